From an optimization exercise on the open Yosys and OpenROAD flow, aimed at small area, a short achievable clock period and few clock cycles per item; shortcuts taken in it are not production practice.
At most, simulation tests tie the RTL to the original design; equivalence was not proved.
The runs stand in the order in which they began. Some may have run side by side, so a run need not build on the results above it, and the first need not be the original design.
The series may have gaps, and a smaller design here may also do less where the tests do not look.
The RTL of runs 5 to 8, 12, 13, 18 to 20 and 30 was laid out without a check of its function.

**flow/config.mk**
```make
export PLATFORM = sky130hd
export DESIGN_NAME = bv2_ctr_xor
export DESIGN_NICKNAME = bv2_ctr_xor
export VERILOG_FILES = /design/flow/design.v
export SDC_FILE = /design/flow/constraint.sdc
export NUM_CORES = 4
export LEC_CHECK = 0
export CAP_MARGIN = 20
export CORE_MARGIN = 2
export CORE_UTILIZATION = 40
export SLEW_MARGIN = 20
```
**flow/constraint.sdc**
```tcl
create_clock -name core_clock -period 10.0 [get_ports {clk}]
set_input_delay 2.0000 -clock core_clock [delete_from_list [all_inputs] [get_ports {clk}]]
set_output_delay 2.0000 -clock core_clock [all_outputs]
set_load 0.01 [all_outputs]
```
**flow/design.v**
```verilog
module bv2_ctr_xor (
    input  wire         clk,
    input  wire         rst,           
    input  wire         in_valid,
    output wire         in_ready,
    input  wire         in_link,       
    input  wire [23:0]  in_major,      
    input  wire [5:0]   in_minor,      
    input  wire [31:0]  in_line,       
    input  wire [3:0]   in_casc_id,    
    input  wire [1:0]   in_port,       
    input  wire [47:0]  in_frame_ctr,  
    input  wire [15:0]  in_blk,        
    input  wire [255:0] in_key,        
    input  wire [127:0] in_data,       
    output wire         out_valid,
    input  wire         out_ready,
    output wire [127:0] out_data
);
    function [7:0] to_tower;
        input [7:0] a;
        begin
        to_tower[0] = a[0] ^ a[5] ^ a[7];
        to_tower[1] = a[2];
        to_tower[2] = a[2] ^ a[3] ^ a[4] ^ a[5] ^ a[6] ^ a[7];
        to_tower[3] = a[3] ^ a[4];
        to_tower[4] = a[4] ^ a[5] ^ a[6];
        to_tower[5] = a[1] ^ a[4] ^ a[6] ^ a[7];
        to_tower[6] = a[2] ^ a[3] ^ a[5] ^ a[7];
        to_tower[7] = a[5] ^ a[7];
        end
    endfunction
    function [7:0] from_tower;
        input [7:0] a;
        begin
        from_tower[0] = ~(a[0] ^ a[2] ^ a[6]);
        from_tower[1] = ~(a[0] ^ a[1] ^ a[2] ^ a[3] ^ a[4] ^ a[5]);
        from_tower[2] = a[0] ^ a[3] ^ a[5] ^ a[6];
        from_tower[3] = a[0] ^ a[2] ^ a[5];
        from_tower[4] = a[0] ^ a[1] ^ a[3] ^ a[4] ^ a[5];
        from_tower[5] = ~(a[1] ^ a[2] ^ a[3] ^ a[5] ^ a[6] ^ a[7]);
        from_tower[6] = ~(a[4] ^ a[6] ^ a[7]);
        from_tower[7] = a[1] ^ a[2];
        end
    endfunction
    function [3:0] gf4_mul;
        input [3:0] a;
        input [3:0] b;
        reg [6:0] p;
        integer i;
        begin
            p = 7'd0;
            for (i = 0; i < 4; i = i + 1)
                if (b[i]) p = p ^ ({3'b000, a} << i);
            if (p[6]) p = p ^ 7'b1001100;
            if (p[5]) p = p ^ 7'b0100110;
            if (p[4]) p = p ^ 7'b0010011;
            gf4_mul = p[3:0];
        end
    endfunction
    function [3:0] gf4_inv;
        input [3:0] a;
        begin
            case (a)
            4'h0: gf4_inv = 4'h0;
            4'h1: gf4_inv = 4'h1;
            4'h2: gf4_inv = 4'h9;
            4'h3: gf4_inv = 4'he;
            4'h4: gf4_inv = 4'hd;
            4'h5: gf4_inv = 4'hb;
            4'h6: gf4_inv = 4'h7;
            4'h7: gf4_inv = 4'h6;
            4'h8: gf4_inv = 4'hf;
            4'h9: gf4_inv = 4'h2;
            4'ha: gf4_inv = 4'hc;
            4'hb: gf4_inv = 4'h5;
            4'hc: gf4_inv = 4'ha;
            4'hd: gf4_inv = 4'h4;
            4'he: gf4_inv = 4'h3;
            4'hf: gf4_inv = 4'h8;
            endcase
        end
    endfunction
    function [7:0] sbox;
        input [7:0] a;
        reg [7:0] t;
        reg [3:0] h, l, d, di;
        begin
            t  = to_tower(a);
            h  = t[7:4];
            l  = t[3:0];
            d  = gf4_mul(gf4_mul(h, h), 4'h8) ^ gf4_mul(h, l) ^ gf4_mul(l, l);
            di = gf4_inv(d);
            sbox = from_tower({gf4_mul(h, di), gf4_mul(h ^ l, di)});
        end
    endfunction
    function [7:0] xtime;
        input [7:0] a;
        begin
            xtime = {a[6:0], 1'b0} ^ (a[7] ? 8'h1b : 8'h00);
        end
    endfunction
    function [31:0] sub_word;
        input [31:0] w;
        begin
            sub_word = {sbox(w[31:24]), sbox(w[23:16]), sbox(w[15:8]), sbox(w[7:0])};
        end
    endfunction
    function [31:0] mix_column;
        input [31:0] c;
        reg [7:0] a0, a1, a2, a3;
        begin
            a0 = c[31:24]; a1 = c[23:16]; a2 = c[15:8]; a3 = c[7:0];
            mix_column = {xtime(a0) ^ xtime(a1) ^ a1 ^ a2 ^ a3,
                          a0 ^ xtime(a1) ^ xtime(a2) ^ a2 ^ a3,
                          a0 ^ a1 ^ xtime(a2) ^ xtime(a3) ^ a3,
                          xtime(a0) ^ a0 ^ a1 ^ a2 ^ xtime(a3)};
        end
    endfunction
    function [127:0] sub_shift;
        input [127:0] s;
        integer c, r;
        reg [7:0] b;
        begin
            for (c = 0; c < 4; c = c + 1)
                for (r = 0; r < 4; r = r + 1) begin
                    b = s[127 - 8*(4*((c + r) % 4) + r) -: 8];
                    sub_shift[127 - 8*(4*c + r) -: 8] = sbox(b);
                end
        end
    endfunction
    function [127:0] mix_columns;
        input [127:0] s;
        begin
            mix_columns = {mix_column(s[127:96]), mix_column(s[95:64]),
                           mix_column(s[63:32]),  mix_column(s[31:0])};
        end
    endfunction
    function [127:0] next_key;
        input [127:0] ka;
        input [127:0] kb;
        input         use_rot;
        input [7:0]   rcon;
        reg [31:0] t, w0, w1, w2, w3;
        begin
            if (use_rot)
                t = sub_word({kb[23:0], kb[31:24]}) ^ {rcon, 24'h0};
            else
                t = sub_word(kb[31:0]);
            w0 = ka[127:96] ^ t;
            w1 = ka[95:64]  ^ w0;
            w2 = ka[63:32]  ^ w1;
            w3 = ka[31:0]   ^ w2;
            next_key = {w0, w1, w2, w3};
        end
    endfunction
    localparam [1:0] S_IDLE = 2'd0, S_RUN = 2'd1, S_DONE = 2'd2;
    reg  [1:0]   state;
    reg  [3:0]   rnd;       
    reg  [7:0]   rcon;      
    reg  [127:0] st;        
    reg  [127:0] ka, kb;    
    reg  [127:0] dat;       
    wire [127:0] ctr_blk = in_link
        ? {8'h01, in_casc_id, in_port, 2'b00, in_frame_ctr, 48'h0, in_blk}
        : {8'h00, in_major, in_minor, 56'h0, in_line, in_blk[1:0]};
    reg [255:0] key_be;
    integer k;
    always @(*) begin
        for (k = 0; k < 32; k = k + 1)
            key_be[255 - 8*k -: 8] = in_key[8*k +: 8];
    end
    wire [127:0] ss        = sub_shift(st);
    wire [127:0] round_out = (rnd == 4'd14) ? (ss ^ kb) : (mix_columns(ss) ^ kb);
    wire [127:0] key_next  = next_key(ka, kb, rnd[0], rcon);
    always @(posedge clk) begin
        if (rst) begin
            state <= S_IDLE;
            rnd   <= 4'd0;
        end else begin
            case (state)
                S_IDLE: if (in_valid) begin
                    st    <= ctr_blk ^ key_be[255:128];
                    ka    <= key_be[255:128];
                    kb    <= key_be[127:0];
                    dat   <= in_data;
                    rcon  <= 8'h01;
                    rnd   <= 4'd1;
                    state <= S_RUN;
                end
                S_RUN: begin
                    st <= round_out;
                    ka <= kb;
                    kb <= key_next;
                    if (rnd[0])
                        rcon <= xtime(rcon);
                    rnd <= rnd + 4'd1;
                    if (rnd == 4'd14)
                        state <= S_DONE;
                end
                S_DONE: if (out_ready)
                    state <= S_IDLE;
                default: state <= S_IDLE;
            endcase
        end
    end
    assign in_ready  = (state == S_IDLE);
    assign out_valid = (state == S_DONE);
    assign out_data  = st ^ dat;
endmodule
```
**flow/run.sh**
```bash
#!/bin/bash
# synth_recipe.tcl (not shown) runs the flow's synth.tcl, then flattens the netlist and writes it again
# the make line also repeats each setting of config.mk as NAME=value (left out here)
make -C /OpenROAD-flow-scripts/flow DESIGN_CONFIG=/design/flow/config.mk WORK_HOME=/design/flow/orfs CLKGATE_MAP_FILE= SYNTH_SCRIPT=/design/flow/synth_recipe.tcl finish
```
==> results of run 1 <==
==> worst register-to-register path: stages, from the launching register on <==
cell and delay (ps):
edfxtp_1 950, xnor3_1 580, xnor2_1 480, ha_1 340, nor3_1 320, o211a_1 230
nor2_1 70, xnor2_1 140, xnor2_1 540, inv_1 180, ha_1 230, or3_1 340
o211ai_1 210, nand2_1 400, nand4b_1 210, o211ai_1 130, xnor2_1 620, xor3_1 530
xor2_2 420, xor2_1 370, xor3_1 330, a21oi_1 320, xnor2_1 100, a21oi_1 420
clkbuf_4 320
==> through the flow <==
stage / cell area, µm² / setup WS [ps] / utilization / cells / hold WS [ps]
after floorplan: 66020 / 187.5 / - / 7327 / 507.5
after global placement: 74000 / 1005 / 0.4501 / 9809 / 534.5
after detailed placement: 74020 / 845.9 / 0.4502 / 9810 / 545.7
after CTS: 76530 / 846.1 / 0.4654 / 9946 / 553.4
after global routing: 76560 / 729.3 / 0.4656 / 9948 / 567.1
final: 76560 / 1076 / 0.4656 / 9950 / 559.9
==> worst paths after layout <==
kind | start | to | slack [ps] | cells past startpoint
worst max-delay path | st[100] | st[77] | 1080 | 24
worst min-delay path | kb[46] | ka[46] | 560 | 2
worst max register to register | st[100] | st[77] | 1080 | 24
worst min register to register | kb[46] | ka[46] | 560 | 2
==> logic make-up after synthesis <==
kind of cell | after synthesis | synth area share
XOR/XNOR | 2305 | 0.3765
AND/OR/NAND/NOR | 2169 | 0.1465
AO/OA/AOI/OAI | 1219 | 0.1168
buffers and inverters | 634 | 0.04026
flip-flops | 526 | 0.2384
multiplexers | 312 | 0.05152
adder cells (fa/ha/maj) | 162 | 0.03016
==> cell type report <==
| class | count | area (µm²) | share of cell area |
|---|---|---|---|
| multi-input combinational | 6167 | 47690 | 0.6228 |
| sequential | 526 | 15740 | 0.2055 |
| timing repair buffer | 722 | 7106 | 0.09281 |
| tap | 2189 | 2739 | 0.03577 |
| clock buffer | 84 | 1932 | 0.02523 |
| inverter | 208 | 782.0 | 0.01021 |
| clock inverter | 52 | 576.8 | 0.007534 |
| antenna | 2 | 5.005 | 0.00006537 |
==> Yosys cell counts, types with 18 or more instances <==
cell,instances
inv_2,18
and2_1,43
buf_4,20
nor4_1,18
nand3_1,92
ha_1,147
nor3b_1,19
nand4_1,21
xor3_1,49
xnor2_1,1248
nor2_1,477
or3_1,44
xnor2_2,70
mux2i_1,245
o21ai_1,62
clkbuf_1,200
xor2_1,689
mux2_2,49
buf_1,50
nand3b_1,22
o21ai_0,373
buf_2,155
o22ai_1,38
a21o_1,20
edfxtp_1,520
and3_1,36
a22oi_1,36
nand2_1,1046
nor2b_1,74
or2_2,22
a21oi_1,270
o21a_1,20
nand2b_1,97
xnor3_1,209
a31oi_1,37
nor3_1,108
inv_1,182
o211ai_1,53
a211oi_1,61
==> metal layers <==
metal  vias up  routed length [µm]  track usage  part of all wire
met1     27413              113100       0.4228              0.44
met5         -                  59            0           0.00023
met2      2606              112600       0.4501              0.43
li1      25825                   -            -                 -
met4         8                7577      0.08602             0.029
met3       282               25700      0.06330             0.099
==> sequential cells by signal, indices dropped and copies added (netlist names) <==
register / count
dat: 128
ka: 128
kb: 128
st: 128
rcon: 8
rnd: 4
state: 2
==> results.json, run 1 <==
{
  "startpoint_type": "flop",
  "overflow": 0,
  "maxSlewHeadroom": 0.2696,
  "critPathTopFamily": "XOR/XNOR gates",
  "synth_top_area_cell": "edfxtp_1",
  "syn-num-nets": 7995,
  "dieArea_um2": 168300,
  "finalCriticalPeriod_ps": 8924,
  "critPathMaxStageDelay_ps": 950,
  "cts_tree": "built",
  "end_kind": "flop",
  "cts_buffer_depth": 3,
  "drv_cap": 0,
  "hpwl_um": 207900,
  "synth_seq_cells": 526,
  "gp_congestion": 0.9971,
  "hold_violations": 0,
  "path_common_cell": "xnor2_1",
  "ys_top_cells_by_area": "edfxtp_1 (24%), xnor2_1 (17%), xor2_1 (9.1%)",
  "drt_iter0_markers": 6788,
  "grt_pass1_wl_um": 368700,
  "setup_tns_ps": 0,
  "wl_per_cell_um": 26.03,
  "cts_sinks": 526,
  "synth_cells": 7327,
  "insertion_delay_ps": 720,
  "via_per_inst": 5.642,
  "ys.flop_type": "edfxtp_1",
  "synth_top_cell_area_share": 0.2366,
  "async_flop_share": 0,
  "start_util": 0.4014,
  "rows": 149,
  "port_buffers": 650,
  "worst_pin_slew_ps": 1065,
  "path_max_fanout": 12,
  "core_um2": 164400,
  "period_share": 0.8924,
  "numCtsBuffers": 74,
  "final_common_cell": "xnor2_1",
  "cts_resized": 0,
  "cts.root.buffer_cell": "clkbuf_16",
  "synth_edf_count": 520,
  "postCtsHoldBufs": 0,
  "h-tree-depth": 3,
  "track_usage": 0.2970,
  "clk_pin_slew_worst_paths_ps": 70,
  "yosysSeqAreaShare": 0.2384,
  "hp-class": "flop to flop",
  "max_freq_mhz": 112.1,
  "netlist_area_um2": 66010,
  "rsz0062_at_grt": "no",
  "route.detailed.drc": 0,
  "final_net_count": 8367,
  "required_ps": 10560,
  "ys.warnings.count": 1,
  "antenna_found_initial": 18,
  "grt_pass1_vias": 52724,
  "die_h_um": 410.2,
  "path_cells": "xnor3_1 > xnor2_1 > ha_1 > nor3_1 > o211a_1 > nor2_1 > xnor2_1 > xnor2_1 > inv_1 > ha_1 > or3_1 > o211ai_1 > nand2_1 > nand4b_1 > o211ai_1 > xnor2_1 > xor3_1 > xor2_2 > xor2_1 > xor3_1 > a21oi_1 > xnor2_1 > a21oi_1 > clkbuf_4",
  "setup_viol": 0,
  "drv_slew": 0,
  "finalWirelength_um": 259000,
  "cp.arrival_ps": 9490,
  "fillers": 15801,
  "die_x_um": 410.2,
  "final_cell_mix": "xnor2_1 (1247), nand2_1 (1046), xor2_1 (689)",
  "postCtsSetupRepairBufs": 0,
  "antenna_left": 0,
  "crit_type": "flop to flop",
  "finClkSkew_ps": 46.12,
  "crit_slowest_cell": "edfxtp_1",
  "avgSynthCellArea_um2": 9.009,
  "grt_max_degree": 172,
  "first_pass_iters": 6,
  "status": "no timing/DRC/antenna violations",
  "vias": 56134,
  "drive_above_1_share": 0.05993,
  "critPathBufInv": 2,
  "io_pins": 651,
  "yosys.cell_types.count": 112,
  "areaGrowthSynthToFinish_pct": 15.98
}
Testbench counts, summed over its fixed seeds: cycles 8,192, items 512.
Power of run 1 is not shown: default switching activity piles up to over one toggle a cycle in this logic, so the estimate is an artifact.
==> run 2: changes to the inputs <==
==> flow/design.v (replaced) <==
module bv2_ctr_xor (
    input  wire         clk,
    input  wire         rst,           
    input  wire         in_valid,
    output wire         in_ready,
    input  wire         in_link,       
    input  wire [23:0]  in_major,      
    input  wire [5:0]   in_minor,      
    input  wire [31:0]  in_line,       
    input  wire [3:0]   in_casc_id,    
    input  wire [1:0]   in_port,       
    input  wire [47:0]  in_frame_ctr,  
    input  wire [15:0]  in_blk,        
    input  wire [255:0] in_key,        
    input  wire [127:0] in_data,       
    output wire         out_valid,
    input  wire         out_ready,
    output wire [127:0] out_data
);
    function [7:0] sbox;
        input [7:0] a;
        reg u0, u1, u2, u3, u4, u5, u6, u7;
        reg t1, t2, t3, t4, t5, t6, t7, t8, t9, t10, t11, t12, t13, t14;
        reg t15, t16, t17, t18, t19, t20, t21, t22, t23, t24, t25, t26, t27;
        reg m1, m2, m3, m4, m5, m6, m7, m8, m9, m10, m11, m12, m13, m14, m15;
        reg m16, m17, m18, m19, m20, m21, m22, m23, m24, m25, m26, m27, m28;
        reg m29, m30, m31, m32, m33, m34, m35, m36, m37, m38, m39, m40, m41;
        reg m42, m43, m44, m45, m46, m47, m48, m49, m50, m51, m52, m53, m54;
        reg m55, m56, m57, m58, m59, m60, m61, m62, m63;
        reg l0, l1, l2, l3, l4, l5, l6, l7, l8, l9, l10, l11, l12, l13, l14;
        reg l15, l16, l17, l18, l19, l20, l21, l22, l23, l24, l25, l26, l27;
        reg l28, l29;
        begin
            u0 = a[7]; u1 = a[6]; u2 = a[5]; u3 = a[4];
            u4 = a[3]; u5 = a[2]; u6 = a[1]; u7 = a[0];
            t1 = u0 ^ u3;   t2 = u0 ^ u5;   t3 = u0 ^ u6;   t4 = u3 ^ u5;
            t5 = u4 ^ u6;   t6 = t1 ^ t5;   t7 = u1 ^ u2;   t8 = u7 ^ t6;
            t9 = u7 ^ t7;   t10 = t6 ^ t7;  t11 = u1 ^ u5;  t12 = u2 ^ u5;
            t13 = t3 ^ t4;  t14 = t6 ^ t11; t15 = t5 ^ t11; t16 = t5 ^ t12;
            t17 = t9 ^ t16; t18 = u3 ^ u7;  t19 = t7 ^ t18; t20 = t1 ^ t19;
            t21 = u6 ^ u7;  t22 = t7 ^ t21; t23 = t2 ^ t22; t24 = t2 ^ t10;
            t25 = t20 ^ t17; t26 = t3 ^ t16; t27 = t1 ^ t12;
            m1 = t13 & t6;   m2 = t23 & t8;   m3 = t14 ^ m1;   m4 = t19 & u7;
            m5 = m4 ^ m1;    m6 = t3 & t16;   m7 = t22 & t9;   m8 = t26 ^ m6;
            m9 = t20 & t17;  m10 = m9 ^ m6;   m11 = t1 & t15;  m12 = t4 & t27;
            m13 = m12 ^ m11; m14 = t2 & t10;  m15 = m14 ^ m11; m16 = m3 ^ m2;
            m17 = m5 ^ t24;  m18 = m8 ^ m7;   m19 = m10 ^ m15; m20 = m16 ^ m13;
            m21 = m17 ^ m15; m22 = m18 ^ m13; m23 = m19 ^ t25; m24 = m22 ^ m23;
            m25 = m22 & m20; m26 = m21 ^ m25; m27 = m20 ^ m21; m28 = m23 ^ m25;
            m29 = m28 & m27; m30 = m26 & m24; m31 = m20 & m23; m32 = m27 & m31;
            m33 = m27 ^ m25; m34 = m21 & m22; m35 = m24 & m34; m36 = m24 ^ m25;
            m37 = m21 ^ m29; m38 = m32 ^ m33; m39 = m23 ^ m30; m40 = m35 ^ m36;
            m41 = m38 ^ m40; m42 = m37 ^ m39; m43 = m37 ^ m38; m44 = m39 ^ m40;
            m45 = m42 ^ m41;
            m46 = m44 & t6;  m47 = m40 & t8;  m48 = m39 & u7;  m49 = m43 & t16;
            m50 = m38 & t9;  m51 = m37 & t17; m52 = m42 & t15; m53 = m45 & t27;
            m54 = m41 & t10; m55 = m44 & t13; m56 = m40 & t23; m57 = m39 & t19;
            m58 = m43 & t3;  m59 = m38 & t22; m60 = m37 & t20; m61 = m42 & t1;
            m62 = m45 & t4;  m63 = m41 & t2;
            l0 = m61 ^ m62;  l1 = m50 ^ m56;  l2 = m46 ^ m48;  l3 = m47 ^ m55;
            l4 = m54 ^ m58;  l5 = m49 ^ m61;  l6 = m62 ^ l5;   l7 = m46 ^ l3;
            l8 = m51 ^ m59;  l9 = m52 ^ m53;  l10 = m53 ^ l4;  l11 = m60 ^ l2;
            l12 = m48 ^ m51; l13 = m50 ^ l0;  l14 = m52 ^ m61; l15 = m55 ^ l1;
            l16 = m56 ^ l0;  l17 = m57 ^ l1;  l18 = m58 ^ l8;  l19 = m63 ^ l4;
            l20 = l0 ^ l1;   l21 = l1 ^ l7;   l22 = l3 ^ l12;  l23 = l18 ^ l2;
            l24 = l15 ^ l9;  l25 = l6 ^ l10;  l26 = l7 ^ l9;   l27 = l8 ^ l10;
            l28 = l11 ^ l14; l29 = l11 ^ l17;
            sbox[7] = l6 ^ l24;
            sbox[6] = ~(l16 ^ l26);
            sbox[5] = ~(l19 ^ l28);
            sbox[4] = l6 ^ l21;
            sbox[3] = l20 ^ l22;
            sbox[2] = l25 ^ l29;
            sbox[1] = ~(l13 ^ l27);
            sbox[0] = ~(l6 ^ l23);
        end
    endfunction
    function [7:0] xtime;
        input [7:0] a;
        begin
            xtime = {a[6:0], 1'b0} ^ (a[7] ? 8'h1b : 8'h00);
        end
    endfunction
    function [127:0] sub_shift;
        input [127:0] s;
        integer c, r;
        begin
            for (c = 0; c < 4; c = c + 1)
                for (r = 0; r < 4; r = r + 1)
                    sub_shift[127 - 8*(4*c + r) -: 8] =
                        sbox(s[127 - 8*(4*((c + r) % 4) + r) -: 8]);
        end
    endfunction
    function [127:0] mix_delta;
        input [127:0] s;
        integer c, r;
        reg [7:0] t;
        begin
            for (c = 0; c < 4; c = c + 1) begin
                t = s[127 - 32*c -: 8] ^ s[119 - 32*c -: 8] ^
                    s[111 - 32*c -: 8] ^ s[103 - 32*c -: 8];
                for (r = 0; r < 4; r = r + 1)
                    mix_delta[127 - 8*(4*c + r) -: 8] = t ^
                        xtime(s[127 - 8*(4*c + r) -: 8] ^
                              s[127 - 8*(4*c + (r + 1) % 4) -: 8]);
            end
        end
    endfunction
    reg          run;       
    reg          ov;        
    reg  [3:0]   rnd;       
    reg  [127:0] st;        
    reg  [127:0] ka, kb;    
    wire last  = (rnd == 4'd14);
    wire take  = run && (rnd == 4'd13);         
    wire load  = in_valid && !run && (!ov || out_ready);
    wire [127:0] ctr_blk = in_link
        ? {8'h01, in_casc_id, in_port, 2'b00, in_frame_ctr, 48'h0, in_blk}
        : {8'h00, in_major, in_minor, 56'h0, in_line, in_blk[1:0]};
    reg [255:0] key_be;
    integer k;
    always @(*) begin
        for (k = 0; k < 32; k = k + 1)
            key_be[255 - 8*k -: 8] = in_key[8*k +: 8];
    end
    wire [127:0] ss        = sub_shift(st);
    wire [127:0] round_out = ss ^ (mix_delta(ss) & {128{~last}}) ^ kb;
    reg [7:0] rcon;
    always @(*) begin
        case (rnd[3:1])
            3'd0: rcon = 8'h01;
            3'd1: rcon = 8'h02;
            3'd2: rcon = 8'h04;
            3'd3: rcon = 8'h08;
            3'd4: rcon = 8'h10;
            3'd5: rcon = 8'h20;
            default: rcon = 8'h40;
        endcase
    end
    wire [31:0] sw = {sbox(kb[31:24]), sbox(kb[23:16]), sbox(kb[15:8]), sbox(kb[7:0])};
    wire [31:0] kt = rnd[0] ? ({sw[23:0], sw[31:24]} ^ {rcon, 24'h0}) : sw;
    wire [31:0] w0 = ka[127:96] ^ kt;
    wire [31:0] w1 = ka[95:64]  ^ w0;
    wire [31:0] w2 = ka[63:32]  ^ w1;
    wire [31:0] w3 = ka[31:0]   ^ w2;
    wire [127:0] key_next = {w0, w1, w2, w3} ^ (in_data & {128{take}});
    always @(posedge clk) begin
        if (rst) begin
            run <= 1'b0;
            ov  <= 1'b0;
        end else begin
            if (load) begin
                run <= 1'b1;
                ov  <= 1'b0;
            end else if (run && last) begin
                run <= 1'b0;
                ov  <= 1'b1;
            end else if (out_ready) begin
                ov  <= 1'b0;
            end
        end
        if (load) begin
            rnd <= 4'd1;
            st  <= ctr_blk ^ key_be[255:128];
            ka  <= key_be[255:128];
            kb  <= key_be[127:0];
        end else begin
            rnd <= rnd + 4'd1;
            if (run)
                st <= round_out;
            ka <= kb;
            kb <= key_next;
        end
    end
    assign in_ready  = take;
    assign out_valid = ov;
    assign out_data  = st;
endmodule
==> results.json, run 2 <==
{
  "status": "no timing/DRC/antenna violations",
  "finalCriticalPeriod_ps": 8657,
  "route.detailed.drc": 0,
  "start_util": 0.4012,
  "worst_pin_slew_ps": 1237,
  "crit_slowest_cell": "xnor2_1",
  "wl_per_cell_um": 27.93,
  "numCtsBuffers": 52,
  "syn-num-nets": 8807,
  "cts_buffer_depth": 3,
  "cts_tree": "built",
  "postCtsSetupRepairBufs": 0,
  "max_freq_mhz": 115.5,
  "path_cells": "xnor2_1 > xnor2_1 > xnor2_1 > inv_1 > ha_1 > xor3_2 > xnor3_1 > buf_4 > xnor3_1 > nand2_1 > a31oi_1 > nor4_2 > xor2_1 > xnor2_1 > xnor2_1 > mux2i_1 > xnor2_1 > xor2_1 > xor2_1 > xnor2_1 > a21oi_1",
  "ys.flop_type": "dfxtp_1",
  "startpoint_type": "flop",
  "antenna_found_initial": 28,
  "die_x_um": 399.1,
  "rows": 145,
  "h-tree-depth": 2,
  "drv_slew": 0,
  "async_flop_share": 0,
  "areaGrowthSynthToFinish_pct": 16.55,
  "synth_edf_count": 128,
  "yosysMostFrequentCell": "xnor2_1",
  "insertion_delay_ps": 720,
  "final_common_cell": "xnor2_1",
  "synth_seq_cells": 390,
  "synth_fa_ha_area_frac": 0.01248,
  "rsz0062_at_grt": "no",
  "port_buffers": 650,
  "drv_cap": 0,
  "die_h_um": 399.1,
  "yosys.cell_types.count": 114,
  "grt_pass1_wl_um": 422700,
  "grt_pass1_vias": 59149,
  "clk_pin_slew_worst_paths_ps": 60,
  "cp.arrival_ps": 9150,
  "period_share": 0.8657,
  "setup_viol": 0,
  "path_common_cell": "xnor2_1",
  "hold_violations": 0,
  "required_ps": 10500,
  "synth_common_cells": "xnor2_1 (1437), nand2_1 (1206), nor2_1 (688), xor2_1 (627), a21oi_1 (516)",
  "avgSynthCellArea_um2": 7.577,
  "gp_congestion": 1.023,
  "hp-class": "flop to flop",
  "io_pins": 651,
  "finalWirelength_um": 298300,
  "fin_util": 0.4676,
  "cts.root.buffer_cell": "clkbuf_16",
  "fillers": 15631,
  "finClkSkew_ps": 77.06,
  "path_max_fanout": 19,
  "antenna_left": 0,
  "vias": 64876,
  "core_um2": 155700,
  "synth_top_cell_area_share": 0.2015,
  "synth_xor_area_frac": 0.3785,
  "synthMuxAreaShare": 0.02839,
  "synth_top_area_cell": "xnor2_1",
  "netlist_area_um2": 62450,
  "ys_top_cells_by_area": "xnor2_1 (20%), xor2_1 (8.8%), dfxtp_1 (8.4%)",
  "crit_type": "flop to flop",
  "critPathMaxStageDelay_ps": 910,
  "grt_max_degree": 147,
  "maxSlewHeadroom": 0.1693,
  "top_regs": "ka x128, kb x128, st x128",
  "yosysSeqAreaShare": 0.1455,
  "drt_iter0_markers": 8440,
  "final_cell_mix": "xnor2_1 (1413), nand2_1 (1206), nor2_1 (685)",
  "first_pass_iters": 9,
  "hpwl_um": 238000,
  "drive_above_1_share": 0.05856,
  "synth_compound_area_frac": 0.2082,
  "overflow": 0,
  "yosys.area_share.simple": 0.1851,
  "final_net_count": 9126,
  "track_usage": 0.3572,
  "cts_resized": 0,
  "ys.warnings.count": 1,
  "synth_comb_area_leader": "XOR/XNOR gates",
  "setup_tns_ps": 0,
  "via_per_inst": 6.073,
  "end_kind": "flop",
  "postCtsHoldBufs": 0,
  "synth_cells": 8243,
  "cts_sinks": 390,
  "dieArea_um2": 159300
}
## run 2: logic make-up after synthesis
family                     Yosys count
AOI/OAI and AO/OA                 1995
xor gates and xnor gates          2325
adders and majority gates           67
buffers and inverters              641
DFF                                390
muxes                              173
and+or+nand+nor                   2652
## run 2: cell type report
cell class                 count  area (µm²)  share of cell area
tap                         2058        2575             0.03538
sequential                   390        9090              0.1249
clock buffer                  73        1453             0.01996
clock inverter                25       254.0            0.003489
timing repair buffer         837        7994              0.1098
antenna                       18       45.04           0.0006188
multi-input combinational   7212       51120              0.7023
inverter                      69       259.0            0.003558
## run 2: through the flow
| step | std cells | setup slack, ps | hold WS [ps] | instance area [µm²] |
|---|---|---|---|---|
| finish | 10682 | 1343 | 456.3 | 72790 |
| detailed placement | 10565 | 1511 | 445.9 | 70970 |
| CTS | 10663 | 1494 | 455.4 | 72680 |
| global route | 10674 | 1145 | 470.2 | 72770 |
| global placement | 10563 | 1461 | 443.1 | 70890 |
| floorplan | 8243 | 3397 | 429.5 | 62450 |
## run 2: layer usage
layer / vias up / global-route usage / part of all wire
met5: - / 0 / 0.00020
met4: 12 / 0.1466 / 0.047
met3: 425 / 0.06691 / 0.099
met2: 3435 / 0.5335 / 0.43
met1: 31488 / 0.5017 / 0.43
li1: 29516 / - / -
## run 2: critical path: cells and delay by family (launching register included)
| family | cells | cell delay [ps] |
|---|---|---|
| fa+ha+maj | 1 | 310 |
| buf+inv | 2 | 410 |
| flops | 1 | 510 |
| xor+xnor | 13 | 6320 |
| mux | 1 | 240 |
| simple gates | 2 | 480 |
| compound gates | 2 | 200 |
## run 2: worst paths after layout
| path | from | end | slack, ps | cells after the start |
|---|---|---|---|---|
| setup / recovery | kb[23] | kb[53] | 1340 | 21 |
| setup reg to reg | kb[23] | kb[53] | 1340 | 21 |
| hold reg to reg | kb[102] | ka[102] | 460 | 2 |
| hold / removal | kb[102] | ka[102] | 460 | 2 |
Testbench counts for the RTL of run 2, summed over its fixed seeds: cycles 7,688, items 512.
Power of run 2 is left out for the same reason.
==> run 3: changes to the inputs <==
==> flow/flow/run.sh (new file) <==
#!/bin/bash
# Own flow: the standard layout (standard.sh), with the synthesis step
# run by flow/my_synth.tcl so that ABC maps for area (flow/area.abc).
set -euo pipefail
W=$PWD
export MY_ABC_SCRIPT=$W/flow/area.abc
sed -E "s#SYNTH_SCRIPT=[^ ]+#SYNTH_SCRIPT=$W/flow/my_synth.tcl#" standard.sh > my_standard.sh
grep -q "SYNTH_SCRIPT=$W/flow/my_synth.tcl" my_standard.sh
bash my_standard.sh finish > $W/flow_make.log 2>&1
==> flow/flow/area.abc (new file) <==
strash
dch
map -a
topo
stime -c
==> flow/flow/my_synth.tcl (new file) <==
# The standard synthesis (synth_recipe.tcl), with one change: ABC maps the
# logic with the script named by MY_ABC_SCRIPT instead of ORFS's. Every other
# pass, and so every register's name and cell, is the standard synthesis's.
proc synth {args} { yosys synth -nofsm -noshare {*}$args }
proc abc {args} {
  set i [lsearch -exact $args -script]
  if { $i >= 0 } { lset args [expr { $i + 1 }] $::env(MY_ABC_SCRIPT) }
  yosys abc {*}$args
}
source $::env(SCRIPTS_DIR)/synth.tcl
# left out here: clear keep_hierarchy, flatten, clean up, hide names made inside functions, write 1_2_yosys.v
==> flow/standard.sh (new file) <==
#!/bin/bash
# synth_recipe.tcl (not shown) runs the flow's synth.tcl, then flattens the netlist and writes it again
# the make line also repeats each setting of config.mk as NAME=value (left out here)
make -C /OpenROAD-flow-scripts/flow DESIGN_CONFIG=/design/flow/config.mk WORK_HOME=/design/flow/orfs CLKGATE_MAP_FILE= SYNTH_SCRIPT=/design/flow/synth_recipe.tcl "${@:-finish}"
removed: flow/run.sh
==> results.json, run 3 <==
{
  "period_share": 0.8622,
  "avgSynthCellArea_um2": 6.939,
  "cp.arrival_ps": 8960,
  "critPathMaxStageDelay_ps": 780,
  "stdcell_count": 8417,
  "synth_xor_area_frac": 0.4025,
  "wl_per_cell_um": 22.28,
  "clk_pin_slew_worst_paths_ps": 70,
  "synth_cells": 6222,
  "cts_resized": 0,
  "rr_startpoint": "st[29]",
  "path_max_fanout": 8,
  "cts_buffer_depth": 3,
  "antenna_found_initial": 12,
  "end_kind": "flop",
  "netlist_area_um2": 43180,
  "grt_busiest_layer": "met2",
  "io_pins": 651,
  "grtUsageMet1": 0.4388,
  "track_usage": 0.3272,
  "max_freq_mhz": 116.0,
  "drv_cap": 0,
  "final_common_cell": "nand2_1",
  "setup_slack_ps": 1378,
  "via_per_inst": 5.069,
  "synthMuxAreaShare": 0.005796,
  "rsz0062_at_grt": "no",
  "synth_top_cell_area_share": 0.2558,
  "fin_util": 0.5007,
  "grt_max_degree": 174,
  "top_regs": "ka x128, kb x128, st x128",
  "synth_common_cells": "nand2_1 (1680), xor2_1 (1261), xnor2_1 (720), clkinv_1 (628), o21ai_0 (553)",
  "synth_top_area_cell": "xor2_1",
  "required_ps": 10340,
  "yosys.cell_types.count": 28,
  "setup_tns_ps": 0,
  "die_x_um": 332.5,
  "maxSlewHeadroom": 0.1713,
  "synth_comb_area_leader": "XOR/XNOR gates",
  "crit_start": "st[29]",
  "ys.warnings.count": 1,
  "gr-usage-met3": 0.04396,
  "gp_congestion": 1.005,
  "grt_pass1_vias": 39990,
  "syn-num-nets": 6786,
  "h-tree-depth": 2,
  "finalCriticalPeriod_ps": 8622,
  "ff2ff_path_depth": 32,
  "dp_slack_ps": 1564,
  "drv_slew": 0,
  "insertion_delay_ps": 670,
  "final_cell_mix": "nand2_1 (1680), xor2_1 (1261), xnor2_1 (716)",
  "setup_viol": 0,
  "startpoint_type": "flop",
  "cts.root.buffer_cell": "clkbuf_16",
  "postCtsHoldBufs": 0,
  "yosysMostFrequentCell": "nand2_1",
  "rows": 120,
  "hp-class": "flop to flop",
  "final_net_count": 7530,
  "core_um2": 107100,
  "critPathCapture": "st[7]",
  "vias": 42668,
  "hpwl_um": 157900,
  "die_h_um": 332.5,
  "rrSetupSlack_ps": 1380,
  "drive_above_1_share": 0.04166,
  "antenna_left": 0,
  "overflow": 0,
  "worst_pin_slew_ps": 1234,
  "drt_iter0_markers": 3740,
  "synth_compound_area_frac": 0.1019,
  "dp.cells": 8316,
  "numCtsBuffers": 51,
  "postCtsSetupRepairBufs": 0,
  "fillers": 10885,
  "synth_edf_count": 128,
  "grt_pass1_wl_um": 267600,
  "yosys.area_share.simple": 0.2123,
  "route.detailed.drc": 0,
  "async_flop_share": 0,
  "dieArea_um2": 110600,
  "ys.flop_type": "dfxtp_1",
  "cts_sinks": 390,
  "crit_slowest_cell": "o21ai_0",
  "met2_usage": 0.5275,
  "path_common_cell": "xor2_1",
  "start_util": 0.4033,
  "areaGrowthSynthToFinish_pct": 24.16,
  "status": "no timing/DRC/antenna violations",
  "ys_top_cells_by_area": "xor2_1 (26%), nand2_1 (15%), xnor2_1 (15%)",
  "finalWirelength_um": 187500,
  "synth_fa_ha_area_frac": 0.01246,
  "cts_tree": "built",
  "port_buffers": 650,
  "finClkSkew_ps": 29.55,
  "crit_type": "flop to flop",
  "first_pass_iters": 6,
  "hold_violations": 0,
  "synth_seq_cells": 390,
  "r2r_end": "st[7]",
  "yosysSeqAreaShare": 0.2105
}
==> run 3: cell count changes in the layout (fill, tap and decap cells not counted), sizes merged, moves of 81 or more <==
cell    previous run  this run
xnor3            152         1
nor3             193         9
a21oi            518       229
clkinv            16       638
o22ai            125        25
mux2i            149        25
buf              188        42
xnor2           1492       720
nor2             693       364
xor2             638      1261
a211oi            95         2
nand2           1206      1680
or2               26       140
o211ai            90         9
==> run 3: stage by stage <==
stage	hold WS, ps	instance area [µm²]
final	452.3	53610
after CTS	450.7	53590
after global placement	458.0	51830
after detailed placement	452.1	51830
after global routing	487.2	53600
after floorplan	443.2	43200
==> run 3: per-layer routing <==
layer	wire, µm	part of all wire
met1	82240	0.44
met2	83580	0.45
met3	12890	0.069
met4	8755	0.047
met5	24	0.00013
==> run 3: layout make-up <==
type | instances | area [µm²] | share of cell area
Multi-Input combinational cell | 5204 | 31780 | 0.5928
Sequential cell | 390 | 9089 | 0.1695
Timing Repair Buffer | 691 | 6837 | 0.1275
Inverter | 628 | 2374 | 0.04428
Tap cell | 1403 | 1755 | 0.03275
Clock buffer | 63 | 1384 | 0.02581
Clock inverter | 33 | 375.4 | 0.007002
Antenna cell | 5 | 12.51 | 0.0002334
==> run 3: kinds of logic (layout without fill, tap and decap cells) <==
logic type | after synthesis | after routing
other | 0 | 5
flip-flops | 390 | 390
AND/OR/NAND/NOR | 2305 | 2305
adder cells (fa/ha/maj) | 43 | 43
XOR/XNOR | 1982 | 1982
AO/OA/AOI/OAI | 849 | 849
multiplexers | 25 | 25
buffers and inverters | 628 | 1415
==> run 3: how the worst min path moves through the flow <==
stage | start | endpoint | slack (ps) | depth (start not counted)
2_1_floorplan | kb[121] | ka[121] | 440 | 2
3_3_place_gp | kb[49] | ka[49] | 460 | 2
3_5_place_dp | kb[88] | ka[88] | 450 | 2
4_1_cts | kb[88] | ka[88] | 450 | 2
5_1_grt | kb[88] | ka[88] | 490 | 2
6_report | kb[88] | ka[88] | 450 | 2
==> run 3: critical path, delay by kind of cell, from the launching register on <==
kind | cells | cell delay [ps]
xor gates and xnor gates | 11 | 3230
and+or+nand+nor | 11 | 1980
AOI/OAI and AO/OA | 5 | 1810
buffers and inverters | 4 | 530
DFF | 1 | 460
adders and majority gates | 1 | 270
Power of run 3 is left out for the same reason.
==> run 4: changes to the inputs <==
--- a/flow/config.mk
+++ b/flow/config.mk
@@ -10,2 +10,3 @@
 export CORE_UTILIZATION = 40
+export SETUP_SLACK_MARGIN = 3
 export SLEW_MARGIN = 20
==> results.json, run 4 <==
{
  "status": "no timing/DRC/antenna violations",
  "vias": 43615,
  "worst_pin_slew_ps": 1175,
  "critPathMaxStageDelay_ps": 740,
  "yosysMostFrequentCell": "nand2_1",
  "rsz0062_at_grt": "yes",
  "period_share": 0.6748,
  "fillers": 10441,
  "via_per_inst": 5.075,
  "antenna_found_initial": 12,
  "setup_viol": 0,
  "hold_depth": 2,
  "grt_max_degree": 174,
  "crit_type": "flop to flop",
  "yosysSeqAreaShare": 0.2105,
  "rr_startpoint": "kb[6]",
  "insertion_delay_ps": 670,
  "finalCriticalPeriod_ps": 6748,
  "required_ps": 10460,
  "path_max_fanout": 5,
  "ys.flop_type": "dfxtp_1",
  "ys_top_cells_by_area": "xor2_1 (26%), nand2_1 (15%), xnor2_1 (15%)",
  "startpoint_type": "flop",
  "drv_cap": 0,
  "rrSetupSlack_ps": 3250,
  "yosys.cell_types.count": 28,
  "synth_edf_count": 128,
  "hpwl_um": 157900,
  "synth_cells": 6222,
  "netlist_area_um2": 43180,
  "final_cell_mix": "nand2_1 (1629), xor2_1 (1062), clkdlybuf4s50_1 (649)",
  "final_area_um2": 58160,
  "start_util": 0.4033,
  "hp-class": "flop to flop",
  "final_net_count": 7708,
  "die_h_um": 332.5,
  "whs_endpoint": "ka[88]",
  "final_common_cell": "nand2_1",
  "async_flop_share": 0,
  "io_pins": 651,
  "synth_common_cells": "nand2_1 (1680), xor2_1 (1261), xnor2_1 (720), clkinv_1 (628), o21ai_0 (553)",
  "grt_pass1_wl_um": 269600,
  "wl_per_cell_um": 22.32,
  "die_x_um": 332.5,
  "maxSlewHeadroom": 0.2169,
  "drt_iter0_markers": 3962,
  "end_kind": "flop",
  "path_common_cell": "xor2_1",
  "max_freq_mhz": 148.2,
  "route.detailed.drc": 0,
  "cts_buffer_depth": 3,
  "hp-start": "kb[88]",
  "gp_congestion": 1.005,
  "overflow": 0,
  "syn-num-nets": 6786,
  "numCtsBuffers": 51,
  "ff2ff_path_depth": 23,
  "crit_slowest_cell": "o21ai_0",
  "rows": 120,
  "finalWirelength_um": 191800,
  "top_regs": "ka x128, kb x128, st x128",
  "fin_util": 0.5432,
  "drv_slew": 0,
  "synth_seq_cells": 390,
  "r2r_end": "kb[70]",
  "synth_top_area_cell": "xor2_1",
  "dpl_cell_area_um2": 51830,
  "core_um2": 107100,
  "areaGrowthSynthToFinish_pct": 34.69,
  "ys.warnings.count": 1,
  "cp.arrival_ps": 7210,
  "grt_pass1_vias": 40306,
  "clk_pin_slew_worst_paths_ps": 60,
  "postCtsHoldBufs": 0,
  "drive_above_1_share": 0.1233,
  "cts.root.buffer_cell": "clkbuf_16",
  "cts_tree": "built",
  "antenna_left": 0,
  "dieArea_um2": 110600,
  "port_buffers": 650,
  "first_pass_iters": 6,
  "finClkSkew_ps": 27.49,
  "path_cells": "xor2_2 > xor2_2 > xor2_1 > xor2_1 > ha_1 > xor2_1 > xnor2_1 > xor2_1 > a21oi_1 > or2_2 > nand2_1 > xor2_1 > xor2_1 > nand2_1 > xor2_2 > xor2_1 > xnor2_1 > nand2_1 > nand2_1 > xnor2_4 > xor2_4 > xnor2_1 > o21ai_0",
  "h-tree-depth": 2,
  "hold_violations": 0,
  "synth_top_cell_area_share": 0.2558,
  "cts_sinks": 390,
  "track_usage": 0.3303,
  "avgSynthCellArea_um2": 6.939
}
## run 4: cell count changes in the layout (fill, tap and decap cells not counted), moves of 24 or more
cell	delta
nand2_2	+44
xor2_1	-199
xnor2_4	+24
xnor2_2	+75
xnor2_1	-99
nand2_1	-51
xor2_2	+172
o21ai_0	-66
buf_4	+174
o21ai_1	+44
xor2_4	+27
## run 4: through the flow
step,std cells,hold WS (ps),setup TNS [ps],setup slack (ps)
CTS,8442,450.7,0,2842
global route,8593,487.2,0,2874
floorplan,6222,443.2,-760200,-2885
global placement,8316,458.0,0,1363
detailed placement,8316,452.1,0,1564
finish,8594,454.0,0,3252
## run 4: what timing repair did
item	4_1_cts	5_1_grt
resized for setup	183	361
hold endpoints to repair	0	0
setup endpoints to repair	139	197
pin swaps	19	89
cloned	0	0
setup buffers	30	148
## run 4: kinds of logic (layout without fill, tap and decap cells)
group,after synthesis,after routing,share of synthesized area
muxes,25,25,0.005796
AOI/OAI and AO/OA,849,849,0.1019
adders and majority gates,43,43,0.01246
other,0,4,0
DFF,390,390,0.2105
and+or+nand+nor,2305,2305,0.2123
buffers and inverters,628,1593,0.05460
xor gates and xnor gates,1982,1982,0.4025
## run 4: area by class of cell
cell class              count  area (µm²)  area share
multi-input cells        5204       34940      0.6008
flip-flops and latches    390        9089      0.1563
repair buffers            869        8223      0.1414
inverters                 628        2381     0.04094
well taps                1403        1755     0.03018
clock buffers              63        1384     0.02380
clock inverters            33       375.4    0.006454
diodes                      4       10.01   0.0001721
## run 4: worst max-delay path by stage
stage / from / end / slack (ps) / depth (start not counted)
2_1_floorplan: out_ready / st[0] / -2890 / 6
3_3_place_gp: st[25] / st[7] / 1360 / 39
3_5_place_dp: st[25] / st[7] / 1560 / 39
4_1_cts: st[105] / st[32] / 2840 / 33
5_1_grt: st[65] / st[32] / 2870 / 38
6_report: kb[6] / kb[70] / 3250 / 23
## run 4: layer usage
| layer | vias to the layer above | track usage | routed length [µm] |
|---|---|---|---|
| li1 | 21200 | - | - |
| met1 | 20416 | 0.4435 | 82230 |
| met2 | 1706 | 0.5322 | 86540 |
| met3 | 287 | 0.04518 | 13940 |
| met4 | 6 | 0.1343 | 9096 |
| met5 | - | 0 | 38 |
## run 4: worst max-delay path, delay by kind of cell, from the launching register on
family                   cells  cell delay, ps
XOR/XNOR                    15            3970
AND/OR/NAND/NOR              5             850
adder cells (fa/ha/maj)      1             270
flip-flops                   1             540
AO/OA/AOI/OAI                2             880
Power of run 4 is left out for the same reason.
==> run 5: changes to the inputs <==
--- a/flow/design.v
+++ b/flow/design.v
@@ -141,6 +141,9 @@
     wire [31:0] kt = rnd[0] ? ({sw[23:0], sw[31:24]} ^ {rcon, 24'h0}) : sw;
+    wire [31:0] p1 = ka[127:96] ^ ka[95:64];
+    wire [31:0] p2 = p1 ^ ka[63:32];
+    wire [31:0] p3 = p2 ^ ka[31:0];
     wire [31:0] w0 = ka[127:96] ^ kt;
-    wire [31:0] w1 = ka[95:64]  ^ w0;
-    wire [31:0] w2 = ka[63:32]  ^ w1;
-    wire [31:0] w3 = ka[31:0]   ^ w2;
+    wire [31:0] w1 = p1 ^ kt;
+    wire [31:0] w2 = p2 ^ kt;
+    wire [31:0] w3 = p3 ^ kt;
     wire [127:0] key_next = {w0, w1, w2, w3} ^ (in_data & {128{take}});
--- a/flow/flow/run.sh
+++ b/flow/flow/run.sh
@@ -2,3 +2,3 @@
 # Own flow: the standard layout (standard.sh), with the synthesis step
-# run by flow/my_synth.tcl so that ABC maps for area (flow/area.abc).
+# run by flow/my_synth.tcl so that ABC maps with flow/area.abc (choices, then &nf).
 set -euo pipefail
==> flow/flow/area.abc (replaced) <==
&get -n
&st
&dch
&nf
&put
--- a/flow/config.mk
+++ b/flow/config.mk
@@ -10,3 +10,3 @@
 export CORE_UTILIZATION = 40
-export SETUP_SLACK_MARGIN = 3
+export SETUP_SLACK_MARGIN = 5
 export SLEW_MARGIN = 20
==> results.json, run 5 <==
{
  "ys_top_cells_by_area": "xnor2_1 (30%), xor2_1 (13%), dfxtp_1 (12%)",
  "cts.root.buffer_cell": "clkbuf_16",
  "avgSynthCellArea_um2": 8.582,
  "finalWirelength_um": 226800,
  "insertion_delay_ps": 680,
  "end_kind": "flop",
  "hold_violations": 0,
  "antenna_found_initial": 11,
  "route.detailed.drc": 0,
  "wl_per_cell_um": 26.65,
  "drt_iter0_markers": 4412,
  "gp_congestion": 0.9987,
  "die_x_um": 333.6,
  "period_share": 0.5872,
  "cts_buffer_depth": 3,
  "port_buffers": 650,
  "h-tree-depth": 2,
  "yosysSeqAreaShare": 0.2092,
  "postCtsHoldBufs": 0,
  "grt_max_degree": 136,
  "via_per_inst": 5.500,
  "status": "no timing/DRC/antenna violations",
  "overflow": 0,
  "die_h_um": 333.6,
  "cp.arrival_ps": 6260,
  "cts_sinks": 390,
  "maxSlewHeadroom": 0.1433,
  "setup_tns_ps": 0,
  "areaGrowthSynthToFinish_pct": 83.53,
  "rsz0062_at_grt": "yes",
  "async_flop_share": 0,
  "clk_pin_slew_worst_paths_ps": 60,
  "final_net_count": 7623,
  "worst_pin_slew_ps": 1285,
  "top_regs": "ka x128, kb x128, st x128",
  "netlist_area_um2": 43440,
  "finalCriticalPeriod_ps": 5872,
  "core_um2": 107400,
  "yosys.cell_types.count": 48,
  "grt_pass1_vias": 44797,
  "hpwl_um": 150300,
  "hp-class": "flop to flop",
  "synth_top_cell_area_share": 0.3022,
  "required_ps": 10390,
  "vias": 46790,
  "synth_seq_cells": 390,
  "cts_tree": "built",
  "io_pins": 651,
  "final_cell_mix": "buf_4 (1058), xnor2_1 (768), nand2_1 (751)",
  "syn-num-nets": 5626,
  "path_max_fanout": 6,
  "drv_cap": 0,
  "crit_type": "flop to flop",
  "finClkSkew_ps": 41.26,
  "first_pass_iters": 6,
  "track_usage": 0.3634,
  "final_common_cell": "buf_4",
  "setup_viol": 0,
  "yosysMostFrequentCell": "xnor2_1",
  "start_util": 0.4047,
  "rows": 120,
  "max_freq_mhz": 170.3,
  "ys.warnings.count": 1,
  "synth_top_area_cell": "xnor2_1",
  "startpoint_type": "flop",
  "antenna_left": 0,
  "dieArea_um2": 111300,
  "grt_pass1_wl_um": 298200,
  "synth_cells": 5062,
  "drive_above_1_share": 0.4393,
  "drv_slew": 0,
  "synth_common_cells": "xnor2_1 (1499), nand2_1 (788), xor2_1 (629), nor2_1 (500), a21oi_1 (374)",
  "ys.flop_type": "dfxtp_1",
  "synth_edf_count": 128,
  "numCtsBuffers": 53
}
run 5: cell count changes in the layout (fill, tap and decap cells not counted), moves of 140 or more:
| cell | delta |
|---|---|
| buf_4 | +844 |
| buf_6 | +183 |
| clkinv_1 | -574 |
| nand2_1 | -878 |
| o21ai_0 | -453 |
| or2_2 | -140 |
| xnor2_1 | +151 |
| xnor2_2 | +407 |
| xnor2_4 | +222 |
| xnor3_2 | +141 |
| xor2_1 | -721 |
run 5: final timing paths:
kind | startpoint | depth (start not counted) | to | slack, ps
worst max-delay path | st[2] | 22 | st[107] | 4130
worst min-delay path | kb[115] | 2 | ka[115] | 460
worst max register to register | st[2] | 22 | st[107] | 4130
worst min register to register | kb[115] | 2 | ka[115] | 460
run 5: logic make-up after synthesis:
| kind of cell | count (synthesis) | synth area share |
|---|---|---|
| AO/OA/AOI/OAI | 755 | 0.09907 |
| multiplexers | 51 | 0.01224 |
| buffers and inverters | 29 | 0.002506 |
| AND/OR/NAND/NOR | 1479 | 0.1380 |
| flip-flops | 390 | 0.2092 |
| XOR/XNOR | 2315 | 0.5266 |
| adder cells (fa/ha/maj) | 43 | 0.01238 |
run 5: worst max-delay path, stage by stage (launching register included):
cell	delay, ps
edfxtp_1	520
buf_4	230
xnor2_2	270
xor2_2	320
nor2_4	80
xor2_1	190
xnor3_2	530
buf_4	190
o211ai_1	320
buf_4	210
nand3_1	230
xnor2_1	310
xnor2_1	200
xnor2_1	210
buf_4	290
xnor2_2	140
xor2_2	190
buf_4	160
xnor3_1	300
nand2_2	110
xnor2_4	320
xnor2_1	160
o21ai_1	80
run 5: layout make-up:
cell class	instances	area (µm²)
Tap cell	1403	1755
Antenna cell	3	7.507
Sequential cell	390	9166
Inverter	29	108.9
Timing Repair Buffer	1940	17500
Clock buffer	69	1543
Multi-Input combinational cell	4645	49390
Fill cell	6765	27620
Clock inverter	29	260.3
run 5: metrics by stage:
step | util | area, µm² | hold slack [ps] | setup slack [ps] | std cells
finish | 0.7427 | 79730 | 461.3 | 4128 | 8508
global route | 0.7427 | 79730 | 482.3 | 4007 | 8506
CTS | 0.6696 | 71880 | 451.9 | 4418 | 8126
detailed placement | 0.4984 | 53510 | 450.9 | 2757 | 7146
global placement | 0.4984 | 53510 | 443.0 | 2637 | 7146
floorplan | - | 44980 | 430.7 | 4351 | 5062
run 5: repair_timing:
action / in CTS / in global routing
gates resized for setup: 1643 / 757
cloned: 2 / 0
setup buffers: 880 / 379
endpoints found under the setup margin: 256 / 246
pin swaps: 807 / 611
run 5: metal layers:
metal / up-vias / part of all wire / GRT usage
li1: 20572 / - / -
met1: 23034 / 0.37 / 0.4566
met2: 2446 / 0.46 / 0.5922
met3: 730 / 0.087 / 0.06675
met4: 8 / 0.079 / 0.1952
met5: - / 0.00020 / 0
Power of run 5 is left out for the same reason.
==> run 6: changes to the inputs <==
--- a/flow/config.mk
+++ b/flow/config.mk
@@ -10,3 +10,3 @@
 export CORE_UTILIZATION = 40
-export SETUP_SLACK_MARGIN = 5
+export SETUP_SLACK_MARGIN = 3
 export SLEW_MARGIN = 20
==> results.json, run 6 <==
{
  "avgSynthCellArea_um2": 8.582,
  "crit_slowest_cell": "xnor3_1",
  "postCtsHoldBufs": 0,
  "vias": 38257,
  "ys_top_cells_by_area": "xnor2_1 (30%), xor2_1 (13%), dfxtp_1 (12%)",
  "hold_depth": 2,
  "synthMuxAreaShare": 0.01224,
  "period_share": 0.6886,
  "path_max_fanout": 7,
  "netlist_area_um2": 43440,
  "yosys.area_share.simple": 0.1380,
  "drt_iter0_markers": 3494,
  "setup_viol": 0,
  "grtUsageMet1": 0.4229,
  "via_per_inst": 5.275,
  "insertion_delay_ps": 650,
  "synth_comb_area_leader": "XOR/XNOR gates",
  "clk_pin_slew_worst_paths_ps": 60,
  "synth_seq_cells": 390,
  "rows": 120,
  "io_pins": 651,
  "synth_xor_area_frac": 0.5266,
  "final_common_cell": "xnor2_1",
  "hp-start": "kb[110]",
  "required_ps": 10360,
  "critPathTopFamily": "XOR/XNOR gates",
  "cts.root.buffer_cell": "clkbuf_16",
  "first_pass_iters": 5,
  "yosysMostFrequentCell": "xnor2_1",
  "met2_usage": 0.5147,
  "final_cell_mix": "xnor2_1 (1420), nand2_1 (788), clkdlybuf4s50_1 (649)",
  "areaGrowthSynthToFinish_pct": 25.89,
  "antenna_found_initial": 10,
  "yosysSeqAreaShare": 0.2092,
  "top_regs": "ka x128, kb x128, st x128",
  "h-tree-depth": 2,
  "track_usage": 0.3140,
  "start_util": 0.4047,
  "finClkSkew_ps": 24.70,
  "die_h_um": 333.6,
  "drv_slew": 0,
  "grt_pass1_wl_um": 256400,
  "hold_violations": 0,
  "whs_endpoint": "ka[110]",
  "cp.arrival_ps": 7250,
  "async_flop_share": 0,
  "grt_max_degree": 162,
  "grt_busiest_layer": "met2",
  "cts_buffer_depth": 3,
  "ys.warnings.count": 1,
  "rr_startpoint": "st[119]",
  "ys.flop_type": "dfxtp_1",
  "route.detailed.drc": 0,
  "end_kind": "flop",
  "synth_top_area_cell": "xnor2_1",
  "synth_compound_area_frac": 0.09907,
  "finalWirelength_um": 180700,
  "antenna_left": 0,
  "ff2ff_path_depth": 19,
  "critPathMaxStageDelay_ps": 620,
  "drive_above_1_share": 0.04242,
  "cts_tree": "built",
  "core_um2": 107400,
  "finalCriticalPeriod_ps": 6886,
  "overflow": 0,
  "die_x_um": 333.6,
  "hp-class": "flop to flop",
  "final_net_count": 6370,
  "rsz0062_at_grt": "yes",
  "rrSetupSlack_ps": 3110,
  "final_area_um2": 54690,
  "numCtsBuffers": 49,
  "dpl_cell_area_um2": 52110,
  "syn-num-nets": 5626,
  "hpwl_um": 149700,
  "synth_cells": 5062,
  "gr-usage-met3": 0.04413,
  "path_common_cell": "xnor2_1",
  "dieArea_um2": 111300,
  "crit_type": "flop to flop",
  "path_cells": "xnor2_2 > xnor2_2 > xnor2_1 > ha_1 > xnor3_1 > xnor2_2 > o21ai_0 > xor2_1 > xnor2_1 > xnor3_1 > nand2b_1 > xnor3_2 > xnor3_1 > xnor2_1 > xor2_2 > nor2_1 > a211oi_2 > xnor2_1 > a21oi_1",
  "worst_pin_slew_ps": 1206,
  "critPathBufInv": 0,
  "synth_top_cell_area_share": 0.3022,
  "synth_common_cells": "xnor2_1 (1499), nand2_1 (788), xor2_1 (629), nor2_1 (500), a21oi_1 (374)",
  "wl_per_cell_um": 24.92,
  "maxSlewHeadroom": 0.1963,
  "setup_tns_ps": 0,
  "drv_cap": 0,
  "cts_sinks": 390,
  "grt_pass1_vias": 37345,
  "r2r_end": "st[10]",
  "yosys.cell_types.count": 48,
  "port_buffers": 650,
  "synth_fa_ha_area_frac": 0.01238,
  "synth_edf_count": 128,
  "status": "no timing/DRC/antenna violations",
  "max_freq_mhz": 145.2,
  "gp_congestion": 0.9714,
  "startpoint_type": "flop"
}
==> run 6: kinds of logic after synthesis <==
group / Yosys count
DFF: 390
adders and majority gates: 43
muxes: 51
and+or+nand+nor: 1479
buffers and inverters: 29
xor gates and xnor gates: 2315
AOI/OAI and AO/OA: 755
==> run 6: repair_timing <==
item                       in CTS  in global routing
setup buffers                   0                  1
setup endpoints to repair      30                108
pin swaps                       0                  1
resized for setup              28                102
==> run 6: worst max path at each step <==
| stage | depth (start not counted) | slack (ps) | from | end |
|---|---|---|---|---|
| after global placement | 19 | 2370 | st[105] | st[42] |
| after floorplan | 3 | 3500 | in_valid | st[100] |
| after CTS | 19 | 2920 | st[28] | st[10] |
| final | 19 | 3110 | st[119] | st[10] |
| after detailed placement | 19 | 2290 | st[28] | st[10] |
| after global routing | 20 | 2770 | st[25] | st[10] |
==> run 6: tightest hold or removal path, delay by kind of cell, from the launching register on <==
kind / cells / cell delay, ps
flip-flops: 1 / 320
AND/OR/NAND/NOR: 2 / 100
==> run 6: per-layer routing <==
metal  wire length (µm)  vias up
met5                  0        -
met1              78320    18446
met4               6522        0
met3              12680      201
li1                   -    18227
met2              83200     1383
==> run 6: layout make-up <==
class | instances | area [µm²]
multi-input combinational | 4643 | 35170
timing repair buffer | 693 | 6877
antenna | 4 | 10.01
inverter | 29 | 108.9
fill | 10306 | 52660
sequential | 390 | 9089
clock buffer | 74 | 1498
clock inverter | 17 | 178.9
tap | 1403 | 1755
==> run 6: per-stage QoR <==
step / hold WS (ps) / util / std cells / worst slack, ps
6_report: 458.8 / 0.5094 / 7253 / 3114
3_5_place_dp: 447.7 / 0.4854 / 7157 / 2286
2_1_floorplan: 430.7 / - / 5062 / 3504
3_3_place_gp: 446.6 / 0.4854 / 7157 / 2368
4_1_cts: 449.0 / 0.5026 / 7248 / 2922
5_1_grt: 469.4 / 0.5094 / 7251 / 2769
Power of run 6 is left out for the same reason.
==> run 7: changes to the inputs <==
--- a/flow/config.mk
+++ b/flow/config.mk
@@ -10,3 +10,3 @@
 export CORE_UTILIZATION = 40
-export SETUP_SLACK_MARGIN = 3
+export SETUP_SLACK_MARGIN = 4
 export SLEW_MARGIN = 20
==> results.json, run 7 <==
{
  "crit_type": "flop to flop",
  "ys.flop_type": "dfxtp_1",
  "path_common_cell": "xnor2_2",
  "gp_congestion": 0.9849,
  "cts_sinks": 390,
  "final_cell_mix": "xnor2_1 (1175), nand2_1 (786), clkdlybuf4s50_1 (649)",
  "grt_pass1_vias": 38301,
  "rows": 120,
  "cp.arrival_ps": 6420,
  "finClkSkew_ps": 17.68,
  "async_flop_share": 0,
  "ys_top_cells_by_area": "xnor2_1 (30%), xor2_1 (13%), dfxtp_1 (12%)",
  "drv_slew": 0,
  "antenna_found_initial": 6,
  "met2_wirelength_um": 86800,
  "synth_top_cell_area_share": 0.3022,
  "top_regs": "ka x128, kb x128, st x128",
  "h-tree-depth": 2,
  "crit_slowest_cell": "xnor3_2",
  "highest_layer": "met5",
  "maxSlewHeadroom": 0.4171,
  "dieArea_um2": 111300,
  "first_pass_iters": 9,
  "rsz0062_at_grt": "yes",
  "path_max_fanout": 6,
  "final_net_count": 6701,
  "diodes": 0,
  "finalCriticalPeriod_ps": 6085,
  "synth_top_area_cell": "xnor2_1",
  "finalWirelength_um": 190000,
  "grt_max_degree": 141,
  "avgSynthCellArea_um2": 8.582,
  "vias": 40427,
  "wl_per_cell_um": 25.06,
  "die_x_um": 333.6,
  "drt_iter0_markers": 3659,
  "overflow": 0,
  "setup_viol": 0,
  "met1_length_um": 79650,
  "synth_cells": 5062,
  "cts_tree": "built",
  "wl_met3_um": 13880,
  "setup_tns_ps": 0,
  "grt_pass1_wl_um": 263000,
  "port_buffers": 650,
  "hpwl_um": 149800,
  "postCtsHoldBufs": 0,
  "hp-class": "flop to flop",
  "drv_cap": 0,
  "worst_pin_slew_ps": 865.3,
  "die_h_um": 333.6,
  "synth_edf_count": 128,
  "status": "no timing/DRC/antenna violations",
  "numCtsBuffers": 51,
  "clk_pin_slew_worst_paths_ps": 70,
  "period_share": 0.6085,
  "synth_seq_cells": 390,
  "via_per_inst": 5.332,
  "path_cells": "buf_4 > xnor3_2 > xnor2_1 > ha_1 > xor2_1 > xnor2_2 > xnor2_2 > a21oi_1 > or3_1 > a21oi_1 > xnor2_2 > xor2_4 > buf_4 > xnor2_2 > xor2_1 > xnor2_2 > a21oi_1 > o21ai_1 > xor2_2 > a21oi_1",
  "yosysMostFrequentCell": "xnor2_1",
  "ys.warnings.count": 1,
  "antenna_left": 0,
  "track_usage": 0.3222,
  "syn-num-nets": 5626,
  "hold_violations": 0,
  "insertion_delay_ps": 650,
  "end_kind": "flop",
  "netlist_area_um2": 43440,
  "cts.root.buffer_cell": "clkbuf_16",
  "critPathMaxStageDelay_ps": 530,
  "startpoint_type": "flop",
  "areaGrowthSynthToFinish_pct": 42.88,
  "max_freq_mhz": 164.3,
  "cts_buffer_depth": 3,
  "core_um2": 107400,
  "route.detailed.drc": 0,
  "yosysSeqAreaShare": 0.2092,
  "synth_common_cells": "xnor2_1 (1499), nand2_1 (788), xor2_1 (629), nor2_1 (500), a21oi_1 (374)",
  "yosys.cell_types.count": 48,
  "start_util": 0.4047,
  "drive_above_1_share": 0.1860,
  "required_ps": 10340,
  "final_common_cell": "xnor2_1",
  "io_pins": 651
}
[run 7: cell counts after synthesis]
No cell type changed its count.
[run 7: cell type report]
class / count / area (µm²)
clock buffer: 71 / 1519
clock inverter: 24 / 215.2
fill: 9414 / 45280
inverter: 29 / 108.9
multi-input combinational: 4645 / 39930
sequential: 390 / 9090
tap: 1403 / 1755
timing repair buffer: 1020 / 9452
[run 7: timing repair]
item / CTS / global route
pin swaps: 59 / 177
gates cloned: 0 / 2
setup buffers: 86 / 247
endpoints found under the setup margin: 207 / 218
resized for setup: 464 / 405
[run 7: final timing paths]
check                           startpoint       to  slack (ps)  depth (start not counted)
worst max-delay path                st[40]   st[96]        3910                         20
worst min-delay path               kb[102]  ka[102]         460                          2
worst max register to register      st[40]   st[96]        3910                         20
worst min register to register     kb[102]  ka[102]         460                          2
[run 7: routing by layer]
metal	track usage	vias up
li1	-	18797
met1	0.4289	19664
met2	0.5190	1653
met3	0.04931	311
met4	0.1368	2
met5	0	-
[run 7: cells by family (layout without fill, tap and decap cells)]
| group | count (synthesis) | count (layout) | share of synthesized area |
|---|---|---|---|
| AO/OA/AOI/OAI | 755 | 755 | 0.09907 |
| XOR/XNOR | 2315 | 2317 | 0.5266 |
| adder cells (fa/ha/maj) | 43 | 43 | 0.01238 |
| buffers and inverters | 29 | 1144 | 0.002506 |
| flip-flops | 390 | 390 | 0.2092 |
| multiplexers | 51 | 51 | 0.01224 |
| AND/OR/NAND/NOR | 1479 | 1479 | 0.1380 |
[run 7: per-stage QoR]
| step | instance area (µm²) | utilization | hold WS [ps] | setup slack, ps | instances |
|---|---|---|---|---|---|
| 2_1_floorplan | 43470 | - | 430.7 | 4023 | 5062 |
| 3_3_place_gp | 52100 | 0.4853 | 444.5 | 1889 | 7151 |
| 3_5_place_dp | 52120 | 0.4855 | 445.8 | 2183 | 7152 |
| 4_1_cts | 57540 | 0.5360 | 453.9 | 3803 | 7333 |
| 5_1_grt | 62070 | 0.5782 | 463.6 | 3821 | 7582 |
| 6_report | 62070 | 0.5782 | 455.5 | 3915 | 7582 |
[run 7: critical path, delay by kind of cell, from the launching register on]
family	cells	cell delay (ps)
compound gates	5	1020
xor+xnor	11	3310
fa+ha+maj	1	280
flops	1	330
simple gates	1	430
buf+inv	2	380
Power of run 7 is left out for the same reason.
==> run 8: changes to the inputs <==
==> flow/flow/run.sh (replaced) <==
#!/bin/bash
# Own flow: the standard layout (standard.sh) with two changes:
#  - synthesis runs flow/my_synth.tcl, the standard synthesis script except
#    that ABC maps with flow/area.abc (structural choices, then &nf);
#  - the port buffers are sky130_fd_sc_hd__buf_1 (every port still gets one).
set -euo pipefail
W=$PWD
export MY_ABC_SCRIPT=$W/flow/area.abc
sed -E "s#SYNTH_SCRIPT=[^ ]+#SYNTH_SCRIPT=$W/flow/my_synth.tcl#" standard.sh > my_standard.sh
grep -q "SYNTH_SCRIPT=$W/flow/my_synth.tcl" my_standard.sh
bash my_standard.sh "BUFFER_PORTS_ARGS=-buffer_cell sky130_fd_sc_hd__buf_1" finish > $W/flow_make.log 2>&1
--- a/flow/config.mk
+++ b/flow/config.mk
@@ -10,3 +10,3 @@
 export CORE_UTILIZATION = 40
-export SETUP_SLACK_MARGIN = 4
+export SETUP_SLACK_MARGIN = 3
 export SLEW_MARGIN = 20
==> results.json, run 8 <==
{
  "critPathMaxStageDelay_ps": 560,
  "cp_num_cells": 19,
  "overflow": 0,
  "synth_seq_cells": 390,
  "drv_slew": 0,
  "synth_common_cells": "xnor2_1 (1499), nand2_1 (788), xor2_1 (629), nor2_1 (500), a21oi_1 (374)",
  "end_kind": "flop",
  "final_net_count": 6376,
  "grt_pass1_wl_um": 253400,
  "synthMuxAreaShare": 0.01224,
  "rr_startpoint": "st[71]",
  "h-tree-depth": 2,
  "cp.arrival_ps": 7180,
  "startpoint_type": "flop",
  "required_ps": 10370,
  "die_x_um": 333.6,
  "period_share": 0.6812,
  "dieArea_um2": 111300,
  "via_per_inst": 5.309,
  "route.detailed.drc": 0,
  "final_cell_mix": "xnor2_1 (1433), nand2_1 (788), buf_1 (649)",
  "synth_fa_ha_area_frac": 0.01238,
  "cts_buffer_depth": 3,
  "areaGrowthSynthToFinish_pct": 16.56,
  "finClkSkew_ps": 28.39,
  "port_buffers": 650,
  "setup_tns_ps": 0,
  "max_freq_mhz": 146.8,
  "critPathCapture": "st[39]",
  "clk_pin_slew_worst_paths_ps": 70,
  "maxSlewHeadroom": 0.1809,
  "insertion_delay_ps": 670,
  "grt_pass1_vias": 36960,
  "rsz0062_at_grt": "yes",
  "hp-class": "flop to flop",
  "core_um2": 107400,
  "worst_pin_slew_ps": 1220,
  "drv_cap": 0,
  "antenna_found_initial": 4,
  "setup_viol": 0,
  "drt_iter0_markers": 3395,
  "cts_sinks": 390,
  "r2r_end": "st[39]",
  "yosysMostFrequentCell": "xnor2_1",
  "first_pass_iters": 8,
  "die_h_um": 333.6,
  "status": "no timing/DRC/antenna violations",
  "rrSetupSlack_ps": 3190,
  "antenna_left": 0,
  "yosysSeqAreaShare": 0.2092,
  "rows": 120,
  "async_flop_share": 0,
  "synth_compound_area_frac": 0.09907,
  "synth_edf_count": 128,
  "finalCriticalPeriod_ps": 6812,
  "ys.warnings.count": 1,
  "critPathTopFamily": "XOR/XNOR gates",
  "yosys.cell_types.count": 48,
  "drive_above_1_share": 0.04270,
  "io_pins": 651,
  "avgSynthCellArea_um2": 8.582,
  "hold_violations": 0,
  "synth_top_cell_area_share": 0.3022,
  "top_regs": "ka x128, kb x128, st x128",
  "gp_congestion": 0.9935,
  "ys_top_cells_by_area": "xnor2_1 (30%), xor2_1 (13%), dfxtp_1 (12%)",
  "wl_per_cell_um": 24.73,
  "finalWirelength_um": 179600,
  "crit_type": "flop to flop",
  "syn-num-nets": 5626,
  "cts_tree": "built",
  "cts.root.buffer_cell": "clkbuf_16",
  "netlist_area_um2": 43440,
  "numCtsBuffers": 51,
  "critPathBufInv": 1,
  "hpwl_um": 148700,
  "vias": 38546,
  "synth_top_area_cell": "xnor2_1",
  "ys.flop_type": "dfxtp_1",
  "synth_cells": 5062,
  "path_cells": "xnor2_2 > xor2_1 > xnor2_1 > clkinv_1 > ha_1 > xnor3_1 > xnor2_2 > a21oi_1 > or3_1 > a21oi_1 > xnor2_1 > xnor3_1 > xor2_1 > xor2_2 > xnor2_2 > a21oi_1 > o21ai_0 > xnor2_1 > o21ai_0",
  "synth_xor_area_frac": 0.5266,
  "start_util": 0.4047,
  "synth_comb_area_leader": "XOR/XNOR gates",
  "ff2ff_path_depth": 19,
  "track_usage": 0.3109,
  "crit_slowest_cell": "edfxtp_1",
  "grt_max_degree": 159,
  "final_common_cell": "xnor2_1",
  "path_max_fanout": 9,
  "yosys.area_share.simple": 0.1380,
  "crit_start": "st[71]"
}
## run 8: changes by cell type in the layout (fill, tap and decap cells not counted), sizes merged, moves of 2 or more
cell	before	now
xnor2	1501	1499
clkinv	43	45
clkinvlp	3	1
diode	0	2
inv	4	9
buf	371	696
clkbuf	71	69
clkdlybuf4s50	649	0
## run 8: metal layers
| metal | GRT usage | routed length (µm) |
|---|---|---|
| met1 | 0.4136 | 76060 |
| met2 | 0.4979 | 81310 |
| met3 | 0.05355 | 14080 |
| met4 | 0.1270 | 8102 |
| met5 | 0 | 27 |
## run 8: how the worst min path moves through the flow
stage,cells after the start,startpoint,slack [ps],endpoint
floorplan,2,kb[127],430,ka[127]
global placement,2,kb[110],440,ka[110]
detailed placement,2,kb[127],450,ka[127]
CTS,2,kb[110],450,ka[110]
global route,2,kb[102],470,ka[102]
finish,2,kb[127],460,ka[127]
## run 8: kinds of logic after synthesis
kind of cell | Yosys count
AOI/OAI and AO/OA | 755
xor gates and xnor gates | 2315
adders and majority gates | 43
DFF | 390
and+or+nand+nor | 1479
buffers and inverters | 29
muxes | 51
## run 8: stage by stage
stage | hold slack [ps] | cell area, µm² | utilization | std cells | setup slack [ps]
floorplan | 430.7 | 43450 | - | 5062 | 3504
global placement | 444.3 | 48040 | 0.4475 | 7158 | 2528
detailed placement | 447.3 | 48050 | 0.4476 | 7158 | 2448
CTS | 452.9 | 49920 | 0.4650 | 7254 | 2933
global route | 465.6 | 50630 | 0.4717 | 7258 | 2890
finish | 458.2 | 50640 | 0.4717 | 7260 | 3188
## run 8: cell type report
cell class                      instances  area, µm²
Antenna cell                            2      5.005
Inverter                               29      108.9
Sequential cell                       390       9089
Clock inverter                         28      235.2
Clock buffer                           68       1538
Multi-Input combinational cell       4643      35060
Tap cell                             1403       1755
Timing Repair Buffer                  697       2846
Fill cell                           10661      56710
## run 8: worst reg2reg max path: cells and delay by family, from the launching register on
kind,cells,cell delay (ps)
xor gates and xnor gates,11,4150
DFF,1,560
AOI/OAI and AO/OA,5,1020
adders and majority gates,1,290
buffers and inverters,1,110
and+or+nand+nor,1,400
## run 8: repair_timing
action | 4_1_cts | 5_1_grt
gates resized for setup | 15 | 98
endpoints found under the setup margin | 22 | 110
hold buffers | 0 | 0
setup buffers | 0 | 3
pin swaps | 0 | 1
Power of run 8 is left out for the same reason.
==> run 9: changes to the inputs <==
--- a/flow/design.v
+++ b/flow/design.v
@@ -149,2 +149,7 @@
     wire [127:0] key_next = {w0, w1, w2, w3} ^ (in_data & {128{take}});
+    wire         sel_run  = run & ~load;
+    wire         sel_hold = ~run & ~load;
+    wire [127:0] st_next  = ({128{load}}     & (ctr_blk ^ key_be[255:128])) |
+                            ({128{sel_run}}  & round_out) |
+                            ({128{sel_hold}} & st);
     always @(posedge clk) begin
@@ -164,5 +169,5 @@
         end
+        st <= st_next;
         if (load) begin
             rnd <= 4'd1;
-            st  <= ctr_blk ^ key_be[255:128];
             ka  <= key_be[255:128];
@@ -171,4 +176,2 @@
             rnd <= rnd + 4'd1;
-            if (run)
-                st <= round_out;
             ka <= kb;
==> results.json, run 9 <==
{
  "synth_top_area_cell": "xnor2_1",
  "areaGrowthSynthToFinish_pct": 16.38,
  "route.detailed.drc": 0,
  "gp_congestion": 0.9845,
  "finalCriticalPeriod_ps": 6768,
  "end_kind": "flop",
  "grt_max_degree": 139,
  "hold_violations": 0,
  "drv_cap": 0,
  "port_buffers": 650,
  "grt_pass1_wl_um": 249600,
  "max_freq_mhz": 147.8,
  "cts_sinks": 390,
  "first_pass_iters": 5,
  "syn-num-nets": 5659,
  "ys.flop_type": "dfxtp_1",
  "ys_top_cells_by_area": "xnor2_1 (32%), dfxtp_1 (18%), xor2_1 (13%)",
  "top_regs": "ka x128, kb x128, st x128",
  "setup_tns_ps": 0,
  "period_share": 0.6768,
  "finalWirelength_um": 178800,
  "clk_pin_slew_worst_paths_ps": 60,
  "cts.root.buffer_cell": "clkbuf_16",
  "cp.arrival_ps": 7260,
  "setup_viol": 0,
  "avgSynthCellArea_um2": 8.372,
  "drive_above_1_share": 0.03920,
  "postCtsSetupRepairBufs": 0,
  "rows": 119,
  "die_x_um": 330.5,
  "synth_top_cell_area_share": 0.3164,
  "antenna_found_initial": 3,
  "antenna_left": 0,
  "startpoint_type": "flop",
  "wl_per_cell_um": 24.54,
  "drt_iter0_markers": 3235,
  "io_pins": 651,
  "rrSetupSlack_ps": 3230,
  "die_h_um": 330.5,
  "rsz0062_at_grt": "yes",
  "worst_pin_slew_ps": 1218,
  "hpwl_um": 147700,
  "synth_cells": 5095,
  "synth_edf_count": 0,
  "crit_type": "flop to flop",
  "synth_common_cells": "xnor2_1 (1541), nand2_1 (770), xor2_1 (648), nor2_1 (485), dfxtp_1 (390)",
  "synth_seq_cells": 390,
  "async_flop_share": 0,
  "yosys.cell_types.count": 48,
  "final_net_count": 6416,
  "vias": 38402,
  "grt_pass1_vias": 36487,
  "h-tree-depth": 2,
  "status": "no timing/DRC/antenna violations",
  "drv_slew": 0,
  "core_um2": 105600,
  "netlist_area_um2": 42650,
  "cts_buffer_depth": 3,
  "numCtsBuffers": 52,
  "dieArea_um2": 109300,
  "yosysSeqAreaShare": 0.1830,
  "final_cell_mix": "xnor2_1 (1502), nand2_1 (770), buf_1 (649)",
  "overflow": 0,
  "path_max_fanout": 6,
  "finClkSkew_ps": 37.75,
  "via_per_inst": 5.270,
  "final_common_cell": "xnor2_1",
  "track_usage": 0.3142,
  "start_util": 0.4040,
  "cts_tree": "built",
  "ys.warnings.count": 1,
  "yosysMostFrequentCell": "xnor2_1",
  "hp-class": "flop to flop",
  "required_ps": 10490,
  "insertion_delay_ps": 680,
  "maxSlewHeadroom": 0.1852
}
-- run 9: cell types whose count changed in the layout (fill, tap and decap cells not counted), sizes merged, moves of 15 or more --
| cell | before | now |
|---|---|---|
| a22oi | 10 | 100 |
| nor2b | 37 | 75 |
| nand2 | 788 | 770 |
| xor2 | 629 | 648 |
| nand2b | 62 | 42 |
| a21oi | 374 | 277 |
| a211oi | 43 | 24 |
| dfxtp | 262 | 390 |
| o21ai | 194 | 233 |
| nor2 | 500 | 485 |
| edfxtp | 128 | 0 |
| mux2 | 17 | 1 |
| mux2i | 34 | 50 |
| xnor2 | 1499 | 1541 |
-- run 9: layer usage --
layer,up-vias,wire length [µm],track usage
li1,18257,-,-
met1,18416,76680,0.4141
met2,1479,81070,0.5141
met3,244,12570,0.04563
met4,6,8454,0.1292
met5,-,46,0
-- run 9: worst max-delay path, stage by stage (launching register included) --
cell,delay [ps]
dfxtp_1,580
xor2_1,450
xnor2_1,240
xnor2_1,260
ha_1,200
xor2_1,260
xnor3_1,480
a211oi_1,390
a21oi_1,160
xnor2_1,390
xnor2_1,190
nand2_1,130
xnor2_1,430
xnor3_2,670
xor2_2,460
xnor2_2,230
xnor2_1,200
nor2_1,570
xnor2_1,200
o21ai_0,100
-- run 9: kinds of logic after synthesis --
| group | after synthesis | synth area share |
|---|---|---|
| xor+xnor | 2372 | 0.5468 |
| simple gates | 1457 | 0.1392 |
| compound gates | 754 | 0.1038 |
| flops | 390 | 0.1830 |
| mux | 51 | 0.01200 |
| fa+ha+maj | 43 | 0.01261 |
| buf+inv | 28 | 0.002464 |
-- run 9: final cells by class --
class | count | area (µm²)
flip-flops and latches | 390 | 7812
clock buffers | 66 | 1404
repair buffers | 703 | 2867
clock inverters | 29 | 397.9
inverters | 28 | 107.6
multi-input cells | 4677 | 35310
well taps | 1391 | 1740
fillers | 10617 | 55920
diodes | 3 | 7.507
-- run 9: path summary, 6_finish.rpt --
path / cells after the start / start / endpoint
worst max-delay path: 19 / st[9] / st[79]
worst min-delay path: 2 / kb[94] / ka[94]
worst max register to register: 19 / st[9] / st[79]
worst min register to register: 2 / kb[94] / ka[94]
-- run 9: repair_timing --
item,4_1_cts,5_1_grt
endpoints found under the hold margin,0,0
pin swaps,0,0
hold buffers,0,0
resized for setup,9,75
endpoints found under the setup margin,10,79
-- run 9: per-stage QoR --
step                      worst slack (ps)  std cells  hold slack [ps]  instance area [µm²]  utilization
after floorplan                       2522       5095            429.5                42670            -
after global placement                2525       7189            441.4                47310       0.4482
after detailed placement              2682       7189            443.1                47320       0.4482
after CTS                             3000       7284            454.1                49180       0.4659
after global routing                  2872       7284            464.1                49630       0.4702
final                                 3232       7287            452.0                49640       0.4702
Testbench counts for the RTL of run 9, summed over its fixed seeds: cycles 7,688, items 512.
Power of run 9 is left out for the same reason.
==> run 10: changes to the inputs <==
--- a/flow/config.mk
+++ b/flow/config.mk
@@ -10,3 +10,3 @@
 export CORE_UTILIZATION = 40
-export SETUP_SLACK_MARGIN = 3
+export SETUP_SLACK_MARGIN = 3.5
 export SLEW_MARGIN = 20
==> results.json, run 10 <==
{
  "synth_edf_count": 0,
  "synth_xor_area_frac": 0.5468,
  "drt_iter0_markers": 3224,
  "gp_congestion": 0.9845,
  "ys.flop_type": "dfxtp_1",
  "grt_max_degree": 139,
  "synth_compound_area_frac": 0.1038,
  "core_um2": 105600,
  "ff2ff_path_depth": 19,
  "route.detailed.drc": 0,
  "dieArea_um2": 109300,
  "rsz0062_at_grt": "yes",
  "crit_type": "flop to flop",
  "start_util": 0.4040,
  "synth_fa_ha_area_frac": 0.01261,
  "yosysSeqAreaShare": 0.1830,
  "cts_tree": "built",
  "die_x_um": 330.5,
  "yosys.cell_types.count": 48,
  "path_max_fanout": 8,
  "startpoint_type": "flop",
  "r2r_end": "st[43]",
  "netlist_area_um2": 42650,
  "via_per_inst": 5.320,
  "areaGrowthSynthToFinish_pct": 19.80,
  "die_h_um": 330.5,
  "grt_pass1_vias": 36731,
  "period_share": 0.6327,
  "vias": 38843,
  "synth_top_area_cell": "xnor2_1",
  "syn-num-nets": 5659,
  "ys_top_cells_by_area": "xnor2_1 (32%), dfxtp_1 (18%), xor2_1 (13%)",
  "drv_slew": 0,
  "maxSlewHeadroom": 0.3292,
  "cts.root.buffer_cell": "clkbuf_16",
  "final_cell_mix": "xnor2_1 (1398), nand2_1 (770), buf_1 (649)",
  "drv_cap": 0,
  "first_pass_iters": 6,
  "cts_buffer_depth": 3,
  "final_common_cell": "xnor2_1",
  "finalWirelength_um": 180400,
  "synthMuxAreaShare": 0.01200,
  "rrSetupSlack_ps": 3670,
  "ys.warnings.count": 1,
  "insertion_delay_ps": 680,
  "synth_comb_area_leader": "XOR/XNOR gates",
  "port_buffers": 650,
  "max_freq_mhz": 158.1,
  "top_regs": "ka x128, kb x128, st x128",
  "grt_pass1_wl_um": 250600,
  "crit_start": "st[71]",
  "end_kind": "flop",
  "worst_pin_slew_ps": 999.0,
  "async_flop_share": 0,
  "h-tree-depth": 2,
  "synth_common_cells": "xnor2_1 (1541), nand2_1 (770), xor2_1 (648), nor2_1 (485), dfxtp_1 (390)",
  "rows": 119,
  "synth_seq_cells": 390,
  "finalCriticalPeriod_ps": 6327,
  "yosysMostFrequentCell": "xnor2_1",
  "synth_cells": 5095,
  "antenna_left": 0,
  "synth_top_cell_area_share": 0.3164,
  "required_ps": 10500,
  "avgSynthCellArea_um2": 8.372,
  "status": "no timing/DRC/antenna violations",
  "finClkSkew_ps": 38.63,
  "hp-class": "flop to flop",
  "hold_slack_ps": 455.2,
  "track_usage": 0.3155,
  "io_pins": 651,
  "hold_violations": 0,
  "final_net_count": 6431,
  "critPathCapture": "st[43]",
  "hpwl_um": 147700,
  "clk_pin_slew_worst_paths_ps": 60,
  "wl_per_cell_um": 24.71,
  "numCtsBuffers": 52,
  "antenna_found_initial": 4,
  "setup_viol": 0,
  "overflow": 0,
  "setup_tns_ps": 0,
  "cp.arrival_ps": 6820,
  "rr_startpoint": "st[71]",
  "drive_above_1_share": 0.07278,
  "cts_sinks": 390,
  "yosys.area_share.simple": 0.1392
}
## run 10: per-layer routing
metal	share of wire	wire, µm	global-route usage	up-vias
met4	0.049	8917	0.1421	8
li1	-	-	-	18271
met2	0.45	81850	0.5100	1587
met5	0.00033	59	0	-
met1	0.42	76360	0.4138	18696
met3	0.073	13240	0.05013	281
## run 10: through the flow
step	instances	cell area, µm²	worst slack (ps)	utilization
final	7302	51100	3673	0.4841
after detailed placement	7189	47320	2682	0.4482
after global placement	7189	47310	2525	0.4482
after global routing	7299	51090	3430	0.4840
after CTS	7284	49740	3334	0.4711
after floorplan	5095	42670	2522	-
## run 10: layout make-up
class                      instances  area [µm²]
multi-input combinational       4677       36640
fill                           10488       54470
clock inverter                    29       397.9
timing repair buffer             718        2979
inverter                          28       107.6
clock buffer                      66        1404
antenna                            3       7.507
tap                             1391        1740
sequential                       390        7826
## run 10: worst min path at each step
stage / from / end / slack [ps] / depth (start not counted)
after global routing: kb[82] / ka[82] / 460 / 2
after CTS: kb[123] / ka[123] / 450 / 2
after global placement: kb[120] / ka[120] / 440 / 2
final: kb[40] / ka[40] / 460 / 2
after detailed placement: kb[123] / ka[123] / 440 / 2
after floorplan: kb[121] / ka[121] / 430 / 2
## run 10: cells by family after synthesis
family	count (synthesis)
AO/OA/AOI/OAI	754
multiplexers	51
AND/OR/NAND/NOR	1457
buffers and inverters	28
XOR/XNOR	2372
flip-flops	390
adder cells (fa/ha/maj)	43
## run 10: repair_timing
action | in CTS | in global routing
hold endpoints to repair | 0 | 0
endpoints found under the setup margin | 79 | 173
hold buffers | 0 | 0
pin swaps | 4 | 6
setup buffers | 0 | 15
gates resized for setup | 96 | 197
## run 10: worst max-delay path: stages, from the launching register on
cell,delay (ps)
dfxtp_1,550
xnor2_2,200
xnor2_2,330
xnor2_1,160
ha_1,310
xnor3_1,390
xnor2_1,390
a21oi_1,160
o21ai_0,410
xnor2_1,220
xnor2_1,280
nand2b_1,220
xor2_1,400
xnor3_1,590
xnor2_1,410
xnor2_2,240
o21ai_0,180
a21oi_2,390
xnor2_1,180
o21ai_0,100
Power of run 10 is left out for the same reason.
==> run 11: changes to the inputs <==
--- a/flow/config.mk
+++ b/flow/config.mk
@@ -9,4 +9,4 @@
 export CORE_MARGIN = 2
-export CORE_UTILIZATION = 40
-export SETUP_SLACK_MARGIN = 3.5
+export CORE_UTILIZATION = 65
+export SETUP_SLACK_MARGIN = 4
 export SLEW_MARGIN = 20
==> results.json, run 11 <==
{
  "ff2ff_path_depth": 18,
  "setup_viol": 0,
  "rsz0062_at_grt": "yes",
  "rrSetupSlack_ps": 3740,
  "synth_comb_area_leader": "XOR/XNOR gates",
  "clk_pin_slew_worst_paths_ps": 70,
  "postCtsHoldBufs": 0,
  "dp_slack_ps": 2972,
  "areaGrowthSynthToFinish_pct": 26.08,
  "synth_top_cell_area_share": 0.3164,
  "path_max_fanout": 6,
  "setup_slack_ps": 3741,
  "maxSlewHeadroom": 0.2528,
  "finClkSkew_ps": 25.05,
  "startpoint_type": "flop",
  "required_ps": 10490,
  "antenna_left": 0,
  "synth_edf_count": 0,
  "highest_layer": "met5",
  "io_pins": 651,
  "max_freq_mhz": 159.8,
  "period_share": 0.6259,
  "route.detailed.drc": 0,
  "cp.arrival_ps": 6750,
  "via_per_inst": 6.223,
  "wl_per_cell_um": 25.93,
  "met2_wirelength_um": 76340,
  "cts_buffer_depth": 3,
  "cts_tree": "built",
  "yosysSeqAreaShare": 0.1830,
  "async_flop_share": 0,
  "insertion_delay_ps": 640,
  "synth_fa_ha_area_frac": 0.01261,
  "setup_tns_ps": 0,
  "synth_compound_area_frac": 0.1038,
  "synthMuxAreaShare": 0.01200,
  "crit_start": "st[32]",
  "synth_seq_cells": 390,
  "r2r_end": "st[8]",
  "cts_sinks": 390,
  "rows": 93,
  "rr_startpoint": "st[32]",
  "die_x_um": 260.2,
  "dieArea_um2": 67690,
  "antenna_found_initial": 4,
  "drive_above_1_share": 0.1464,
  "hpwl_um": 130300,
  "avgSynthCellArea_um2": 8.372,
  "wl_met3_um": 23130,
  "yosys.area_share.simple": 0.1392,
  "grt_max_degree": 176,
  "track_usage": 0.4719,
  "gp_congestion": 1.111,
  "drv_cap": 0,
  "fillers": 3959,
  "numCtsBuffers": 46,
  "synth_common_cells": "xnor2_1 (1541), nand2_1 (770), xor2_1 (648), nor2_1 (485), dfxtp_1 (390)",
  "finalCriticalPeriod_ps": 6259,
  "final_common_cell": "xnor2_1",
  "cts.root.buffer_cell": "clkbuf_16",
  "drv_slew": 0,
  "vias": 42479,
  "syn-num-nets": 5659,
  "synth_top_area_cell": "xnor2_1",
  "met1_length_um": 60800,
  "netlist_area_um2": 42650,
  "ys.warnings.count": 1,
  "crit_type": "flop to flop",
  "h-tree-depth": 2,
  "ys_top_cells_by_area": "xnor2_1 (32%), dfxtp_1 (18%), xor2_1 (13%)",
  "critPathCapture": "st[8]",
  "yosysMostFrequentCell": "xnor2_1",
  "hp-class": "flop to flop",
  "first_pass_iters": 12,
  "end_kind": "flop",
  "port_buffers": 650,
  "worst_pin_slew_ps": 1121,
  "grt_pass1_vias": 38939,
  "final_net_count": 6500,
  "hold_violations": 0,
  "top_regs": "ka x128, kb x128, st x128",
  "status": "no timing/DRC/antenna violations",
  "yosys.cell_types.count": 48,
  "synth_xor_area_frac": 0.5468,
  "core_um2": 64700,
  "synth_cells": 5095,
  "grt_pass1_wl_um": 239300,
  "drt_iter0_markers": 5518,
  "final_cell_mix": "xnor2_1 (1260), nand2_1 (769), buf_1 (649)",
  "start_util": 0.6593,
  "finalWirelength_um": 177000,
  "overflow": 0,
  "ys.flop_type": "dfxtp_1",
  "die_h_um": 260.2
}
## run 11: cell types whose count changed in the layout (fill, tap and decap cells not counted), moves of 26 or more
cell	before	now
xor2_4	2	28
xnor3_1	147	100
xnor2_1	1398	1260
dfxtp_2	12	67
xnor2_2	132	213
xor2_1	595	532
xor2_2	51	88
xnor3_2	10	58
dfxtp_1	377	319
buf_4	66	138
xnor2_4	11	69
## run 11: area by class of cell
type	instances	area (µm²)	share of cell area
Multi-Input combinational cell	4678	39540	0.7353
Antenna cell	3	7.507	0.0001396
Inverter	28	106.4	0.001978
Clock inverter	24	345.3	0.006421
Tap cell	855	1070	0.01989
Sequential cell	390	7906	0.1470
Clock buffer	56	1239	0.02303
Timing Repair Buffer	792	3560	0.06619
## run 11: critical path, cell delays in order, from the launching register on
cell and delay [ps]:
dfxtp_2 510, xnor3_2 600, xor2_1 320, xnor2_1 190, nor2b_1 180, xnor3_1 550
a211oi_4 340, a21oi_2 120, xnor2_2 350, xor2_1 270, nand2_1 230, xnor2_4 360
xnor3_2 580, xnor2_2 270, xor2_2 320, o21ai_0 180, a21oi_1 360, xnor2_1 220
o21ai_0 120
## run 11: logic make-up after synthesis
family / after synthesis
adder cells (fa/ha/maj): 43
multiplexers: 51
buffers and inverters: 28
flip-flops: 390
AND/OR/NAND/NOR: 1457
XOR/XNOR: 2372
AO/OA/AOI/OAI: 754
## run 11: metal layers
metal,global-route usage,vias to the layer above
met5,0,-
met4,0.3359,4
met3,0.1096,944
met2,0.7325,3124
met1,0.5772,20044
li1,-,18363
## run 11: how the worst min path moves through the flow
stage	from	end	cells past startpoint
after detailed placement	kb[97]	ka[97]	2
after global placement	kb[121]	ka[121]	2
after floorplan	kb[121]	ka[121]	2
final	kb[44]	ka[44]	2
after CTS	kb[42]	ka[42]	2
after global routing	kb[104]	ka[104]	2
## run 11: timing repair
action | in CTS | in global routing
endpoints found under the setup margin | 182 | 201
pin swaps | 12 | 104
gates resized for setup | 310 | 486
hold endpoints to repair | 0 | 0
gates cloned | 0 | 1
setup buffers | 15 | 90
## run 11: metrics by stage
step / utilization / hold WS, ps / instance area (µm²) / instances
after global routing: 0.8311 / 472.2 / 53770 / 6824
after detailed placement: 0.7192 / 447.4 / 46530 / 6637
after CTS: 0.7746 / 456.7 / 50110 / 6732
final: 0.8312 / 458.2 / 53780 / 6826
after global placement: 0.7191 / 438.6 / 46520 / 6636
after floorplan: - / 429.5 / 42670 / 5095
Power of run 11 is left out for the same reason.
==> run 12: changes to the inputs <==
--- a/flow/design.v
+++ b/flow/design.v
@@ -93,15 +93,17 @@
     endfunction
-    function [127:0] mix_delta;
+    function [127:0] mix_key;
         input [127:0] s;
+        input [127:0] k;
         integer c, r;
-        reg [7:0] t;
+        reg [7:0] a0, a1, a2, a3;
         begin
-            for (c = 0; c < 4; c = c + 1) begin
-                t = s[127 - 32*c -: 8] ^ s[119 - 32*c -: 8] ^
-                    s[111 - 32*c -: 8] ^ s[103 - 32*c -: 8];
-                for (r = 0; r < 4; r = r + 1)
-                    mix_delta[127 - 8*(4*c + r) -: 8] = t ^
-                        xtime(s[127 - 8*(4*c + r) -: 8] ^
-                              s[127 - 8*(4*c + (r + 1) % 4) -: 8]);
-            end
+            for (c = 0; c < 4; c = c + 1)
+                for (r = 0; r < 4; r = r + 1) begin
+                    a0 = s[127 - 8*(4*c + r) -: 8];
+                    a1 = s[127 - 8*(4*c + (r + 1) % 4) -: 8];
+                    a2 = s[127 - 8*(4*c + (r + 2) % 4) -: 8];
+                    a3 = s[127 - 8*(4*c + (r + 3) % 4) -: 8];
+                    mix_key[127 - 8*(4*c + r) -: 8] = xtime(a0 ^ a1) ^ (a1 ^ a2) ^
+                        (a3 ^ k[127 - 8*(4*c + r) -: 8]);
+                end
         end
@@ -126,3 +128,4 @@
     wire [127:0] ss        = sub_shift(st);
-    wire [127:0] round_out = ss ^ (mix_delta(ss) & {128{~last}}) ^ kb;
+    wire [127:0] round_mix = mix_key(ss, kb);    
+    wire [127:0] round_fin = ss ^ kb;              
     reg [7:0] rcon;
@@ -139,16 +142,17 @@
     end
-    wire [31:0] sw = {sbox(kb[31:24]), sbox(kb[23:16]), sbox(kb[15:8]), sbox(kb[7:0])};
-    wire [31:0] kt = rnd[0] ? ({sw[23:0], sw[31:24]} ^ {rcon, 24'h0}) : sw;
-    wire [31:0] p1 = ka[127:96] ^ ka[95:64];
-    wire [31:0] p2 = p1 ^ ka[63:32];
-    wire [31:0] p3 = p2 ^ ka[31:0];
-    wire [31:0] w0 = ka[127:96] ^ kt;
-    wire [31:0] w1 = p1 ^ kt;
-    wire [31:0] w2 = p2 ^ kt;
-    wire [31:0] w3 = p3 ^ kt;
-    wire [127:0] key_next = {w0, w1, w2, w3} ^ (in_data & {128{take}});
-    wire         sel_run  = run & ~load;
+    wire [31:0] kin = rnd[0] ? {kb[23:0], kb[31:24]} : kb[31:0];
+    wire [31:0] sw  = {sbox(kin[31:24]), sbox(kin[23:16]), sbox(kin[15:8]), sbox(kin[7:0])};
+    wire [31:0] rc  = {rcon & {8{rnd[0]}}, 24'h0};
+    wire [31:0] p0  = ka[127:96] ^ rc;
+    wire [31:0] p1  = p0 ^ ka[95:64];
+    wire [31:0] p2  = p1 ^ ka[63:32];
+    wire [31:0] p3  = p2 ^ ka[31:0];
+    wire [127:0] q  = {p0, p1, p2, p3} ^ (in_data & {128{take}});
+    wire [127:0] key_next = q ^ {sw, sw, sw, sw};
+    wire         sel_mix  = run & ~last & ~load;
+    wire         sel_fin  = run & last & ~load;
     wire         sel_hold = ~run & ~load;
     wire [127:0] st_next  = ({128{load}}     & (ctr_blk ^ key_be[255:128])) |
-                            ({128{sel_run}}  & round_out) |
+                            ({128{sel_mix}}  & round_mix) |
+                            ({128{sel_fin}}  & round_fin) |
                             ({128{sel_hold}} & st);
--- a/flow/config.mk
+++ b/flow/config.mk
@@ -9,4 +9,4 @@
 export CORE_MARGIN = 2
-export CORE_UTILIZATION = 65
-export SETUP_SLACK_MARGIN = 4
+export CORE_UTILIZATION = 40
+export SETUP_SLACK_MARGIN = 3.5
 export SLEW_MARGIN = 20
==> results.json, run 12 <==
{
  "antenna_left": 0,
  "syn-num-nets": 5788,
  "maxSlewHeadroom": 0.2149,
  "h-tree-depth": 2,
  "finalCriticalPeriod_ps": 6407,
  "wl_per_cell_um": 26.31,
  "drt_iter0_markers": 3766,
  "hold_slack_ps": 484.2,
  "avgSynthCellArea_um2": 8.624,
  "synth_top_area_cell": "xnor2_1",
  "finalWirelength_um": 197900,
  "async_flop_share": 0,
  "drive_above_1_share": 0.04870,
  "netlist_area_um2": 45050,
  "dp.cells": 7413,
  "max_freq_mhz": 156.1,
  "track_usage": 0.3290,
  "rrSetupSlack_ps": 3590,
  "ys_top_cells_by_area": "xnor2_1 (29%), dfxtp_1 (17%), xor2_1 (14%)",
  "cts_tree": "built",
  "period_share": 0.6407,
  "die_x_um": 339.6,
  "rr_startpoint": "st[9]",
  "finClkSkew_ps": 41.37,
  "r2r_end": "st[76]",
  "hold_violations": 0,
  "worst_pin_slew_ps": 1172,
  "path_max_fanout": 6,
  "hp-class": "flop to flop",
  "final_cell_mix": "xnor2_1 (1409), nand2_1 (770), xor2_1 (681)",
  "startpoint_type": "flop",
  "clk_pin_slew_worst_paths_ps": 60,
  "route.detailed.drc": 0,
  "drv_slew": 0,
  "rsz0062_at_grt": "yes",
  "numCtsBuffers": 52,
  "port_buffers": 650,
  "grt_pass1_wl_um": 276700,
  "drv_cap": 0,
  "gp_congestion": 1.043,
  "synth_top_cell_area_share": 0.2932,
  "antenna_found_initial": 12,
  "grt_max_degree": 141,
  "ys.flop_type": "dfxtp_1",
  "synth_cells": 5224,
  "crit_type": "flop to flop",
  "areaGrowthSynthToFinish_pct": 17.29,
  "final_area_um2": 52840,
  "cts_buffer_depth": 3,
  "cts.root.buffer_cell": "clkbuf_16",
  "setup_tns_ps": 0,
  "hpwl_um": 162900,
  "io_pins": 651,
  "setup_viol": 0,
  "postCtsHoldBufs": 0,
  "end_kind": "flop",
  "rows": 123,
  "ff2ff_path_depth": 18,
  "ys.warnings.count": 1,
  "final_common_cell": "xnor2_1",
  "dpl_cell_area_um2": 49890,
  "synth_common_cells": "xnor2_1 (1508), nand2_1 (772), xor2_1 (705), nor2_1 (392), dfxtp_1 (390)",
  "vias": 40860,
  "final_net_count": 6545,
  "cp.arrival_ps": 6950,
  "top_regs": "ka x128, kb x128, st x128",
  "critPathCapture": "st[76]",
  "overflow": 0,
  "cts_sinks": 390,
  "grt_pass1_vias": 39582,
  "required_ps": 10540,
  "via_per_inst": 5.434,
  "synth_edf_count": 0,
  "start_util": 0.4021,
  "yosysSeqAreaShare": 0.1733,
  "die_h_um": 339.6,
  "yosysMostFrequentCell": "xnor2_1",
  "first_pass_iters": 7,
  "crit_start": "st[9]",
  "stdcell_count": 7520,
  "core_um2": 112000,
  "yosys.cell_types.count": 52,
  "synth_seq_cells": 390,
  "insertion_delay_ps": 670,
  "dieArea_um2": 115300,
  "status": "no timing/DRC/antenna violations"
}
==> run 12: cell count changes in the layout (fill, tap and decap cells not counted), moves of 69 or more <==
cell,delta
xor2_1,+149
xnor2_1,+149
xnor2_2,-127
xor2_2,-69
nor2_1,-74
a22oi_1,-86
xnor3_1,+105
a221oi_1,+103
buf_4,-93
==> run 12: logic make-up (layout without fill, tap and decap cells) <==
kind of cell | Yosys count | count (layout) | synth area share
xor gates and xnor gates | 2455 | 2455 | 0.5521
and+or+nand+nor | 1436 | 1436 | 0.1346
AOI/OAI and AO/OA | 787 | 787 | 0.1069
DFF | 390 | 390 | 0.1733
muxes | 77 | 77 | 0.01819
adders and majority gates | 43 | 43 | 0.01194
buffers and inverters | 36 | 829 | 0.002999
other | 0 | 3 | 0
==> run 12: metal layers <==
metal | track usage | routed length [µm] | up-vias
met1 | 0.4375 | 82380 | 19651
met2 | 0.5068 | 85570 | 1912
li1 | - | - | 18924
met3 | 0.06345 | 17720 | 369
met5 | 0 | 26 | -
met4 | 0.1670 | 12170 | 4
==> run 12: cell type report <==
type	count	area [µm²]
diodes	3	7.507
clock buffers	74	1535
clock inverters	16	202.7
fillers	11308	59200
inverters	36	135.1
multi-input cells	4798	38350
flip-flops and latches	390	7821
well taps	1500	1877
repair buffers	703	2915
==> run 12: timing repair <==
item / CTS / global route
endpoints found under the setup margin: 99 / 189
setup buffers: 0 / 14
resized for setup: 27 / 128
pin swaps: 0 / 7
==> run 12: per-stage QoR <==
step	setup WS, ps	utilization
after floorplan	753.0	-
after global placement	2842	0.4450
after detailed placement	2745	0.4453
after CTS	3375	0.4626
after global routing	3420	0.4716
final	3593	0.4716
==> run 12: worst min-delay path by stage <==
stage / startpoint / endpoint / slack, ps / cells past startpoint
2_1_floorplan: kb[121] / ka[121] / 450 / 2
3_3_place_gp: kb[127] / ka[127] / 470 / 2
3_5_place_dp: kb[117] / ka[117] / 480 / 2
4_1_cts: kb[38] / ka[38] / 490 / 2
5_1_grt: kb[97] / ka[97] / 500 / 2
6_report: kb[74] / ka[74] / 480 / 2
==> run 12: worst max-delay path, cell delays in order (launching register included) <==
cell and delay, ps:
dfxtp_2 430, xnor2_1 710, xnor2_1 300, xor2_1 220, ha_1 330, xor2_1 170, xnor2_1 150, xnor2_1 340
a21oi_1 160, xnor2_1 480, xnor2_1 270, xor2_1 250, nand2b_1 190, xnor2_2 490, xor2_1 540, xor2_2 420
xnor3_1 520, xnor2_1 130, o21ai_0 170
Power of run 12 is left out for the same reason.
==> run 13: changes to the inputs <==
--- a/flow/config.mk
+++ b/flow/config.mk
@@ -10,3 +10,3 @@
 export CORE_UTILIZATION = 40
-export SETUP_SLACK_MARGIN = 3.5
+export SETUP_SLACK_MARGIN = 3
 export SLEW_MARGIN = 20
==> results.json, run 13 <==
{
  "path_common_cell": "xnor2_1",
  "drt_iter0_markers": 3747,
  "first_pass_iters": 6,
  "rows": 123,
  "required_ps": 10490,
  "core_um2": 112000,
  "die_x_um": 339.6,
  "status": "no timing/DRC/antenna violations",
  "fin_util": 0.4627,
  "drv_slew": 0,
  "hold_violations": 0,
  "wl_per_cell_um": 26.27,
  "cts_buffer_depth": 3,
  "clk_pin_slew_worst_paths_ps": 70,
  "finalCriticalPeriod_ps": 6861,
  "synth_cells": 5224,
  "insertion_delay_ps": 670,
  "yosysSeqAreaShare": 0.1733,
  "maxSlewHeadroom": 0.1568,
  "io_pins": 651,
  "final_area_um2": 51840,
  "finalWirelength_um": 197200,
  "route.detailed.drc": 0,
  "worst_pin_slew_ps": 1256,
  "avgSynthCellArea_um2": 8.624,
  "crit_slowest_cell": "dfxtp_1",
  "critPathTopFamily": "XOR/XNOR gates",
  "finClkSkew_ps": 36.35,
  "async_flop_share": 0,
  "overflow": 0,
  "end_kind": "flop",
  "vias": 40680,
  "startpoint_type": "flop",
  "synth_top_area_cell": "xnor2_1",
  "ys.flop_type": "dfxtp_1",
  "ys.warnings.count": 1,
  "yosys.cell_types.count": 52,
  "dieArea_um2": 115300,
  "final_cell_mix": "xnor2_1 (1476), nand2_1 (770), xor2_1 (701)",
  "cts.root.buffer_cell": "clkbuf_16",
  "crit_type": "flop to flop",
  "numCtsBuffers": 52,
  "drv_cap": 0,
  "grt_pass1_vias": 39521,
  "hp-class": "flop to flop",
  "synth_seq_cells": 390,
  "synth_edf_count": 0,
  "synth_top_cell_area_share": 0.2932,
  "die_h_um": 339.6,
  "period_share": 0.6861,
  "max_freq_mhz": 145.7,
  "grt_max_degree": 141,
  "track_usage": 0.3289,
  "final_common_cell": "xnor2_1",
  "path_cells": "xnor2_1 > xnor2_1 > xor2_1 > ha_1 > xor2_1 > xnor2_1 > xnor2_1 > a21oi_1 > xnor2_1 > xnor2_1 > xor2_1 > nand2b_1 > xnor2_1 > xor2_1 > xor2_1 > xnor3_1 > xnor2_1 > o21ai_0",
  "critPathBufInv": 0,
  "start_util": 0.4021,
  "areaGrowthSynthToFinish_pct": 15.06,
  "antenna_found_initial": 10,
  "path_max_fanout": 6,
  "gp_congestion": 1.043,
  "syn-num-nets": 5788,
  "setup_viol": 0,
  "via_per_inst": 5.418,
  "hpwl_um": 162900,
  "top_regs": "ka x128, kb x128, st x128",
  "netlist_area_um2": 45050,
  "antenna_left": 0,
  "cts_tree": "built",
  "dpl_cell_area_um2": 49890,
  "h-tree-depth": 2,
  "final_net_count": 6531,
  "yosysMostFrequentCell": "xnor2_1",
  "postCtsHoldBufs": 0,
  "ys_top_cells_by_area": "xnor2_1 (29%), dfxtp_1 (17%), xor2_1 (14%)",
  "setup_tns_ps": 0,
  "grt_pass1_wl_um": 276500,
  "port_buffers": 650,
  "fillers": 11416,
  "rsz0062_at_grt": "yes",
  "cp.arrival_ps": 7350,
  "critPathMaxStageDelay_ps": 770,
  "drive_above_1_share": 0.02799,
  "synth_common_cells": "xnor2_1 (1508), nand2_1 (772), xor2_1 (705), nor2_1 (392), dfxtp_1 (390)",
  "cts_sinks": 390
}
-- run 13: through the flow --
stage / hold slack (ps) / std cells / setup slack [ps]
3_3_place_gp: 474.4 / 7412 / 2842
5_1_grt: 502.6 / 7503 / 2959
4_1_cts: 485.6 / 7503 / 2974
2_1_floorplan: 452.1 / 5224 / 753.0
3_5_place_dp: 479.3 / 7413 / 2745
6_report: 486.5 / 7508 / 3139
-- run 13: worst paths after layout --
kind / from / end / slack [ps] / cells past startpoint
max reg2reg: st[9] / st[73] / 3140 / 18
min reg2reg: kb[117] / ka[117] / 490 / 2
min: kb[117] / ka[117] / 490 / 2
max: st[9] / st[73] / 3140 / 18
-- run 13: cells by family (layout without fill, tap and decap cells) --
logic type	count (synthesis)	in the layout	synth area share
AOI/OAI and AO/OA	787	787	0.1069
xor gates and xnor gates	2455	2455	0.5521
adders and majority gates	43	43	0.01194
buffers and inverters	36	815	0.002999
DFF	390	390	0.1733
muxes	77	77	0.01819
other	0	5	0
and+or+nand+nor	1436	1436	0.1346
-- run 13: cell type report --
type,count,area (µm²),area share
multi-input combinational,4798,37470,0.7229
sequential,390,7811,0.1507
timing repair buffer,689,2790,0.05383
tap,1500,1877,0.03621
clock buffer,74,1535,0.02962
clock inverter,16,202.7,0.003910
inverter,36,135.1,0.002607
antenna,5,12.51,0.0002414
-- run 13: what timing repair did --
item                       CTS  global route
gates resized for setup      2            23
setup endpoints to repair    8            84
setup buffers                0             0
pin swaps                    0             1
-- run 13: worst reg2reg max path: stages, from the launching register on --
cell and delay [ps]:
dfxtp_1 770, xnor2_1 440, xnor2_1 460, xor2_1 240, ha_1 270, xor2_1 170
xnor2_1 150, xnor2_1 340, a21oi_1 160, xnor2_1 460, xnor2_1 270, xor2_1 260
nand2b_1 160, xnor2_1 670, xor2_1 500, xor2_1 590, xnor3_1 550, xnor2_1 160
o21ai_0 90
-- run 13: routing by layer --
| layer | up-vias | routed length, µm | global-route usage | part of all wire |
|---|---|---|---|---|
| met3 | 369 | 17140 | 0.06452 | 0.087 |
| met2 | 1821 | 85330 | 0.5088 | 0.43 |
| met1 | 19575 | 83200 | 0.4361 | 0.42 |
| met4 | 6 | 11520 | 0.1642 | 0.058 |
| li1 | 18909 | - | - | - |
| met5 | - | 40 | 0 | 0.00020 |
Power of run 13 is left out for the same reason.
==> run 14: changes to the inputs <==
--- a/flow/design.v
+++ b/flow/design.v
@@ -93,17 +93,15 @@
     endfunction
-    function [127:0] mix_key;
+    function [127:0] mix_delta;
         input [127:0] s;
-        input [127:0] k;
         integer c, r;
-        reg [7:0] a0, a1, a2, a3;
+        reg [7:0] t;
         begin
-            for (c = 0; c < 4; c = c + 1)
-                for (r = 0; r < 4; r = r + 1) begin
-                    a0 = s[127 - 8*(4*c + r) -: 8];
-                    a1 = s[127 - 8*(4*c + (r + 1) % 4) -: 8];
-                    a2 = s[127 - 8*(4*c + (r + 2) % 4) -: 8];
-                    a3 = s[127 - 8*(4*c + (r + 3) % 4) -: 8];
-                    mix_key[127 - 8*(4*c + r) -: 8] = xtime(a0 ^ a1) ^ (a1 ^ a2) ^
-                        (a3 ^ k[127 - 8*(4*c + r) -: 8]);
-                end
+            for (c = 0; c < 4; c = c + 1) begin
+                t = s[127 - 32*c -: 8] ^ s[119 - 32*c -: 8] ^
+                    s[111 - 32*c -: 8] ^ s[103 - 32*c -: 8];
+                for (r = 0; r < 4; r = r + 1)
+                    mix_delta[127 - 8*(4*c + r) -: 8] = t ^
+                        xtime(s[127 - 8*(4*c + r) -: 8] ^
+                              s[127 - 8*(4*c + (r + 1) % 4) -: 8]);
+            end
         end
@@ -116,3 +114,3 @@
     wire last  = (rnd == 4'd14);
-    wire take  = run && (rnd == 4'd13);         
+    wire take  = run && last;                   
     wire load  = in_valid && !run && (!ov || out_ready);
@@ -128,4 +126,3 @@
     wire [127:0] ss        = sub_shift(st);
-    wire [127:0] round_mix = mix_key(ss, kb);    
-    wire [127:0] round_fin = ss ^ kb;              
+    wire [127:0] round_out = ss ^ kb ^ (last ? in_data : mix_delta(ss));
     reg [7:0] rcon;
@@ -142,17 +139,16 @@
     end
-    wire [31:0] kin = rnd[0] ? {kb[23:0], kb[31:24]} : kb[31:0];
-    wire [31:0] sw  = {sbox(kin[31:24]), sbox(kin[23:16]), sbox(kin[15:8]), sbox(kin[7:0])};
-    wire [31:0] rc  = {rcon & {8{rnd[0]}}, 24'h0};
-    wire [31:0] p0  = ka[127:96] ^ rc;
-    wire [31:0] p1  = p0 ^ ka[95:64];
-    wire [31:0] p2  = p1 ^ ka[63:32];
-    wire [31:0] p3  = p2 ^ ka[31:0];
-    wire [127:0] q  = {p0, p1, p2, p3} ^ (in_data & {128{take}});
-    wire [127:0] key_next = q ^ {sw, sw, sw, sw};
-    wire         sel_mix  = run & ~last & ~load;
-    wire         sel_fin  = run & last & ~load;
+    wire [31:0] sw = {sbox(kb[31:24]), sbox(kb[23:16]), sbox(kb[15:8]), sbox(kb[7:0])};
+    wire [31:0] kt = rnd[0] ? ({sw[23:0], sw[31:24]} ^ {rcon, 24'h0}) : sw;
+    wire [31:0] p1 = ka[127:96] ^ ka[95:64];
+    wire [31:0] p2 = p1 ^ ka[63:32];
+    wire [31:0] p3 = p2 ^ ka[31:0];
+    wire [31:0] w0 = ka[127:96] ^ kt;
+    wire [31:0] w1 = p1 ^ kt;
+    wire [31:0] w2 = p2 ^ kt;
+    wire [31:0] w3 = p3 ^ kt;
+    wire [127:0] key_next = {w0, w1, w2, w3};
+    wire         sel_run  = run & ~load;
     wire         sel_hold = ~run & ~load;
     wire [127:0] st_next  = ({128{load}}     & (ctr_blk ^ key_be[255:128])) |
-                            ({128{sel_mix}}  & round_mix) |
-                            ({128{sel_fin}}  & round_fin) |
+                            ({128{sel_run}}  & round_out) |
                             ({128{sel_hold}} & st);
--- a/flow/config.mk
+++ b/flow/config.mk
@@ -10,3 +10,3 @@
 export CORE_UTILIZATION = 40
-export SETUP_SLACK_MARGIN = 3
+export SETUP_SLACK_MARGIN = 3.5
 export SLEW_MARGIN = 20
==> results.json, run 14 <==
{
  "status": "no timing/DRC/antenna violations",
  "startpoint_type": "flop",
  "die_h_um": 328.3,
  "stdcell_count": 7077,
  "drt_iter0_markers": 3460,
  "met1_length_um": 75400,
  "ys_top_cells_by_area": "xnor2_1 (30%), dfxtp_1 (19%), xor2_1 (12%)",
  "yosysMostFrequentCell": "xnor2_1",
  "rsz0062_at_grt": "yes",
  "start_util": 0.4046,
  "period_share": 0.6342,
  "finClkSkew_ps": 26.19,
  "drv_cap": 0,
  "dp.cells": 6968,
  "wl_met3_um": 12900,
  "yosys.cell_types.count": 48,
  "dpl_cell_area_um2": 46520,
  "ys.warnings.count": 1,
  "avgSynthCellArea_um2": 8.570,
  "worst_pin_slew_ps": 1170,
  "required_ps": 10490,
  "drv_slew": 0,
  "clk_pin_slew_worst_paths_ps": 70,
  "hp-class": "flop to flop",
  "synth_cells": 4907,
  "met2_wirelength_um": 79180,
  "cts_tree": "built",
  "cts_sinks": 390,
  "insertion_delay_ps": 640,
  "cts.root.buffer_cell": "clkbuf_16",
  "gp_congestion": 0.9641,
  "cts_buffer_depth": 3,
  "via_per_inst": 5.305,
  "vias": 37546,
  "syn-num-nets": 5470,
  "grt_max_degree": 141,
  "setup_tns_ps": 0,
  "maxSlewHeadroom": 0.2200,
  "finalWirelength_um": 175900,
  "final_area_um2": 50520,
  "dieArea_um2": 107700,
  "cp.arrival_ps": 6830,
  "synth_common_cells": "xnor2_1 (1425), nand2_1 (666), xor2_1 (597), nor2_1 (547), dfxtp_1 (390)",
  "top_regs": "ka x128, kb x128, st x128",
  "core_um2": 103900,
  "route.detailed.drc": 0,
  "first_pass_iters": 5,
  "h-tree-depth": 2,
  "grt_pass1_wl_um": 247600,
  "path_max_fanout": 7,
  "drive_above_1_share": 0.07707,
  "synth_seq_cells": 390,
  "grt_pass1_vias": 36626,
  "highest_layer": "met5",
  "yosysSeqAreaShare": 0.1856,
  "numCtsBuffers": 50,
  "max_freq_mhz": 157.7,
  "io_pins": 651,
  "antenna_left": 0,
  "crit_type": "flop to flop",
  "final_cell_mix": "xnor2_1 (1250), nand2_1 (666), buf_1 (649)",
  "rows": 118,
  "track_usage": 0.3132,
  "finalCriticalPeriod_ps": 6342,
  "postCtsHoldBufs": 0,
  "hold_violations": 0,
  "hpwl_um": 144400,
  "areaGrowthSynthToFinish_pct": 20.13,
  "async_flop_share": 0,
  "ys.flop_type": "dfxtp_1",
  "port_buffers": 650,
  "wl_per_cell_um": 24.85,
  "final_net_count": 6221,
  "antenna_found_initial": 4,
  "synth_top_cell_area_share": 0.2968,
  "overflow": 0,
  "synth_edf_count": 0,
  "final_common_cell": "xnor2_1",
  "end_kind": "flop",
  "fin_util": 0.4861,
  "netlist_area_um2": 42060,
  "setup_viol": 0,
  "die_x_um": 328.3,
  "synth_top_area_cell": "xnor2_1",
  "fillers": 10260
}
[run 14: cell count changes in the layout (fill, tap and decap cells not counted), moves of 28 or more]
cell      before   now
a221oi_1     103     1
a22oi_1       14    96
dfxtp_2        0    28
mux2_1        39     4
nand2_1      770   666
nor2_1       390   546
o21ai_0      265   161
xnor2_1     1476  1250
xnor2_2       28   164
xor2_1       701   530
xor2_2         4    61
[run 14: worst max-delay path, stage by stage (launching register included)]
cell and delay, ps:
dfxtp_1 620, xnor3_1 560, xnor2_1 290, ha_1 280
xor2_1 170, xnor2_1 360, xnor2_1 270, o21ai_1 270
o211ai_1 150, a21oi_1 320, xor2_2 320, xor2_1 380
xnor3_1 520, mux2i_1 390, xor2_2 380, xor2_2 410
xnor2_2 230, xor2_1 180, a21oi_1 80
[run 14: path summary, 6_finish.rpt]
check          from  depth (start not counted)  slack (ps)  endpoint
max          kb[13]                         18        3660    kb[18]
min          kb[88]                          2         440    ka[88]
max reg2reg  kb[13]                         18        3660    kb[18]
min reg2reg  kb[88]                          2         440    ka[88]
[run 14: area by class of cell]
cell class	count	area (µm²)	share of cell area
clock inverters	23	252.7	0.005003
multi-input cells	4482	36290	0.7184
repair buffers	698	2816	0.05575
flip-flops and latches	390	7843	0.1552
diodes	1	2.502	0.00004953
inverters	36	137.6	0.002724
well taps	1380	1727	0.03418
clock buffers	67	1449	0.02868
[run 14: kinds of logic (layout without fill, tap and decap cells)]
group                    Yosys count  in the layout  synth area share
AND/OR/NAND/NOR                 1431           1431            0.1400
adder cells (fa/ha/maj)           42             42           0.01250
other                              0              1                 0
buffers and inverters             36            824          0.003213
XOR/XNOR                        2250           2251            0.5441
AO/OA/AOI/OAI                    689            689           0.09803
flip-flops                       390            390            0.1856
multiplexers                      69             69           0.01654
[run 14: stage by stage]
stage / hold slack [ps] / worst slack [ps]
3_5_place_dp: 444.3 / 2541
4_1_cts: 445.4 / 3382
6_report: 444.5 / 3658
3_3_place_gp: 437.9 / 2360
5_1_grt: 472.9 / 3435
2_1_floorplan: 429.5 / 2403
[run 14: routing by layer]
layer | vias up | global-route usage
met5 | - | 0
met4 | 4 | 0.1291
met3 | 260 | 0.05632
met2 | 1499 | 0.5012
met1 | 18160 | 0.4157
li1 | 17623 | -
[run 14: timing repair]
item	in CTS	in global routing
pin swaps	0	10
gates resized for setup	122	207
endpoints found under the setup margin	152	173
cloned	0	1
setup buffers	0	17
Testbench counts for the RTL of run 14, summed over its fixed seeds: cycles 7,688, items 512.
Power of run 14 is left out for the same reason.
==> run 15: changes to the inputs <==
--- a/flow/config.mk
+++ b/flow/config.mk
@@ -12 +12,2 @@
 export SLEW_MARGIN = 20
+export TNS_END_PERCENT = 5
==> results.json, run 15 <==
{
  "dieArea_um2": 107700,
  "hp-class": "flop to flop",
  "finalCriticalPeriod_ps": 6503,
  "critPathTopFamily": "XOR/XNOR gates",
  "h-tree-depth": 2,
  "start_util": 0.4046,
  "crit_type": "flop to flop",
  "path_cells": "xnor3_1 > xnor2_1 > ha_1 > xnor2_1 > xnor2_1 > xnor2_1 > o21ai_0 > a21oi_1 > xor2_1 > nand2_1 > xnor2_1 > xnor2_1 > xnor2_2 > xor2_1 > xor2_1 > xor2_1 > a21oi_1 > xnor2_1 > o21ai_0",
  "path_max_fanout": 7,
  "clk_pin_slew_worst_paths_ps": 70,
  "insertion_delay_ps": 660,
  "yosys.cell_types.count": 48,
  "setup_tns_ps": 0,
  "maxSlewHeadroom": 0.2829,
  "drive_above_1_share": 0.06404,
  "synth_top_cell_area_share": 0.2968,
  "ys.warnings.count": 1,
  "synth_top_area_cell": "xnor2_1",
  "critPathBufInv": 0,
  "antenna_found_initial": 5,
  "path_common_cell": "xnor2_1",
  "wl_met3_um": 13620,
  "drv_cap": 0,
  "gp_congestion": 0.9873,
  "async_flop_share": 0,
  "grt_pass1_vias": 36852,
  "fin_util": 0.4824,
  "period_share": 0.6503,
  "status": "no timing/DRC/antenna violations",
  "via_per_inst": 5.328,
  "synth_cells": 4907,
  "drv_slew": 0,
  "final_common_cell": "xnor2_1",
  "synth_common_cells": "xnor2_1 (1425), nand2_1 (666), xor2_1 (597), nor2_1 (547), dfxtp_1 (390)",
  "cp_num_cells": 19,
  "seqCellArea_um2": 7838,
  "worst_pin_slew_ps": 1076,
  "critPathMaxStageDelay_ps": 620,
  "met2_wirelength_um": 80720,
  "first_pass_iters": 6,
  "end_kind": "flop",
  "yosysSeqAreaShare": 0.1856,
  "hold_slack_ps": 447.1,
  "route.detailed.drc": 0,
  "numCtsBuffers": 53,
  "met1_length_um": 76280,
  "ff2ff_path_depth": 19,
  "areaGrowthSynthToFinish_pct": 19.23,
  "finalWirelength_um": 179400,
  "die_h_um": 328.3,
  "final_cell_mix": "xnor2_1 (1287), nand2_1 (666), buf_1 (649)",
  "hold_depth": 2,
  "postCtsHoldBufs": 0,
  "cts_buffer_depth": 3,
  "hold_violations": 0,
  "ys_top_cells_by_area": "xnor2_1 (30%), dfxtp_1 (19%), xor2_1 (12%)",
  "cts_sinks": 390,
  "io_pins": 651,
  "die_x_um": 328.3,
  "vias": 37650,
  "synth_seq_cells": 390,
  "antenna_left": 0,
  "grt_pass1_wl_um": 252200,
  "hpwl_um": 147200,
  "fillers": 10382,
  "top_regs": "ka x128, kb x128, st x128",
  "netlist_area_um2": 42060,
  "cp.arrival_ps": 7000,
  "startpoint_type": "flop",
  "avgSynthCellArea_um2": 8.570,
  "overflow": 0,
  "syn-num-nets": 5470,
  "track_usage": 0.3203,
  "required_ps": 10500,
  "setup_viol": 0,
  "final_net_count": 6205,
  "yosysMostFrequentCell": "xnor2_1",
  "cts.root.buffer_cell": "clkbuf_16",
  "cts_tree": "built",
  "multiInputGateArea_um2": 35860,
  "rsz0062_at_grt": "yes",
  "highest_layer": "met5",
  "finClkSkew_ps": 21.30,
  "grt_max_degree": 136,
  "port_buffers": 650,
  "wl_per_cell_um": 25.39,
  "synth_edf_count": 0,
  "ys.flop_type": "dfxtp_1",
  "rows": 118,
  "crit_slowest_cell": "xnor3_1",
  "core_um2": 103900,
  "drt_iter0_markers": 3415,
  "max_freq_mhz": 153.8
}
run 15: cell count changes in the layout (fill, tap and decap cells not counted), sizes merged:
cell	delta
xnor2	-1
clkinv	-1
clkinvlp	-1
clkbuf	+5
buf	-18
bufinv	+4
diode	+1
run 15: layout make-up:
type | instances | share of cell area
multi-input combinational | 4481 | 0.7151
sequential | 390 | 0.1563
timing repair buffer | 680 | 0.05397
tap | 1380 | 0.03444
clock buffer | 72 | 0.03032
clock inverter | 25 | 0.007037
inverter | 36 | 0.002745
antenna | 2 | 0.00009981
run 15: final timing paths:
| check | from | to | slack, ps |
|---|---|---|---|
| setup / recovery | st[38] | st[13] | 3500 |
| hold / removal | kb[93] | ka[93] | 450 |
| setup reg to reg | st[38] | st[13] | 3500 |
| hold reg to reg | kb[93] | ka[93] | 450 |
run 15: timing repair:
item / CTS / global route
pin swaps: 2 / 4
resized for setup: 72 / 191
setup buffers: 1 / 5
setup endpoints to repair: 151 / 176
run 15: worst register-to-register path: stages, from the launching register on:
cell and delay [ps]:
dfxtp_1 550, xnor3_1 620, xnor2_1 270, ha_1 290, xnor2_1 140, xnor2_1 140
xnor2_1 550, o21ai_0 180, a21oi_1 390, xor2_1 220, nand2_1 120, xnor2_1 370
xnor2_1 220, xnor2_2 420, xor2_1 300, xor2_1 470, xor2_1 190, a21oi_1 160
xnor2_1 590, o21ai_0 140
run 15: cell families after synthesis:
| logic type | Yosys count | share of synthesized area |
|---|---|---|
| fa+ha+maj | 42 | 0.01250 |
| mux | 69 | 0.01654 |
| xor+xnor | 2250 | 0.5441 |
| buf+inv | 36 | 0.003213 |
| simple gates | 1431 | 0.1400 |
| compound gates | 689 | 0.09803 |
| flops | 390 | 0.1856 |
run 15: per-layer routing:
metal | vias up | track usage
li1 | 17582 | -
met1 | 18194 | 0.4264
met2 | 1582 | 0.5093
met3 | 288 | 0.05560
met4 | 4 | 0.1391
met5 | - | 0
run 15: stage by stage:
step	cells	area, µm²	setup slack (ps)
3_5_place_dp	6961	46490	2293
2_1_floorplan	4907	42070	740.5
5_1_grt	7065	50140	3261
6_report	7066	50140	3497
4_1_cts	7059	48830	3227
3_3_place_gp	6961	46480	2173
Power of run 15 is left out for the same reason.
==> run 16: changes to the inputs <==
--- a/flow/flow/run.sh
+++ b/flow/flow/run.sh
@@ -3,3 +3,5 @@
 #  - synthesis runs flow/my_synth.tcl, the standard synthesis script except
-#    that ABC maps with flow/area.abc (structural choices, then &nf);
+#    that ABC maps with flow/area.abc (structural choices, then &nf) and
+#    without the 3-input XOR cells, which are larger and slower than two
+#    2-input ones;
 #  - the port buffers are sky130_fd_sc_hd__buf_1 (every port still gets one).
@@ -8,2 +10,3 @@
 export MY_ABC_SCRIPT=$W/flow/area.abc
+export MY_ABC_DONT_USE="sky130_fd_sc_hd__xor3_1 sky130_fd_sc_hd__xor3_2 sky130_fd_sc_hd__xor3_4 sky130_fd_sc_hd__xnor3_1 sky130_fd_sc_hd__xnor3_2 sky130_fd_sc_hd__xnor3_4"
 sed -E "s#SYNTH_SCRIPT=[^ ]+#SYNTH_SCRIPT=$W/flow/my_synth.tcl#" standard.sh > my_standard.sh
==> flow/flow/my_synth.tcl (replaced) <==
# The standard synthesis (synth_recipe.tcl), with one change: ABC maps the
# logic with the script named by MY_ABC_SCRIPT instead of ORFS's, and without
# the cells listed in MY_ABC_DONT_USE. Every other pass, and so every
# register's name and cell, is the standard synthesis's.
proc synth {args} { yosys synth -nofsm -noshare {*}$args }
proc abc {args} {
  set i [lsearch -exact $args -script]
  if { $i >= 0 } { lset args [expr { $i + 1 }] $::env(MY_ABC_SCRIPT) }
  foreach cell $::env(MY_ABC_DONT_USE) { lappend args -dont_use $cell }
  yosys abc {*}$args
}
source $::env(SCRIPTS_DIR)/synth.tcl
# left out here: clear keep_hierarchy, flatten, clean up, hide names made inside functions, write 1_2_yosys.v
--- a/flow/config.mk
+++ b/flow/config.mk
@@ -12,2 +12 @@
 export SLEW_MARGIN = 20
-export TNS_END_PERCENT = 5
==> results.json, run 16 <==
{
  "clk_pin_slew_worst_paths_ps": 60,
  "final_area_um2": 51680,
  "yosysMostFrequentCell": "xnor2_1",
  "via_per_inst": 5.436,
  "port_buffers": 650,
  "hp-class": "flop to flop",
  "rsz0062_at_grt": "yes",
  "fillers": 10222,
  "cts.root.buffer_cell": "clkbuf_16",
  "drive_above_1_share": 0.09264,
  "antenna_left": 0,
  "path_max_fanout": 7,
  "critPathCapture": "st[117]",
  "antenna_found_initial": 5,
  "maxSlewHeadroom": 0.2859,
  "grt_pass1_wl_um": 253200,
  "synth_common_cells": "xnor2_1 (1580), nand2_1 (725), xor2_1 (710), nor2_1 (447), dfxtp_1 (390)",
  "rows": 118,
  "startpoint_type": "flop",
  "worst_pin_slew_ps": 1071,
  "vias": 40958,
  "finalCriticalPeriod_ps": 6350,
  "final_cell_mix": "xnor2_1 (1355), nand2_1 (725), buf_1 (649)",
  "synth_cells": 5333,
  "start_util": 0.4047,
  "cts_sinks": 390,
  "insertion_delay_ps": 660,
  "top_regs": "ka x128, kb x128, st x128",
  "drv_slew": 0,
  "yosys.cell_types.count": 60,
  "r2r_end": "st[117]",
  "drt_iter0_markers": 3688,
  "numCtsBuffers": 49,
  "period_share": 0.6350,
  "ys_top_cells_by_area": "xnor2_1 (33%), dfxtp_1 (19%), xor2_1 (15%)",
  "max_freq_mhz": 157.5,
  "grt_max_degree": 179,
  "h-tree-depth": 2,
  "core_um2": 103800,
  "status": "no timing/DRC/antenna violations",
  "gp_congestion": 1.009,
  "areaGrowthSynthToFinish_pct": 23.04,
  "hold_violations": 0,
  "fin_util": 0.4980,
  "first_pass_iters": 8,
  "track_usage": 0.3146,
  "dp_slack_ps": 2547,
  "seqCellArea_um2": 7861,
  "ff2ff_path_depth": 20,
  "cts_buffer_depth": 3,
  "setup_slack_ps": 3650,
  "cp.arrival_ps": 6830,
  "grt_pass1_vias": 39055,
  "finalWirelength_um": 177700,
  "cts_tree": "built",
  "die_x_um": 328.1,
  "async_flop_share": 0,
  "rr_startpoint": "st[84]",
  "syn-num-nets": 5896,
  "setup_tns_ps": 0,
  "overflow": 0,
  "ys.flop_type": "dfxtp_1",
  "route.detailed.drc": 0,
  "end_kind": "flop",
  "multiInputGateArea_um2": 37130,
  "rrSetupSlack_ps": 3650,
  "hpwl_um": 145300,
  "avgSynthCellArea_um2": 7.877,
  "synth_seq_cells": 390,
  "wl_per_cell_um": 23.58,
  "io_pins": 651,
  "setup_viol": 0,
  "synth_edf_count": 0,
  "final_net_count": 6676,
  "netlist_area_um2": 42010,
  "synth_top_area_cell": "xnor2_1",
  "synth_top_cell_area_share": 0.3294,
  "die_h_um": 328.1,
  "dieArea_um2": 107600,
  "crit_type": "flop to flop",
  "drv_cap": 0,
  "yosysSeqAreaShare": 0.1859,
  "finClkSkew_ps": 33.72,
  "final_common_cell": "xnor2_1",
  "crit_start": "st[84]",
  "dpl_cell_area_um2": 46530,
  "required_ps": 10480,
  "ys.warnings.count": 1
}
[run 16: changes by cell type after synthesis, sizes merged, moves of 29 or more]
cell   before   now
nor2      547   447
nor2b      60    27
xnor2    1425  1580
o21ai     171   217
nand3      17    84
and3        5    42
or3         3    41
nor3       11    66
nand2     666   725
xnor3     199     0
xor3       29     0
xor2      597   710
[run 16: area by class of cell]
cell class | instances | area share
antenna | 2 | 0.00009683
clock buffer | 61 | 0.02556
clock inverter | 30 | 0.008788
inverter | 30 | 0.002227
multi-input combinational | 4913 | 0.7183
sequential | 390 | 0.1521
tap | 1380 | 0.03341
timing repair buffer | 729 | 0.05948
[run 16: per-stage QoR]
stage | hold WS (ps) | instances
2_1_floorplan | 429.5 | 5333
3_3_place_gp | 441.9 | 7400
3_5_place_dp | 442.5 | 7400
4_1_cts | 451.8 | 7501
5_1_grt | 470.4 | 7533
6_report | 455.9 | 7535
[run 16: worst min-delay path by stage]
stage | startpoint | end | slack, ps | depth (start not counted)
final | kb[45] | ka[45] | 460 | 2
after floorplan | kb[49] | ka[49] | 430 | 2
after detailed placement | kb[45] | ka[45] | 440 | 2
after global placement | kb[45] | ka[45] | 440 | 2
after CTS | kb[45] | ka[45] | 450 | 2
after global routing | kb[53] | ka[53] | 470 | 2
[run 16: critical path, stage by stage, from the launching register on]
cell and delay, ps:
dfxtp_1 610, xor2_2 360, xor2_2 380, xnor2_1 240, ha_1 290, or3_1 420
and3_1 210, nor2_2 270, mux2i_2 400, xor2_1 230, nand2_1 190, xnor2_1 260
xnor2_1 160, xnor2_1 140, xnor2_2 510, xnor2_1 250, xnor2_2 240, xnor2_1 560
o21ai_0 200, xnor2_1 180, o21ai_0 90
[run 16: logic make-up after synthesis]
logic type	share of synthesized area
buf+inv	0.002681
xor+xnor	0.4775
fa+ha+maj	0.01251
mux	0.02273
flops	0.1859
compound gates	0.1379
simple gates	0.1608
[run 16: routing by layer]
layer  GRT usage  vias up  wire length, µm
li1            -    19392                -
met1      0.4190    19547            75790
met2      0.5027     1701            79830
met3     0.04668      312            12790
met4      0.1394        6             9211
met5           0        -               36
[run 16: timing repair]
item / in CTS / in global routing
endpoints found under the hold margin: 0 / 0
setup buffers: 10 / 32
gates resized for setup: 192 / 258
pin swaps: 5 / 24
cloned: 0 / 0
hold buffers: 0 / 0
setup endpoints to repair: 178 / 196
Power of run 16 is left out for the same reason.
==> run 17: changes to the inputs <==
==> flow/flow/run.sh (replaced) <==
#!/bin/bash
# Own flow: the standard layout (standard.sh) with two changes:
#  - synthesis runs flow/my_synth.tcl, the standard synthesis script except
#    that ABC maps with flow/area.abc (structural choices, then &nf);
#  - the port buffers are sky130_fd_sc_hd__buf_1 (every port still gets one).
set -euo pipefail
W=$PWD
export MY_ABC_SCRIPT=$W/flow/area.abc
sed -E "s#SYNTH_SCRIPT=[^ ]+#SYNTH_SCRIPT=$W/flow/my_synth.tcl#" standard.sh > my_standard.sh
grep -q "SYNTH_SCRIPT=$W/flow/my_synth.tcl" my_standard.sh
bash my_standard.sh "BUFFER_PORTS_ARGS=-buffer_cell sky130_fd_sc_hd__buf_1" finish > $W/flow_make.log 2>&1
==> flow/flow/my_synth.tcl (replaced) <==
# The standard synthesis (synth_recipe.tcl), with one change: ABC maps the
# logic with the script named by MY_ABC_SCRIPT instead of ORFS's. Every other
# pass, and so every register's name and cell, is the standard synthesis's.
proc synth {args} { yosys synth -nofsm -noshare {*}$args }
proc abc {args} {
  set i [lsearch -exact $args -script]
  if { $i >= 0 } { lset args [expr { $i + 1 }] $::env(MY_ABC_SCRIPT) }
  yosys abc {*}$args
}
source $::env(SCRIPTS_DIR)/synth.tcl
# left out here: clear keep_hierarchy, flatten, clean up, hide names made inside functions, write 1_2_yosys.v
--- a/flow/config.mk
+++ b/flow/config.mk
@@ -9,3 +9,3 @@
 export CORE_MARGIN = 2
-export CORE_UTILIZATION = 40
+export CORE_UTILIZATION = 50
 export SETUP_SLACK_MARGIN = 3.5
==> results.json, run 17 <==
{
  "hp-class": "flop to flop",
  "drv_slew": 0,
  "ys.flop_type": "dfxtp_1",
  "final_cell_mix": "xnor2_1 (1265), nand2_1 (666), buf_1 (649)",
  "dieArea_um2": 86450,
  "setup_tns_ps": 0,
  "via_per_inst": 5.550,
  "areaGrowthSynthToFinish_pct": 19.01,
  "clk_pin_slew_worst_paths_ps": 60,
  "grt_max_degree": 121,
  "cp.arrival_ps": 6810,
  "yosysSeqAreaShare": 0.1856,
  "top_regs": "ka x128, kb x128, st x128",
  "wl_per_cell_um": 25.36,
  "gp_congestion": 1.021,
  "hold_violations": 0,
  "cts_tree": "built",
  "ys_top_cells_by_area": "xnor2_1 (30%), dfxtp_1 (19%), xor2_1 (12%)",
  "required_ps": 10430,
  "syn-num-nets": 5470,
  "end_kind": "flop",
  "first_pass_iters": 6,
  "max_freq_mhz": 156.8,
  "vias": 37573,
  "cts.root.buffer_cell": "clkbuf_16",
  "path_cells": "xnor2_1 > xnor2_1 > nor2_1 > xnor3_1 > xnor2_1 > o21ai_0 > nand3_1 > a21oi_1 > xnor2_1 > xor2_1 > xnor3_1 > xor2_1 > a21oi_1 > xnor2_2 > xor2_2 > xor2_1 > xor2_1 > a21oi_1",
  "yosysMostFrequentCell": "xnor2_1",
  "startpoint_type": "flop",
  "critPathMaxStageDelay_ps": 590,
  "avgSynthCellArea_um2": 8.570,
  "die_h_um": 294.0,
  "synth_comb_area_leader": "XOR/XNOR gates",
  "synth_fa_ha_area_frac": 0.01250,
  "synth_seq_cells": 390,
  "finalWirelength_um": 171700,
  "start_util": 0.5041,
  "finalCriticalPeriod_ps": 6377,
  "cts_sinks": 390,
  "synth_common_cells": "xnor2_1 (1425), nand2_1 (666), xor2_1 (597), nor2_1 (547), dfxtp_1 (390)",
  "grt_pass1_vias": 36344,
  "cts_buffer_depth": 3,
  "core_um2": 83420,
  "ys.warnings.count": 1,
  "path_max_fanout": 7,
  "synthMuxAreaShare": 0.01654,
  "synth_top_cell_area_share": 0.2968,
  "h-tree-depth": 2,
  "final_common_cell": "xnor2_1",
  "route.detailed.drc": 0,
  "track_usage": 0.3836,
  "synth_xor_area_frac": 0.5441,
  "async_flop_share": 0,
  "worst_pin_slew_ps": 1155,
  "stdcell_count": 6770,
  "die_x_um": 294.0,
  "yosys.cell_types.count": 48,
  "hpwl_um": 140400,
  "insertion_delay_ps": 620,
  "setup_viol": 0,
  "numCtsBuffers": 50,
  "rows": 106,
  "maxSlewHeadroom": 0.2245,
  "crit_type": "flop to flop",
  "synth_cells": 4907,
  "synth_compound_area_frac": 0.09803,
  "drive_above_1_share": 0.07296,
  "synth_edf_count": 0,
  "grt_pass1_wl_um": 243400,
  "crit_slowest_cell": "xor2_1",
  "port_buffers": 650,
  "final_net_count": 6214,
  "drv_cap": 0,
  "synth_top_area_cell": "xnor2_1",
  "antenna_left": 0,
  "drt_iter0_markers": 3097,
  "period_share": 0.6377,
  "yosys.area_share.simple": 0.1400,
  "status": "no timing/DRC/antenna violations",
  "dp.cells": 6661,
  "io_pins": 651,
  "finClkSkew_ps": 27.46,
  "netlist_area_um2": 42060,
  "antenna_found_initial": 7,
  "overflow": 0,
  "rsz0062_at_grt": "yes"
}
## run 17: cell count changes after synthesis, sizes merged, moves of 37 or more
| cell | before | now |
|---|---|---|
| and3 | 42 | 5 |
| nand2 | 725 | 666 |
| nand3 | 84 | 17 |
| nor2 | 447 | 547 |
| nor3 | 66 | 11 |
| o21ai | 217 | 171 |
| or3 | 41 | 3 |
| xnor2 | 1580 | 1425 |
| xnor3 | 0 | 199 |
| xor2 | 710 | 597 |
## run 17: through the flow
stage,worst slack (ps),utilization,hold WS (ps),cell area [µm²]
floorplan,2403,-,429.5,42070
global placement,2158,0.5525,439.6,46090
detailed placement,2369,0.5525,442.5,46090
CTS,3351,0.5815,445.9,48510
global route,3404,0.5999,461.9,50050
finish,3623,0.5999,441.8,50050
## run 17: area by class of cell
type | count | area (µm²)
multi-input cells | 4481 | 36210
repair buffers | 692 | 2784
clock buffers | 72 | 1475
fillers | 7670 | 33370
flip-flops and latches | 390 | 7843
well taps | 1080 | 1351
diodes | 2 | 5.005
inverters | 36 | 137.6
clock inverters | 17 | 237.7
## run 17: worst paths after layout
| check | end | slack (ps) | depth (start not counted) | from |
|---|---|---|---|---|
| worst min-delay path | ka[56] | 440 | 2 | kb[56] |
| worst max-delay path | kb[30] | 3620 | 18 | kb[20] |
| worst min register to register | ka[56] | 440 | 2 | kb[56] |
| worst max register to register | kb[30] | 3620 | 18 | kb[20] |
## run 17: critical path, delay by kind of cell, from the launching register on
kind,cells,cell delay (ps)
simple gates,2,400
xor+xnor,12,4470
flops,1,420
compound gates,4,880
## run 17: what timing repair did
item	4_1_cts	5_1_grt
pin swaps	2	10
endpoints found under the setup margin	127	164
resized for setup	103	216
setup buffers	1	17
hold buffers	0	0
## run 17: layer usage
metal,part of all wire,track usage
met2,0.45,0.6167
met1,0.41,0.5066
met3,0.089,0.06835
met5,0.00024,0
met4,0.048,0.1603
## run 17: cell families after synthesis
logic type | count (synthesis)
adder cells (fa/ha/maj) | 42
AO/OA/AOI/OAI | 689
AND/OR/NAND/NOR | 1431
multiplexers | 69
buffers and inverters | 36
XOR/XNOR | 2250
flip-flops | 390
Power of run 17 is left out for the same reason.
==> run 18: changes to the inputs <==
--- a/flow/design.v
+++ b/flow/design.v
@@ -139,12 +139,9 @@
     end
-    wire [31:0] sw = {sbox(kb[31:24]), sbox(kb[23:16]), sbox(kb[15:8]), sbox(kb[7:0])};
-    wire [31:0] kt = rnd[0] ? ({sw[23:0], sw[31:24]} ^ {rcon, 24'h0}) : sw;
-    wire [31:0] p1 = ka[127:96] ^ ka[95:64];
-    wire [31:0] p2 = p1 ^ ka[63:32];
-    wire [31:0] p3 = p2 ^ ka[31:0];
-    wire [31:0] w0 = ka[127:96] ^ kt;
-    wire [31:0] w1 = p1 ^ kt;
-    wire [31:0] w2 = p2 ^ kt;
-    wire [31:0] w3 = p3 ^ kt;
-    wire [127:0] key_next = {w0, w1, w2, w3};
+    wire [31:0] kin = rnd[0] ? {kb[23:0], kb[31:24]} : kb[31:0];
+    wire [31:0] sw  = {sbox(kin[31:24]), sbox(kin[23:16]), sbox(kin[15:8]), sbox(kin[7:0])};
+    wire [31:0] p0  = ka[127:96] ^ {rcon & {8{rnd[0]}}, 24'h0};
+    wire [31:0] p1  = p0 ^ ka[95:64];
+    wire [31:0] p2  = p1 ^ ka[63:32];
+    wire [31:0] p3  = p2 ^ ka[31:0];
+    wire [127:0] key_next = {p0 ^ sw, p1 ^ sw, p2 ^ sw, p3 ^ sw};
     wire         sel_run  = run & ~load;
--- a/flow/flow/run.sh
+++ b/flow/flow/run.sh
@@ -3,3 +3,5 @@
 #  - synthesis runs flow/my_synth.tcl, the standard synthesis script except
-#    that ABC maps with flow/area.abc (structural choices, then &nf);
+#    that ABC maps with flow/area.abc (structural choices, then &nf) and
+#    without the 3-input XOR cells, which are larger and slower than two
+#    2-input ones;
 #  - the port buffers are sky130_fd_sc_hd__buf_1 (every port still gets one).
@@ -8,2 +10,3 @@
 export MY_ABC_SCRIPT=$W/flow/area.abc
+export MY_ABC_DONT_USE="sky130_fd_sc_hd__xor3_1 sky130_fd_sc_hd__xor3_2 sky130_fd_sc_hd__xor3_4 sky130_fd_sc_hd__xnor3_1 sky130_fd_sc_hd__xnor3_2 sky130_fd_sc_hd__xnor3_4"
 sed -E "s#SYNTH_SCRIPT=[^ ]+#SYNTH_SCRIPT=$W/flow/my_synth.tcl#" standard.sh > my_standard.sh
==> flow/flow/my_synth.tcl (replaced) <==
# The standard synthesis (synth_recipe.tcl), with one change: ABC maps the
# logic with the script named by MY_ABC_SCRIPT instead of ORFS's, and without
# the cells listed in MY_ABC_DONT_USE. Every other pass, and so every
# register's name and cell, is the standard synthesis's.
proc synth {args} { yosys synth -nofsm -noshare {*}$args }
proc abc {args} {
  set i [lsearch -exact $args -script]
  if { $i >= 0 } { lset args [expr { $i + 1 }] $::env(MY_ABC_SCRIPT) }
  foreach cell $::env(MY_ABC_DONT_USE) { lappend args -dont_use $cell }
  yosys abc {*}$args
}
source $::env(SCRIPTS_DIR)/synth.tcl
# left out here: clear keep_hierarchy, flatten, clean up, hide names made inside functions, write 1_2_yosys.v
--- a/flow/config.mk
+++ b/flow/config.mk
@@ -9,3 +9,3 @@
 export CORE_MARGIN = 2
-export CORE_UTILIZATION = 50
+export CORE_UTILIZATION = 40
 export SETUP_SLACK_MARGIN = 3.5
==> results.json, run 18 <==
{
  "hpwl_um": 150700,
  "first_pass_iters": 6,
  "startpoint_type": "flop",
  "hp-class": "flop to flop",
  "setup_tns_ps": 0,
  "rows": 119,
  "path_cells": "xor2_4 > xnor2_4 > xnor2_1 > ha_1 > or3_1 > a211oi_1 > o21ai_0 > a311oi_1 > o22a_1 > xnor2_1 > and3_1 > o21ai_1 > xnor2_1 > xnor2_1 > xnor2_2 > xor2_4 > xnor2_2 > xnor2_1 > a21oi_1 > xnor2_2 > o21ai_0",
  "finalWirelength_um": 185600,
  "final_cell_mix": "xnor2_1 (1346), nand2_1 (717), buf_1 (649)",
  "period_share": 0.6406,
  "async_flop_share": 0,
  "grt_busiest_layer": "met2",
  "syn-num-nets": 5901,
  "synth_cells": 5338,
  "synth_common_cells": "xnor2_1 (1598), nand2_1 (717), xor2_1 (711), nor2_1 (417), dfxtp_1 (390)",
  "end_kind": "flop",
  "cts.root.buffer_cell": "clkbuf_16",
  "grt_max_degree": 123,
  "top_regs": "ka x128, kb x128, st x128",
  "die_h_um": 329.1,
  "antenna_found_initial": 8,
  "synth_seq_cells": 390,
  "status": "no timing/DRC/antenna violations",
  "final_common_cell": "xnor2_1",
  "crit_type": "flop to flop",
  "cts_sinks": 390,
  "avgSynthCellArea_um2": 7.918,
  "path_max_fanout": 5,
  "fin_util": 0.5023,
  "h-tree-depth": 2,
  "met2_usage": 0.5222,
  "core_um2": 105100,
  "setup_viol": 0,
  "postCtsHoldBufs": 0,
  "rrSetupSlack_ps": 3590,
  "synth_top_cell_area_share": 0.3311,
  "die_x_um": 329.1,
  "ys_top_cells_by_area": "xnor2_1 (33%), dfxtp_1 (18%), xor2_1 (15%)",
  "cts_tree": "built",
  "hold_violations": 0,
  "cp.arrival_ps": 6870,
  "path_common_cell": "xnor2_1",
  "final_net_count": 6745,
  "rsz0062_at_grt": "yes",
  "rr_startpoint": "st[75]",
  "route.detailed.drc": 0,
  "grt_pass1_vias": 39461,
  "overflow": 0,
  "clk_pin_slew_worst_paths_ps": 60,
  "yosys.cell_types.count": 60,
  "finalCriticalPeriod_ps": 6406,
  "hp-start": "kb[50]",
  "worst_pin_slew_ps": 1069,
  "io_pins": 651,
  "start_util": 0.4021,
  "numCtsBuffers": 49,
  "wl_per_cell_um": 24.37,
  "gr-usage-met3": 0.04510,
  "grt_pass1_wl_um": 262100,
  "drive_above_1_share": 0.1085,
  "maxSlewHeadroom": 0.2875,
  "yosysSeqAreaShare": 0.1847,
  "antenna_left": 0,
  "port_buffers": 650,
  "areaGrowthSynthToFinish_pct": 24.92,
  "gp_congestion": 1.018,
  "dieArea_um2": 108300,
  "synth_top_area_cell": "xnor2_1",
  "grtUsageMet1": 0.4274,
  "crit_start": "st[75]",
  "netlist_area_um2": 42270,
  "insertion_delay_ps": 650,
  "vias": 41347,
  "critPathMaxStageDelay_ps": 500,
  "track_usage": 0.3263,
  "crit_slowest_cell": "dfxtp_2",
  "cts_buffer_depth": 3,
  "max_freq_mhz": 156.1,
  "ys.flop_type": "dfxtp_1",
  "drv_cap": 0,
  "finClkSkew_ps": 26.55,
  "via_per_inst": 5.430,
  "yosysMostFrequentCell": "xnor2_1",
  "drt_iter0_markers": 3417,
  "synth_edf_count": 0,
  "drv_slew": 0,
  "required_ps": 10460,
  "ys.warnings.count": 1
}
-- run 18: cell count changes after synthesis, sizes merged, moves of 40 or more --
cell   delta
o21ai    +56
or3      +40
xnor3   -199
nor2    -130
nand2    +51
xor2    +114
nor3     +46
nand3    +70
xnor2   +173
-- run 18: routing by layer --
metal | vias to the layer above | part of all wire
li1 | 19572 | -
met1 | 19741 | 0.42
met2 | 1668 | 0.45
met4 | 12 | 0.059
met3 | 354 | 0.067
met5 | - | 0.00044
-- run 18: path summary, 6_finish.rpt --
check,end,depth (start not counted)
max,st[15],21
min,ka[50],2
max reg2reg,st[15],21
min reg2reg,ka[50],2
-- run 18: logic make-up (layout without fill, tap and decap cells) --
kind of cell | Yosys count | after routing | synth area share
adders and majority gates | 42 | 42 | 0.01243
DFF | 390 | 390 | 0.1847
and+or+nand+nor | 1532 | 1532 | 0.1569
buffers and inverters | 39 | 924 | 0.003463
other | 0 | 1 | 0
AOI/OAI and AO/OA | 922 | 922 | 0.1392
xor gates and xnor gates | 2309 | 2309 | 0.4784
muxes | 104 | 104 | 0.02478
-- run 18: final cells by class --
cell class,count,area [µm²]
diodes,1,2.502
flip-flops and latches,390,7859
clock buffers,59,1366
multi-input cells,4909,37570
clock inverters,33,520.5
well taps,1391,1740
inverters,39,148.9
repair buffers,793,3596
fillers,10478,52320
-- run 18: timing repair --
item	4_1_cts	5_1_grt
pin swaps	10	46
setup endpoints to repair	199	193
resized for setup	201	298
setup buffers	12	75
-- run 18: worst max-delay path, delay by kind of cell (launching register included) --
family	cells	cell delay, ps
flip-flops	1	500
AND/OR/NAND/NOR	2	670
AO/OA/AOI/OAI	7	1570
XOR/XNOR	11	3100
adder cells (fa/ha/maj)	1	360
-- run 18: through the flow --
stage | setup WS (ps) | area [µm²] | hold slack (ps) | std cells
finish | 3594 | 52800 | 453.0 | 7615
global placement | 2188 | 46950 | 438.3 | 7435
global route | 3375 | 52800 | 473.2 | 7615
floorplan | 914.6 | 42280 | 429.5 | 5338
CTS | 3323 | 50290 | 449.9 | 7539
detailed placement | 2153 | 46960 | 441.2 | 7435
Power of run 18 is left out for the same reason.
==> run 19: changes to the inputs <==
--- a/flow/config.mk
+++ b/flow/config.mk
@@ -10,3 +10,3 @@
 export CORE_UTILIZATION = 40
-export SETUP_SLACK_MARGIN = 3.5
+export SETUP_SLACK_MARGIN = 4
 export SLEW_MARGIN = 20
==> results.json, run 19 <==
{
  "path_max_fanout": 6,
  "startpoint_type": "flop",
  "start_util": 0.4021,
  "track_usage": 0.3248,
  "dpl_cell_area_um2": 46960,
  "areaGrowthSynthToFinish_pct": 35.80,
  "drt_iter0_markers": 3549,
  "die_h_um": 329.1,
  "grt_pass1_wl_um": 260700,
  "synth_seq_cells": 390,
  "fin_util": 0.5461,
  "period_share": 0.5954,
  "setup_viol": 0,
  "avgSynthCellArea_um2": 7.918,
  "async_flop_share": 0,
  "io_pins": 651,
  "cp.arrival_ps": 6440,
  "gp_congestion": 1.018,
  "dieArea_um2": 108300,
  "hpwl_um": 146900,
  "ys.warnings.count": 1,
  "numCtsBuffers": 49,
  "final_area_um2": 57400,
  "first_pass_iters": 6,
  "rsz0062_at_grt": "yes",
  "final_common_cell": "xnor2_1",
  "final_net_count": 6906,
  "finalWirelength_um": 188100,
  "rows": 119,
  "crit_type": "flop to flop",
  "via_per_inst": 5.497,
  "drive_above_1_share": 0.1926,
  "netlist_area_um2": 42270,
  "antenna_found_initial": 9,
  "maxSlewHeadroom": 0.1902,
  "antenna_left": 0,
  "ys.flop_type": "dfxtp_1",
  "end_kind": "flop",
  "overflow": 0,
  "yosys.cell_types.count": 60,
  "synth_top_cell_area_share": 0.3311,
  "wl_per_cell_um": 24.19,
  "syn-num-nets": 5901,
  "port_buffers": 650,
  "setup_tns_ps": 0,
  "die_x_um": 329.1,
  "hp-class": "flop to flop",
  "max_freq_mhz": 168.0,
  "hold_violations": 0,
  "cts.root.buffer_cell": "clkbuf_16",
  "yosysMostFrequentCell": "xnor2_1",
  "drv_cap": 0,
  "synth_cells": 5338,
  "vias": 42752,
  "status": "no timing/DRC/antenna violations",
  "finClkSkew_ps": 22.09,
  "yosysSeqAreaShare": 0.1847,
  "ys_top_cells_by_area": "xnor2_1 (33%), dfxtp_1 (18%), xor2_1 (15%)",
  "insertion_delay_ps": 650,
  "grt_max_degree": 169,
  "finalCriticalPeriod_ps": 5954,
  "h-tree-depth": 2,
  "grt_pass1_vias": 39980,
  "clk_pin_slew_worst_paths_ps": 60,
  "worst_pin_slew_ps": 1206,
  "cts_sinks": 390,
  "route.detailed.drc": 0,
  "synth_common_cells": "xnor2_1 (1598), nand2_1 (717), xor2_1 (711), nor2_1 (417), dfxtp_1 (390)",
  "top_regs": "ka x128, kb x128, st x128",
  "synth_top_area_cell": "xnor2_1",
  "drv_slew": 0,
  "cts_buffer_depth": 3,
  "final_cell_mix": "xnor2_1 (1166), nand2_1 (715), buf_1 (649)",
  "core_um2": 105100,
  "required_ps": 10480,
  "synth_edf_count": 0,
  "cts_tree": "built"
}
-- run 19: logic make-up (layout without fill, tap and decap cells) --
kind of cell / after synthesis / after routing / synth area share
mux: 104 / 104 / 0.02478
fa+ha+maj: 42 / 42 / 0.01243
buf+inv: 39 / 1083 / 0.003463
xor+xnor: 2309 / 2309 / 0.4784
simple gates: 1532 / 1532 / 0.1569
flops: 390 / 390 / 0.1847
compound gates: 922 / 922 / 0.1392
other cells: 0 / 4 / 0
-- run 19: routing by layer --
| layer | global-route usage | wire, µm | vias to the layer above |
|---|---|---|---|
| met3 | 0.05257 | 14910 | 402 |
| met1 | 0.4157 | 75310 | 20611 |
| li1 | - | - | 19871 |
| met4 | 0.1746 | 12150 | 10 |
| met5 | 0 | 70 | - |
| met2 | 0.5229 | 85670 | 1858 |
-- run 19: what timing repair did --
| action | CTS | global route |
|---|---|---|
| endpoints found under the setup margin | 242 | 196 |
| hold buffers | 0 | 0 |
| setup buffers | 82 | 171 |
| pin swaps | 77 | 135 |
| resized for setup | 527 | 513 |
| cloned | 1 | 0 |
-- run 19: worst max-delay path: stages (launching register included) --
cell,delay (ps)
dfxtp_4,390
xnor2_4,290
xnor2_2,140
xnor2_1,260
ha_1,300
or3_1,390
a211oi_1,270
nor3_1,130
nor2_2,270
mux2i_2,430
xnor2_1,180
nand2_1,160
xor2_1,220
xnor2_1,360
xor2_2,280
xnor2_4,160
xnor2_1,370
xnor2_2,120
buf_4,170
buf_4,140
xnor2_2,290
o21ai_0,160
xnor2_1,170
o211ai_1,90
-- run 19: worst paths after layout --
kind | cells past startpoint | slack [ps] | end | start
setup / recovery | 23 | 4050 | st[52] | st[65]
hold / removal | 2 | 450 | ka[51] | kb[51]
setup reg to reg | 23 | 4050 | st[52] | st[65]
hold reg to reg | 2 | 450 | ka[51] | kb[51]
-- run 19: area by class of cell --
type                       count  area [µm²]
clock buffer                  67        1446
antenna                        4       10.01
tap                         1391        1740
clock inverter                23       254.0
sequential                   390        7979
inverter                      39       148.9
multi-input combinational   4909       40930
timing repair buffer         954        4891
fill                        9794       47720
-- run 19: metrics by stage --
| step | std cells | hold slack [ps] | setup WS, ps |
|---|---|---|---|
| 6_report | 7777 | 450.1 | 4046 |
| 5_1_grt | 7775 | 465.9 | 3782 |
| 4_1_cts | 7602 | 451.0 | 3886 |
| 3_5_place_dp | 7429 | 444.5 | 2352 |
| 3_3_place_gp | 7429 | 441.1 | 2462 |
| 2_1_floorplan | 5338 | 429.5 | 914.6 |
Power of run 19 is left out for the same reason.
==> run 20: changes to the inputs <==
==> flow/flow/run.sh (replaced) <==
#!/bin/bash
# Own flow: the standard layout (standard.sh) with two changes:
#  - synthesis runs flow/my_synth.tcl, the standard synthesis script except
#    that ABC maps with flow/area.abc (structural choices, then &nf);
#  - the port buffers are sky130_fd_sc_hd__buf_1 (every port still gets one).
set -euo pipefail
W=$PWD
export MY_ABC_SCRIPT=$W/flow/area.abc
sed -E "s#SYNTH_SCRIPT=[^ ]+#SYNTH_SCRIPT=$W/flow/my_synth.tcl#" standard.sh > my_standard.sh
grep -q "SYNTH_SCRIPT=$W/flow/my_synth.tcl" my_standard.sh
bash my_standard.sh "BUFFER_PORTS_ARGS=-buffer_cell sky130_fd_sc_hd__buf_1" finish > $W/flow_make.log 2>&1
==> flow/flow/my_synth.tcl (replaced) <==
# The standard synthesis (synth_recipe.tcl), with one change: ABC maps the
# logic with the script named by MY_ABC_SCRIPT instead of ORFS's. Every other
# pass, and so every register's name and cell, is the standard synthesis's.
proc synth {args} { yosys synth -nofsm -noshare {*}$args }
proc abc {args} {
  set i [lsearch -exact $args -script]
  if { $i >= 0 } { lset args [expr { $i + 1 }] $::env(MY_ABC_SCRIPT) }
  yosys abc {*}$args
}
source $::env(SCRIPTS_DIR)/synth.tcl
# left out here: clear keep_hierarchy, flatten, clean up, hide names made inside functions, write 1_2_yosys.v
--- a/flow/config.mk
+++ b/flow/config.mk
@@ -10,3 +10,3 @@
 export CORE_UTILIZATION = 40
-export SETUP_SLACK_MARGIN = 4
+export SETUP_SLACK_MARGIN = 3.5
 export SLEW_MARGIN = 20
==> results.json, run 20 <==
{
  "grt_max_degree": 158,
  "start_util": 0.4041,
  "cts_sinks": 390,
  "path_common_cell": "xnor2_1",
  "antenna_found_initial": 8,
  "synth_seq_cells": 390,
  "hpwl_um": 140800,
  "synth_top_area_cell": "xnor2_1",
  "ff2ff_path_depth": 19,
  "path_cells": "xnor3_2 > xnor2_1 > ha_1 > xor2_1 > xnor2_1 > xnor2_1 > o21ai_0 > a21o_1 > xnor2_1 > nand2_1 > xor2_1 > xnor2_2 > xnor3_1 > xnor3_2 > xnor3_1 > a21oi_2 > a21oi_1 > o21ai_0 > nand2_1",
  "crit_slowest_cell": "xnor3_1",
  "first_pass_iters": 5,
  "top_regs": "ka x128, kb x128, st x128",
  "fillers": 10168,
  "drt_iter0_markers": 2740,
  "die_h_um": 327.8,
  "yosysSeqAreaShare": 0.1861,
  "setup_viol": 0,
  "crit_type": "flop to flop",
  "port_buffers": 650,
  "avgSynthCellArea_um2": 8.574,
  "final_cell_mix": "xnor2_1 (1241), nand2_1 (684), buf_1 (649)",
  "drv_slew": 0,
  "async_flop_share": 0,
  "required_ps": 10510,
  "ys.flop_type": "dfxtp_1",
  "period_share": 0.6359,
  "final_net_count": 6211,
  "grt_pass1_wl_um": 242500,
  "dp.cells": 6955,
  "finClkSkew_ps": 25.14,
  "cts_tree": "built",
  "status": "no timing/DRC/antenna violations",
  "cp.arrival_ps": 6870,
  "hold_violations": 0,
  "synth_top_cell_area_share": 0.2946,
  "startpoint_type": "flop",
  "dieArea_um2": 107500,
  "stdcell_count": 7072,
  "synth_common_cells": "xnor2_1 (1411), nand2_1 (684), xor2_1 (679), nor2_1 (492), dfxtp_1 (390)",
  "syn-num-nets": 5455,
  "synth_cells": 4892,
  "netlist_area_um2": 41940,
  "h-tree-depth": 2,
  "yosys.cell_types.count": 47,
  "route.detailed.drc": 0,
  "gp_congestion": 0.9737,
  "rows": 118,
  "numCtsBuffers": 50,
  "postCtsHoldBufs": 0,
  "insertion_delay_ps": 630,
  "cts.root.buffer_cell": "clkbuf_16",
  "areaGrowthSynthToFinish_pct": 20.73,
  "hp-class": "flop to flop",
  "io_pins": 651,
  "hold_depth": 2,
  "ys.warnings.count": 1,
  "yosysMostFrequentCell": "xnor2_1",
  "rsz0062_at_grt": "yes",
  "synth_edf_count": 0,
  "critPathMaxStageDelay_ps": 620,
  "core_um2": 103800,
  "setup_tns_ps": 0,
  "die_x_um": 327.8,
  "finalWirelength_um": 170800,
  "maxSlewHeadroom": 0.3278,
  "cts_buffer_depth": 3,
  "final_common_cell": "xnor2_1",
  "overflow": 0,
  "clk_pin_slew_worst_paths_ps": 70,
  "max_freq_mhz": 157.3,
  "via_per_inst": 5.217,
  "drv_cap": 0,
  "vias": 36895,
  "end_kind": "flop",
  "worst_pin_slew_ps": 1001,
  "path_max_fanout": 6,
  "ys_top_cells_by_area": "xnor2_1 (29%), dfxtp_1 (19%), xor2_1 (14%)",
  "grt_pass1_vias": 36528,
  "track_usage": 0.3060,
  "drive_above_1_share": 0.08456,
  "wl_per_cell_um": 24.15,
  "finalCriticalPeriod_ps": 6359,
  "antenna_left": 0
}
[run 20: changes by cell type after synthesis, sizes merged, moves of 45 or more]
cell	change
nand3	-75
nor2	+75
nor3	-49
o21ai	-45
xnor2	-187
xnor3	+185
[run 20: worst max-delay path, delay by kind of cell (launching register included)]
kind	cells	cell delay, ps
adder cells (fa/ha/maj)	1	280
AND/OR/NAND/NOR	2	270
AO/OA/AOI/OAI	5	1140
XOR/XNOR	11	3940
flip-flops	1	570
[run 20: cell families after synthesis]
group	after synthesis	synth area share
compound gates	638	0.08994
xor+xnor	2297	0.5482
fa+ha+maj	42	0.01253
buf+inv	38	0.003401
flops	390	0.1861
mux	93	0.02243
simple gates	1394	0.1373
[run 20: repair_timing]
action                                  4_1_cts  5_1_grt
pin swaps                                     4       15
endpoints found under the setup margin      181      187
setup buffers                                 4       17
gates resized for setup                     107      257
[run 20: final cells by class]
type,instances,area [µm²],area share
diodes,4,10.01,0.0001977
clock inverters,27,220.2,0.004349
flip-flops and latches,390,7828,0.1546
well taps,1380,1727,0.03410
repair buffers,704,2914,0.05755
clock buffers,65,1399,0.02762
multi-input cells,4464,36390,0.7187
inverters,38,145.1,0.002866
[run 20: path summary, 6_finish.rpt]
| kind | startpoint | end | slack [ps] |
|---|---|---|---|
| worst max-delay path | st[102] | st[76] | 3640 |
| worst min-delay path | kb[33] | ka[33] | 450 |
| worst max register to register | st[102] | st[76] | 3640 |
| worst min register to register | kb[33] | ka[33] | 450 |
[run 20: metrics by stage]
stage	setup WS (ps)	util	cell area [µm²]	hold WS [ps]
2_1_floorplan	2463	-	41960	429.5
3_3_place_gp	2559	0.4476	46450	440.5
3_5_place_dp	2448	0.4476	46450	438.1
4_1_cts	3445	0.4702	48800	446.7
5_1_grt	3346	0.4878	50630	459.1
6_report	3641	0.4879	50640	447.2
[run 20: metal layers]
layer / global-route usage / part of all wire / vias up / routed length, µm
li1: - / - / 17494 / -
met1: 0.3904 / 0.42 / 17724 / 71000
met2: 0.5104 / 0.47 / 1364 / 80190
met3: 0.03587 / 0.058 / 311 / 9836
met4: 0.1533 / 0.057 / 2 / 9736
met5: 0 / 0.000082 / - / 14
Power of run 20 is left out for the same reason.
==> run 21: changes to the inputs <==
--- a/flow/design.v
+++ b/flow/design.v
@@ -139,9 +139,12 @@
     end
-    wire [31:0] kin = rnd[0] ? {kb[23:0], kb[31:24]} : kb[31:0];
-    wire [31:0] sw  = {sbox(kin[31:24]), sbox(kin[23:16]), sbox(kin[15:8]), sbox(kin[7:0])};
-    wire [31:0] p0  = ka[127:96] ^ {rcon & {8{rnd[0]}}, 24'h0};
-    wire [31:0] p1  = p0 ^ ka[95:64];
-    wire [31:0] p2  = p1 ^ ka[63:32];
-    wire [31:0] p3  = p2 ^ ka[31:0];
-    wire [127:0] key_next = {p0 ^ sw, p1 ^ sw, p2 ^ sw, p3 ^ sw};
+    wire [31:0] sw = {sbox(kb[31:24]), sbox(kb[23:16]), sbox(kb[15:8]), sbox(kb[7:0])};
+    wire [31:0] kt = rnd[0] ? ({sw[23:0], sw[31:24]} ^ {rcon, 24'h0}) : sw;
+    wire [31:0] p1 = ka[127:96] ^ ka[95:64];
+    wire [31:0] p2 = p1 ^ ka[63:32];
+    wire [31:0] p3 = p2 ^ ka[31:0];
+    wire [31:0] w0 = ka[127:96] ^ kt;
+    wire [31:0] w1 = p1 ^ kt;
+    wire [31:0] w2 = p2 ^ kt;
+    wire [31:0] w3 = p3 ^ kt;
+    wire [127:0] key_next = {w0, w1, w2, w3};
     wire         sel_run  = run & ~load;
--- a/flow/config.mk
+++ b/flow/config.mk
@@ -10,3 +10,3 @@
 export CORE_UTILIZATION = 40
-export SETUP_SLACK_MARGIN = 3.5
+export SETUP_SLACK_MARGIN = 3.75
 export SLEW_MARGIN = 20
==> results.json, run 21 <==
{
  "status": "no timing/DRC/antenna violations",
  "startpoint_type": "flop",
  "vias": 37726,
  "syn-num-nets": 5470,
  "final_net_count": 6243,
  "grt_pass1_vias": 36740,
  "h-tree-depth": 2,
  "drt_iter0_markers": 3413,
  "ys.flop_type": "dfxtp_1",
  "clk_pin_slew_worst_paths_ps": 60,
  "drv_slew": 0,
  "critPathMaxStageDelay_ps": 580,
  "dieArea_um2": 107700,
  "path_cells": "xnor3_2 > xnor2_1 > ha_1 > xor2_1 > xnor2_1 > xnor2_2 > a211oi_1 > a31o_1 > xnor2_1 > nor2_1 > xnor2_1 > xnor2_4 > xnor3_1 > xor2_2 > xor2_2 > xor2_1 > a21oi_1 > xnor2_1 > o21ai_0",
  "path_max_fanout": 6,
  "hold_slack_ps": 446.3,
  "drive_above_1_share": 0.1130,
  "port_buffers": 650,
  "grt_pass1_wl_um": 248400,
  "worst_pin_slew_ps": 1161,
  "end_kind": "flop",
  "cp.arrival_ps": 6670,
  "synth_seq_cells": 390,
  "core_um2": 103900,
  "grt_max_degree": 141,
  "yosysMostFrequentCell": "xnor2_1",
  "rows": 118,
  "cts_tree": "built",
  "die_h_um": 328.3,
  "fin_util": 0.4995,
  "maxSlewHeadroom": 0.2263,
  "gp_congestion": 0.9641,
  "io_pins": 651,
  "synth_edf_count": 0,
  "rsz0062_at_grt": "yes",
  "final_common_cell": "xnor2_1",
  "seqCellArea_um2": 7899,
  "finClkSkew_ps": 27.77,
  "antenna_left": 0,
  "hold_violations": 0,
  "numCtsBuffers": 50,
  "path_common_cell": "xnor2_1",
  "overflow": 0,
  "hp-class": "flop to flop",
  "crit_type": "flop to flop",
  "start_util": 0.4046,
  "wl_per_cell_um": 24.96,
  "setup_slack_ps": 3809,
  "synth_cells": 4907,
  "multiInputGateArea_um2": 37430,
  "critPathBufInv": 0,
  "crit_slowest_cell": "xnor3_2",
  "netlist_area_um2": 42060,
  "hpwl_um": 144400,
  "fillers": 10103,
  "setup_tns_ps": 0,
  "cts_buffer_depth": 3,
  "finalWirelength_um": 177100,
  "max_freq_mhz": 161.5,
  "async_flop_share": 0,
  "areaGrowthSynthToFinish_pct": 23.44,
  "postCtsHoldBufs": 0,
  "insertion_delay_ps": 640,
  "required_ps": 10480,
  "yosys.cell_types.count": 48,
  "period_share": 0.6191,
  "track_usage": 0.3142,
  "final_cell_mix": "xnor2_1 (1186), nand2_1 (666), buf_1 (649)",
  "die_x_um": 328.3,
  "avgSynthCellArea_um2": 8.570,
  "ys_top_cells_by_area": "xnor2_1 (30%), dfxtp_1 (19%), xor2_1 (12%)",
  "cts_sinks": 390,
  "finalCriticalPeriod_ps": 6191,
  "first_pass_iters": 6,
  "cts.root.buffer_cell": "clkbuf_16",
  "antenna_found_initial": 5,
  "drv_cap": 0,
  "route.detailed.drc": 0,
  "via_per_inst": 5.315,
  "yosysSeqAreaShare": 0.1856,
  "critPathTopFamily": "XOR/XNOR gates",
  "dp_slack_ps": 2541,
  "ys.warnings.count": 1,
  "synth_top_cell_area_share": 0.2968,
  "synth_common_cells": "xnor2_1 (1425), nand2_1 (666), xor2_1 (597), nor2_1 (547), dfxtp_1 (390)",
  "synth_top_area_cell": "xnor2_1",
  "diodes": 0,
  "top_regs": "ka x128, kb x128, st x128",
  "setup_viol": 0
}
-- run 21: changes by cell type after synthesis, sizes merged, moves of 9 or more --
cell and change:
xor2 -82, nor2 +55, a21oi +27, mux2i -20, nand2 -18, xnor2 +14
xnor3 +14, o211ai +11, o21ai -11, and2 +10, nor2b -9
-- run 21: cells by family after synthesis --
family,share of synthesized area
buffers and inverters,0.003213
AO/OA/AOI/OAI,0.09803
flip-flops,0.1856
AND/OR/NAND/NOR,0.1400
multiplexers,0.01654
adder cells (fa/ha/maj),0.01250
XOR/XNOR,0.5441
-- run 21: area by class of cell --
cell class / instances / area share
Multi-Input combinational cell: 4482 / 0.7210
Sequential cell: 390 / 0.1522
Timing Repair Buffer: 720 / 0.05816
Tap cell: 1380 / 0.03326
Clock buffer: 67 / 0.02791
Clock inverter: 23 / 0.004869
Inverter: 36 / 0.002651
-- run 21: through the flow --
stage / instances / instance area [µm²]
CTS: 7067 / 49760
floorplan: 4907 / 42070
detailed placement: 6968 / 46520
global placement: 6968 / 46520
global route: 7098 / 51910
finish: 7098 / 51910
-- run 21: worst paths after layout --
path / start / end / slack, ps / cells after the start
worst max-delay path: st[5] / st[116] / 3810 / 19
worst min-delay path: kb[88] / ka[88] / 450 / 2
worst max register to register: st[5] / st[116] / 3810 / 19
worst min register to register: kb[88] / ka[88] / 450 / 2
-- run 21: timing repair --
| action | 4_1_cts | 5_1_grt |
|---|---|---|
| pin swaps | 8 | 22 |
| setup endpoints to repair | 194 | 177 |
| gates cloned | 0 | 1 |
| gates resized for setup | 241 | 307 |
| setup buffers | 9 | 30 |
-- run 21: per-layer routing --
| layer | wire, µm | track usage | up-vias |
|---|---|---|---|
| met1 | 75180 | 0.4164 | 18284 |
| met2 | 80380 | 0.5035 | 1502 |
| met4 | 8207 | 0.1302 | 8 |
| li1 | - | - | 17651 |
| met5 | 46 | 0 | - |
| met3 | 13320 | 0.05608 | 281 |
-- run 21: worst register-to-register path, delay by kind of cell (launching register included) --
family | cells | cell delay (ps)
flops | 1 | 490
simple gates | 1 | 390
xor+xnor | 13 | 3960
fa+ha+maj | 1 | 300
compound gates | 4 | 890
Testbench counts for the RTL of run 21, summed over its fixed seeds: cycles 7,688, items 512.
Power of run 21 is left out for the same reason.
==> run 22: changes to the inputs <==
--- a/flow/config.mk
+++ b/flow/config.mk
@@ -10,3 +10,4 @@
 export CORE_UTILIZATION = 40
-export SETUP_SLACK_MARGIN = 3.75
+export CTS_BUF_LIST = sky130_fd_sc_hd__clkbuf_4 sky130_fd_sc_hd__clkbuf_8
+export SETUP_SLACK_MARGIN = 3.5
 export SLEW_MARGIN = 20
==> results.json, run 22 <==
{
  "setup_viol": 0,
  "required_ps": 10560,
  "hold_violations": 0,
  "die_h_um": 328.3,
  "cp.arrival_ps": 6840,
  "top_regs": "ka x128, kb x128, st x128",
  "synth_cells": 4907,
  "grt_pass1_vias": 36926,
  "io_pins": 651,
  "startpoint_type": "flop",
  "ys.flop_type": "dfxtp_1",
  "drt_iter0_markers": 3390,
  "ys_top_cells_by_area": "xnor2_1 (30%), dfxtp_1 (19%), xor2_1 (12%)",
  "path_common_cell": "xnor2_1",
  "drv_cap": 0,
  "path_cells": "xnor2_1 > xnor2_1 > xnor2_1 > ha_1 > xnor2_1 > xnor2_1 > xnor2_2 > a211oi_1 > a21oi_1 > xor2_1 > nand2_1 > xnor2_1 > xnor2_1 > xnor2_1 > xor2_1 > xor2_1 > xor2_1 > a21oi_1 > xnor2_1 > o21ai_0",
  "met1_length_um": 75950,
  "wl_per_cell_um": 24.76,
  "cts.root.buffer_cell": "clkbuf_8",
  "synth_edf_count": 0,
  "seqCellArea_um2": 7846,
  "cts_tree": "built",
  "fillers": 10304,
  "final_common_cell": "xnor2_1",
  "ff2ff_path_depth": 20,
  "rows": 118,
  "antenna_found_initial": 5,
  "yosysSeqAreaShare": 0.1856,
  "syn-num-nets": 5470,
  "finalCriticalPeriod_ps": 6282,
  "path_max_fanout": 7,
  "netlist_area_um2": 42060,
  "antenna_left": 0,
  "whs_endpoint": "ka[79]",
  "first_pass_iters": 5,
  "finalWirelength_um": 176600,
  "drv_slew": 0,
  "synth_common_cells": "xnor2_1 (1425), nand2_1 (666), xor2_1 (597), nor2_1 (547), dfxtp_1 (390)",
  "max_freq_mhz": 159.2,
  "clk_pin_slew_worst_paths_ps": 70,
  "insertion_delay_ps": 750,
  "hold_depth": 2,
  "numCtsBuffers": 81,
  "status": "no timing/DRC/antenna violations",
  "dieArea_um2": 107700,
  "die_x_um": 328.3,
  "start_util": 0.4046,
  "yosysMostFrequentCell": "xnor2_1",
  "areaGrowthSynthToFinish_pct": 20.41,
  "maxSlewHeadroom": 0.2353,
  "hp-class": "flop to flop",
  "end_kind": "flop",
  "ys.warnings.count": 1,
  "via_per_inst": 5.288,
  "rrSetupSlack_ps": 3720,
  "finClkSkew_ps": 57.76,
  "critPathBufInv": 0,
  "drive_above_1_share": 0.08609,
  "synth_top_area_cell": "xnor2_1",
  "critPathMaxStageDelay_ps": 660,
  "cts_sinks": 390,
  "r2r_end": "st[13]",
  "grt_max_degree": 141,
  "h-tree-depth": 3,
  "grt_pass1_wl_um": 248500,
  "gp_congestion": 0.9641,
  "rsz0062_at_grt": "yes",
  "port_buffers": 650,
  "cp_num_cells": 20,
  "period_share": 0.6282,
  "overflow": 0,
  "multiInputGateArea_um2": 36240,
  "async_flop_share": 0,
  "hp-start": "kb[79]",
  "core_um2": 103900,
  "rr_startpoint": "st[37]",
  "worst_pin_slew_ps": 1147,
  "critPathTopFamily": "XOR/XNOR gates",
  "avgSynthCellArea_um2": 8.570,
  "met2_wirelength_um": 79220,
  "postCtsHoldBufs": 0,
  "hpwl_um": 144400,
  "route.detailed.drc": 0,
  "vias": 37731,
  "cts_buffer_depth": 3,
  "synth_top_cell_area_share": 0.2968,
  "final_cell_mix": "xnor2_1 (1254), nand2_1 (666), buf_1 (649)",
  "highest_layer": "met4",
  "track_usage": 0.3147,
  "crit_type": "flop to flop",
  "crit_slowest_cell": "xnor2_1",
  "wl_met3_um": 12800,
  "final_net_count": 6251,
  "setup_tns_ps": 0,
  "yosys.cell_types.count": 48,
  "synth_seq_cells": 390
}
==> run 22: cells by family (layout without fill, tap and decap cells) <==
group / Yosys count / in the layout / synth area share
XOR/XNOR: 2250 / 2251 / 0.5441
AND/OR/NAND/NOR: 1431 / 1431 / 0.1400
AO/OA/AOI/OAI: 689 / 689 / 0.09803
flip-flops: 390 / 390 / 0.1856
multiplexers: 69 / 69 / 0.01654
adder cells (fa/ha/maj): 42 / 42 / 0.01250
buffers and inverters: 36 / 878 / 0.003213
other: 0 / 5 / 0
==> run 22: per-stage QoR <==
step | cells | hold WS [ps] | instance area (µm²) | utilization | setup WS [ps]
3_5_place_dp | 6968 | 444.3 | 46520 | 0.4476 | 2541
6_report | 7135 | 443.6 | 50640 | 0.4872 | 3718
4_1_cts | 7113 | 452.7 | 49160 | 0.4730 | 3376
3_3_place_gp | 6968 | 437.9 | 46520 | 0.4476 | 2360
5_1_grt | 7133 | 472.3 | 50630 | 0.4871 | 3443
2_1_floorplan | 4907 | 429.5 | 42070 | - | 2403
==> run 22: worst max-delay path by stage <==
stage / startpoint / to / slack [ps]
floorplan: out_ready / st[0] / 2400
global route: st[76] / st[7] / 3440
finish: st[37] / st[13] / 3720
detailed placement: st[73] / st[7] / 2540
global placement: st[73] / st[7] / 2360
CTS: st[73] / st[7] / 3380
==> run 22: worst min-delay path, stage by stage, from the launching register on <==
cell	delay (ps)
dfxtp_1	320
nand2_1	60
nand2_1	50
==> run 22: final cells by class <==
class,count,share of cell area
well taps,1380,0.03410
diodes,5,0.0002471
clock buffers,119,0.03086
repair buffers,697,0.05596
flip-flops and latches,390,0.1549
inverters,36,0.002718
multi-input cells,4482,0.7157
clock inverters,26,0.005510
==> run 22: per-layer routing <==
metal,GRT usage,vias to the layer above
li1,-,17679
met3,0.05204,291
met5,0,-
met4,0.1397,0
met1,0.4195,18220
met2,0.5002,1541
==> run 22: timing repair <==
item,CTS,global route
pin swaps,0,10
setup buffers,0,16
gates resized for setup,121,204
gates cloned,0,1
endpoints found under the setup margin,151,173
hold endpoints to repair,0,0
Power of run 22 is left out for the same reason.
==> run 23: changes to the inputs <==
--- a/flow/config.mk
+++ b/flow/config.mk
@@ -9,5 +9,6 @@
 export CORE_MARGIN = 2
-export CORE_UTILIZATION = 40
+export CORE_UTILIZATION = 50
 export CTS_BUF_LIST = sky130_fd_sc_hd__clkbuf_4 sky130_fd_sc_hd__clkbuf_8
-export SETUP_SLACK_MARGIN = 3.5
+export PLACE_DENSITY = 0.8
+export SETUP_SLACK_MARGIN = 3.6
 export SLEW_MARGIN = 20
==> results.json, run 23 <==
{
  "status": "no timing/DRC/antenna violations",
  "ys_top_cells_by_area": "xnor2_1 (30%), dfxtp_1 (19%), xor2_1 (12%)",
  "clk_pin_slew_worst_paths_ps": 70,
  "areaGrowthSynthToFinish_pct": 20.42,
  "top_regs": "ka x128, kb x128, st x128",
  "setup_tns_ps": 0,
  "grt_max_degree": 135,
  "whs_endpoint": "ka[109]",
  "io_pins": 651,
  "gp_congestion": 1.029,
  "via_per_inst": 5.678,
  "dieArea_um2": 86450,
  "max_freq_mhz": 157.9,
  "required_ps": 10510,
  "path_max_fanout": 6,
  "drt_iter0_markers": 3666,
  "vias": 38748,
  "port_buffers": 650,
  "path_cells": "xnor2_2 > xnor2_2 > xor2_1 > ha_1 > xnor2_1 > xnor2_1 > xnor2_2 > buf_4 > a21oi_1 > xnor2_1 > nor2_1 > xnor2_1 > xor2_1 > xnor3_1 > xor2_1 > a21oi_1 > xnor2_2 > xor2_2 > xor2_1 > xor2_1 > a21oi_1",
  "synth_common_cells": "xnor2_1 (1425), nand2_1 (666), xor2_1 (597), nor2_1 (547), dfxtp_1 (390)",
  "cp.arrival_ps": 6840,
  "path_common_cell": "xor2_1",
  "final_common_cell": "xnor2_1",
  "cts_tree": "built",
  "die_x_um": 294.0,
  "synth_edf_count": 0,
  "crit_slowest_cell": "xnor3_1",
  "end_kind": "flop",
  "finalCriticalPeriod_ps": 6331,
  "numCtsBuffers": 77,
  "rrSetupSlack_ps": 3670,
  "finClkSkew_ps": 41.17,
  "hpwl_um": 134700,
  "drv_slew": 0,
  "insertion_delay_ps": 700,
  "track_usage": 0.3740,
  "avgSynthCellArea_um2": 8.570,
  "period_share": 0.6331,
  "crit_type": "flop to flop",
  "ys.warnings.count": 1,
  "ff2ff_path_depth": 21,
  "hp-start": "kb[109]",
  "final_net_count": 6246,
  "synth_top_cell_area_share": 0.2968,
  "synth_seq_cells": 390,
  "hp-class": "flop to flop",
  "finalWirelength_um": 169100,
  "ys.flop_type": "dfxtp_1",
  "maxSlewHeadroom": 0.1848,
  "synth_top_area_cell": "xnor2_1",
  "rr_startpoint": "kb[17]",
  "overflow": 0,
  "final_cell_mix": "xnor2_1 (1240), nand2_1 (666), buf_1 (649)",
  "rows": 106,
  "fillers": 7410,
  "syn-num-nets": 5470,
  "drive_above_1_share": 0.09462,
  "h-tree-depth": 3,
  "wl_per_cell_um": 24.78,
  "netlist_area_um2": 42060,
  "route.detailed.drc": 0,
  "cts_sinks": 390,
  "core_um2": 83420,
  "yosysMostFrequentCell": "xnor2_1",
  "antenna_left": 0,
  "hold_violations": 0,
  "grt_pass1_vias": 37490,
  "synth_cells": 4907,
  "first_pass_iters": 6,
  "setup_viol": 0,
  "die_h_um": 294.0,
  "antenna_found_initial": 4,
  "cts.root.buffer_cell": "clkbuf_8",
  "grt_pass1_wl_um": 240400,
  "async_flop_share": 0,
  "yosysSeqAreaShare": 0.1856,
  "hold_depth": 2,
  "critPathMaxStageDelay_ps": 540,
  "worst_pin_slew_ps": 1223,
  "r2r_end": "kb[30]",
  "startpoint_type": "flop",
  "drv_cap": 0,
  "cts_buffer_depth": 3,
  "yosys.cell_types.count": 48,
  "rsz0062_at_grt": "yes",
  "start_util": 0.5041
}
## run 23: cell types whose count changed in the layout (fill, tap and decap cells not counted), moves of 4 or more
cell,previous run,this run
xnor3_2,10,16
clkbuf_8,107,97
dfxtp_2,31,42
xnor2_4,11,19
a211oi_1,20,16
xnor3_1,189,183
xnor2_1,1254,1240
dfxtp_1,359,348
xor2_2,56,65
xor2_1,534,520
xor2_4,8,12
xnor2_2,160,167
clkinv_2,15,10
## run 23: layout make-up
class | instances | area, µm² | share of cell area
diodes | 5 | 12.51 | 0.0002471
clock buffers | 110 | 1433 | 0.02829
clock inverters | 25 | 346.6 | 0.006844
inverters | 36 | 137.6 | 0.002718
multi-input cells | 4482 | 36660 | 0.7240
flip-flops and latches | 390 | 7860 | 0.1552
well taps | 1080 | 1351 | 0.02668
repair buffers | 696 | 2839 | 0.05606
## run 23: stage by stage
| stage | hold slack, ps | setup WS [ps] | utilization | cell area [µm²] | cells |
|---|---|---|---|---|---|
| 3_3_place_gp | 434.8 | 2455 | 0.5521 | 46060 | 6657 |
| 5_1_grt | 468.2 | 3375 | 0.6070 | 50640 | 6821 |
| 4_1_cts | 438.7 | 3459 | 0.5851 | 48810 | 6794 |
| 6_report | 434.9 | 3669 | 0.6071 | 50640 | 6824 |
| 2_1_floorplan | 429.5 | 2403 | - | 42070 | 4907 |
| 3_5_place_dp | 445.9 | 2396 | 0.5521 | 46060 | 6657 |
## run 23: worst max path at each step
| stage | start | end | slack, ps | cells after the start |
|---|---|---|---|---|
| detailed placement | kb[23] | kb[26] | 2400 | 19 |
| global placement | kb[23] | kb[26] | 2460 | 19 |
| global route | kb[17] | kb[27] | 3380 | 23 |
| finish | kb[17] | kb[30] | 3670 | 21 |
| floorplan | out_ready | st[0] | 2400 | 5 |
| CTS | kb[17] | kb[26] | 3460 | 20 |
## run 23: worst max-delay path: cells and delay by family (launching register included)
kind / cells / cell delay [ps]
AOI/OAI and AO/OA: 3 / 560
buffers and inverters: 1 / 190
adders and majority gates: 1 / 290
and+or+nand+nor: 1 / 110
DFF: 1 / 530
xor gates and xnor gates: 15 / 4440
## run 23: logic make-up (layout without fill, tap and decap cells)
family          Yosys count  in the layout  synth area share
fa+ha+maj                42             42           0.01250
flops                   390            390            0.1856
xor+xnor               2250           2251            0.5441
other cells               0              5                 0
mux                      69             69           0.01654
compound gates          689            689           0.09803
buf+inv                  36            867          0.003213
simple gates           1431           1431            0.1400
## run 23: timing repair
action,in CTS,in global routing
gates resized for setup,141,260
hold buffers,0,0
cloned,0,1
setup buffers,2,24
endpoints found under the setup margin,159,173
pin swaps,2,14
## run 23: per-layer routing
metal | part of all wire | track usage | wire length (µm)
met1 | 0.40 | 0.4860 | 66890
met2 | 0.44 | 0.5839 | 74230
met3 | 0.096 | 0.06692 | 16240
met4 | 0.069 | 0.2140 | 11740
met5 | 0 | 0 | 0
Power of run 23 is left out for the same reason.
==> run 24: changes to the inputs <==
--- a/flow/config.mk
+++ b/flow/config.mk
@@ -9,6 +9,6 @@
 export CORE_MARGIN = 2
-export CORE_UTILIZATION = 50
+export CORE_UTILIZATION = 65
 export CTS_BUF_LIST = sky130_fd_sc_hd__clkbuf_4 sky130_fd_sc_hd__clkbuf_8
-export PLACE_DENSITY = 0.8
-export SETUP_SLACK_MARGIN = 3.6
+export PLACE_DENSITY = 0.85
+export SETUP_SLACK_MARGIN = 3.5
 export SLEW_MARGIN = 20
==> results.json, run 24 <==
{
  "async_flop_share": 0,
  "yosysSeqAreaShare": 0.1856,
  "route.detailed.drc": 0,
  "antenna_found_initial": 6,
  "worst_pin_slew_ps": 1185,
  "startpoint_type": "flop",
  "final_common_cell": "xnor2_1",
  "drt_iter0_markers": 5441,
  "final_cell_mix": "xnor2_1 (1273), nand2_1 (666), buf_1 (649)",
  "die_x_um": 258.4,
  "yosys.cell_types.count": 48,
  "synth_common_cells": "xnor2_1 (1425), nand2_1 (666), xor2_1 (597), nor2_1 (547), dfxtp_1 (390)",
  "synth_edf_count": 0,
  "synth_seq_cells": 390,
  "clk_pin_slew_worst_paths_ps": 70,
  "crit_type": "flop to flop",
  "areaGrowthSynthToFinish_pct": 17.54,
  "numCtsBuffers": 73,
  "gp_congestion": 1.054,
  "ys.warnings.count": 1,
  "setup_viol": 0,
  "synth_xor_area_frac": 0.5441,
  "via_per_inst": 6.030,
  "synth_comb_area_leader": "XOR/XNOR gates",
  "first_pass_iters": 7,
  "cts_buffer_depth": 3,
  "synth_top_cell_area_share": 0.2968,
  "synthMuxAreaShare": 0.01654,
  "finalWirelength_um": 162000,
  "final_net_count": 6226,
  "insertion_delay_ps": 700,
  "port_buffers": 650,
  "end_kind": "flop",
  "cts_tree": "built",
  "rsz0062_at_grt": "yes",
  "finalCriticalPeriod_ps": 6544,
  "postCtsHoldBufs": 0,
  "grt_pass1_wl_um": 231400,
  "period_share": 0.6544,
  "status": "no timing/DRC/antenna violations",
  "hp-class": "flop to flop",
  "netlist_area_um2": 42060,
  "yosys.area_share.simple": 0.1400,
  "grt_pass1_vias": 37512,
  "io_pins": 651,
  "ys.flop_type": "dfxtp_1",
  "drv_slew": 0,
  "rows": 93,
  "avgSynthCellArea_um2": 8.570,
  "overflow": 0,
  "drive_above_1_share": 0.07454,
  "synth_compound_area_frac": 0.09803,
  "ys_top_cells_by_area": "xnor2_1 (30%), dfxtp_1 (19%), xor2_1 (12%)",
  "path_max_fanout": 9,
  "antenna_left": 0,
  "top_regs": "ka x128, kb x128, st x128",
  "die_h_um": 258.4,
  "setup_tns_ps": 0,
  "maxSlewHeadroom": 0.2099,
  "cp.arrival_ps": 7060,
  "cts_sinks": 390,
  "synth_cells": 4907,
  "finClkSkew_ps": 40.82,
  "max_freq_mhz": 152.8,
  "dieArea_um2": 66750,
  "hold_violations": 0,
  "grt_max_degree": 180,
  "wl_per_cell_um": 24.66,
  "start_util": 0.6547,
  "vias": 39626,
  "h-tree-depth": 3,
  "cts.root.buffer_cell": "clkbuf_8",
  "synth_top_area_cell": "xnor2_1",
  "yosysMostFrequentCell": "xnor2_1",
  "synth_fa_ha_area_frac": 0.01250,
  "required_ps": 10510,
  "syn-num-nets": 5470,
  "drv_cap": 0,
  "track_usage": 0.4603,
  "core_um2": 64230,
  "hpwl_um": 126200
}
-- run 24: cell types whose count changed in the layout (fill, tap and decap cells not counted), sizes merged --
cell | before | now
xnor2 | 1426 | 1425
buf | 695 | 680
clkinvlp | 4 | 5
inv | 3 | 1
bufinv | 8 | 9
clkbuf | 111 | 102
clkinv | 46 | 47
diode | 5 | 1
-- run 24: kinds of logic after synthesis --
kind of cell             count (synthesis)
buffers and inverters                   36
multiplexers                            69
adder cells (fa/ha/maj)                 42
flip-flops                             390
AO/OA/AOI/OAI                          689
AND/OR/NAND/NOR                       1431
XOR/XNOR                              2250
-- run 24: cell type report --
| type | count | area, µm² |
|---|---|---|
| timing repair buffer | 681 | 2714 |
| antenna | 1 | 2.502 |
| inverter | 36 | 137.6 |
| clock inverter | 26 | 367.9 |
| tap | 855 | 1070 |
| sequential | 390 | 7840 |
| multi-input combinational | 4481 | 36000 |
| clock buffer | 101 | 1303 |
| fill | 4689 | 14800 |
-- run 24: per-layer routing --
layer | wire length [µm] | track usage | vias up
met1 | 60630 | 0.5878 | 18687
met4 | 12500 | 0.2977 | 6
li1 | - | - | 17618
met2 | 69600 | 0.7000 | 2671
met3 | 19260 | 0.1067 | 644
met5 | 42 | 0 | -
-- run 24: final timing paths --
path	slack (ps)	startpoint	cells after the start	end
setup / recovery	3460	kb[12]	19	kb[17]
hold / removal	440	kb[91]	2	ka[91]
setup reg to reg	3460	kb[12]	19	kb[17]
hold reg to reg	440	kb[91]	2	ka[91]
-- run 24: through the flow --
stage          cells  worst slack, ps  utilization  cell area (µm²)  hold WS (ps)
3_5_place_dp    6427             2740       0.7123            45760         441.1
2_1_floorplan   4907             2403            -            42070         429.5
6_report        6571             3456       0.7696            49430         441.5
4_1_cts         6554             3417       0.7462            47930         447.1
3_3_place_gp    6427             2693       0.7123            45760         438.7
5_1_grt         6571             3322       0.7696            49430         467.6
-- run 24: critical path, cell delays in order (launching register included) --
cell,delay [ps]
dfxtp_1,560
xnor2_2,220
xnor2_1,410
xnor2_1,190
ha_1,260
xnor3_1,420
xor2_1,520
a21oi_1,170
xnor2_1,340
xnor2_1,190
nor2b_1,90
xnor2_1,260
xnor2_1,220
xnor3_1,470
a21oi_1,440
xnor2_1,420
xnor2_2,300
xnor2_1,560
xor2_1,210
a21oi_1,90
-- run 24: what timing repair did --
item,4_1_cts,5_1_grt
setup buffers,0,16
endpoints found under the setup margin,109,173
resized for setup,75,212
pin swaps,1,10
Power of run 24 is left out for the same reason.
==> run 25: changes to the inputs <==
--- a/flow/config.mk
+++ b/flow/config.mk
@@ -9,5 +9,6 @@
 export CORE_MARGIN = 2
-export CORE_UTILIZATION = 65
-export CTS_BUF_LIST = sky130_fd_sc_hd__clkbuf_4 sky130_fd_sc_hd__clkbuf_8
-export PLACE_DENSITY = 0.85
+export CORE_UTILIZATION = 40
+export CTS_BUF_LIST = sky130_fd_sc_hd__clkbuf_8 sky130_fd_sc_hd__clkbuf_16
+export CTS_CLUSTER_DIAMETER = 50
+export CTS_CLUSTER_SIZE = 16
 export SETUP_SLACK_MARGIN = 3.5
==> results.json, run 25 <==
{
  "final_common_cell": "xnor2_1",
  "ys.flop_type": "dfxtp_1",
  "antenna_left": 0,
  "avgSynthCellArea_um2": 8.570,
  "grt_pass1_wl_um": 248700,
  "finalCriticalPeriod_ps": 6301,
  "syn-num-nets": 5470,
  "numCtsBuffers": 71,
  "synth_seq_cells": 390,
  "yosysMostFrequentCell": "xnor2_1",
  "netlist_area_um2": 42060,
  "dp.cells": 6968,
  "hold_violations": 0,
  "dieArea_um2": 107700,
  "ys.warnings.count": 1,
  "final_cell_mix": "xnor2_1 (1252), nand2_1 (666), buf_1 (649)",
  "rows": 118,
  "synth_top_cell_area_share": 0.2968,
  "end_kind": "flop",
  "yosysSeqAreaShare": 0.1856,
  "rsz0062_at_grt": "yes",
  "cts_tree": "built",
  "drv_slew": 0,
  "cts.root.buffer_cell": "clkbuf_16",
  "yosys.cell_types.count": 48,
  "io_pins": 651,
  "grt_pass1_vias": 36930,
  "drt_iter0_markers": 3207,
  "cts_sinks": 390,
  "first_pass_iters": 5,
  "fillers": 10194,
  "hp-class": "flop to flop",
  "synth_edf_count": 0,
  "insertion_delay_ps": 670,
  "finClkSkew_ps": 44.91,
  "max_freq_mhz": 158.7,
  "period_share": 0.6301,
  "cts_buffer_depth": 3,
  "synth_cells": 4907,
  "track_usage": 0.3149,
  "crit_type": "flop to flop",
  "start_util": 0.4046,
  "vias": 37622,
  "die_x_um": 328.3,
  "diodes": 0,
  "cp.arrival_ps": 6770,
  "startpoint_type": "flop",
  "setup_viol": 0,
  "hpwl_um": 144400,
  "antenna_found_initial": 3,
  "route.detailed.drc": 0,
  "synth_top_area_cell": "xnor2_1",
  "overflow": 0,
  "top_regs": "ka x128, kb x128, st x128",
  "synth_common_cells": "xnor2_1 (1425), nand2_1 (666), xor2_1 (597), nor2_1 (547), dfxtp_1 (390)",
  "grt_max_degree": 141,
  "path_max_fanout": 5,
  "required_ps": 10470,
  "finalWirelength_um": 176500,
  "via_per_inst": 5.288,
  "drive_above_1_share": 0.08458,
  "final_net_count": 6239,
  "ys_top_cells_by_area": "xnor2_1 (30%), dfxtp_1 (19%), xor2_1 (12%)",
  "core_um2": 103900,
  "drv_cap": 0,
  "async_flop_share": 0,
  "wl_per_cell_um": 24.81,
  "worst_pin_slew_ps": 1151,
  "die_h_um": 328.3,
  "port_buffers": 650,
  "maxSlewHeadroom": 0.2326,
  "h-tree-depth": 3,
  "clk_pin_slew_worst_paths_ps": 60,
  "status": "no timing/DRC/antenna violations",
  "setup_tns_ps": 0,
  "stdcell_count": 7114,
  "areaGrowthSynthToFinish_pct": 21.95,
  "gp_congestion": 0.9641
}
-- run 25: final cells by class --
class | count | area (µm²) | share of cell area
multi-input cells | 4481 | 36270 | 0.7072
flip-flops and latches | 390 | 7845 | 0.1530
repair buffers | 696 | 2801 | 0.05462
clock buffers | 76 | 1857 | 0.03620
well taps | 1380 | 1727 | 0.03367
clock inverters | 55 | 649.4 | 0.01266
inverters | 36 | 137.6 | 0.002684
-- run 25: kinds of logic after synthesis --
kind of cell             Yosys count  share of synthesized area
AND/OR/NAND/NOR                 1431                     0.1400
multiplexers                      69                    0.01654
flip-flops                       390                     0.1856
AO/OA/AOI/OAI                    689                    0.09803
buffers and inverters             36                   0.003213
adder cells (fa/ha/maj)           42                    0.01250
XOR/XNOR                        2250                     0.5441
-- run 25: what timing repair did --
item,4_1_cts,5_1_grt
gates resized for setup,119,211
pin swaps,0,8
setup buffers,0,15
setup endpoints to repair,154,173
hold buffers,0,0
-- run 25: metal layers --
metal | part of all wire | up-vias | global-route usage
met4 | 0.047 | 6 | 0.1402
met2 | 0.45 | 1488 | 0.5032
met3 | 0.073 | 298 | 0.05831
met5 | 0.00024 | - | 0
li1 | - | 17670 | -
met1 | 0.43 | 18160 | 0.4135
-- run 25: per-stage QoR --
stage | area (µm²) | setup WS, ps | hold WS, ps | utilization
2_1_floorplan | 42070 | 2403 | 429.5 | -
3_3_place_gp | 46520 | 2360 | 437.9 | 0.4476
3_5_place_dp | 46520 | 2541 | 444.3 | 0.4476
4_1_cts | 49810 | 3368 | 444.3 | 0.4792
5_1_grt | 51290 | 3462 | 453.3 | 0.4934
6_report | 51290 | 3699 | 448.4 | 0.4934
-- run 25: worst paths after layout --
check	from	to	slack (ps)	cells after the start
worst max-delay path	st[107]	st[34]	3700	19
worst max register to register	st[107]	st[34]	3700	19
worst min register to register	kb[124]	ka[124]	450	2
worst min-delay path	kb[124]	ka[124]	450	2
-- run 25: worst max-delay path, cell delays in order, from the launching register on --
cell	delay [ps]
dfxtp_1	590
xor2_2	370
xnor2_2	210
xnor2_1	300
ha_1	280
xnor3_1	370
xnor2_1	330
a21bo_1	250
o21ai_1	360
xor2_1	340
xnor2_1	190
nand2b_1	150
xnor2_2	320
xnor3_1	580
xor2_1	350
xnor2_1	220
xnor2_1	440
a21oi_1	150
xnor2_1	190
o211ai_1	100
Power of run 25 is left out for the same reason.
==> run 26: changes to the inputs <==
--- a/flow/config.mk
+++ b/flow/config.mk
@@ -11,4 +11,4 @@
 export CTS_BUF_LIST = sky130_fd_sc_hd__clkbuf_8 sky130_fd_sc_hd__clkbuf_16
-export CTS_CLUSTER_DIAMETER = 50
-export CTS_CLUSTER_SIZE = 16
+export CTS_CLUSTER_DIAMETER = 70
+export CTS_CLUSTER_SIZE = 24
 export SETUP_SLACK_MARGIN = 3.5
==> results.json, run 26 <==
{
  "status": "no timing/DRC/antenna violations",
  "io_pins": 651,
  "route.detailed.drc": 0,
  "yosysMostFrequentCell": "xnor2_1",
  "cts_buffer_depth": 3,
  "hp-class": "flop to flop",
  "dieArea_um2": 107700,
  "crit_type": "flop to flop",
  "startpoint_type": "flop",
  "top_regs": "ka x128, kb x128, st x128",
  "wl_per_cell_um": 24.85,
  "netlist_area_um2": 42060,
  "max_freq_mhz": 158.7,
  "synth_edf_count": 0,
  "finalWirelength_um": 175500,
  "insertion_delay_ps": 640,
  "rsz0062_at_grt": "yes",
  "fillers": 10285,
  "synth_seq_cells": 390,
  "rr_startpoint": "st[49]",
  "ys.flop_type": "dfxtp_1",
  "final_net_count": 6212,
  "drv_cap": 0,
  "finClkSkew_ps": 24.48,
  "critPathCapture": "st[81]",
  "setup_viol": 0,
  "cts_tree": "built",
  "start_util": 0.4046,
  "final_cell_mix": "xnor2_1 (1254), nand2_1 (666), buf_1 (649)",
  "period_share": 0.6300,
  "syn-num-nets": 5470,
  "die_x_um": 328.3,
  "synth_cells": 4907,
  "gp_congestion": 0.9641,
  "hold_violations": 0,
  "drt_iter0_markers": 3328,
  "vias": 37554,
  "ys.warnings.count": 1,
  "clk_pin_slew_worst_paths_ps": 90,
  "cts_sinks": 390,
  "grt_pass1_vias": 36551,
  "end_kind": "flop",
  "first_pass_iters": 6,
  "port_buffers": 650,
  "synth_common_cells": "xnor2_1 (1425), nand2_1 (666), xor2_1 (597), nor2_1 (547), dfxtp_1 (390)",
  "hpwl_um": 144400,
  "yosys.cell_types.count": 48,
  "r2r_end": "st[81]",
  "antenna_left": 0,
  "areaGrowthSynthToFinish_pct": 19.80,
  "path_max_fanout": 8,
  "final_common_cell": "xnor2_1",
  "grt_max_degree": 141,
  "avgSynthCellArea_um2": 8.570,
  "postCtsHoldBufs": 0,
  "cts.root.buffer_cell": "clkbuf_16",
  "drive_above_1_share": 0.07622,
  "drv_slew": 0,
  "numCtsBuffers": 43,
  "setup_tns_ps": 0,
  "async_flop_share": 0,
  "worst_pin_slew_ps": 1166,
  "track_usage": 0.3129,
  "yosysSeqAreaShare": 0.1856,
  "overflow": 0,
  "via_per_inst": 5.315,
  "grt_pass1_wl_um": 247100,
  "required_ps": 10480,
  "die_h_um": 328.3,
  "rows": 118,
  "cp.arrival_ps": 6780,
  "ff2ff_path_depth": 20,
  "h-tree-depth": 2,
  "ys_top_cells_by_area": "xnor2_1 (30%), dfxtp_1 (19%), xor2_1 (12%)",
  "core_um2": 103900,
  "synth_top_area_cell": "xnor2_1",
  "hold_slack_ps": 446.2,
  "finalCriticalPeriod_ps": 6300,
  "maxSlewHeadroom": 0.2224,
  "synth_top_cell_area_share": 0.2968,
  "rrSetupSlack_ps": 3700,
  "crit_start": "st[49]",
  "antenna_found_initial": 3
}
-- run 26: cell counts after synthesis --
No cell type changed its count.
-- run 26: per-stage QoR --
stage | cell area (µm²) | setup WS (ps) | util | std cells
2_1_floorplan | 42070 | 2403 | - | 4907
3_3_place_gp | 46520 | 2360 | 0.4476 | 6968
3_5_place_dp | 46520 | 2541 | 0.4476 | 6968
4_1_cts | 48930 | 3378 | 0.4707 | 7045
5_1_grt | 50370 | 3415 | 0.4846 | 7062
6_report | 50380 | 3700 | 0.4847 | 7065
-- run 26: timing repair --
item / 4_1_cts / 5_1_grt
gates cloned: 0 / 1
endpoints found under the setup margin: 155 / 172
pin swaps: 0 / 10
gates resized for setup: 124 / 207
setup buffers: 0 / 15
-- run 26: cell families after synthesis --
kind of cell / count (synthesis) / share of synthesized area
compound gates: 689 / 0.09803
xor+xnor: 2250 / 0.5441
fa+ha+maj: 42 / 0.01250
buf+inv: 36 / 0.003213
flops: 390 / 0.1856
mux: 69 / 0.01654
simple gates: 1431 / 0.1400
-- run 26: area by class of cell --
class	instances	area, µm²	share of cell area
flip-flops and latches	390	7848	0.1558
clock inverters	30	434.2	0.008618
repair buffers	696	2801	0.05561
inverters	36	137.6	0.002732
well taps	1380	1727	0.03427
diodes	4	10.01	0.0001987
clock buffers	47	1154	0.02290
multi-input cells	4482	36270	0.7199
-- run 26: worst min-delay path by stage --
stage	from	end	slack, ps	cells after the start
2_1_floorplan	kb[45]	ka[45]	430	2
3_3_place_gp	kb[59]	ka[59]	440	2
3_5_place_dp	kb[59]	ka[59]	440	2
4_1_cts	kb[37]	ka[37]	440	2
5_1_grt	kb[37]	ka[37]	450	2
6_report	kb[37]	ka[37]	450	2
-- run 26: worst max-delay path, cell delays in order, from the launching register on --
cell and delay [ps]:
dfxtp_1 450, xnor2_2 420, xor2_1 290, xnor2_1 150, ha_1 230, xnor2_1 540
xnor2_2 250, buf_4 200, or3_1 380, o211a_1 200, xnor2_1 270, nand2_1 120
xnor2_1 180, xnor2_1 340, xnor3_2 630, xnor2_2 350, xor2_2 310, xnor2_1 150
mux2_1 370, xnor2_1 180, o21ai_0 100
-- run 26: routing by layer --
layer / track usage / part of all wire / up-vias
li1: - / - / 17607
met1: 0.4173 / 0.43 / 18184
met2: 0.5011 / 0.45 / 1507
met3: 0.05409 / 0.075 / 256
met4: 0.1262 / 0.047 / 0
met5: 0 / 0 / -
Power of run 26 is left out for the same reason.
==> run 27: changes to the inputs <==
--- a/flow/config.mk
+++ b/flow/config.mk
@@ -11,4 +11,4 @@
 export CTS_BUF_LIST = sky130_fd_sc_hd__clkbuf_8 sky130_fd_sc_hd__clkbuf_16
-export CTS_CLUSTER_DIAMETER = 70
-export CTS_CLUSTER_SIZE = 24
+export CTS_CLUSTER_DIAMETER = 80
+export CTS_CLUSTER_SIZE = 32
 export SETUP_SLACK_MARGIN = 3.5
==> results.json, run 27 <==
{
  "final_common_cell": "xnor2_1",
  "synth_comb_area_leader": "XOR/XNOR gates",
  "synth_top_cell_area_share": 0.2968,
  "multiInputGateArea_um2": 36180,
  "h-tree-depth": 2,
  "clk_pin_slew_worst_paths_ps": 100,
  "path_max_fanout": 9,
  "synth_xor_area_frac": 0.5441,
  "synth_compound_area_frac": 0.09803,
  "cts_sinks": 390,
  "syn-num-nets": 5470,
  "setup_tns_ps": 0,
  "startpoint_type": "flop",
  "start_util": 0.4046,
  "dieArea_um2": 107700,
  "finClkSkew_ps": 27.27,
  "hold_depth": 2,
  "numCtsBuffers": 36,
  "first_pass_iters": 6,
  "rr_startpoint": "kb[12]",
  "areaGrowthSynthToFinish_pct": 18.92,
  "final_cell_mix": "xnor2_1 (1259), nand2_1 (666), buf_1 (649)",
  "avgSynthCellArea_um2": 8.570,
  "ys.warnings.count": 1,
  "setup_viol": 0,
  "drv_cap": 0,
  "crit_type": "flop to flop",
  "rsz0062_at_grt": "yes",
  "synth_fa_ha_area_frac": 0.01250,
  "maxSlewHeadroom": 0.2418,
  "hp-class": "flop to flop",
  "yosys.cell_types.count": 48,
  "hold_violations": 0,
  "ff2ff_path_depth": 19,
  "hpwl_um": 144400,
  "top_regs": "ka x128, kb x128, st x128",
  "die_x_um": 328.3,
  "fillers": 10309,
  "cts_tree": "built",
  "whs_endpoint": "ka[35]",
  "synth_cells": 4907,
  "antenna_found_initial": 1,
  "yosysSeqAreaShare": 0.1856,
  "end_kind": "flop",
  "diodes": 0,
  "cts.root.buffer_cell": "clkbuf_16",
  "r2r_end": "kb[11]",
  "port_buffers": 650,
  "seqCellArea_um2": 7854,
  "io_pins": 651,
  "grt_pass1_vias": 36474,
  "grt_max_degree": 141,
  "vias": 37363,
  "finalWirelength_um": 175400,
  "hp-start": "kb[35]",
  "antenna_left": 0,
  "cts_buffer_depth": 3,
  "synth_top_area_cell": "xnor2_1",
  "gp_congestion": 0.9641,
  "drt_iter0_markers": 3361,
  "yosysMostFrequentCell": "xnor2_1",
  "synth_common_cells": "xnor2_1 (1425), nand2_1 (666), xor2_1 (597), nor2_1 (547), dfxtp_1 (390)",
  "drive_above_1_share": 0.07351,
  "drv_slew": 0,
  "ys.flop_type": "dfxtp_1",
  "core_um2": 103900,
  "max_freq_mhz": 157.8,
  "period_share": 0.6337,
  "status": "no timing/DRC/antenna violations",
  "cp.arrival_ps": 6800,
  "rows": 118,
  "required_ps": 10460,
  "via_per_inst": 5.297,
  "final_net_count": 6210,
  "async_flop_share": 0,
  "yosys.area_share.simple": 0.1400,
  "synth_edf_count": 0,
  "insertion_delay_ps": 620,
  "route.detailed.drc": 0,
  "wl_per_cell_um": 24.86,
  "grt_pass1_wl_um": 246900,
  "rrSetupSlack_ps": 3660,
  "synthMuxAreaShare": 0.01654,
  "die_h_um": 328.3,
  "finalCriticalPeriod_ps": 6337,
  "synth_seq_cells": 390,
  "worst_pin_slew_ps": 1137,
  "track_usage": 0.3124,
  "overflow": 0,
  "netlist_area_um2": 42060,
  "ys_top_cells_by_area": "xnor2_1 (30%), dfxtp_1 (19%), xor2_1 (12%)"
}
-- run 27: cell counts after synthesis --
Identical to the previous run, type by type.
-- run 27: critical path: stages, from the launching register on --
cell,delay [ps]
dfxtp_1,320
buf_4,190
xnor2_2,370
xnor2_1,250
xnor2_1,280
ha_1,270
xnor3_1,420
xor2_1,530
a21oi_1,160
xnor2_1,320
nand2_1,160
xnor2_1,480
xnor2_1,150
xnor2_1,370
mux2i_1,150
xnor2_1,890
xor2_1,280
xnor2_1,310
xor2_1,170
a21oi_1,100
-- run 27: per-stage QoR --
stage	hold WS (ps)	instances	util	worst slack (ps)	area [µm²]
5_1_grt	459.6	7053	0.4812	3427	50010
3_5_place_dp	444.3	6968	0.4476	2541	46520
2_1_floorplan	429.5	4907	-	2403	42070
6_report	435.7	7053	0.4812	3663	50010
3_3_place_gp	437.9	6968	0.4476	2360	46520
4_1_cts	440.2	7032	0.4675	3428	48590
-- run 27: area by class of cell --
cell class	instances	area share
clock buffer	38	0.01879
timing repair buffer	701	0.05677
clock inverter	26	0.006780
tap	1380	0.03453
multi-input combinational	4482	0.7233
sequential	390	0.1570
inverter	36	0.002752
-- run 27: kinds of logic after synthesis --
| group | after synthesis |
|---|---|
| AO/OA/AOI/OAI | 689 |
| buffers and inverters | 36 |
| adder cells (fa/ha/maj) | 42 |
| flip-flops | 390 |
| multiplexers | 69 |
| AND/OR/NAND/NOR | 1431 |
| XOR/XNOR | 2250 |
-- run 27: layer usage --
metal  up-vias  wire, µm  track usage
met5         -        16            0
met4         2      7618       0.1239
met3       245     12740      0.05222
met2      1410     79730       0.5030
met1     18103     75270       0.4164
li1      17603         -            -
-- run 27: how the worst max path moves through the flow --
stage | from | endpoint | depth (start not counted)
floorplan | out_ready | st[0] | 5
global placement | st[73] | st[7] | 19
detailed placement | st[73] | st[7] | 19
CTS | st[41] | st[106] | 20
global route | st[76] | st[7] | 19
finish | kb[12] | kb[11] | 19
-- run 27: timing repair --
item                                    CTS  global route
gates cloned                              0             1
hold buffers                              0             0
gates resized for setup                 119           208
setup buffers                             0            20
pin swaps                                 0            11
endpoints found under the setup margin  156           175
Power of run 27 is left out for the same reason.
==> run 28: changes to the inputs <==
--- a/flow/config.mk
+++ b/flow/config.mk
@@ -11,4 +11,4 @@
 export CTS_BUF_LIST = sky130_fd_sc_hd__clkbuf_8 sky130_fd_sc_hd__clkbuf_16
-export CTS_CLUSTER_DIAMETER = 80
-export CTS_CLUSTER_SIZE = 32
+export CTS_CLUSTER_DIAMETER = 90
+export CTS_CLUSTER_SIZE = 28
 export SETUP_SLACK_MARGIN = 3.5
==> results.json, run 28 <==
{
  "synth_top_cell_area_share": 0.2968,
  "hp-class": "flop to flop",
  "dp_slack_ps": 2541,
  "path_max_fanout": 5,
  "rr_startpoint": "st[107]",
  "die_h_um": 328.3,
  "ff2ff_path_depth": 19,
  "maxSlewHeadroom": 0.2314,
  "finalWirelength_um": 174900,
  "final_net_count": 6198,
  "final_common_cell": "xnor2_1",
  "drt_iter0_markers": 3372,
  "first_pass_iters": 6,
  "dieArea_um2": 107700,
  "yosysMostFrequentCell": "xnor2_1",
  "drv_slew": 0,
  "cts_tree": "built",
  "period_share": 0.6319,
  "worst_pin_slew_ps": 1153,
  "grt_max_degree": 141,
  "path_common_cell": "xnor2_1",
  "max_freq_mhz": 158.3,
  "path_cells": "xor2_2 > xnor2_2 > xnor2_1 > ha_1 > xnor3_1 > xnor2_1 > a21bo_1 > o21ai_1 > xor2_1 > xnor2_1 > nand2b_1 > xnor2_2 > xnor3_1 > xor2_1 > xnor2_1 > xnor2_1 > a21oi_1 > xnor2_1 > o211ai_1",
  "via_per_inst": 5.309,
  "hold_depth": 2,
  "r2r_end": "st[50]",
  "yosysSeqAreaShare": 0.1856,
  "status": "no timing/DRC/antenna violations",
  "rrSetupSlack_ps": 3680,
  "finClkSkew_ps": 48.68,
  "core_um2": 103900,
  "setup_slack_ps": 3681,
  "io_pins": 651,
  "h-tree-depth": 1,
  "top_regs": "ka x128, kb x128, st x128",
  "required_ps": 10490,
  "synth_common_cells": "xnor2_1 (1425), nand2_1 (666), xor2_1 (597), nor2_1 (547), dfxtp_1 (390)",
  "end_kind": "flop",
  "setup_viol": 0,
  "netlist_area_um2": 42060,
  "postCtsHoldBufs": 0,
  "rows": 118,
  "grt_pass1_vias": 36403,
  "crit_slowest_cell": "dfxtp_1",
  "insertion_delay_ps": 680,
  "cts_buffer_depth": 3,
  "diodes": 0,
  "grt_pass1_wl_um": 246600,
  "startpoint_type": "flop",
  "yosys.cell_types.count": 48,
  "wl_per_cell_um": 24.86,
  "whs_endpoint": "ka[35]",
  "antenna_found_initial": 4,
  "fin_util": 0.4806,
  "start_util": 0.4046,
  "drive_above_1_share": 0.07371,
  "track_usage": 0.3108,
  "ys.flop_type": "dfxtp_1",
  "async_flop_share": 0,
  "gp_congestion": 0.9641,
  "syn-num-nets": 5470,
  "hold_violations": 0,
  "crit_type": "flop to flop",
  "synth_edf_count": 0,
  "cts_sinks": 390,
  "route.detailed.drc": 0,
  "cp.arrival_ps": 6810,
  "setup_tns_ps": 0,
  "hp-start": "kb[35]",
  "ys.warnings.count": 1,
  "fillers": 10338,
  "synth_cells": 4907,
  "numCtsBuffers": 30,
  "port_buffers": 650,
  "critPathMaxStageDelay_ps": 590,
  "areaGrowthSynthToFinish_pct": 18.79,
  "synth_top_area_cell": "xnor2_1",
  "final_cell_mix": "xnor2_1 (1252), nand2_1 (666), buf_1 (649)",
  "clk_pin_slew_worst_paths_ps": 100,
  "synth_seq_cells": 390,
  "drv_cap": 0,
  "overflow": 0,
  "finalCriticalPeriod_ps": 6319,
  "cts.root.buffer_cell": "clkbuf_16",
  "antenna_left": 0,
  "rsz0062_at_grt": "yes",
  "die_x_um": 328.3,
  "avgSynthCellArea_um2": 8.570,
  "vias": 37360,
  "ys_top_cells_by_area": "xnor2_1 (30%), dfxtp_1 (19%), xor2_1 (12%)",
  "hpwl_um": 144400
}
==> run 28: worst max path at each step <==
| stage | startpoint | end | slack [ps] | cells after the start |
|---|---|---|---|---|
| 4_1_cts | st[73] | st[7] | 3380 | 19 |
| 6_report | st[107] | st[50] | 3680 | 19 |
| 2_1_floorplan | out_ready | st[0] | 2400 | 5 |
| 5_1_grt | st[52] | st[70] | 3460 | 20 |
| 3_3_place_gp | st[73] | st[7] | 2360 | 19 |
| 3_5_place_dp | st[73] | st[7] | 2540 | 19 |
==> run 28: final cells by class <==
cell class              count  area [µm²]  area share
clock buffers              31       775.7     0.01553
well taps                1380        1727     0.03456
multi-input cells        4481       36310      0.7268
flip-flops and latches    390        7854      0.1572
clock inverters            23       340.3    0.006812
repair buffers            696        2814     0.05633
inverters                  36       137.6    0.002755
==> run 28: cells by family after synthesis <==
logic type / count (synthesis) / share of synthesized area
AOI/OAI and AO/OA: 689 / 0.09803
and+or+nand+nor: 1431 / 0.1400
adders and majority gates: 42 / 0.01250
muxes: 69 / 0.01654
buffers and inverters: 36 / 0.003213
xor gates and xnor gates: 2250 / 0.5441
DFF: 390 / 0.1856
==> run 28: worst max-delay path: cells and delay by family (launching register included) <==
family                     cells  cell delay [ps]
AOI/OAI and AO/OA              4              820
xor gates and xnor gates      13             4290
adders and majority gates      1              280
DFF                            1              590
and+or+nand+nor                1              150
==> run 28: repair_timing <==
| action | 4_1_cts | 5_1_grt |
|---|---|---|
| setup endpoints to repair | 156 | 175 |
| endpoints found under the hold margin | 0 | 0 |
| resized for setup | 120 | 222 |
| setup buffers | 0 | 15 |
| pin swaps | 0 | 11 |
==> run 28: through the flow <==
step	hold slack, ps	instances	instance area (µm²)
floorplan	429.5	4907	42070
global placement	437.9	6968	46520
detailed placement	444.3	6968	46520
CTS	443.0	7022	48420
global route	462.7	7037	49960
finish	438.1	7037	49960
==> run 28: routing by layer <==
| metal | share of wire | global-route usage | up-vias |
|---|---|---|---|
| li1 | - | - | 17558 |
| met1 | 0.43 | 0.4160 | 18033 |
| met2 | 0.45 | 0.5010 | 1504 |
| met3 | 0.073 | 0.04981 | 259 |
| met4 | 0.046 | 0.1213 | 6 |
| met5 | 0.00023 | 0 | - |
Power of run 28 is left out for the same reason.
==> run 29: changes to the inputs <==
--- a/flow/config.mk
+++ b/flow/config.mk
@@ -9,3 +9,3 @@
 export CORE_MARGIN = 2
-export CORE_UTILIZATION = 40
+export CORE_UTILIZATION = 45
 export CTS_BUF_LIST = sky130_fd_sc_hd__clkbuf_8 sky130_fd_sc_hd__clkbuf_16
@@ -13,3 +13,3 @@
 export CTS_CLUSTER_SIZE = 28
-export SETUP_SLACK_MARGIN = 3.5
+export SETUP_SLACK_MARGIN = 3.6
 export SLEW_MARGIN = 20
==> results.json, run 29 <==
{
  "syn-num-nets": 5470,
  "finClkSkew_ps": 32.77,
  "insertion_delay_ps": 670,
  "first_pass_iters": 6,
  "dp.cells": 6833,
  "ys.flop_type": "dfxtp_1",
  "postCtsHoldBufs": 0,
  "avgSynthCellArea_um2": 8.570,
  "cts_tree": "built",
  "dieArea_um2": 95920,
  "path_cells": "xnor2_4 > xnor2_2 > xor2_1 > ha_1 > xnor3_1 > xor2_4 > a21oi_1 > nor3_2 > xor2_1 > xor2_1 > xor3_1 > xnor3_1 > xnor3_1 > mux2i_2 > xnor2_2 > xor2_4 > xor2_2 > xor2_1 > a21oi_1",
  "hold_violations": 0,
  "startpoint_type": "flop",
  "hpwl_um": 141800,
  "numCtsBuffers": 31,
  "antenna_left": 0,
  "netlist_area_um2": 42060,
  "drive_above_1_share": 0.08192,
  "hp-class": "flop to flop",
  "start_util": 0.4527,
  "stdcell_count": 6919,
  "finalWirelength_um": 174100,
  "overflow": 0,
  "max_freq_mhz": 156.6,
  "port_buffers": 650,
  "path_common_cell": "xor2_1",
  "setup_tns_ps": 0,
  "die_h_um": 309.7,
  "antenna_found_initial": 6,
  "grt_pass1_vias": 36504,
  "crit_slowest_cell": "xnor2_2",
  "async_flop_share": 0,
  "worst_pin_slew_ps": 1210,
  "core_um2": 92910,
  "synth_edf_count": 0,
  "yosys.cell_types.count": 48,
  "critPathTopFamily": "XOR/XNOR gates",
  "grt_max_degree": 135,
  "ys_top_cells_by_area": "xnor2_1 (30%), dfxtp_1 (19%), xor2_1 (12%)",
  "ys.warnings.count": 1,
  "final_net_count": 6203,
  "crit_type": "flop to flop",
  "synth_cells": 4907,
  "synth_top_area_cell": "xnor2_1",
  "vias": 37812,
  "track_usage": 0.3479,
  "final_cell_mix": "xnor2_1 (1235), nand2_1 (666), buf_1 (649)",
  "dpl_cell_area_um2": 46310,
  "maxSlewHeadroom": 0.1877,
  "final_area_um2": 50290,
  "yosysMostFrequentCell": "xnor2_1",
  "yosysSeqAreaShare": 0.1856,
  "synth_seq_cells": 390,
  "fillers": 8938,
  "end_kind": "flop",
  "route.detailed.drc": 0,
  "setup_viol": 0,
  "grt_pass1_wl_um": 244400,
  "clk_pin_slew_worst_paths_ps": 110,
  "cts_sinks": 390,
  "h-tree-depth": 1,
  "cts_buffer_depth": 3,
  "cts.root.buffer_cell": "clkbuf_16",
  "drv_slew": 0,
  "gp_congestion": 1.004,
  "finalCriticalPeriod_ps": 6387,
  "die_x_um": 309.7,
  "critPathBufInv": 0,
  "io_pins": 651,
  "top_regs": "ka x128, kb x128, st x128",
  "drv_cap": 0,
  "synth_common_cells": "xnor2_1 (1425), nand2_1 (666), xor2_1 (597), nor2_1 (547), dfxtp_1 (390)",
  "cp.arrival_ps": 6880,
  "areaGrowthSynthToFinish_pct": 19.59,
  "fin_util": 0.5413,
  "drt_iter0_markers": 3648,
  "via_per_inst": 5.465,
  "critPathMaxStageDelay_ps": 600,
  "rsz0062_at_grt": "yes",
  "path_max_fanout": 11,
  "status": "no timing/DRC/antenna violations",
  "final_common_cell": "xnor2_1",
  "wl_per_cell_um": 25.16,
  "rows": 112,
  "period_share": 0.6387,
  "synth_top_cell_area_share": 0.2968,
  "required_ps": 10500
}
-- run 29: final timing paths --
path | startpoint | endpoint | slack [ps] | cells past startpoint
setup / recovery | kb[20] | kb[26] | 3610 | 19
hold / removal | kb[36] | ka[36] | 450 | 2
setup reg to reg | kb[20] | kb[26] | 3610 | 19
hold reg to reg | kb[36] | ka[36] | 450 | 2
-- run 29: per-layer routing --
layer  vias to the layer above  GRT usage  share of wire  wire length (µm)
li1                      17546          -              -                 -
met1                     18306     0.4627           0.42             73020
met2                      1625     0.5585           0.45             78260
met3                       327    0.05267          0.076             13310
met4                         8     0.1532          0.054              9440
met5                         -          0        0.00030                53
-- run 29: worst reg2reg max path: cells and delay by family (launching register included) --
kind	cells	cell delay, ps
xor+xnor	14	4660
flops	1	540
simple gates	1	310
fa+ha+maj	1	290
compound gates	2	280
mux	1	150
-- run 29: timing repair --
item	CTS	global route
setup endpoints to repair	173	174
hold endpoints to repair	0	0
setup buffers	3	25
pin swaps	2	17
resized for setup	164	228
-- run 29: stage by stage --
stage                     hold WS [ps]  setup WS, ps
after floorplan                  429.5          2403
after global placement           439.8          2279
after detailed placement         441.8          2346
after CTS                        458.5          3405
after global routing             479.1          3414
final                            454.6          3613
-- run 29: cell type report --
cell class | count | area (µm²) | area share
inverters | 36 | 137.6 | 0.002737
flip-flops and latches | 390 | 7859 | 0.1563
clock buffers | 31 | 775.7 | 0.01542
clock inverters | 26 | 473.0 | 0.009404
well taps | 1254 | 1569 | 0.03120
multi-input cells | 4481 | 36610 | 0.7279
diodes | 1 | 2.502 | 0.00004976
repair buffers | 700 | 2869 | 0.05705
-- run 29: cells by family (layout without fill, tap and decap cells) --
kind of cell             count (synthesis)  count (layout)  share of synthesized area
buffers and inverters                   36             793                   0.003213
flip-flops                             390             390                     0.1856
adder cells (fa/ha/maj)                 42              42                    0.01250
XOR/XNOR                              2250            2250                     0.5441
AND/OR/NAND/NOR                       1431            1431                     0.1400
AO/OA/AOI/OAI                          689             689                    0.09803
other                                    0               1                          0
multiplexers                            69              69                    0.01654
Power of run 29 is left out for the same reason.
==> run 30: changes to the inputs <==
--- a/flow/design.v
+++ b/flow/design.v
@@ -139,12 +139,9 @@
     end
-    wire [31:0] sw = {sbox(kb[31:24]), sbox(kb[23:16]), sbox(kb[15:8]), sbox(kb[7:0])};
-    wire [31:0] kt = rnd[0] ? ({sw[23:0], sw[31:24]} ^ {rcon, 24'h0}) : sw;
-    wire [31:0] p1 = ka[127:96] ^ ka[95:64];
-    wire [31:0] p2 = p1 ^ ka[63:32];
-    wire [31:0] p3 = p2 ^ ka[31:0];
-    wire [31:0] w0 = ka[127:96] ^ kt;
-    wire [31:0] w1 = p1 ^ kt;
-    wire [31:0] w2 = p2 ^ kt;
-    wire [31:0] w3 = p3 ^ kt;
-    wire [127:0] key_next = {w0, w1, w2, w3};
+    wire [31:0] kin = rnd[0] ? {kb[23:0], kb[31:24]} : kb[31:0];
+    wire [31:0] sw  = {sbox(kin[31:24]), sbox(kin[23:16]), sbox(kin[15:8]), sbox(kin[7:0])};
+    wire [31:0] p0  = ka[127:96] ^ {rcon & {8{rnd[0]}}, 24'h0};
+    wire [31:0] p1  = p0 ^ ka[95:64];
+    wire [31:0] p2  = p1 ^ ka[63:32];
+    wire [31:0] p3  = p2 ^ ka[31:0];
+    wire [127:0] key_next = {p0 ^ sw, p1 ^ sw, p2 ^ sw, p3 ^ sw};
     wire         sel_run  = run & ~load;
--- a/flow/config.mk
+++ b/flow/config.mk
@@ -9,3 +9,3 @@
 export CORE_MARGIN = 2
-export CORE_UTILIZATION = 45
+export CORE_UTILIZATION = 40
 export CTS_BUF_LIST = sky130_fd_sc_hd__clkbuf_8 sky130_fd_sc_hd__clkbuf_16
@@ -13,3 +13,3 @@
 export CTS_CLUSTER_SIZE = 28
-export SETUP_SLACK_MARGIN = 3.6
+export SETUP_SLACK_MARGIN = 3.5
 export SLEW_MARGIN = 20
==> results.json, run 30 <==
{
  "rrSetupSlack_ps": 3680,
  "period_share": 0.6321,
  "rsz0062_at_grt": "yes",
  "ys.warnings.count": 1,
  "cts.root.buffer_cell": "clkbuf_16",
  "numCtsBuffers": 28,
  "required_ps": 10490,
  "hpwl_um": 140800,
  "drv_cap": 0,
  "finalWirelength_um": 170100,
  "die_h_um": 327.8,
  "rows": 118,
  "fin_util": 0.4832,
  "antenna_found_initial": 7,
  "cts_buffer_depth": 3,
  "whs_endpoint": "ka[59]",
  "async_flop_share": 0,
  "fillers": 10184,
  "port_buffers": 650,
  "insertion_delay_ps": 630,
  "yosysSeqAreaShare": 0.1861,
  "finalCriticalPeriod_ps": 6321,
  "top_regs": "ka x128, kb x128, st x128",
  "hp-class": "flop to flop",
  "synth_seq_cells": 390,
  "stdcell_count": 7031,
  "path_cells": "xor2_2 > xor2_2 > xnor2_1 > ha_1 > xnor3_1 > xor2_2 > a21oi_1 > xnor2_1 > xnor2_1 > and2_0 > xor2_1 > xor2_1 > xnor3_1 > xnor2_2 > xor2_2 > and2_0 > o31ai_1 > buf_4 > xnor2_1 > o21ai_0",
  "netlist_area_um2": 41940,
  "hp-start": "kb[59]",
  "areaGrowthSynthToFinish_pct": 19.58,
  "critPathTopFamily": "XOR/XNOR gates",
  "yosys.cell_types.count": 47,
  "setup_viol": 0,
  "critPathBufInv": 1,
  "seqCellArea_um2": 7831,
  "final_net_count": 6192,
  "dieArea_um2": 107500,
  "crit_type": "flop to flop",
  "overflow": 0,
  "maxSlewHeadroom": 0.3235,
  "antenna_left": 0,
  "avgSynthCellArea_um2": 8.574,
  "cts_sinks": 390,
  "start_util": 0.4041,
  "grt_pass1_wl_um": 241400,
  "final_cell_mix": "xnor2_1 (1237), nand2_1 (684), buf_1 (649)",
  "finClkSkew_ps": 41.74,
  "via_per_inst": 5.228,
  "cp.arrival_ps": 6810,
  "drt_iter0_markers": 2730,
  "worst_pin_slew_ps": 1015,
  "ys_top_cells_by_area": "xnor2_1 (29%), dfxtp_1 (19%), xor2_1 (14%)",
  "max_freq_mhz": 158.2,
  "clk_pin_slew_worst_paths_ps": 100,
  "synth_edf_count": 0,
  "startpoint_type": "flop",
  "path_max_fanout": 6,
  "critPathMaxStageDelay_ps": 550,
  "die_x_um": 327.8,
  "drive_above_1_share": 0.07969,
  "postCtsHoldBufs": 0,
  "hold_depth": 2,
  "end_kind": "flop",
  "synth_top_area_cell": "xnor2_1",
  "gp_congestion": 0.9737,
  "r2r_end": "st[74]",
  "wl_per_cell_um": 24.19,
  "h-tree-depth": 1,
  "drv_slew": 0,
  "first_pass_iters": 6,
  "ys.flop_type": "dfxtp_1",
  "syn-num-nets": 5455,
  "cts_tree": "built",
  "multiInputGateArea_um2": 36390,
  "synth_top_cell_area_share": 0.2946,
  "final_common_cell": "xnor2_1",
  "grt_max_degree": 158,
  "route.detailed.drc": 0,
  "grt_pass1_vias": 36336,
  "dp.cells": 6955,
  "yosysMostFrequentCell": "xnor2_1",
  "synth_cells": 4892,
  "ff2ff_path_depth": 20,
  "setup_tns_ps": 0,
  "synth_common_cells": "xnor2_1 (1411), nand2_1 (684), xor2_1 (679), nor2_1 (492), dfxtp_1 (390)",
  "crit_slowest_cell": "dfxtp_1",
  "hold_violations": 0,
  "io_pins": 651,
  "track_usage": 0.3034,
  "vias": 36760,
  "core_um2": 103800,
  "rr_startpoint": "st[100]",
  "status": "no timing/DRC/antenna violations"
}
run 30: how the worst max path moves through the flow:
| stage | startpoint | to | slack (ps) | cells past startpoint |
|---|---|---|---|---|
| after floorplan | out_ready | st[0] | 2460 | 5 |
| after global placement | rnd[0] | kb[31] | 2560 | 19 |
| after detailed placement | rnd[0] | kb[26] | 2450 | 20 |
| after CTS | rnd[0] | kb[17] | 3450 | 20 |
| after global routing | rnd[0] | kb[6] | 3370 | 23 |
| final | st[100] | st[74] | 3680 | 20 |
run 30: worst reg2reg max path, delay by kind of cell (launching register included):
kind            cells  cell delay (ps)
flops               1              550
simple gates        2              450
fa+ha+maj           1              270
xor+xnor           13             4410
compound gates      3              330
buf+inv             1              190
run 30: repair_timing:
action / 4_1_cts / 5_1_grt
setup buffers: 6 / 18
setup endpoints to repair: 183 / 190
pin swaps: 5 / 17
resized for setup: 115 / 248
run 30: final cells by class:
type                       count  area share
timing repair buffer         707     0.05880
antenna                        4   0.0001996
sequential                   390      0.1561
tap                         1380     0.03443
clock buffer                  29     0.01447
inverter                      38    0.002894
clock inverter                19    0.007608
multi-input combinational   4464      0.7255
run 30: logic make-up (layout without fill, tap and decap cells):
group           after synthesis  count (layout)  share of synthesized area
other cells                   0               4                          0
buf+inv                      38             793                   0.003401
simple gates               1394            1394                     0.1373
fa+ha+maj                    42              42                    0.01253
flops                       390             390                     0.1861
mux                          93              93                    0.02243
compound gates              638             638                    0.08994
xor+xnor                   2297            2297                     0.5482
run 30: metrics by stage:
stage	hold slack (ps)	instance area, µm²	setup slack [ps]
after floorplan	429.5	41960	2463
after global placement	440.5	46450	2559
after detailed placement	438.1	46450	2448
after CTS	453.7	48390	3452
after global routing	467.3	50160	3371
final	455.4	50160	3679
run 30: per-layer routing:
metal	vias up	wire, µm	global-route usage
met5	-	0	0
met4	0	9154	0.1378
met3	296	9645	0.03122
met2	1322	80520	0.5111
met1	17705	70780	0.3910
li1	17437	-	-
Power of run 30 is left out for the same reason.

==> static timing again, ports no longer ideal <==
The flow's constraints put no driver on any port. The routed layouts listed below were extracted and timed again, unchanged, in two steps.
Step 1 assumes that a clkbuf_16 drives the clock port and a buf_2 every other input.
Step 2, shift: input delay + t, output delay - t, t = (earliest + latest rising clock arrival at the registers) / 2. This alone moves slack from input paths to output paths.
Slacks: ideal / step 1 / step 2; pairs: ideal / step 1.
run | shift t [ns] | setup WS [ns] | worst setup path after step 2 | worst register clock-pin slew, ns | worst slew at a driven data input, ns
run 1 | 0.780 | 1.076 / 1.076 / 1.076 | register to register | 0.07 / 0.07 | 0.16
run 2 | 0.768 | 1.343 / 1.343 / 1.343 | register to register | 0.07 / 0.07 | 0.19
run 3 | 0.733 | 1.378 / 1.378 / 1.378 | register to register | 0.07 / 0.07 | 0.10
run 4 | 0.739 | 3.252 / 3.252 / 3.252 | register to register | 0.07 / 0.07 | 0.10
run 5 | 0.731 | 4.128 / 4.128 / 4.128 | register to register | 0.07 / 0.07 | 0.10
run 6 | 0.707 | 3.114 / 3.114 / 3.114 | register to register | 0.07 / 0.07 | 0.09
run 7 | 0.713 | 3.915 / 3.915 / 3.915 | register to register | 0.07 / 0.07 | 0.10
run 8 | 0.718 | 3.188 / 3.188 / 3.188 | register to register | 0.08 / 0.08 | 0.13
run 9 | 0.730 | 3.232 / 3.232 / 3.232 | register to register | 0.07 / 0.07 | 0.12
run 10 | 0.730 | 3.673 / 3.673 / 3.673 | register to register | 0.07 / 0.07 | 0.09
run 11 | 0.701 | 3.741 / 3.741 / 3.741 | register to register | 0.07 / 0.07 | 0.13
run 12 | 0.715 | 3.593 / 3.593 / 3.593 | register to register | 0.07 / 0.07 | 0.18
run 13 | 0.716 | 3.139 / 3.139 / 3.139 | register to register | 0.07 / 0.07 | 0.18
run 14 | 0.699 | 3.658 / 3.658 / 3.658 | register to register | 0.07 / 0.07 | 0.13
run 15 | 0.722 | 3.497 / 3.497 / 3.497 | register to register | 0.07 / 0.07 | 0.13
run 16 | 0.717 | 3.650 / 3.650 / 3.650 | register to register | 0.08 / 0.08 | 0.12
run 17 | 0.682 | 3.623 / 3.623 / 3.623 | register to register | 0.07 / 0.07 | 0.09
run 18 | 0.709 | 3.594 / 3.594 / 3.594 | register to register | 0.07 / 0.07 | 0.12
run 19 | 0.720 | 4.046 / 4.046 / 4.046 | register to register | 0.07 / 0.07 | 0.18
run 20 | 0.693 | 3.641 / 3.641 / 3.641 | register to register | 0.07 / 0.07 | 0.13
run 21 | 0.701 | 3.809 / 3.809 / 3.809 | register to register | 0.07 / 0.07 | 0.13
run 22 | 0.787 | 3.718 / 3.718 / 3.718 | register to register | 0.07 / 0.07 | 0.11
run 23 | 0.754 | 3.669 / 3.669 / 3.669 | register to register | 0.07 / 0.07 | 0.14
run 24 | 0.749 | 3.456 / 3.456 / 3.456 | register to register | 0.07 / 0.07 | 0.06
run 25 | 0.720 | 3.699 / 3.699 / 3.699 | register to register | 0.07 / 0.07 | 0.13
run 26 | 0.700 | 3.700 / 3.700 / 3.700 | register to register | 0.09 / 0.09 | 0.12
run 27 | 0.678 | 3.663 / 3.663 / 3.663 | register to register | 0.10 / 0.10 | 0.11
run 28 | 0.725 | 3.681 / 3.681 / 3.681 | register to register | 0.11 / 0.11 | 0.12
run 29 | 0.726 | 3.613 / 3.613 / 3.613 | register to register | 0.11 / 0.11 | 0.09
run 30 | 0.682 | 3.679 / 3.679 / 3.679 | register to register | 0.11 / 0.11 | 0.12
After both steps setup and hold are still met in every run listed.
